Context: an optimization exercise on an open-source flow, tuned for small area, a short achievable clock period and few clock cycles per item. The choices shown serve that exercise and are no tape-out recipe.
Only simulation tests tie the RTL to the original design; equivalence was not proved.
The runs stand in the order in which they began. Some may have run side by side, so a run need not build on the results above it, and the first need not be the original design.
Some runs may be left out. An edit can pass the tests and still lose a function that they never use.

--- design/flow/config.mk ---
export PLATFORM = sky130hd
export DESIGN_NAME = aligned_dot8
export DESIGN_NICKNAME = aligned_dot8
export VERILOG_FILES = /design/flow/design.v
export SDC_FILE = /design/flow/constraint.sdc
export NUM_CORES = 4
export LEC_CHECK = 0
export CAP_MARGIN = 20
export CORE_MARGIN = 2
export CORE_UTILIZATION = 25
export PLACE_DENSITY = 0.4
export SLEW_MARGIN = 20
--- design/flow/constraint.sdc ---
create_clock -name core_clock -period 90.0 [get_ports {clk}]
set_input_delay 18.0000 -clock core_clock [delete_from_list [all_inputs] [get_ports {clk}]]
set_output_delay 18.0000 -clock core_clock [all_outputs]
set_load 0.01 [all_outputs]
--- design/flow/design.v ---
module ad8_round32 (
    input  wire               neg,
    input  wire        [44:0] mag,
    input  wire signed [12:0] base,
    input  wire               ftz,
    output reg         [31:0] bits,
    output reg                ovf,
    output reg                res_zero,
    output reg                rem_neg,
    output reg         [44:0] rem_mag
);
    integer            i;
    reg         [5:0]  m;           
    reg  signed [12:0] x;           
    reg  signed [12:0] rs_norm;     
    reg  signed [12:0] rs_sub;      
    reg  signed [12:0] rs;
    reg                normal;
    reg         [5:0]  rsc;         
    reg         [46:0] mask;
    reg         [46:0] low;
    reg                guard;
    reg         [24:0] q;
    reg         [33:0] full;
    always @* begin
        m = 6'd0;
        for (i = 0; i < 45; i = i + 1)
            if (mag[i]) m = i[5:0];
        x       = base + $signed({7'd0, m});
        rs_norm = $signed({7'd0, m}) - 13'sd23;
        rs_sub  = -13'sd149 - base;
        normal  = (rs_norm >= rs_sub);
        rs      = normal ? rs_norm : rs_sub;
        rsc   = 6'd0;
        mask  = 47'd0;
        low   = 47'd0;
        guard = 1'b0;
        q     = 25'd0;
        if (rs <= 0) begin
            q = mag[24:0] << (-rs);
        end else begin
            rsc   = (rs > 46) ? 6'd46 : rs[5:0];
            mask  = (47'd1 << rsc) - 47'd1;
            low   = {2'b00, mag} & mask;
            guard = (rsc <= 6'd45) ? mag[rsc - 6'd1] : 1'b0;
            q     = ({2'b00, mag} >> rsc) + {46'd0, guard};
        end
        if (normal)
            full = ({{21{x[12]}}, x} + 34'd126) << 23;
        else
            full = 34'd0;
        full = full + {9'd0, q};
        ovf      = 1'b0;
        res_zero = 1'b0;
        rem_neg  = neg;
        rem_mag  = 45'd0;
        if (mag == 45'd0) begin
            bits     = 32'd0;
            res_zero = 1'b1;
            rem_neg  = 1'b0;
        end else if (full >= 34'h07F80_0000) begin
            bits = {neg, 8'hFF, 23'd0};
            ovf  = 1'b1;
        end else if (q == 25'd0 || (ftz && full < 34'h0_0080_0000)) begin
            bits     = {neg, 31'd0};
            res_zero = 1'b1;
            rem_mag  = mag;
        end else begin
            bits = {neg, full[30:0]};
            if (guard) begin
                rem_neg = ~neg;
                rem_mag = ((47'd1 << rsc) - low);
            end else begin
                rem_mag = low[44:0];
            end
        end
    end
endmodule
module aligned_dot8 (
    input  wire         clk,
    input  wire         rst,
    input  wire         in_valid,
    input  wire [127:0] a_vec,
    input  wire [127:0] b_vec,
    input  wire         ftz,
    output reg          out_valid,
    output reg  [31:0]  sum_word,
    output reg  [31:0]  comp_word,
    output reg          ovf
);
    reg         v1;
    reg [127:0] a1;
    reg [127:0] b1;
    reg         ftz1;
    always @(posedge clk) begin
        if (rst) v1 <= 1'b0;
        else     v1 <= in_valid;
        a1   <= a_vec;
        b1   <= b_vec;
        ftz1 <= ftz;
    end
    integer       k, j;
    reg    [7:0]  ea, eb;
    reg    [6:0]  ma, mb;
    reg           a_nan, b_nan, a_inf, b_inf, a_zero, b_zero;
    reg    [7:0]  p_nan, p_inf, p_zero, p_neg;
    reg    [15:0] prod;
    reg    [4:0]  lz;
    reg    [15:0] norm   [0:7];
    reg    [9:0]  lead   [0:7];    
    reg    [9:0]  lmax;
    reg    [9:0]  d;
    reg    [39:0] term;
    reg signed [45:0] s_sum;
    reg    [45:0] neg_sum;
    reg           any_nan, any_inf, inf_neg;
    reg           g_neg;
    reg    [44:0] g_mag;
    reg signed [12:0] base;
    always @* begin
        for (k = 0; k < 8; k = k + 1) begin
            ea = a1[16*k+7 +: 8];
            ma = a1[16*k   +: 7];
            eb = b1[16*k+7 +: 8];
            mb = b1[16*k   +: 7];
            a_nan  = (ea == 8'hFF) && (ma != 7'd0);
            b_nan  = (eb == 8'hFF) && (mb != 7'd0);
            a_inf  = (ea == 8'hFF) && (ma == 7'd0);
            b_inf  = (eb == 8'hFF) && (mb == 7'd0);
            a_zero = (ea == 8'h00) && ((ma == 7'd0) || ftz1);
            b_zero = (eb == 8'h00) && ((mb == 7'd0) || ftz1);
            p_neg[k]  = a1[16*k+15] ^ b1[16*k+15];
            p_nan[k]  = a_nan || b_nan || (a_inf && b_zero) || (b_inf && a_zero);
            p_inf[k]  = !p_nan[k] && (a_inf || b_inf);
            p_zero[k] = !p_nan[k] && !p_inf[k] && (a_zero || b_zero);
            prod = {(ea != 8'h00), ma} * {(eb != 8'h00), mb};
            lz = 5'd16;
            for (j = 0; j < 16; j = j + 1)
                if (prod[j]) lz = 5'd15 - j[4:0];
            norm[k] = prod << lz;
            if (p_zero[k] || p_nan[k] || p_inf[k])
                lead[k] = 10'd0;
            else
                lead[k] = {2'b00, (ea == 8'h00) ? 8'd1 : ea}
                        + {2'b00, (eb == 8'h00) ? 8'd1 : eb}
                        + 10'd15 - {5'd0, lz};
        end
        lmax = 10'd0;
        for (k = 0; k < 8; k = k + 1)
            if (lead[k] > lmax) lmax = lead[k];
        s_sum = 46'sd0;
        for (k = 0; k < 8; k = k + 1) begin
            d    = lmax - lead[k];
            term = {norm[k], 24'd0} >> d;
            if (p_zero[k] || p_nan[k] || p_inf[k])
                term = 40'd0;
            if (p_neg[k])
                s_sum = s_sum - $signed({6'd0, term});
            else
                s_sum = s_sum + $signed({6'd0, term});
        end
        any_nan = (|p_nan) || ((|(p_inf & p_neg)) && (|(p_inf & ~p_neg)));
        any_inf = |p_inf;
        inf_neg = |(p_inf & p_neg);
        neg_sum = -s_sum;
        g_neg   = s_sum[45];
        g_mag   = s_sum[45] ? neg_sum[44:0] : s_sum[44:0];
        base  = $signed({3'd0, lmax}) - 13'sd307;
    end
    wire [31:0] g_bits;
    wire        g_ovf;
    wire        g_zero;
    wire        r_neg;
    wire [44:0] r_mag;
    ad8_round32 u_round_g (
        .neg      (g_neg),
        .mag      (g_mag),
        .base     (base),
        .ftz      (ftz1),
        .bits     (g_bits),
        .ovf      (g_ovf),
        .res_zero (g_zero),
        .rem_neg  (r_neg),
        .rem_mag  (r_mag)
    );
    wire [31:0] c_bits;
    wire        c_ovf_unused;
    wire        c_zero_unused;
    wire        c_rneg_unused;
    wire [44:0] c_rmag_unused;
    ad8_round32 u_round_c (
        .neg      (r_neg),
        .mag      (r_mag),
        .base     (base),
        .ftz      (ftz1),
        .bits     (c_bits),
        .ovf      (c_ovf_unused),
        .res_zero (c_zero_unused),
        .rem_neg  (c_rneg_unused),
        .rem_mag  (c_rmag_unused)
    );
    always @(posedge clk) begin
        if (rst) out_valid <= 1'b0;
        else     out_valid <= v1;
        if (any_nan) begin
            sum_word  <= 32'h7FC0_0000;
            comp_word <= 32'h0000_0000;
            ovf       <= 1'b0;
        end else if (any_inf) begin
            sum_word  <= {inf_neg, 31'h7F80_0000};
            comp_word <= 32'h0000_0000;
            ovf       <= 1'b0;
        end else if (g_ovf) begin
            sum_word  <= g_bits;
            comp_word <= 32'h0000_0000;
            ovf       <= 1'b1;
        end else begin
            sum_word  <= g_zero ? 32'h0000_0000 : g_bits;
            comp_word <= c_bits;
            ovf       <= 1'b0;
        end
    end
endmodule
--- design/flow/run.sh ---
#!/bin/bash
# synth_recipe.tcl (not shown) runs the flow's synth.tcl, then flattens the netlist and writes it again
# the make line also repeats each setting of config.mk as NAME=value (left out here)
make -C /OpenROAD-flow-scripts/flow DESIGN_CONFIG=/design/flow/config.mk WORK_HOME=/design/flow/orfs CLKGATE_MAP_FILE= SYNTH_SCRIPT=/design/flow/synth_recipe.tcl finish
==> reports/results.ini, run 1 <==
[status]
status=finished clean

[route]
postRouteAntennaNets=0
detail_route.vias_per_cell=5.49
drc=0
drt_pass1_iterations=8
drt-initial-drc-count=10700
vias=108000
drt_wl_total_um=478000
wl_per_cell_um=24.2

[yosys]
synth_adder_area_share_pct=19.6
synthesis.nets=16000
dominantRegCellSynth=dfxtp_1
synth.avg_cell_area_sq_um=6.99
yosysSeqAreaShare_pct=6.47
synthSimpleGateAreaFrac_pct=25.6
synth_cell_types=144
synthMuxAreaShare_pct=4.85
ys_seq_elements=324
ys_async_sr_fraction_pct=0
synth.cell_area_sq_um=100000
yosys_warnings=4
syn_inst=14300
synth-compound-area-share_pct=27.5
synth-edff-count=0
synth_comb_area_leader=compound AO/OA/AOI/OAI gates
synth-xor-area-share_pct=9.02

[clock_network]
clock-sinks=324
worstSkewPairLatency_ns=0.73
cts_buffers=44
cts_root_buffer=clkbuf_16
cts_max_level=2
cts_buffer_depth=3
post_cts_buffers=0
clk_pin_slew_ns=0.06
cts_hold_buf=0
cts_tree=done
post_cts_resized=0

[die]
die_area_sq_um=406000
ios=326
rows=232
initial_core_util_pct=25.1
die_x_um=637
core_area_sq_um=399000
fp.dieH_um=637

[hold_path]
hold_path_depth=1
hold_path.class=flop to flop

[placement]
pre_cts_slack_ns=14.44
gp_congestion=0.984
dp.cells=19700
dpl.hpwl_um=393000
portBuffers=325

[critical_path]
worstSetupPathType=flop to flop
arrival_ns=77.15
end_kind=flop
crit_path_frequent_cell=a21oi_1
reg2reg_depth=323
cpMaxStageDelayCell=a2111oi_1
critPathLaunchType=flop
crit_fanout=66
cp.required_ns=90.62
slowest_delay_ns=0.97

[sta]
finalHoldViolCount=0
fin_crit_ns=76.53
worst_pin_slew_ns=1.21
setup_viol=0
post-route-period-util_pct=85.0
relSlewSlack_pct=18.7
fin_tns_setup_ns=0
rsz0062_at_grt=false
slew_viol_final=0
skew_ns=0.0415
fin_ws_ns=13.47
fmaxAchievable_mhz=13.1

[layout]
drive_above_1_share_pct=5.95
nNetsFinal=16100
layout.cells.non_filler=19800
final_cell_mix=nor2_1 (1406), nand2_1 (1309), inv_1 (1163), a21oi_1 (1007), ha_1 (1002)
fillers=44500
syn_to_final_growth_pct=12.0
fin_util_pct=28.1
final_common_cell=nor2_1

[global_routing]
grt_usage_pct=22.6
grt_pass1_vias=104000
grt.overflow.total=0
antenna_found_initial=20
grt_max_degree=86
grt_first_pass_wirelength_um=705000

[job]
maxCapViolCount=0

layer usage:
metal,vias to the layer above,routed length [um],track usage (%)
li1,51800,-,-
met1,52100,216000,30.6
met2,3910,214000,36.6
met3,709,28300,2.59
met4,4,20100,8.45
met5,-,29,0
synthesized netlist by cell type (all sizes together), types with 41 or more instances:
master / count / area, sq um
a211o: 46 / 403
a211oi: 198 / 1510
a21boi: 78 / 586
a21o: 242 / 1820
a21oi: 1017 / 5140
a22oi: 125 / 943
a31oi: 206 / 1310
a32oi: 43 / 384
and2: 580 / 3630
and3: 98 / 613
buf: 138 / 757
clkbuf: 465 / 1750
dfxtp: 324 / 6490
fa: 356 / 7130
ha: 1002 / 12500
inv: 1179 / 4430
mux2: 98 / 1110
mux2i: 283 / 2860
nand2: 1315 / 4950
nand2b: 164 / 1030
nand3: 432 / 2170
nand4: 141 / 910
nor2: 1412 / 5310
nor2b: 125 / 782
nor3: 446 / 2260
nor4: 172 / 1160
o2111ai: 41 / 359
o211ai: 161 / 1240
o21a: 93 / 699
o21ai: 874 / 4400
o21bai: 173 / 1300
o221ai: 43 / 377
o22ai: 131 / 845
o31ai: 110 / 850
o32ai: 45 / 409
or2: 85 / 532
or3: 123 / 769
or4: 50 / 387
xnor2: 645 / 5660
xor2: 373 / 3270
critical path: cells and delay by family, from the launching register on:
kind	cells	cell delay (ns)
AO/OA/AOI/OAI	159	33.95
AND/OR/NAND/NOR	85	17.63
adder cells (fa/ha/maj)	34	11.67
buffers and inverters	23	6.51
XOR/XNOR	16	4.05
multiplexers	6	2.03
flip-flops	1	0.34
final timing paths:
kind / start / end / slack [ns]
setup / recovery: b1[27] / comp_word[25] / 13.47
hold / removal: v1 / out_valid / 0.43
setup reg to reg: b1[27] / comp_word[25] / 13.47
hold reg to reg: v1 / out_valid / 0.43
registers in the layout, summed over array words and instances (netlist names):
| signal | count |
|---|---|
| a1 | 128 |
| b1 | 128 |
| comp_word | 32 |
| ftz1 | 1 |
| out_valid | 1 |
| ovf | 1 |
| sum_word | 32 |
| v1 | 1 |
per-stage QoR:
stage | hold WS, ns | instance area, sq um
floorplan | 0.414 | 100000
global placement | 0.425 | 111000
detailed placement | 0.422 | 111000
CTS | 0.436 | 112000
global route | 0.464 | 112000
finish | 0.432 | 112000
layout make-up:
cell class	instances	area (sq um)	area share (%)
antenna	10	25.0	0.0223
clock buffer	55	1210	1.08
clock inverter	23	294	0.262
inverter	1193	4480	3.99
multi-input combinational	12200	87400	77.9
sequential	324	6490	5.78
tap	5265	6590	5.87
timing repair buffer	659	5760	5.13
logic make-up after synthesis:
kind of cell	Yosys count
flops	324
compound gates	4140
xor+xnor	1023
buf+inv	1796
simple gates	5280
mux	421
fa+ha+maj	1358
Testbench counts, summed over its fixed seeds: cycles 24,008, items 24,000.
Power of run 1 is not shown: default switching activity piles up to over one toggle a cycle in this logic, so the estimate is an artifact.
==> inputs of run 2 (changes only) <==
==> design/flow/design.v (replaced) <==
module ad8_fa (input wire a, input wire b, input wire c, output wire s, output wire co);
    assign s  = a ^ b ^ c;
    assign co = (a & b) | (a & c) | (b & c);
endmodule
module ad8_ha (input wire a, input wire b, output wire s, output wire co);
    assign s  = a ^ b;
    assign co = a & b;
endmodule
module ad8_mul8 (input wire [7:0] a, input wire [7:0] b, output wire [15:0] p);
    wire [63:0] pp;
    genvar i, j;
    generate for (i = 0; i < 8; i = i + 1) begin : g_i
        for (j = 0; j < 8; j = j + 1) begin : g_j
            assign pp[8*i+j] = a[i] & b[j];
        end
    end endgenerate
    wire m_1, m_2;
    ad8_ha u_m_1 (.a(pp[6]), .b(pp[13]), .s(m_1), .co(m_2));
    wire m_3, m_4;
    ad8_fa u_m_3 (.a(pp[7]), .b(pp[14]), .c(pp[21]), .s(m_3), .co(m_4));
    wire m_5, m_6;
    ad8_ha u_m_5 (.a(pp[28]), .b(pp[35]), .s(m_5), .co(m_6));
    wire m_7, m_8;
    ad8_fa u_m_7 (.a(pp[15]), .b(pp[22]), .c(pp[29]), .s(m_7), .co(m_8));
    wire m_9, m_10;
    ad8_ha u_m_9 (.a(pp[36]), .b(pp[43]), .s(m_9), .co(m_10));
    wire m_11, m_12;
    ad8_fa u_m_11 (.a(pp[23]), .b(pp[30]), .c(pp[37]), .s(m_11), .co(m_12));
    wire m_13, m_14;
    ad8_ha u_m_13 (.a(pp[4]), .b(pp[11]), .s(m_13), .co(m_14));
    wire m_15, m_16;
    ad8_fa u_m_15 (.a(pp[5]), .b(pp[12]), .c(pp[19]), .s(m_15), .co(m_16));
    wire m_17, m_18;
    ad8_ha u_m_17 (.a(pp[26]), .b(pp[33]), .s(m_17), .co(m_18));
    wire m_19, m_20;
    ad8_fa u_m_19 (.a(m_1), .b(pp[20]), .c(pp[27]), .s(m_19), .co(m_20));
    wire m_21, m_22;
    ad8_fa u_m_21 (.a(pp[34]), .b(pp[41]), .c(pp[48]), .s(m_21), .co(m_22));
    wire m_23, m_24;
    ad8_fa u_m_23 (.a(m_3), .b(m_5), .c(pp[42]), .s(m_23), .co(m_24));
    wire m_25, m_26;
    ad8_fa u_m_25 (.a(pp[49]), .b(pp[56]), .c(m_2), .s(m_25), .co(m_26));
    wire m_27, m_28;
    ad8_fa u_m_27 (.a(m_7), .b(m_9), .c(pp[50]), .s(m_27), .co(m_28));
    wire m_29, m_30;
    ad8_fa u_m_29 (.a(pp[57]), .b(m_4), .c(m_6), .s(m_29), .co(m_30));
    wire m_31, m_32;
    ad8_fa u_m_31 (.a(m_11), .b(pp[44]), .c(pp[51]), .s(m_31), .co(m_32));
    wire m_33, m_34;
    ad8_fa u_m_33 (.a(pp[58]), .b(m_8), .c(m_10), .s(m_33), .co(m_34));
    wire m_35, m_36;
    ad8_fa u_m_35 (.a(pp[31]), .b(pp[38]), .c(pp[45]), .s(m_35), .co(m_36));
    wire m_37, m_38;
    ad8_fa u_m_37 (.a(pp[52]), .b(pp[59]), .c(m_12), .s(m_37), .co(m_38));
    wire m_39, m_40;
    ad8_fa u_m_39 (.a(pp[39]), .b(pp[46]), .c(pp[53]), .s(m_39), .co(m_40));
    wire m_41, m_42;
    ad8_ha u_m_41 (.a(pp[3]), .b(pp[10]), .s(m_41), .co(m_42));
    wire m_43, m_44;
    ad8_fa u_m_43 (.a(m_13), .b(pp[18]), .c(pp[25]), .s(m_43), .co(m_44));
    wire m_45, m_46;
    ad8_fa u_m_45 (.a(m_15), .b(m_17), .c(pp[40]), .s(m_45), .co(m_46));
    wire m_47, m_48;
    ad8_fa u_m_47 (.a(m_19), .b(m_21), .c(m_16), .s(m_47), .co(m_48));
    wire m_49, m_50;
    ad8_fa u_m_49 (.a(m_23), .b(m_25), .c(m_20), .s(m_49), .co(m_50));
    wire m_51, m_52;
    ad8_fa u_m_51 (.a(m_27), .b(m_29), .c(m_24), .s(m_51), .co(m_52));
    wire m_53, m_54;
    ad8_fa u_m_53 (.a(m_31), .b(m_33), .c(m_28), .s(m_53), .co(m_54));
    wire m_55, m_56;
    ad8_fa u_m_55 (.a(m_35), .b(m_37), .c(m_32), .s(m_55), .co(m_56));
    wire m_57, m_58;
    ad8_fa u_m_57 (.a(m_39), .b(pp[60]), .c(m_36), .s(m_57), .co(m_58));
    wire m_59, m_60;
    ad8_fa u_m_59 (.a(pp[47]), .b(pp[54]), .c(pp[61]), .s(m_59), .co(m_60));
    wire m_61, m_62;
    ad8_ha u_m_61 (.a(pp[2]), .b(pp[9]), .s(m_61), .co(m_62));
    wire m_63, m_64;
    ad8_fa u_m_63 (.a(m_41), .b(pp[17]), .c(pp[24]), .s(m_63), .co(m_64));
    wire m_65, m_66;
    ad8_fa u_m_65 (.a(m_43), .b(pp[32]), .c(m_42), .s(m_65), .co(m_66));
    wire m_67, m_68;
    ad8_fa u_m_67 (.a(m_45), .b(m_14), .c(m_44), .s(m_67), .co(m_68));
    wire m_69, m_70;
    ad8_fa u_m_69 (.a(m_47), .b(m_18), .c(m_46), .s(m_69), .co(m_70));
    wire m_71, m_72;
    ad8_fa u_m_71 (.a(m_49), .b(m_22), .c(m_48), .s(m_71), .co(m_72));
    wire m_73, m_74;
    ad8_fa u_m_73 (.a(m_51), .b(m_26), .c(m_50), .s(m_73), .co(m_74));
    wire m_75, m_76;
    ad8_fa u_m_75 (.a(m_53), .b(m_30), .c(m_52), .s(m_75), .co(m_76));
    wire m_77, m_78;
    ad8_fa u_m_77 (.a(m_55), .b(m_34), .c(m_54), .s(m_77), .co(m_78));
    wire m_79, m_80;
    ad8_fa u_m_79 (.a(m_57), .b(m_38), .c(m_56), .s(m_79), .co(m_80));
    wire m_81, m_82;
    ad8_fa u_m_81 (.a(m_59), .b(m_40), .c(m_58), .s(m_81), .co(m_82));
    wire m_83, m_84;
    ad8_fa u_m_83 (.a(pp[55]), .b(pp[62]), .c(m_60), .s(m_83), .co(m_84));
    wire m_85, m_86;
    ad8_ha u_m_85 (.a(pp[1]), .b(pp[8]), .s(m_85), .co(m_86));
    wire m_87, m_88;
    ad8_fa u_m_87 (.a(m_61), .b(pp[16]), .c(m_86), .s(m_87), .co(m_88));
    wire m_89, m_90;
    ad8_fa u_m_89 (.a(m_63), .b(m_62), .c(m_88), .s(m_89), .co(m_90));
    wire m_91, m_92;
    ad8_fa u_m_91 (.a(m_65), .b(m_64), .c(m_90), .s(m_91), .co(m_92));
    wire m_93, m_94;
    ad8_fa u_m_93 (.a(m_67), .b(m_66), .c(m_92), .s(m_93), .co(m_94));
    wire m_95, m_96;
    ad8_fa u_m_95 (.a(m_69), .b(m_68), .c(m_94), .s(m_95), .co(m_96));
    wire m_97, m_98;
    ad8_fa u_m_97 (.a(m_71), .b(m_70), .c(m_96), .s(m_97), .co(m_98));
    wire m_99, m_100;
    ad8_fa u_m_99 (.a(m_73), .b(m_72), .c(m_98), .s(m_99), .co(m_100));
    wire m_101, m_102;
    ad8_fa u_m_101 (.a(m_75), .b(m_74), .c(m_100), .s(m_101), .co(m_102));
    wire m_103, m_104;
    ad8_fa u_m_103 (.a(m_77), .b(m_76), .c(m_102), .s(m_103), .co(m_104));
    wire m_105, m_106;
    ad8_fa u_m_105 (.a(m_79), .b(m_78), .c(m_104), .s(m_105), .co(m_106));
    wire m_107, m_108;
    ad8_fa u_m_107 (.a(m_81), .b(m_80), .c(m_106), .s(m_107), .co(m_108));
    wire m_109, m_110;
    ad8_fa u_m_109 (.a(m_83), .b(m_82), .c(m_108), .s(m_109), .co(m_110));
    wire m_111, m_112;
    ad8_fa u_m_111 (.a(pp[63]), .b(m_84), .c(m_110), .s(m_111), .co(m_112));
    assign p = {m_112, m_111, m_109, m_107, m_105, m_103, m_101, m_99, m_97, m_95, m_93, m_91, m_89, m_87, m_85, pp[0]};
endmodule
module ad8_csa8 (
    input  wire [39:0] x0, x1, x2, x3, x4, x5, x6, x7,
    input  wire [3:0]  cnt,
    output wire [42:0] r0,
    output wire [42:0] r1
);
    wire s_1, s_2;
    ad8_fa u_s_1 (.a(x0[0]), .b(x1[0]), .c(x2[0]), .s(s_1), .co(s_2));
    wire s_3, s_4;
    ad8_ha u_s_3 (.a(x3[0]), .b(x4[0]), .s(s_3), .co(s_4));
    wire s_5, s_6;
    ad8_fa u_s_5 (.a(x0[1]), .b(x1[1]), .c(x2[1]), .s(s_5), .co(s_6));
    wire s_7, s_8;
    ad8_fa u_s_7 (.a(x3[1]), .b(x4[1]), .c(x5[1]), .s(s_7), .co(s_8));
    wire s_9, s_10;
    ad8_ha u_s_9 (.a(x6[1]), .b(x7[1]), .s(s_9), .co(s_10));
    wire s_11, s_12;
    ad8_fa u_s_11 (.a(x0[2]), .b(x1[2]), .c(x2[2]), .s(s_11), .co(s_12));
    wire s_13, s_14;
    ad8_fa u_s_13 (.a(x3[2]), .b(x4[2]), .c(x5[2]), .s(s_13), .co(s_14));
    wire s_15, s_16;
    ad8_fa u_s_15 (.a(x6[2]), .b(x7[2]), .c(cnt[2]), .s(s_15), .co(s_16));
    wire s_17, s_18;
    ad8_fa u_s_17 (.a(x0[3]), .b(x1[3]), .c(x2[3]), .s(s_17), .co(s_18));
    wire s_19, s_20;
    ad8_fa u_s_19 (.a(x3[3]), .b(x4[3]), .c(x5[3]), .s(s_19), .co(s_20));
    wire s_21, s_22;
    ad8_fa u_s_21 (.a(x6[3]), .b(x7[3]), .c(cnt[3]), .s(s_21), .co(s_22));
    wire s_23, s_24;
    ad8_fa u_s_23 (.a(x0[4]), .b(x1[4]), .c(x2[4]), .s(s_23), .co(s_24));
    wire s_25, s_26;
    ad8_fa u_s_25 (.a(x3[4]), .b(x4[4]), .c(x5[4]), .s(s_25), .co(s_26));
    wire s_27, s_28;
    ad8_ha u_s_27 (.a(x6[4]), .b(x7[4]), .s(s_27), .co(s_28));
    wire s_29, s_30;
    ad8_fa u_s_29 (.a(x0[5]), .b(x1[5]), .c(x2[5]), .s(s_29), .co(s_30));
    wire s_31, s_32;
    ad8_fa u_s_31 (.a(x3[5]), .b(x4[5]), .c(x5[5]), .s(s_31), .co(s_32));
    wire s_33, s_34;
    ad8_ha u_s_33 (.a(x6[5]), .b(x7[5]), .s(s_33), .co(s_34));
    wire s_35, s_36;
    ad8_fa u_s_35 (.a(x0[6]), .b(x1[6]), .c(x2[6]), .s(s_35), .co(s_36));
    wire s_37, s_38;
    ad8_fa u_s_37 (.a(x3[6]), .b(x4[6]), .c(x5[6]), .s(s_37), .co(s_38));
    wire s_39, s_40;
    ad8_ha u_s_39 (.a(x6[6]), .b(x7[6]), .s(s_39), .co(s_40));
    wire s_41, s_42;
    ad8_fa u_s_41 (.a(x0[7]), .b(x1[7]), .c(x2[7]), .s(s_41), .co(s_42));
    wire s_43, s_44;
    ad8_fa u_s_43 (.a(x3[7]), .b(x4[7]), .c(x5[7]), .s(s_43), .co(s_44));
    wire s_45, s_46;
    ad8_ha u_s_45 (.a(x6[7]), .b(x7[7]), .s(s_45), .co(s_46));
    wire s_47, s_48;
    ad8_fa u_s_47 (.a(x0[8]), .b(x1[8]), .c(x2[8]), .s(s_47), .co(s_48));
    wire s_49, s_50;
    ad8_fa u_s_49 (.a(x3[8]), .b(x4[8]), .c(x5[8]), .s(s_49), .co(s_50));
    wire s_51, s_52;
    ad8_ha u_s_51 (.a(x6[8]), .b(x7[8]), .s(s_51), .co(s_52));
    wire s_53, s_54;
    ad8_fa u_s_53 (.a(x0[9]), .b(x1[9]), .c(x2[9]), .s(s_53), .co(s_54));
    wire s_55, s_56;
    ad8_fa u_s_55 (.a(x3[9]), .b(x4[9]), .c(x5[9]), .s(s_55), .co(s_56));
    wire s_57, s_58;
    ad8_ha u_s_57 (.a(x6[9]), .b(x7[9]), .s(s_57), .co(s_58));
    wire s_59, s_60;
    ad8_fa u_s_59 (.a(x0[10]), .b(x1[10]), .c(x2[10]), .s(s_59), .co(s_60));
    wire s_61, s_62;
    ad8_fa u_s_61 (.a(x3[10]), .b(x4[10]), .c(x5[10]), .s(s_61), .co(s_62));
    wire s_63, s_64;
    ad8_ha u_s_63 (.a(x6[10]), .b(x7[10]), .s(s_63), .co(s_64));
    wire s_65, s_66;
    ad8_fa u_s_65 (.a(x0[11]), .b(x1[11]), .c(x2[11]), .s(s_65), .co(s_66));
    wire s_67, s_68;
    ad8_fa u_s_67 (.a(x3[11]), .b(x4[11]), .c(x5[11]), .s(s_67), .co(s_68));
    wire s_69, s_70;
    ad8_ha u_s_69 (.a(x6[11]), .b(x7[11]), .s(s_69), .co(s_70));
    wire s_71, s_72;
    ad8_fa u_s_71 (.a(x0[12]), .b(x1[12]), .c(x2[12]), .s(s_71), .co(s_72));
    wire s_73, s_74;
    ad8_fa u_s_73 (.a(x3[12]), .b(x4[12]), .c(x5[12]), .s(s_73), .co(s_74));
    wire s_75, s_76;
    ad8_ha u_s_75 (.a(x6[12]), .b(x7[12]), .s(s_75), .co(s_76));
    wire s_77, s_78;
    ad8_fa u_s_77 (.a(x0[13]), .b(x1[13]), .c(x2[13]), .s(s_77), .co(s_78));
    wire s_79, s_80;
    ad8_fa u_s_79 (.a(x3[13]), .b(x4[13]), .c(x5[13]), .s(s_79), .co(s_80));
    wire s_81, s_82;
    ad8_ha u_s_81 (.a(x6[13]), .b(x7[13]), .s(s_81), .co(s_82));
    wire s_83, s_84;
    ad8_fa u_s_83 (.a(x0[14]), .b(x1[14]), .c(x2[14]), .s(s_83), .co(s_84));
    wire s_85, s_86;
    ad8_fa u_s_85 (.a(x3[14]), .b(x4[14]), .c(x5[14]), .s(s_85), .co(s_86));
    wire s_87, s_88;
    ad8_ha u_s_87 (.a(x6[14]), .b(x7[14]), .s(s_87), .co(s_88));
    wire s_89, s_90;
    ad8_fa u_s_89 (.a(x0[15]), .b(x1[15]), .c(x2[15]), .s(s_89), .co(s_90));
    wire s_91, s_92;
    ad8_fa u_s_91 (.a(x3[15]), .b(x4[15]), .c(x5[15]), .s(s_91), .co(s_92));
    wire s_93, s_94;
    ad8_ha u_s_93 (.a(x6[15]), .b(x7[15]), .s(s_93), .co(s_94));
    wire s_95, s_96;
    ad8_fa u_s_95 (.a(x0[16]), .b(x1[16]), .c(x2[16]), .s(s_95), .co(s_96));
    wire s_97, s_98;
    ad8_fa u_s_97 (.a(x3[16]), .b(x4[16]), .c(x5[16]), .s(s_97), .co(s_98));
    wire s_99, s_100;
    ad8_ha u_s_99 (.a(x6[16]), .b(x7[16]), .s(s_99), .co(s_100));
    wire s_101, s_102;
    ad8_fa u_s_101 (.a(x0[17]), .b(x1[17]), .c(x2[17]), .s(s_101), .co(s_102));
    wire s_103, s_104;
    ad8_fa u_s_103 (.a(x3[17]), .b(x4[17]), .c(x5[17]), .s(s_103), .co(s_104));
    wire s_105, s_106;
    ad8_ha u_s_105 (.a(x6[17]), .b(x7[17]), .s(s_105), .co(s_106));
    wire s_107, s_108;
    ad8_fa u_s_107 (.a(x0[18]), .b(x1[18]), .c(x2[18]), .s(s_107), .co(s_108));
    wire s_109, s_110;
    ad8_fa u_s_109 (.a(x3[18]), .b(x4[18]), .c(x5[18]), .s(s_109), .co(s_110));
    wire s_111, s_112;
    ad8_ha u_s_111 (.a(x6[18]), .b(x7[18]), .s(s_111), .co(s_112));
    wire s_113, s_114;
    ad8_fa u_s_113 (.a(x0[19]), .b(x1[19]), .c(x2[19]), .s(s_113), .co(s_114));
    wire s_115, s_116;
    ad8_fa u_s_115 (.a(x3[19]), .b(x4[19]), .c(x5[19]), .s(s_115), .co(s_116));
    wire s_117, s_118;
    ad8_ha u_s_117 (.a(x6[19]), .b(x7[19]), .s(s_117), .co(s_118));
    wire s_119, s_120;
    ad8_fa u_s_119 (.a(x0[20]), .b(x1[20]), .c(x2[20]), .s(s_119), .co(s_120));
    wire s_121, s_122;
    ad8_fa u_s_121 (.a(x3[20]), .b(x4[20]), .c(x5[20]), .s(s_121), .co(s_122));
    wire s_123, s_124;
    ad8_ha u_s_123 (.a(x6[20]), .b(x7[20]), .s(s_123), .co(s_124));
    wire s_125, s_126;
    ad8_fa u_s_125 (.a(x0[21]), .b(x1[21]), .c(x2[21]), .s(s_125), .co(s_126));
    wire s_127, s_128;
    ad8_fa u_s_127 (.a(x3[21]), .b(x4[21]), .c(x5[21]), .s(s_127), .co(s_128));
    wire s_129, s_130;
    ad8_ha u_s_129 (.a(x6[21]), .b(x7[21]), .s(s_129), .co(s_130));
    wire s_131, s_132;
    ad8_fa u_s_131 (.a(x0[22]), .b(x1[22]), .c(x2[22]), .s(s_131), .co(s_132));
    wire s_133, s_134;
    ad8_fa u_s_133 (.a(x3[22]), .b(x4[22]), .c(x5[22]), .s(s_133), .co(s_134));
    wire s_135, s_136;
    ad8_ha u_s_135 (.a(x6[22]), .b(x7[22]), .s(s_135), .co(s_136));
    wire s_137, s_138;
    ad8_fa u_s_137 (.a(x0[23]), .b(x1[23]), .c(x2[23]), .s(s_137), .co(s_138));
    wire s_139, s_140;
    ad8_fa u_s_139 (.a(x3[23]), .b(x4[23]), .c(x5[23]), .s(s_139), .co(s_140));
    wire s_141, s_142;
    ad8_ha u_s_141 (.a(x6[23]), .b(x7[23]), .s(s_141), .co(s_142));
    wire s_143, s_144;
    ad8_fa u_s_143 (.a(x0[24]), .b(x1[24]), .c(x2[24]), .s(s_143), .co(s_144));
    wire s_145, s_146;
    ad8_fa u_s_145 (.a(x3[24]), .b(x4[24]), .c(x5[24]), .s(s_145), .co(s_146));
    wire s_147, s_148;
    ad8_ha u_s_147 (.a(x6[24]), .b(x7[24]), .s(s_147), .co(s_148));
    wire s_149, s_150;
    ad8_fa u_s_149 (.a(x0[25]), .b(x1[25]), .c(x2[25]), .s(s_149), .co(s_150));
    wire s_151, s_152;
    ad8_fa u_s_151 (.a(x3[25]), .b(x4[25]), .c(x5[25]), .s(s_151), .co(s_152));
    wire s_153, s_154;
    ad8_ha u_s_153 (.a(x6[25]), .b(x7[25]), .s(s_153), .co(s_154));
    wire s_155, s_156;
    ad8_fa u_s_155 (.a(x0[26]), .b(x1[26]), .c(x2[26]), .s(s_155), .co(s_156));
    wire s_157, s_158;
    ad8_fa u_s_157 (.a(x3[26]), .b(x4[26]), .c(x5[26]), .s(s_157), .co(s_158));
    wire s_159, s_160;
    ad8_ha u_s_159 (.a(x6[26]), .b(x7[26]), .s(s_159), .co(s_160));
    wire s_161, s_162;
    ad8_fa u_s_161 (.a(x0[27]), .b(x1[27]), .c(x2[27]), .s(s_161), .co(s_162));
    wire s_163, s_164;
    ad8_fa u_s_163 (.a(x3[27]), .b(x4[27]), .c(x5[27]), .s(s_163), .co(s_164));
    wire s_165, s_166;
    ad8_ha u_s_165 (.a(x6[27]), .b(x7[27]), .s(s_165), .co(s_166));
    wire s_167, s_168;
    ad8_fa u_s_167 (.a(x0[28]), .b(x1[28]), .c(x2[28]), .s(s_167), .co(s_168));
    wire s_169, s_170;
    ad8_fa u_s_169 (.a(x3[28]), .b(x4[28]), .c(x5[28]), .s(s_169), .co(s_170));
    wire s_171, s_172;
    ad8_ha u_s_171 (.a(x6[28]), .b(x7[28]), .s(s_171), .co(s_172));
    wire s_173, s_174;
    ad8_fa u_s_173 (.a(x0[29]), .b(x1[29]), .c(x2[29]), .s(s_173), .co(s_174));
    wire s_175, s_176;
    ad8_fa u_s_175 (.a(x3[29]), .b(x4[29]), .c(x5[29]), .s(s_175), .co(s_176));
    wire s_177, s_178;
    ad8_ha u_s_177 (.a(x6[29]), .b(x7[29]), .s(s_177), .co(s_178));
    wire s_179, s_180;
    ad8_fa u_s_179 (.a(x0[30]), .b(x1[30]), .c(x2[30]), .s(s_179), .co(s_180));
    wire s_181, s_182;
    ad8_fa u_s_181 (.a(x3[30]), .b(x4[30]), .c(x5[30]), .s(s_181), .co(s_182));
    wire s_183, s_184;
    ad8_ha u_s_183 (.a(x6[30]), .b(x7[30]), .s(s_183), .co(s_184));
    wire s_185, s_186;
    ad8_fa u_s_185 (.a(x0[31]), .b(x1[31]), .c(x2[31]), .s(s_185), .co(s_186));
    wire s_187, s_188;
    ad8_fa u_s_187 (.a(x3[31]), .b(x4[31]), .c(x5[31]), .s(s_187), .co(s_188));
    wire s_189, s_190;
    ad8_ha u_s_189 (.a(x6[31]), .b(x7[31]), .s(s_189), .co(s_190));
    wire s_191, s_192;
    ad8_fa u_s_191 (.a(x0[32]), .b(x1[32]), .c(x2[32]), .s(s_191), .co(s_192));
    wire s_193, s_194;
    ad8_fa u_s_193 (.a(x3[32]), .b(x4[32]), .c(x5[32]), .s(s_193), .co(s_194));
    wire s_195, s_196;
    ad8_ha u_s_195 (.a(x6[32]), .b(x7[32]), .s(s_195), .co(s_196));
    wire s_197, s_198;
    ad8_fa u_s_197 (.a(x0[33]), .b(x1[33]), .c(x2[33]), .s(s_197), .co(s_198));
    wire s_199, s_200;
    ad8_fa u_s_199 (.a(x3[33]), .b(x4[33]), .c(x5[33]), .s(s_199), .co(s_200));
    wire s_201, s_202;
    ad8_ha u_s_201 (.a(x6[33]), .b(x7[33]), .s(s_201), .co(s_202));
    wire s_203, s_204;
    ad8_fa u_s_203 (.a(x0[34]), .b(x1[34]), .c(x2[34]), .s(s_203), .co(s_204));
    wire s_205, s_206;
    ad8_fa u_s_205 (.a(x3[34]), .b(x4[34]), .c(x5[34]), .s(s_205), .co(s_206));
    wire s_207, s_208;
    ad8_ha u_s_207 (.a(x6[34]), .b(x7[34]), .s(s_207), .co(s_208));
    wire s_209, s_210;
    ad8_fa u_s_209 (.a(x0[35]), .b(x1[35]), .c(x2[35]), .s(s_209), .co(s_210));
    wire s_211, s_212;
    ad8_fa u_s_211 (.a(x3[35]), .b(x4[35]), .c(x5[35]), .s(s_211), .co(s_212));
    wire s_213, s_214;
    ad8_ha u_s_213 (.a(x6[35]), .b(x7[35]), .s(s_213), .co(s_214));
    wire s_215, s_216;
    ad8_fa u_s_215 (.a(x0[36]), .b(x1[36]), .c(x2[36]), .s(s_215), .co(s_216));
    wire s_217, s_218;
    ad8_fa u_s_217 (.a(x3[36]), .b(x4[36]), .c(x5[36]), .s(s_217), .co(s_218));
    wire s_219, s_220;
    ad8_ha u_s_219 (.a(x6[36]), .b(x7[36]), .s(s_219), .co(s_220));
    wire s_221, s_222;
    ad8_fa u_s_221 (.a(x0[37]), .b(x1[37]), .c(x2[37]), .s(s_221), .co(s_222));
    wire s_223, s_224;
    ad8_fa u_s_223 (.a(x3[37]), .b(x4[37]), .c(x5[37]), .s(s_223), .co(s_224));
    wire s_225, s_226;
    ad8_ha u_s_225 (.a(x6[37]), .b(x7[37]), .s(s_225), .co(s_226));
    wire s_227, s_228;
    ad8_fa u_s_227 (.a(x0[38]), .b(x1[38]), .c(x2[38]), .s(s_227), .co(s_228));
    wire s_229, s_230;
    ad8_fa u_s_229 (.a(x3[38]), .b(x4[38]), .c(x5[38]), .s(s_229), .co(s_230));
    wire s_231, s_232;
    ad8_ha u_s_231 (.a(x6[38]), .b(x7[38]), .s(s_231), .co(s_232));
    wire s_233, s_234;
    ad8_fa u_s_233 (.a(x0[39]), .b(x1[39]), .c(x2[39]), .s(s_233), .co(s_234));
    wire s_235, s_236;
    ad8_fa u_s_235 (.a(x3[39]), .b(x4[39]), .c(x5[39]), .s(s_235), .co(s_236));
    wire s_237, s_238;
    ad8_ha u_s_237 (.a(x6[39]), .b(x7[39]), .s(s_237), .co(s_238));
    wire s_239, s_240;
    ad8_fa u_s_239 (.a(s_1), .b(s_3), .c(x5[0]), .s(s_239), .co(s_240));
    wire s_241, s_242;
    ad8_fa u_s_241 (.a(s_5), .b(s_7), .c(s_9), .s(s_241), .co(s_242));
    wire s_243, s_244;
    ad8_ha u_s_243 (.a(cnt[1]), .b(s_2), .s(s_243), .co(s_244));
    wire s_245, s_246;
    ad8_fa u_s_245 (.a(s_11), .b(s_13), .c(s_15), .s(s_245), .co(s_246));
    wire s_247, s_248;
    ad8_fa u_s_247 (.a(s_6), .b(s_8), .c(s_10), .s(s_247), .co(s_248));
    wire s_249, s_250;
    ad8_fa u_s_249 (.a(s_17), .b(s_19), .c(s_21), .s(s_249), .co(s_250));
    wire s_251, s_252;
    ad8_fa u_s_251 (.a(s_12), .b(s_14), .c(s_16), .s(s_251), .co(s_252));
    wire s_253, s_254;
    ad8_fa u_s_253 (.a(s_23), .b(s_25), .c(s_27), .s(s_253), .co(s_254));
    wire s_255, s_256;
    ad8_fa u_s_255 (.a(s_18), .b(s_20), .c(s_22), .s(s_255), .co(s_256));
    wire s_257, s_258;
    ad8_fa u_s_257 (.a(s_29), .b(s_31), .c(s_33), .s(s_257), .co(s_258));
    wire s_259, s_260;
    ad8_fa u_s_259 (.a(s_24), .b(s_26), .c(s_28), .s(s_259), .co(s_260));
    wire s_261, s_262;
    ad8_fa u_s_261 (.a(s_35), .b(s_37), .c(s_39), .s(s_261), .co(s_262));
    wire s_263, s_264;
    ad8_fa u_s_263 (.a(s_30), .b(s_32), .c(s_34), .s(s_263), .co(s_264));
    wire s_265, s_266;
    ad8_fa u_s_265 (.a(s_41), .b(s_43), .c(s_45), .s(s_265), .co(s_266));
    wire s_267, s_268;
    ad8_fa u_s_267 (.a(s_36), .b(s_38), .c(s_40), .s(s_267), .co(s_268));
    wire s_269, s_270;
    ad8_fa u_s_269 (.a(s_47), .b(s_49), .c(s_51), .s(s_269), .co(s_270));
    wire s_271, s_272;
    ad8_fa u_s_271 (.a(s_42), .b(s_44), .c(s_46), .s(s_271), .co(s_272));
    wire s_273, s_274;
    ad8_fa u_s_273 (.a(s_53), .b(s_55), .c(s_57), .s(s_273), .co(s_274));
    wire s_275, s_276;
    ad8_fa u_s_275 (.a(s_48), .b(s_50), .c(s_52), .s(s_275), .co(s_276));
    wire s_277, s_278;
    ad8_fa u_s_277 (.a(s_59), .b(s_61), .c(s_63), .s(s_277), .co(s_278));
    wire s_279, s_280;
    ad8_fa u_s_279 (.a(s_54), .b(s_56), .c(s_58), .s(s_279), .co(s_280));
    wire s_281, s_282;
    ad8_fa u_s_281 (.a(s_65), .b(s_67), .c(s_69), .s(s_281), .co(s_282));
    wire s_283, s_284;
    ad8_fa u_s_283 (.a(s_60), .b(s_62), .c(s_64), .s(s_283), .co(s_284));
    wire s_285, s_286;
    ad8_fa u_s_285 (.a(s_71), .b(s_73), .c(s_75), .s(s_285), .co(s_286));
    wire s_287, s_288;
    ad8_fa u_s_287 (.a(s_66), .b(s_68), .c(s_70), .s(s_287), .co(s_288));
    wire s_289, s_290;
    ad8_fa u_s_289 (.a(s_77), .b(s_79), .c(s_81), .s(s_289), .co(s_290));
    wire s_291, s_292;
    ad8_fa u_s_291 (.a(s_72), .b(s_74), .c(s_76), .s(s_291), .co(s_292));
    wire s_293, s_294;
    ad8_fa u_s_293 (.a(s_83), .b(s_85), .c(s_87), .s(s_293), .co(s_294));
    wire s_295, s_296;
    ad8_fa u_s_295 (.a(s_78), .b(s_80), .c(s_82), .s(s_295), .co(s_296));
    wire s_297, s_298;
    ad8_fa u_s_297 (.a(s_89), .b(s_91), .c(s_93), .s(s_297), .co(s_298));
    wire s_299, s_300;
    ad8_fa u_s_299 (.a(s_84), .b(s_86), .c(s_88), .s(s_299), .co(s_300));
    wire s_301, s_302;
    ad8_fa u_s_301 (.a(s_95), .b(s_97), .c(s_99), .s(s_301), .co(s_302));
    wire s_303, s_304;
    ad8_fa u_s_303 (.a(s_90), .b(s_92), .c(s_94), .s(s_303), .co(s_304));
    wire s_305, s_306;
    ad8_fa u_s_305 (.a(s_101), .b(s_103), .c(s_105), .s(s_305), .co(s_306));
    wire s_307, s_308;
    ad8_fa u_s_307 (.a(s_96), .b(s_98), .c(s_100), .s(s_307), .co(s_308));
    wire s_309, s_310;
    ad8_fa u_s_309 (.a(s_107), .b(s_109), .c(s_111), .s(s_309), .co(s_310));
    wire s_311, s_312;
    ad8_fa u_s_311 (.a(s_102), .b(s_104), .c(s_106), .s(s_311), .co(s_312));
    wire s_313, s_314;
    ad8_fa u_s_313 (.a(s_113), .b(s_115), .c(s_117), .s(s_313), .co(s_314));
    wire s_315, s_316;
    ad8_fa u_s_315 (.a(s_108), .b(s_110), .c(s_112), .s(s_315), .co(s_316));
    wire s_317, s_318;
    ad8_fa u_s_317 (.a(s_119), .b(s_121), .c(s_123), .s(s_317), .co(s_318));
    wire s_319, s_320;
    ad8_fa u_s_319 (.a(s_114), .b(s_116), .c(s_118), .s(s_319), .co(s_320));
    wire s_321, s_322;
    ad8_fa u_s_321 (.a(s_125), .b(s_127), .c(s_129), .s(s_321), .co(s_322));
    wire s_323, s_324;
    ad8_fa u_s_323 (.a(s_120), .b(s_122), .c(s_124), .s(s_323), .co(s_324));
    wire s_325, s_326;
    ad8_fa u_s_325 (.a(s_131), .b(s_133), .c(s_135), .s(s_325), .co(s_326));
    wire s_327, s_328;
    ad8_fa u_s_327 (.a(s_126), .b(s_128), .c(s_130), .s(s_327), .co(s_328));
    wire s_329, s_330;
    ad8_fa u_s_329 (.a(s_137), .b(s_139), .c(s_141), .s(s_329), .co(s_330));
    wire s_331, s_332;
    ad8_fa u_s_331 (.a(s_132), .b(s_134), .c(s_136), .s(s_331), .co(s_332));
    wire s_333, s_334;
    ad8_fa u_s_333 (.a(s_143), .b(s_145), .c(s_147), .s(s_333), .co(s_334));
    wire s_335, s_336;
    ad8_fa u_s_335 (.a(s_138), .b(s_140), .c(s_142), .s(s_335), .co(s_336));
    wire s_337, s_338;
    ad8_fa u_s_337 (.a(s_149), .b(s_151), .c(s_153), .s(s_337), .co(s_338));
    wire s_339, s_340;
    ad8_fa u_s_339 (.a(s_144), .b(s_146), .c(s_148), .s(s_339), .co(s_340));
    wire s_341, s_342;
    ad8_fa u_s_341 (.a(s_155), .b(s_157), .c(s_159), .s(s_341), .co(s_342));
    wire s_343, s_344;
    ad8_fa u_s_343 (.a(s_150), .b(s_152), .c(s_154), .s(s_343), .co(s_344));
    wire s_345, s_346;
    ad8_fa u_s_345 (.a(s_161), .b(s_163), .c(s_165), .s(s_345), .co(s_346));
    wire s_347, s_348;
    ad8_fa u_s_347 (.a(s_156), .b(s_158), .c(s_160), .s(s_347), .co(s_348));
    wire s_349, s_350;
    ad8_fa u_s_349 (.a(s_167), .b(s_169), .c(s_171), .s(s_349), .co(s_350));
    wire s_351, s_352;
    ad8_fa u_s_351 (.a(s_162), .b(s_164), .c(s_166), .s(s_351), .co(s_352));
    wire s_353, s_354;
    ad8_fa u_s_353 (.a(s_173), .b(s_175), .c(s_177), .s(s_353), .co(s_354));
    wire s_355, s_356;
    ad8_fa u_s_355 (.a(s_168), .b(s_170), .c(s_172), .s(s_355), .co(s_356));
    wire s_357, s_358;
    ad8_fa u_s_357 (.a(s_179), .b(s_181), .c(s_183), .s(s_357), .co(s_358));
    wire s_359, s_360;
    ad8_fa u_s_359 (.a(s_174), .b(s_176), .c(s_178), .s(s_359), .co(s_360));
    wire s_361, s_362;
    ad8_fa u_s_361 (.a(s_185), .b(s_187), .c(s_189), .s(s_361), .co(s_362));
    wire s_363, s_364;
    ad8_fa u_s_363 (.a(s_180), .b(s_182), .c(s_184), .s(s_363), .co(s_364));
    wire s_365, s_366;
    ad8_fa u_s_365 (.a(s_191), .b(s_193), .c(s_195), .s(s_365), .co(s_366));
    wire s_367, s_368;
    ad8_fa u_s_367 (.a(s_186), .b(s_188), .c(s_190), .s(s_367), .co(s_368));
    wire s_369, s_370;
    ad8_fa u_s_369 (.a(s_197), .b(s_199), .c(s_201), .s(s_369), .co(s_370));
    wire s_371, s_372;
    ad8_fa u_s_371 (.a(s_192), .b(s_194), .c(s_196), .s(s_371), .co(s_372));
    wire s_373, s_374;
    ad8_fa u_s_373 (.a(s_203), .b(s_205), .c(s_207), .s(s_373), .co(s_374));
    wire s_375, s_376;
    ad8_fa u_s_375 (.a(s_198), .b(s_200), .c(s_202), .s(s_375), .co(s_376));
    wire s_377, s_378;
    ad8_fa u_s_377 (.a(s_209), .b(s_211), .c(s_213), .s(s_377), .co(s_378));
    wire s_379, s_380;
    ad8_fa u_s_379 (.a(s_204), .b(s_206), .c(s_208), .s(s_379), .co(s_380));
    wire s_381, s_382;
    ad8_fa u_s_381 (.a(s_215), .b(s_217), .c(s_219), .s(s_381), .co(s_382));
    wire s_383, s_384;
    ad8_fa u_s_383 (.a(s_210), .b(s_212), .c(s_214), .s(s_383), .co(s_384));
    wire s_385, s_386;
    ad8_fa u_s_385 (.a(s_221), .b(s_223), .c(s_225), .s(s_385), .co(s_386));
    wire s_387, s_388;
    ad8_fa u_s_387 (.a(s_216), .b(s_218), .c(s_220), .s(s_387), .co(s_388));
    wire s_389, s_390;
    ad8_fa u_s_389 (.a(s_227), .b(s_229), .c(s_231), .s(s_389), .co(s_390));
    wire s_391, s_392;
    ad8_fa u_s_391 (.a(s_222), .b(s_224), .c(s_226), .s(s_391), .co(s_392));
    wire s_393, s_394;
    ad8_fa u_s_393 (.a(s_233), .b(s_235), .c(s_237), .s(s_393), .co(s_394));
    wire s_395, s_396;
    ad8_fa u_s_395 (.a(s_228), .b(s_230), .c(s_232), .s(s_395), .co(s_396));
    wire s_397, s_398;
    ad8_ha u_s_397 (.a(s_234), .b(s_236), .s(s_397), .co(s_398));
    wire s_399, s_400;
    ad8_ha u_s_399 (.a(s_239), .b(x6[0]), .s(s_399), .co(s_400));
    wire s_401, s_402;
    ad8_fa u_s_401 (.a(s_241), .b(s_243), .c(s_4), .s(s_401), .co(s_402));
    wire s_403, s_404;
    ad8_fa u_s_403 (.a(s_245), .b(s_247), .c(s_242), .s(s_403), .co(s_404));
    wire s_405, s_406;
    ad8_fa u_s_405 (.a(s_249), .b(s_251), .c(s_246), .s(s_405), .co(s_406));
    wire s_407, s_408;
    ad8_fa u_s_407 (.a(s_253), .b(s_255), .c(s_250), .s(s_407), .co(s_408));
    wire s_409, s_410;
    ad8_fa u_s_409 (.a(s_257), .b(s_259), .c(s_254), .s(s_409), .co(s_410));
    wire s_411, s_412;
    ad8_fa u_s_411 (.a(s_261), .b(s_263), .c(s_258), .s(s_411), .co(s_412));
    wire s_413, s_414;
    ad8_fa u_s_413 (.a(s_265), .b(s_267), .c(s_262), .s(s_413), .co(s_414));
    wire s_415, s_416;
    ad8_fa u_s_415 (.a(s_269), .b(s_271), .c(s_266), .s(s_415), .co(s_416));
    wire s_417, s_418;
    ad8_fa u_s_417 (.a(s_273), .b(s_275), .c(s_270), .s(s_417), .co(s_418));
    wire s_419, s_420;
    ad8_fa u_s_419 (.a(s_277), .b(s_279), .c(s_274), .s(s_419), .co(s_420));
    wire s_421, s_422;
    ad8_fa u_s_421 (.a(s_281), .b(s_283), .c(s_278), .s(s_421), .co(s_422));
    wire s_423, s_424;
    ad8_fa u_s_423 (.a(s_285), .b(s_287), .c(s_282), .s(s_423), .co(s_424));
    wire s_425, s_426;
    ad8_fa u_s_425 (.a(s_289), .b(s_291), .c(s_286), .s(s_425), .co(s_426));
    wire s_427, s_428;
    ad8_fa u_s_427 (.a(s_293), .b(s_295), .c(s_290), .s(s_427), .co(s_428));
    wire s_429, s_430;
    ad8_fa u_s_429 (.a(s_297), .b(s_299), .c(s_294), .s(s_429), .co(s_430));
    wire s_431, s_432;
    ad8_fa u_s_431 (.a(s_301), .b(s_303), .c(s_298), .s(s_431), .co(s_432));
    wire s_433, s_434;
    ad8_fa u_s_433 (.a(s_305), .b(s_307), .c(s_302), .s(s_433), .co(s_434));
    wire s_435, s_436;
    ad8_fa u_s_435 (.a(s_309), .b(s_311), .c(s_306), .s(s_435), .co(s_436));
    wire s_437, s_438;
    ad8_fa u_s_437 (.a(s_313), .b(s_315), .c(s_310), .s(s_437), .co(s_438));
    wire s_439, s_440;
    ad8_fa u_s_439 (.a(s_317), .b(s_319), .c(s_314), .s(s_439), .co(s_440));
    wire s_441, s_442;
    ad8_fa u_s_441 (.a(s_321), .b(s_323), .c(s_318), .s(s_441), .co(s_442));
    wire s_443, s_444;
    ad8_fa u_s_443 (.a(s_325), .b(s_327), .c(s_322), .s(s_443), .co(s_444));
    wire s_445, s_446;
    ad8_fa u_s_445 (.a(s_329), .b(s_331), .c(s_326), .s(s_445), .co(s_446));
    wire s_447, s_448;
    ad8_fa u_s_447 (.a(s_333), .b(s_335), .c(s_330), .s(s_447), .co(s_448));
    wire s_449, s_450;
    ad8_fa u_s_449 (.a(s_337), .b(s_339), .c(s_334), .s(s_449), .co(s_450));
    wire s_451, s_452;
    ad8_fa u_s_451 (.a(s_341), .b(s_343), .c(s_338), .s(s_451), .co(s_452));
    wire s_453, s_454;
    ad8_fa u_s_453 (.a(s_345), .b(s_347), .c(s_342), .s(s_453), .co(s_454));
    wire s_455, s_456;
    ad8_fa u_s_455 (.a(s_349), .b(s_351), .c(s_346), .s(s_455), .co(s_456));
    wire s_457, s_458;
    ad8_fa u_s_457 (.a(s_353), .b(s_355), .c(s_350), .s(s_457), .co(s_458));
    wire s_459, s_460;
    ad8_fa u_s_459 (.a(s_357), .b(s_359), .c(s_354), .s(s_459), .co(s_460));
    wire s_461, s_462;
    ad8_fa u_s_461 (.a(s_361), .b(s_363), .c(s_358), .s(s_461), .co(s_462));
    wire s_463, s_464;
    ad8_fa u_s_463 (.a(s_365), .b(s_367), .c(s_362), .s(s_463), .co(s_464));
    wire s_465, s_466;
    ad8_fa u_s_465 (.a(s_369), .b(s_371), .c(s_366), .s(s_465), .co(s_466));
    wire s_467, s_468;
    ad8_fa u_s_467 (.a(s_373), .b(s_375), .c(s_370), .s(s_467), .co(s_468));
    wire s_469, s_470;
    ad8_fa u_s_469 (.a(s_377), .b(s_379), .c(s_374), .s(s_469), .co(s_470));
    wire s_471, s_472;
    ad8_fa u_s_471 (.a(s_381), .b(s_383), .c(s_378), .s(s_471), .co(s_472));
    wire s_473, s_474;
    ad8_fa u_s_473 (.a(s_385), .b(s_387), .c(s_382), .s(s_473), .co(s_474));
    wire s_475, s_476;
    ad8_fa u_s_475 (.a(s_389), .b(s_391), .c(s_386), .s(s_475), .co(s_476));
    wire s_477, s_478;
    ad8_fa u_s_477 (.a(s_393), .b(s_395), .c(s_390), .s(s_477), .co(s_478));
    wire s_479, s_480;
    ad8_fa u_s_479 (.a(s_397), .b(s_238), .c(s_394), .s(s_479), .co(s_480));
    wire s_481, s_482;
    ad8_ha u_s_481 (.a(s_399), .b(x7[0]), .s(s_481), .co(s_482));
    wire s_483, s_484;
    ad8_fa u_s_483 (.a(s_401), .b(s_240), .c(s_400), .s(s_483), .co(s_484));
    wire s_485, s_486;
    ad8_fa u_s_485 (.a(s_403), .b(s_244), .c(s_402), .s(s_485), .co(s_486));
    wire s_487, s_488;
    ad8_fa u_s_487 (.a(s_405), .b(s_248), .c(s_404), .s(s_487), .co(s_488));
    wire s_489, s_490;
    ad8_fa u_s_489 (.a(s_407), .b(s_252), .c(s_406), .s(s_489), .co(s_490));
    wire s_491, s_492;
    ad8_fa u_s_491 (.a(s_409), .b(s_256), .c(s_408), .s(s_491), .co(s_492));
    wire s_493, s_494;
    ad8_fa u_s_493 (.a(s_411), .b(s_260), .c(s_410), .s(s_493), .co(s_494));
    wire s_495, s_496;
    ad8_fa u_s_495 (.a(s_413), .b(s_264), .c(s_412), .s(s_495), .co(s_496));
    wire s_497, s_498;
    ad8_fa u_s_497 (.a(s_415), .b(s_268), .c(s_414), .s(s_497), .co(s_498));
    wire s_499, s_500;
    ad8_fa u_s_499 (.a(s_417), .b(s_272), .c(s_416), .s(s_499), .co(s_500));
    wire s_501, s_502;
    ad8_fa u_s_501 (.a(s_419), .b(s_276), .c(s_418), .s(s_501), .co(s_502));
    wire s_503, s_504;
    ad8_fa u_s_503 (.a(s_421), .b(s_280), .c(s_420), .s(s_503), .co(s_504));
    wire s_505, s_506;
    ad8_fa u_s_505 (.a(s_423), .b(s_284), .c(s_422), .s(s_505), .co(s_506));
    wire s_507, s_508;
    ad8_fa u_s_507 (.a(s_425), .b(s_288), .c(s_424), .s(s_507), .co(s_508));
    wire s_509, s_510;
    ad8_fa u_s_509 (.a(s_427), .b(s_292), .c(s_426), .s(s_509), .co(s_510));
    wire s_511, s_512;
    ad8_fa u_s_511 (.a(s_429), .b(s_296), .c(s_428), .s(s_511), .co(s_512));
    wire s_513, s_514;
    ad8_fa u_s_513 (.a(s_431), .b(s_300), .c(s_430), .s(s_513), .co(s_514));
    wire s_515, s_516;
    ad8_fa u_s_515 (.a(s_433), .b(s_304), .c(s_432), .s(s_515), .co(s_516));
    wire s_517, s_518;
    ad8_fa u_s_517 (.a(s_435), .b(s_308), .c(s_434), .s(s_517), .co(s_518));
    wire s_519, s_520;
    ad8_fa u_s_519 (.a(s_437), .b(s_312), .c(s_436), .s(s_519), .co(s_520));
    wire s_521, s_522;
    ad8_fa u_s_521 (.a(s_439), .b(s_316), .c(s_438), .s(s_521), .co(s_522));
    wire s_523, s_524;
    ad8_fa u_s_523 (.a(s_441), .b(s_320), .c(s_440), .s(s_523), .co(s_524));
    wire s_525, s_526;
    ad8_fa u_s_525 (.a(s_443), .b(s_324), .c(s_442), .s(s_525), .co(s_526));
    wire s_527, s_528;
    ad8_fa u_s_527 (.a(s_445), .b(s_328), .c(s_444), .s(s_527), .co(s_528));
    wire s_529, s_530;
    ad8_fa u_s_529 (.a(s_447), .b(s_332), .c(s_446), .s(s_529), .co(s_530));
    wire s_531, s_532;
    ad8_fa u_s_531 (.a(s_449), .b(s_336), .c(s_448), .s(s_531), .co(s_532));
    wire s_533, s_534;
    ad8_fa u_s_533 (.a(s_451), .b(s_340), .c(s_450), .s(s_533), .co(s_534));
    wire s_535, s_536;
    ad8_fa u_s_535 (.a(s_453), .b(s_344), .c(s_452), .s(s_535), .co(s_536));
    wire s_537, s_538;
    ad8_fa u_s_537 (.a(s_455), .b(s_348), .c(s_454), .s(s_537), .co(s_538));
    wire s_539, s_540;
    ad8_fa u_s_539 (.a(s_457), .b(s_352), .c(s_456), .s(s_539), .co(s_540));
    wire s_541, s_542;
    ad8_fa u_s_541 (.a(s_459), .b(s_356), .c(s_458), .s(s_541), .co(s_542));
    wire s_543, s_544;
    ad8_fa u_s_543 (.a(s_461), .b(s_360), .c(s_460), .s(s_543), .co(s_544));
    wire s_545, s_546;
    ad8_fa u_s_545 (.a(s_463), .b(s_364), .c(s_462), .s(s_545), .co(s_546));
    wire s_547, s_548;
    ad8_fa u_s_547 (.a(s_465), .b(s_368), .c(s_464), .s(s_547), .co(s_548));
    wire s_549, s_550;
    ad8_fa u_s_549 (.a(s_467), .b(s_372), .c(s_466), .s(s_549), .co(s_550));
    wire s_551, s_552;
    ad8_fa u_s_551 (.a(s_469), .b(s_376), .c(s_468), .s(s_551), .co(s_552));
    wire s_553, s_554;
    ad8_fa u_s_553 (.a(s_471), .b(s_380), .c(s_470), .s(s_553), .co(s_554));
    wire s_555, s_556;
    ad8_fa u_s_555 (.a(s_473), .b(s_384), .c(s_472), .s(s_555), .co(s_556));
    wire s_557, s_558;
    ad8_fa u_s_557 (.a(s_475), .b(s_388), .c(s_474), .s(s_557), .co(s_558));
    wire s_559, s_560;
    ad8_fa u_s_559 (.a(s_477), .b(s_392), .c(s_476), .s(s_559), .co(s_560));
    wire s_561, s_562;
    ad8_fa u_s_561 (.a(s_479), .b(s_396), .c(s_478), .s(s_561), .co(s_562));
    wire s_563, s_564;
    ad8_ha u_s_563 (.a(s_398), .b(s_480), .s(s_563), .co(s_564));
    assign r0 = {s_564, s_563, s_561, s_559, s_557, s_555, s_553, s_551, s_549, s_547, s_545, s_543, s_541, s_539, s_537, s_535, s_533, s_531, s_529, s_527, s_525, s_523, s_521, s_519, s_517, s_515, s_513, s_511, s_509, s_507, s_505, s_503, s_501, s_499, s_497, s_495, s_493, s_491, s_489, s_487, s_485, s_483, s_481};
    assign r1 = {1'b0, s_562, s_560, s_558, s_556, s_554, s_552, s_550, s_548, s_546, s_544, s_542, s_540, s_538, s_536, s_534, s_532, s_530, s_528, s_526, s_524, s_522, s_520, s_518, s_516, s_514, s_512, s_510, s_508, s_506, s_504, s_502, s_500, s_498, s_496, s_494, s_492, s_490, s_488, s_486, s_484, s_482, cnt[0]};
endmodule
module aligned_dot8 (
    input  wire         clk,
    input  wire         rst,
    input  wire         in_valid,
    input  wire [127:0] a_vec,
    input  wire [127:0] b_vec,
    input  wire         ftz,
    output wire         out_valid,
    output wire [31:0]  sum_word,
    output wire [31:0]  comp_word,
    output wire         ovf
);
    localparam P_IN  = 1;    
    localparam P_A   = 0;    
    localparam P_B   = 0;    
    localparam P_C   = 0;    
    localparam P_D   = 1;    
    localparam P_E   = 0;    
    localparam P_OUT = 1;    
    localparam LAT   = P_IN + P_A + P_B + P_C + P_D + P_E + P_OUT;
    reg [LAT-1:0] vpipe;
    always @(posedge clk) begin
        if (rst) vpipe <= {LAT{1'b0}};
        else     vpipe <= {vpipe, in_valid};
    end
    assign out_valid = vpipe[LAT-1];
    reg  [256:0] in_r;
    always @(posedge clk) in_r <= {ftz, b_vec, a_vec};
    wire [256:0] in_q = P_IN ? in_r : {ftz, b_vec, a_vec};
    wire [127:0] a0   = in_q[127:0];
    wire [127:0] b0   = in_q[255:128];
    wire         ftz0 = in_q[256];
    wire [8*16-1:0] prod_a;
    wire [8*9-1:0]  raw_a;
    wire [8*10-1:0] lead_a;
    wire [7:0]      fin_a, neg_a, nan_a, inf_a;
    genvar gk;
    generate
        for (gk = 0; gk < 8; gk = gk + 1) begin : g_lane
            wire [15:0] a = a0[16*gk +: 16];
            wire [15:0] b = b0[16*gk +: 16];
            wire [7:0] ea = a[14:7];
            wire [7:0] eb = b[14:7];
            wire [6:0] ma = a[6:0];
            wire [6:0] mb = b[6:0];
            wire a_e0 = (ea == 8'h00);
            wire b_e0 = (eb == 8'h00);
            wire a_ef = (ea == 8'hFF);
            wire b_ef = (eb == 8'hFF);
            wire a_m0 = (ma == 7'd0);
            wire b_m0 = (mb == 7'd0);
            wire a_zero = a_e0 & (a_m0 | ftz0);
            wire b_zero = b_e0 & (b_m0 | ftz0);
            wire a_inf  = a_ef & a_m0;
            wire b_inf  = b_ef & b_m0;
            wire fin    = ~(a_ef | b_ef | a_zero | b_zero);
            assign neg_a[gk] = a[15] ^ b[15];
            assign nan_a[gk] = (a_ef & ~a_m0) | (b_ef & ~b_m0) | (a_inf & b_zero) | (b_inf & a_zero);
            assign inf_a[gk] = ~nan_a[gk] & (a_inf | b_inf);
            assign fin_a[gk] = fin;
            wire [15:0] p;
            ad8_mul8 u_mul (.a({~a_e0, ma}), .b({~b_e0, mb}), .p(p));
            wire [8:0] raw = {1'b0, ea[7:1], ea[0] | a_e0} + {1'b0, eb[7:1], eb[0] | b_e0};
            reg  [3:0] msb;
            integer j;
            always @* begin
                msb = 4'd0;
                for (j = 0; j < 16; j = j + 1)
                    if (p[j]) msb = j[3:0];
            end
            assign prod_a[16*gk +: 16] = p;
            assign raw_a[9*gk +: 9]    = raw;
            assign lead_a[10*gk +: 10] = fin ? ({1'b0, raw} + {6'd0, msb}) : 10'd0;
        end
    endgenerate
    wire [7:0] nks_a = fin_a & neg_a;
    wire       infp_a = |(inf_a & ~neg_a);
    wire       infn_a = |(inf_a & neg_a);
    wire [2:0] fl_a   = {(|nan_a) | (infp_a & infn_a), infp_a | infn_a, infn_a};
    localparam WA = 8*16 + 8*9 + 8*10 + 8 + 3 + 1;
    wire [WA-1:0] a_d = {ftz0, fl_a, nks_a, lead_a, raw_a, prod_a};
    reg  [WA-1:0] a_r;
    always @(posedge clk) a_r <= a_d;
    wire [WA-1:0] a_q = P_A ? a_r : a_d;
    wire [8*16-1:0] prod_b = a_q[0 +: 128];
    wire [8*9-1:0]  raw_b  = a_q[128 +: 72];
    wire [8*10-1:0] lead_b = a_q[200 +: 80];
    wire [7:0]      nks_b  = a_q[280 +: 8];
    wire [2:0]      fl_b   = a_q[288 +: 3];
    wire            ftz_b  = a_q[291];
    function [9:0] max2(input [9:0] x, input [9:0] y);
        max2 = (x > y) ? x : y;
    endfunction
    wire [9:0] e_b = max2(max2(max2(lead_b[0 +: 10], lead_b[10 +: 10]), max2(lead_b[20 +: 10], lead_b[30 +: 10])),
                          max2(max2(lead_b[40 +: 10], lead_b[50 +: 10]), max2(lead_b[60 +: 10], lead_b[70 +: 10])));
    localparam WB = 128 + 72 + 80 + 8 + 3 + 1 + 10;
    wire [WB-1:0] b_d = {e_b, ftz_b, fl_b, nks_b, lead_b, raw_b, prod_b};
    reg  [WB-1:0] b_r;
    always @(posedge clk) b_r <= b_d;
    wire [WB-1:0] b_q = P_B ? b_r : b_d;
    wire [8*16-1:0] prod_c = b_q[0 +: 128];
    wire [8*9-1:0]  raw_c  = b_q[128 +: 72];
    wire [8*10-1:0] lead_c = b_q[200 +: 80];
    wire [7:0]      nks_c  = b_q[280 +: 8];
    wire [2:0]      fl_c   = b_q[288 +: 3];
    wire            ftz_c  = b_q[291];
    wire [9:0]      e_c    = b_q[292 +: 10];
    wire [8*40-1:0] x_c;
    generate
        for (gk = 0; gk < 8; gk = gk + 1) begin : g_align
            wire               nk = nks_c[gk];
            wire [9:0]         t  = e_c - {1'b0, raw_c[9*gk +: 9]};
            wire signed [55:0] v  = {nk, prod_c[16*gk +: 16] ^ {16{nk}}, {39{nk}}};
            wire signed [55:0] sh = v >>> t[5:0];
            wire               z  = (lead_c[10*gk +: 10] == 10'd0) | (|t[9:6]);
            assign x_c[40*gk +: 40] = z ? {40{nk}} : sh[39:0];
        end
    endgenerate
    reg [3:0] cnt_c;
    integer kc;
    always @* begin
        cnt_c = 4'd0;
        for (kc = 0; kc < 8; kc = kc + 1) cnt_c = cnt_c + {3'd0, nks_c[kc]};
    end
    localparam WC = 320 + 4 + 10 + 3 + 1;
    wire [WC-1:0] c_d = {ftz_c, fl_c, e_c, cnt_c, x_c};
    reg  [WC-1:0] c_r;
    always @(posedge clk) c_r <= c_d;
    wire [WC-1:0] c_q = P_C ? c_r : c_d;
    wire [319:0] x_d   = c_q[0 +: 320];
    wire [3:0]   cnt_d = c_q[320 +: 4];
    wire [9:0]   e_d   = c_q[324 +: 10];
    wire [2:0]   fl_d  = c_q[334 +: 3];
    wire         ftz_d = c_q[337];
    wire [42:0] r0_d, r1_d;
    ad8_csa8 u_csa (.x0(x_d[0 +: 40]), .x1(x_d[40 +: 40]), .x2(x_d[80 +: 40]), .x3(x_d[120 +: 40]),
                    .x4(x_d[160 +: 40]), .x5(x_d[200 +: 40]), .x6(x_d[240 +: 40]), .x7(x_d[280 +: 40]),
                    .cnt(cnt_d), .r0(r0_d), .r1(r1_d));
    wire [42:0] u_d = r0_d + r1_d;
    wire [43:0] s_d = {{1'b0, u_d[42:40]} - cnt_d, u_d[39:0]};
    localparam WD = 44 + 10 + 3 + 1;
    wire [WD-1:0] d_d = {ftz_d, fl_d, e_d, s_d};
    reg  [WD-1:0] d_r;
    always @(posedge clk) d_r <= d_d;
    wire [WD-1:0] d_q = P_D ? d_r : d_d;
    wire [43:0] s_e   = d_q[0 +: 44];
    wire [9:0]  e_e   = d_q[44 +: 10];
    wire [2:0]  fl_e  = d_q[54 +: 3];
    wire        ftz_e = d_q[57];
    wire        sgn_e = s_e[43];
    wire [42:0] mag_e = sgn_e ? (~s_e[42:0] + 43'd1) : s_e[42:0];
    wire        mzero_e = (s_e == 44'd0);
    reg  [5:0]  lz_e;
    integer i;
    always @* begin
        lz_e = 6'd42;
        for (i = 0; i < 43; i = i + 1)
            if (mag_e[i]) lz_e = 6'd42 - i[5:0];
    end
    wire signed [11:0] eb139_e  = $signed({2'b00, e_e}) - 12'sd139;
    wire signed [11:0] eadjs_e  = eb139_e - $signed({6'd0, lz_e});
    wire               gnorm_e  = ~eadjs_e[11];
    wire signed [11:0] ssh_e    = gnorm_e ? $signed({6'd0, lz_e}) : eb139_e;
    wire        sund_e  = (ssh_e < -12'sd25);
    wire [6:0]  samt_e  = sund_e ? 7'd0 : ssh_e[6:0] + 7'd25;
    wire [67:0] fx_e    = {25'd0, mag_e} << samt_e;
    wire [42:0] f_e     = sund_e ? 43'd0 : fx_e[67:25];
    wire        lost_e  = sund_e | (|fx_e[24:0]);
    wire [24:0] q_e     = {1'b0, f_e[42:19]} + {24'd0, f_e[18]};
    wire [8:0]  eadj_e  = gnorm_e ? eadjs_e[8:0] : 9'd0;
    wire [9:0]  efld_e  = {1'b0, eadj_e} + {8'd0, q_e[24:23]};
    wire        g_ovf_e  = ~mzero_e & (efld_e >= 10'd255);
    wire        g_zero_e = mzero_e | ((efld_e == 10'd0) & (ftz_e | (q_e[22:0] == 23'd0)));
    wire [31:0] g_bits_e = {sgn_e, efld_e[7:0], q_e[22:0]};
    wire [18:0] low_e    = f_e[18:0];
    wire        guard_e  = f_e[18];
    wire        below0_e = (f_e[17:0] == 18'd0) & ~lost_e;
    localparam WE = 32 + 19 + 6 + 6 + 10 + 3 + 1;
    wire [WE-1:0] e_dd = {ftz_e, fl_e, e_e, lz_e, sgn_e, gnorm_e, g_ovf_e, g_zero_e, guard_e, below0_e, low_e, g_bits_e};
    reg  [WE-1:0] e_r;
    always @(posedge clk) e_r <= e_dd;
    wire [WE-1:0] e_q = P_E ? e_r : e_dd;
    wire [31:0] g_bits_f = e_q[0 +: 32];
    wire [18:0] low_f    = e_q[32 +: 19];
    wire        below0_f = e_q[51];
    wire        guard_f  = e_q[52];
    wire        g_zero_f = e_q[53];
    wire        g_ovf_f  = e_q[54];
    wire        gnorm_f  = e_q[55];
    wire        sgn_f    = e_q[56];
    wire [5:0]  lz_f     = e_q[57 +: 6];
    wire [9:0]  e_f      = e_q[63 +: 10];
    wire [2:0]  fl_f     = e_q[73 +: 3];
    wire        ftz_f    = e_q[76];
    wire        rneg_f  = sgn_f ^ guard_f;
    wire [18:0] rem_f   = guard_f ? (~low_f + 19'd1) : low_f;
    wire        rzero_f = (rem_f == 19'd0);
    reg  [4:0]  lzr_f;
    always @* begin
        lzr_f = 5'd18;
        for (i = 0; i < 19; i = i + 1)
            if (rem_f[i]) lzr_f = 5'd18 - i[4:0];
    end
    wire signed [11:0] s2_f    = $signed({2'b00, e_f}) - 12'sd158 - $signed({6'd0, lz_f});
    wire signed [11:0] lzr5_f  = $signed({7'd0, lzr_f}) + 12'sd5;
    wire               cnorm_f = (s2_f >= lzr5_f);
    wire signed [11:0] sc_f    = cnorm_f ? lzr5_f : s2_f;
    wire [5:0]  scamt_f = (sc_f < -12'sd19) ? 6'd0 : sc_f[5:0] + 6'd19;
    wire [61:0] cx_f    = {43'd0, rem_f} << scamt_f;
    wire [23:0] cfld_f  = cx_f[42:19];
    wire [23:0] q2_f    = cfld_f + {23'd0, cx_f[18]};
    wire [11:0] efc_f   = $signed({2'b00, e_f}) - 12'sd162 - $signed({6'd0, lz_f}) - $signed({7'd0, lzr_f});
    wire [31:0] cn_f    = cnorm_f ? {rneg_f, efc_f[7:0], cfld_f[22:0]}
                                  : (ftz_f ? {rneg_f, 31'd0} : {rneg_f, 8'd0, q2_f[22:0]});
    reg  [31:0] c_bits_f;
    always @* begin
        if (g_zero_f)
            c_bits_f = {sgn_f, 31'd0};
        else if (gnorm_f)
            c_bits_f = rzero_f ? 32'd0 : cn_f;
        else if (!below0_f)
            c_bits_f = {rneg_f, 31'd0};
        else if (!guard_f)
            c_bits_f = 32'd0;
        else
            c_bits_f = {rneg_f, 30'd0, ~ftz_f};
    end
    reg  [64:0] o_d;
    always @* begin
        if (fl_f[2])
            o_d = {1'b0, 32'd0, 32'h7FC0_0000};
        else if (fl_f[1])
            o_d = {1'b0, 32'd0, fl_f[0], 31'h7F80_0000};
        else if (g_ovf_f)
            o_d = {1'b1, 32'd0, sgn_f, 31'h7F80_0000};
        else
            o_d = {1'b0, c_bits_f, g_zero_f ? 32'd0 : g_bits_f};
    end
    reg  [64:0] o_r;
    always @(posedge clk) o_r <= o_d;
    wire [64:0] o_q = P_OUT ? o_r : o_d;
    assign sum_word  = o_q[31:0];
    assign comp_word = o_q[63:32];
    assign ovf       = o_q[64];
endmodule
--- a/design/flow/config.mk
+++ b/design/flow/config.mk
@@ -6,7 +6,9 @@
 export NUM_CORES = 4
 export LEC_CHECK = 0
+export ABC_AREA = 1
 export CAP_MARGIN = 20
 export CORE_MARGIN = 2
-export CORE_UTILIZATION = 25
-export PLACE_DENSITY = 0.4
+export CORE_UTILIZATION = 40
+export PLACE_DENSITY = 0.55
 export SLEW_MARGIN = 20
+export SYNTH_HIERARCHICAL = 1
==> run 2 against run 1 <==
Still clean. Maximum frequency rose to 2.8 times the previous value. First-iteration DRC count is 47% lower. Flip-flop and latch count is 59 higher. Wire length is 50% lower. Critical path depth is 214 lower. Hold slack got worse by 0.019 ns. Largest cell class unchanged. Highest routed layer is now met4.
==> reports/results.ini, run 2 <==
[status]
status=finished clean

[clock_network]
clock-sinks=383  ; +18%
cts_hold_buf=0  ; unchanged
worstSkewPairLatency_ns=0.66  ; -0.07 ns
post_cts_resized=0  ; unchanged
cts_buffer_depth=3  ; unchanged
cts_tree=done
cts_root_buffer=clkbuf_16
post_cts_buffers=0  ; unchanged
cts_max_level=2  ; unchanged
cts_buffers=46  ; +4.5%
clk_pin_slew_ns=0.06  ; about the same

[yosys]
ys_seq_elements=383  ; +18%
synth_comb_area_leader=adder cells
synth.cell_area_sq_um=67500  ; -33%
ys_async_sr_fraction_pct=0  ; unchanged
synth-compound-area-share_pct=15.9  ; -12 points
synthSimpleGateAreaFrac_pct=25.5  ; -0.086 points
yosys_warnings=7  ; +3
synth_top_cell_by_area=fa_1
synthTopCellsByCount=nand2_1 (2330), inv_1 (1482), o21ai_0 (1048)
synth_cell_types=82  ; -43%
syn_inst=9960  ; -31%
synth.top_cell.area_share_pct=19.7  ; +7.2 points
synth-edff-count=0  ; unchanged
synth.avg_cell_area_sq_um=6.78  ; -3.1%
synthTopCellsByArea=fa_1 (20%), nand2_1 (13%), dfxtp_1 (11%), inv_1 (8.2%), ha_1 (8.1%)
synth-xor-area-share_pct=4.65  ; -4.4 points
synth.most_common_cell=nand2_1
yosysSeqAreaShare_pct=11.4  ; +4.9 points
synthMuxAreaShare_pct=0.297  ; -4.6 points
synth_adder_area_share_pct=27.8  ; +8.2 points
synthesis.nets=11300  ; -29%
dominantRegCellSynth=dfxtp_1

[layout]
final_cell_mix=nand2_1 (2330), inv_1 (1482), o21ai_0 (1036), fa_1 (663), nand3_1 (627)
final_common_cell=nand2_1
syn_to_final_growth_pct=6.24
nNetsFinal=11100  ; -31%
postLayoutCellArea_sq_um=71700  ; -36%
regMostFlops=in_r
reg.largest.list=in_r x257, o_r x65, d_r x58
largest_reg_flops=257
fillers=17600  ; -60%
fin_util_pct=42.8  ; +15 points
drive_above_1_share_pct=3.87  ; -2.1 points

[route]
postRouteAntennaNets=0  ; unchanged
wl_per_cell_um=19.8  ; -18%
drt_wl_total_um=238000  ; -50%
vias=63900  ; -41%
drt-initial-drc-count=5624  ; -47%
drt_pass1_iterations=8  ; unchanged
drc=0  ; unchanged
detail_route.vias_per_cell=5.33  ; -3.0%

[die]
rows=150  ; -35%
ios=326  ; unchanged
core_area_sq_um=167000  ; -58%
fp.dieH_um=415  ; -35%
die_x_um=415  ; -35%
die_area_sq_um=172000  ; -58%
initial_core_util_pct=40.3  ; +15 points

[critical_path]
slowest_delay_ns=0.98  ; about the same
crit_fanout=24  ; -64%
critPathTopFamily=adder cells
arrival_ns=27.40  ; -49.75 ns
cp.buffers_inverters=9  ; -61%
worstSetupPathType=flop to flop
cp.required_ns=90.54  ; -0.08 ns
critPathLaunchType=flop
crit_path_frequent_cell=fa_1
cpMaxStageDelayCell=nand4_1
end_kind=flop

[sta]
rsz0062_at_grt=false
relSlewSlack_pct=18.8  ; +0.037 points
worst_pin_slew_ns=1.22  ; +0.0122 ns
setup_viol=0  ; unchanged
post-route-period-util_pct=29.8  ; -55 points
fmaxAchievable_mhz=37.2  ; +180%
slew_viol_final=0  ; unchanged
skew_ns=0.0206  ; -0.0209 ns
fin_tns_setup_ns=0  ; unchanged
fin_crit_ns=26.86  ; -49.67 ns
finalHoldViolCount=0  ; unchanged

[global_routing]
grt.overflow.total=0  ; unchanged
antenna_found_initial=3  ; -85%
grt_max_degree=66  ; -23%
grt_first_pass_wirelength_um=364000  ; -48%
grt_usage_pct=27.1  ; +4.5 points
grt_pass1_vias=61100  ; -41%

[placement]
placed_area_sq_um=70100  ; -37%
portBuffers=325  ; unchanged
dpl.hpwl_um=202000  ; -49%
gp_congestion=1.04  ; +5.4%

[hold_path]
hold_path.class=flop to flop

[job]
maxCapViolCount=0  ; unchanged

[run 2: through the flow]
stage               hold WS (ns)  cells  setup slack (ns)
floorplan                  0.329   9960             66.15
global placement           0.398  11900             63.56
detailed placement         0.403  11900             63.18
CTS                        0.414  12000             63.09
global route               0.430  12000             60.69
finish                     0.412  12000             63.14
[run 2: modules after synthesis (local to each module, per instance)]
module        cells inside  area [sq um]  flops+latches
ad8_csa8                87           649              0
ad8_mul8               160           681              0
aligned_dot8          7863         47600            383
ad8_fa                   1          20.0              0
ad8_ha                   1          12.5              0
[run 2: path summary, 6_finish.rpt]
check / startpoint / endpoint / slack, ns / depth (start not counted)
setup reg to reg: in_r[200] / d_r[43] / 63.14 / 109
hold / removal: vpipe[0] / vpipe[1] / 0.41 / 2
setup / recovery: in_r[200] / d_r[43] / 63.14 / 109
hold reg to reg: vpipe[0] / vpipe[1] / 0.41 / 2
[run 2: routing by layer]
layer	vias up	routed length (um)	GRT usage, %	part of all wire [%]
met5	-	0	0	0
met3	283	13000	2.85	5.5
met2	1878	109000	44.4	46
met4	0	7770	8.21	3.3
li1	31500	-	-	-
met1	30200	109000	37.4	46
[run 2: layout make-up]
class	instances	area, sq um	area share [%]
repair buffers	396	3790	5.28
clock inverters	20	200	0.279
flip-flops and latches	383	7670	10.7
multi-input cells	7375	50100	69.9
inverters	1541	5810	8.11
clock buffers	65	1360	1.90
well taps	2204	2760	3.85
diodes	1	2.50	0.00349
[run 2: worst min-delay path, cell delays in order (launching register included)]
cell and delay, ns:
dfxtp_1 0.30, inv_1 0.04, nor2_1 0.03
[run 2: cells by family after synthesis]
family                     after synthesis
DFF                                    383
buffers and inverters                 2202
other                                    2
AOI/OAI and AO/OA                     1901
and+or+nand+nor                       3998
muxes                                   20
adders and majority gates             1100
xor gates and xnor gates               354
Testbench counts for the RTL of run 2, summed over its fixed seeds: cycles 24,016, items 24,000.
Power of run 2 is left out for the same reason.
==> inputs of run 3 (changes only) <==
--- a/design/flow/design.v
+++ b/design/flow/design.v
@@ -716,5 +716,5 @@
     localparam P_IN  = 1;    
     localparam P_A   = 0;    
-    localparam P_B   = 0;    
+    localparam P_B   = 1;    
     localparam P_C   = 0;    
     localparam P_D   = 1;    
@@ -797,6 +797,12 @@
     wire [9:0] e_b = max2(max2(max2(lead_b[0 +: 10], lead_b[10 +: 10]), max2(lead_b[20 +: 10], lead_b[30 +: 10])),
                           max2(max2(lead_b[40 +: 10], lead_b[50 +: 10]), max2(lead_b[60 +: 10], lead_b[70 +: 10])));
-    localparam WB = 128 + 72 + 80 + 8 + 3 + 1 + 10;
-    wire [WB-1:0] b_d = {e_b, ftz_b, fl_b, nks_b, lead_b, raw_b, prod_b};
+    wire [7:0] live_b;
+    generate
+        for (gk = 0; gk < 8; gk = gk + 1) begin : g_live
+            assign live_b[gk] = (lead_b[10*gk +: 10] != 10'd0);
+        end
+    endgenerate
+    localparam WB = 128 + 72 + 8 + 8 + 3 + 1 + 10;
+    wire [WB-1:0] b_d = {e_b, ftz_b, fl_b, nks_b, live_b, raw_b, prod_b};
     reg  [WB-1:0] b_r;
     always @(posedge clk) b_r <= b_d;
@@ -804,9 +810,9 @@
     wire [8*16-1:0] prod_c = b_q[0 +: 128];
     wire [8*9-1:0]  raw_c  = b_q[128 +: 72];
-    wire [8*10-1:0] lead_c = b_q[200 +: 80];
-    wire [7:0]      nks_c  = b_q[280 +: 8];
-    wire [2:0]      fl_c   = b_q[288 +: 3];
-    wire            ftz_c  = b_q[291];
-    wire [9:0]      e_c    = b_q[292 +: 10];
+    wire [7:0]      live_c = b_q[200 +: 8];
+    wire [7:0]      nks_c  = b_q[208 +: 8];
+    wire [2:0]      fl_c   = b_q[216 +: 3];
+    wire            ftz_c  = b_q[219];
+    wire [9:0]      e_c    = b_q[220 +: 10];
     wire [8*40-1:0] x_c;
     generate
@@ -816,5 +822,5 @@
             wire signed [55:0] v  = {nk, prod_c[16*gk +: 16] ^ {16{nk}}, {39{nk}}};
             wire signed [55:0] sh = v >>> t[5:0];
-            wire               z  = (lead_c[10*gk +: 10] == 10'd0) | (|t[9:6]);
+            wire               z  = ~live_c[gk] | (|t[9:6]);
             assign x_c[40*gk +: 40] = z ? {40{nk}} : sh[39:0];
         end
==> run 3 against run 2 <==
Wire length is 2.1% lower. Maximum frequency is 37% higher. Register-to-register slack better by 8.3 ns. Die area is 5.5% higher. Design area is 6.7% higher. First-iteration DRC count is 15% lower. Cell count is 1.3% higher. Synthesized area is 5.5% higher. Hold slack worse by 0.081 ns. Synthesized cell count is 0.19% lower. Flip-flop and latch count is 231 higher. Clock-buffer cell count is 24 higher. Largest cell class unchanged.
==> reports/results.ini, run 3 <==
[critical_path]
crit_end=comp_word[10]
cp-startpoint=o_r[42]
cp.required_ns=72.00  ; -18.54 ns
critPathLaunchType=flop
end_kind=output port
reg2reg_depth=129  ; +18%
r2r_slack_ns=71.41  ; +8.27 ns
critPathTopFamily=buffers and inverters
worstSetupPathType=flop to output port
crit_fanout=1  ; -96%
worstReg2RegEnd=o_r[52]
cpMaxStageDelayCell=clkdlybuf4s50_1
slowest_delay_ns=0.54  ; -0.44 ns
cp.depth=1  ; -99%
arrival_ns=1.57  ; -25.83 ns
cp_cell_sequence=clkdlybuf4s50_1
cp.buffers_inverters=1  ; -8
r2r-start=d_r[43]

[global_routing]
grt_pass1_vias=61200  ; +0.092%
antenna_found_initial=1  ; -2
grt_first_pass_wirelength_um=358000  ; -1.7%
grt_max_degree=58  ; -12%
grt_usage_pct=25.4  ; -1.7 points
grt.overflow.total=0  ; unchanged

[placement]
dpl.hpwl_um=195000  ; -3.5%
gp_congestion=1.01  ; -2.3%
portBuffers=325  ; unchanged

[clock_network]
clk_pin_slew_ns=0.06  ; about the same
worstSkewPairLatency_ns=0.72  ; +0.06 ns
clock-sinks=614  ; +60%
post_cts_resized=0  ; unchanged
cts_hold_buf=0  ; unchanged
cts_buffers=74  ; +61%
cts_max_level=3  ; +1
cts_tree=done
post_cts_buffers=0  ; unchanged
cts_buffer_depth=3  ; unchanged
cts_root_buffer=clkbuf_16

[sta]
fin_tns_setup_ns=0  ; unchanged
slew_viol_final=0  ; unchanged
fin_crit_ns=19.57  ; -7.29 ns
relSlewSlack_pct=22.1  ; +3.3 points
rsz0062_at_grt=false
post-route-period-util_pct=21.7  ; -8.1 points
worst_pin_slew_ns=1.17  ; -0.0518 ns
skew_ns=0.0271  ; +0.00648 ns
setup_viol=0  ; unchanged
finalHoldViolCount=0  ; unchanged
fmaxAchievable_mhz=51.1  ; +37%

[yosys]
ys_async_sr_fraction_pct=0  ; unchanged
yosys_warnings=7  ; unchanged
synthTopCellsByArea=fa_1 (19%), dfxtp_1 (17%), nand2_1 (12%), inv_1 (7.8%), ha_1 (7.7%)
synth-edff-count=0  ; unchanged
synth_top_cell_by_area=fa_1
synth_cell_types=93  ; +13%
synth.top_cell.area_share_pct=18.6  ; -1.0 points
syn_inst=9941  ; -0.19%
synth.cell_area_sq_um=71200  ; +5.5%
synth.most_common_cell=nand2_1
dominantRegCellSynth=dfxtp_1
synthesis.nets=11300  ; -0.17%
synthTopCellsByCount=nand2_1 (2218), inv_1 (1482), o21ai_0 (971)
ys_seq_elements=614  ; +60%
synth.avg_cell_area_sq_um=7.17  ; +5.7%
yosysSeqAreaShare_pct=17.3  ; +5.9 points

[route]
wl_per_cell_um=19.2  ; -3.4%
top_layer=met4
postRouteAntennaNets=0  ; unchanged
dr_wl_met2_um=107000  ; -1.6%
drc=0  ; unchanged
drt_wl_total_um=233000  ; -2.1%
wl_met1_um=106000  ; -2.3%
vias=63200  ; -1.0%
detail_route.vias_per_cell=5.21  ; -2.3%
wl_met3_um=10900  ; -16%
drt_pass1_iterations=6  ; -2
drt-initial-drc-count=4770  ; -15%

[die]
fp.dieH_um=426  ; +2.7%
die_area_sq_um=181000  ; +5.5%
core_area_sq_um=176000  ; +5.4%
ios=326  ; unchanged
die_x_um=426  ; +2.7%
rows=154  ; +2.7%
initial_core_util_pct=40.4  ; +0.042 points

[hold_path]
hold_path.class=flop to flop

[layout]
regMostFlops=in_r
syn_to_final_growth_pct=7.43
reg.largest.list=in_r x257, b_r x230, o_r x65
drive_above_1_share_pct=4.64  ; +0.78 points
antennaDiodeCount=0  ; -1
largest_reg_flops=257  ; unchanged
final_cell_mix=nand2_1 (2218), inv_1 (1482), o21ai_0 (971), fa_1 (663), dfxtp_1 (613)
final_common_cell=nand2_1
nNetsFinal=11100  ; +0.054%

[status]
status=finished clean

[job]
maxCapViolCount=0  ; unchanged

[run 3: changes by cell type after synthesis, moves of 29 or more]
cell and delta:
nor2_1 +29, or2_2 +50, nand2_1 -112, o21ai_0 -77
o211ai_1 -39, o221ai_1 +79, nand3_1 -127, dfxtp_1 +231
a21oi_1 -52
[run 3: metal layers]
metal | up-vias | global-route usage [%]
li1 | 31400 | -
met1 | 29900 | 34.4
met2 | 1570 | 41.6
met3 | 295 | 2.71
met4 | 0 | 9.59
met5 | - | 0
[run 3: cell families after synthesis]
logic type               share of synthesized area (%)
XOR/XNOR                                          4.15
flip-flops                                        17.3
AND/OR/NAND/NOR                                   23.5
AO/OA/AOI/OAI                                     14.7
adder cells (fa/ha/maj)                           26.3
multiplexers                                     0.464
buffers and inverters                             13.6
other                                           0.0105
[run 3: layout make-up]
type | count | area [sq um]
fill | 18300 | 100000
tap | 2340 | 2930
multi-input combinational | 7130 | 49300
clock inverter | 43 | 543
timing repair buffer | 378 | 3650
inverter | 1551 | 5850
sequential | 614 | 12300
clock buffer | 89 | 2010
[run 3: metrics by stage]
| stage | instance area (sq um) | hold WS [ns] | instances | util (%) | worst slack (ns) |
|---|---|---|---|---|---|
| after floorplan | 71200 | 0.310 | 9941 | - | 71.67 |
| after global placement | 73900 | 0.312 | 12000 | 41.9 | 71.16 |
| after detailed placement | 73900 | 0.325 | 12000 | 41.9 | 71.15 |
| after CTS | 76500 | 0.330 | 12100 | 43.3 | 70.33 |
| after global routing | 76500 | 0.341 | 12100 | 43.4 | 69.15 |
| final | 76500 | 0.331 | 12100 | 43.4 | 70.43 |
[run 3: worst min path at each step]
stage / start / to / slack, ns / cells past startpoint
3_3_place_gp: b_r[219] / d_r[57] / 0.31 / 0
5_1_grt: b_r[216] / d_r[54] / 0.34 / 0
2_1_floorplan: b_r[216] / d_r[54] / 0.31 / 0
3_5_place_dp: b_r[219] / d_r[57] / 0.32 / 0
4_1_cts: b_r[219] / d_r[57] / 0.33 / 0
6_report: b_r[219] / d_r[57] / 0.33 / 0
[run 3: Yosys stat by module (local to each module, per instance)]
module	area, sq um	copies in the design	flops+latches	cells
aligned_dot8	51300	1	614	7844
ad8_csa8	649	1	0	87
ad8_fa	20.0	623	0	1
ad8_ha	12.5	107	0	1
ad8_mul8	681	8	0	160
Testbench counts for the RTL of run 3, summed over its fixed seeds: cycles 24,024, items 24,000.
Power of run 3 is left out for the same reason.
==> inputs of run 4 (changes only) <==
--- a/design/flow/design.v
+++ b/design/flow/design.v
@@ -722,4 +722,28 @@
     localparam P_OUT = 1;    
     localparam LAT   = P_IN + P_A + P_B + P_C + P_D + P_E + P_OUT;
+    function [12:0] radd(input [11:0] x, input [11:0] y, input ci);
+        integer n;
+        reg c;
+        begin
+            c = ci;
+            for (n = 0; n < 12; n = n + 1) begin
+                radd[n] = x[n] ^ y[n] ^ c;
+                c = (x[n] & y[n]) | (x[n] & c) | (y[n] & c);
+            end
+            radd[12] = c;
+        end
+    endfunction
+    function [16:0] radd16(input [15:0] x, input [15:0] y, input ci);
+        integer n;
+        reg c;
+        begin
+            c = ci;
+            for (n = 0; n < 16; n = n + 1) begin
+                radd16[n] = x[n] ^ y[n] ^ c;
+                c = (x[n] & y[n]) | (x[n] & c) | (y[n] & c);
+            end
+            radd16[16] = c;
+        end
+    endfunction
     reg [LAT-1:0] vpipe;
     always @(posedge clk) begin
@@ -764,5 +788,6 @@
             wire [15:0] p;
             ad8_mul8 u_mul (.a({~a_e0, ma}), .b({~b_e0, mb}), .p(p));
-            wire [8:0] raw = {1'b0, ea[7:1], ea[0] | a_e0} + {1'b0, eb[7:1], eb[0] | b_e0};
+            wire [12:0] rawx = radd({4'd0, ea[7:1], ea[0] | a_e0}, {4'd0, eb[7:1], eb[0] | b_e0}, 1'b0);
+            wire [8:0] raw = rawx[8:0];
             reg  [3:0] msb;
             integer j;
@@ -772,7 +797,8 @@
                     if (p[j]) msb = j[3:0];
             end
+            wire [12:0] leadx = radd({3'd0, raw}, {8'd0, msb}, 1'b0);
             assign prod_a[16*gk +: 16] = p;
             assign raw_a[9*gk +: 9]    = raw;
-            assign lead_a[10*gk +: 10] = fin ? ({1'b0, raw} + {6'd0, msb}) : 10'd0;
+            assign lead_a[10*gk +: 10] = fin ? leadx[9:0] : 10'd0;
         end
     endgenerate
@@ -819,5 +845,6 @@
         for (gk = 0; gk < 8; gk = gk + 1) begin : g_align
             wire               nk = nks_c[gk];
-            wire [9:0]         t  = e_c - {1'b0, raw_c[9*gk +: 9]};
+            wire [12:0]        tx = radd({2'd0, e_c}, ~{3'd0, raw_c[9*gk +: 9]}, 1'b1);
+            wire [9:0]         t  = tx[9:0];
             wire signed [55:0] v  = {nk, prod_c[16*gk +: 16] ^ {16{nk}}, {39{nk}}};
             wire signed [55:0] sh = v >>> t[5:0];
@@ -846,5 +873,11 @@
                     .x4(x_d[160 +: 40]), .x5(x_d[200 +: 40]), .x6(x_d[240 +: 40]), .x7(x_d[280 +: 40]),
                     .cnt(cnt_d), .r0(r0_d), .r1(r1_d));
-    wire [42:0] u_d = r0_d + r1_d;
+    wire [16:0] ul_d  = radd16({1'b0, r0_d[14:0]}, {1'b0, r1_d[14:0]}, 1'b0);
+    wire [16:0] um0_d = radd16({2'b0, r0_d[28:15]}, {2'b0, r1_d[28:15]}, 1'b0);
+    wire [16:0] um1_d = radd16({2'b0, r0_d[28:15]}, {2'b0, r1_d[28:15]}, 1'b1);
+    wire [16:0] uh0_d = radd16({2'b0, r0_d[42:29]}, {2'b0, r1_d[42:29]}, 1'b0);
+    wire [16:0] uh1_d = radd16({2'b0, r0_d[42:29]}, {2'b0, r1_d[42:29]}, 1'b1);
+    wire [14:0] um_d  = ul_d[15] ? um1_d[14:0] : um0_d[14:0];
+    wire [42:0] u_d   = {um_d[14] ? uh1_d[13:0] : uh0_d[13:0], um_d[13:0], ul_d[14:0]};
     wire [43:0] s_d = {{1'b0, u_d[42:40]} - cnt_d, u_d[39:0]};
     localparam WD = 44 + 10 + 3 + 1;
@@ -867,10 +900,12 @@
             if (mag_e[i]) lz_e = 6'd42 - i[5:0];
     end
-    wire signed [11:0] eb139_e  = $signed({2'b00, e_e}) - 12'sd139;
-    wire signed [11:0] eadjs_e  = eb139_e - $signed({6'd0, lz_e});
-    wire               gnorm_e  = ~eadjs_e[11];
-    wire signed [11:0] ssh_e    = gnorm_e ? $signed({6'd0, lz_e}) : eb139_e;
-    wire        sund_e  = (ssh_e < -12'sd25);
-    wire [6:0]  samt_e  = sund_e ? 7'd0 : ssh_e[6:0] + 7'd25;
+    wire [12:0] eb139x_e = radd({2'b00, e_e}, ~12'd139, 1'b1);
+    wire [11:0] eb139_e  = eb139x_e[11:0];
+    wire [12:0] eadjx_e  = radd(eb139_e, ~{6'd0, lz_e}, 1'b1);
+    wire [11:0] eadjs_e  = eadjx_e[11:0];
+    wire        gnorm_e  = ~eadjs_e[11];
+    wire [12:0] eb25x_e  = radd({2'b00, e_e}, ~12'd114, 1'b1);    
+    wire        sund_e  = ~gnorm_e & eb25x_e[11];
+    wire [6:0]  samt_e  = gnorm_e ? {1'b0, lz_e} + 7'd25 : (sund_e ? 7'd0 : eb25x_e[6:0]);
     wire [67:0] fx_e    = {25'd0, mag_e} << samt_e;
     wire [42:0] f_e     = sund_e ? 43'd0 : fx_e[67:25];
@@ -878,6 +913,7 @@
     wire [24:0] q_e     = {1'b0, f_e[42:19]} + {24'd0, f_e[18]};
     wire [8:0]  eadj_e  = gnorm_e ? eadjs_e[8:0] : 9'd0;
-    wire [9:0]  efld_e  = {1'b0, eadj_e} + {8'd0, q_e[24:23]};
-    wire        g_ovf_e  = ~mzero_e & (efld_e >= 10'd255);
+    wire [12:0] efldx_e = radd({3'd0, eadj_e}, {10'd0, q_e[24:23]}, 1'b0);
+    wire [9:0]  efld_e  = efldx_e[9:0];
+    wire        g_ovf_e  = ~mzero_e & (efld_e[9] | efld_e[8] | (&efld_e[7:0]));
     wire        g_zero_e = mzero_e | ((efld_e == 10'd0) & (ftz_e | (q_e[22:0] == 23'd0)));
     wire [31:0] g_bits_e = {sgn_e, efld_e[7:0], q_e[22:0]};
@@ -885,6 +921,6 @@
     wire        guard_e  = f_e[18];
     wire        below0_e = (f_e[17:0] == 18'd0) & ~lost_e;
-    localparam WE = 32 + 19 + 6 + 6 + 10 + 3 + 1;
-    wire [WE-1:0] e_dd = {ftz_e, fl_e, e_e, lz_e, sgn_e, gnorm_e, g_ovf_e, g_zero_e, guard_e, below0_e, low_e, g_bits_e};
+    localparam WE = 32 + 19 + 6 + 12 + 3 + 1;
+    wire [WE-1:0] e_dd = {ftz_e, fl_e, eadjs_e, sgn_e, gnorm_e, g_ovf_e, g_zero_e, guard_e, below0_e, low_e, g_bits_e};
     reg  [WE-1:0] e_r;
     always @(posedge clk) e_r <= e_dd;
@@ -898,8 +934,7 @@
     wire        gnorm_f  = e_q[55];
     wire        sgn_f    = e_q[56];
-    wire [5:0]  lz_f     = e_q[57 +: 6];
-    wire [9:0]  e_f      = e_q[63 +: 10];
-    wire [2:0]  fl_f     = e_q[73 +: 3];
-    wire        ftz_f    = e_q[76];
+    wire [11:0] eadjs_f  = e_q[57 +: 12];
+    wire [2:0]  fl_f     = e_q[69 +: 3];
+    wire        ftz_f    = e_q[72];
     wire        rneg_f  = sgn_f ^ guard_f;
     wire [18:0] rem_f   = guard_f ? (~low_f + 19'd1) : low_f;
@@ -911,13 +946,12 @@
             if (rem_f[i]) lzr_f = 5'd18 - i[4:0];
     end
-    wire signed [11:0] s2_f    = $signed({2'b00, e_f}) - 12'sd158 - $signed({6'd0, lz_f});
-    wire signed [11:0] lzr5_f  = $signed({7'd0, lzr_f}) + 12'sd5;
-    wire               cnorm_f = (s2_f >= lzr5_f);
-    wire signed [11:0] sc_f    = cnorm_f ? lzr5_f : s2_f;
-    wire [5:0]  scamt_f = (sc_f < -12'sd19) ? 6'd0 : sc_f[5:0] + 6'd19;
+    wire [12:0] dcx_f   = radd(eadjs_f, ~({7'd0, lzr_f} + 12'd24), 1'b1);   
+    wire        cnorm_f = ~dcx_f[11];
+    wire [5:0]  scamt_f = cnorm_f ? {1'b0, lzr_f} + 6'd24 : eadjs_f[5:0];
     wire [61:0] cx_f    = {43'd0, rem_f} << scamt_f;
     wire [23:0] cfld_f  = cx_f[42:19];
     wire [23:0] q2_f    = cfld_f + {23'd0, cx_f[18]};
-    wire [11:0] efc_f   = $signed({2'b00, e_f}) - 12'sd162 - $signed({6'd0, lz_f}) - $signed({7'd0, lzr_f});
+    wire [12:0] efcx_f  = radd(eadjs_f, ~({7'd0, lzr_f} + 12'd23), 1'b1);   
+    wire [11:0] efc_f   = efcx_f[11:0];
     wire [31:0] cn_f    = cnorm_f ? {rneg_f, efc_f[7:0], cfld_f[22:0]}
                                   : (ftz_f ? {rneg_f, 31'd0} : {rneg_f, 8'd0, q2_f[22:0]});
==> run 4 against run 3 <==
Non-clock buffer count decreased by 14. Cell count decreased by 5.9%. Synthesized area decreased by 3.8%. Utilization about the same. Via count decreased by 4.5%. Synthesized cell count decreased by 5.7%. Register-to-register slack got worse by 0.03 ns. Design area decreased by 3.7%. Sequential share of layout area increased by 0.62 points. Maximum frequency about the same. Setup slack improved by 0.0015 ns. Global-route usage increased by 0.49 points. Largest cell class unchanged. Highest routed layer is now met5.
==> reports/results.ini, run 4 <==
[critical_path]
r2r_slack_ns=71.38  ; -0.03 ns
cpMaxStageDelayCell=clkdlybuf4s50_1
cp.required_ns=72.00  ; about the same
critPathLaunchType=flop
arrival_ns=1.57  ; about the same
crit_fanout=1  ; unchanged
worstSetupPathType=flop to output port
cp.buffers_inverters=1  ; unchanged
slowest_delay_ns=0.53  ; about the same
critPathTopFamily=buffers and inverters
cp_cell_sequence=clkdlybuf4s50_1
end_kind=output port

[global_routing]
grt_max_degree=57  ; -1.7%
grt.overflow.total=0  ; unchanged
grt_pass1_vias=59300  ; -3.0%
grt_usage_pct=25.9  ; +0.49 points
antenna_found_initial=8  ; +7
grt_first_pass_wirelength_um=350000  ; -2.4%

[layout]
multiInputGateArea_sq_um=47500  ; -3.6%
syn_to_final_growth_pct=7.49  ; about the same
postLayoutCellArea_sq_um=73700  ; -3.7%
reg.largest.list=in_r x257, b_r x230, o_r x65
fin_util_pct=43.4  ; about the same
regArea_sq_um=12300  ; about the same
drive_above_1_share_pct=3.77  ; -0.87 points
largest_reg_flops=257  ; unchanged
fillers=17400  ; -4.8%
regMostFlops=in_r
final_cell_mix=nand2_1 (2124), inv_1 (1284), o21ai_0 (962), fa_1 (798), nand3_1 (710)
nNetsFinal=10500  ; -5.4%
final_common_cell=nand2_1

[yosys]
synthTopCellsByCount=nand2_1 (2124), inv_1 (1284), o21ai_0 (962)
synthTopCellsByArea=fa_1 (23%), dfxtp_1 (18%), nand2_1 (12%), inv_1 (7.0%), o21ai_0 (7.0%)
syn_inst=9370  ; -5.7%
synthesis.nets=10700  ; -4.9%
synth.avg_cell_area_sq_um=7.32  ; +2.1%
ys_seq_elements=614  ; unchanged
synth.top_cell.area_share_pct=23.3  ; +4.7 points
ys_async_sr_fraction_pct=0  ; unchanged
synth.most_common_cell=nand2_1
yosys_warnings=7  ; unchanged
yosysSeqAreaShare_pct=17.9  ; +0.67 points
synth_top_cell_by_area=fa_1
synth.cell_area_sq_um=68600  ; -3.8%
synth_cell_types=79  ; -15%
synth-edff-count=0  ; unchanged
dominantRegCellSynth=dfxtp_1

[clock_network]
post_cts_resized=0  ; unchanged
cts_max_level=3  ; unchanged
post_cts_buffers=0  ; unchanged
cts_buffer_depth=3  ; unchanged
worstSkewPairLatency_ns=0.75  ; +0.03 ns
cts_root_buffer=clkbuf_16
clk_pin_slew_ns=0.06  ; about the same
clock-sinks=614  ; unchanged
cts_tree=done
cts_hold_buf=0  ; unchanged
cts_buffers=74  ; unchanged

[sta]
setup_viol=0  ; unchanged
skew_ns=0.0551  ; +0.0280 ns
relSlewSlack_pct=23.4  ; +1.3 points
rsz0062_at_grt=false
finalHoldViolCount=0  ; unchanged
slew_viol_final=0  ; unchanged
fmaxAchievable_mhz=51.1  ; about the same
fin_tns_setup_ns=0  ; unchanged
worst_pin_slew_ns=1.14  ; -0.0306 ns
fin_ws_ns=70.43  ; +0.00150 ns
post-route-period-util_pct=21.7  ; about the same
fin_crit_ns=19.57  ; -0.00150 ns

[die]
ios=326  ; unchanged
fp.dieH_um=418  ; -1.9%
die_area_sq_um=175000  ; -3.7%
core_area_sq_um=170000  ; -3.8%
initial_core_util_pct=40.4  ; about the same
rows=151  ; -1.9%
die_x_um=418  ; -1.9%

[route]
vias=60400  ; -4.5%
postRouteAntennaNets=0  ; unchanged
detail_route.vias_per_cell=5.28  ; +1.5%
wl_met1_um=102000  ; -3.5%
dr_wl_met2_um=106000  ; -1.1%
wl_per_cell_um=19.9  ; +3.9%
drc=0  ; unchanged
top_layer=met5
drt-initial-drc-count=5031  ; +5.5%
wl_met3_um=12100  ; +11%
drt_wl_total_um=228000  ; -2.3%
drt_pass1_iterations=6  ; unchanged

[placement]
dpl.hpwl_um=191000  ; -2.0%
pre_cts_slack_ns=71.15  ; +0.00470 ns
gp_congestion=1.02  ; +1.1%
portBuffers=325  ; unchanged
placed_area_sq_um=71200  ; -3.8%

[status]
status=finished clean

[hold_path]
hold_path.class=flop to flop

[job]
maxCapViolCount=0  ; unchanged

[run 4: kinds of logic after synthesis]
group,Yosys count,share of synthesized area [%]
mux,35,0.513
flops,614,17.9
buf+inv,2015,12.8
other cells,1,0.00547
simple gates,3776,23.6
compound gates,1583,13.1
fa+ha+maj,1113,29.1
xor+xnor,233,3.01
[run 4: routing by layer]
metal | vias up | track usage [%]
met2 | 1688 | 42.6
met3 | 272 | 3.28
met1 | 29000 | 35.1
met4 | 4 | 8.47
met5 | - | 0
li1 | 29400 | -
[run 4: final timing paths]
check	from	cells past startpoint	end
max	o_r[52]	1	comp_word[20]
min	b_r[219]	0	d_r[57]
max reg2reg	b_r[220]	69	d_r[43]
min reg2reg	b_r[219]	0	d_r[57]
[run 4: per-stage QoR]
stage / instances / hold WS, ns
global route: 11400 / 0.338
global placement: 11300 / 0.312
finish: 11400 / 0.325
CTS: 11400 / 0.327
detailed placement: 11300 / 0.314
floorplan: 9370 / 0.310
[run 4: layout make-up]
class | count | area share [%]
Multi-Input combinational cell | 6741 | 64.5
Sequential cell | 614 | 16.7
Clock inverter | 49 | 0.689
Clock buffer | 87 | 2.72
Tap cell | 2218 | 3.77
Inverter | 1345 | 6.85
Timing Repair Buffer | 364 | 4.81
Antenna cell | 8 | 0.0272
[run 4: modules after synthesis, one instance, submodules excluded]
| module | cell area, sq um | cells inside | copies in the design | flip-flops and latches |
|---|---|---|---|---|
| ad8_csa8 | 649 | 87 | 1 | 0 |
| ad8_fa | 20.0 | 1 | 623 | 0 |
| ad8_ha | 12.5 | 1 | 107 | 0 |
| ad8_mul8 | 681 | 160 | 8 | 0 |
| aligned_dot8 | 48600 | 7273 | 1 | 614 |
Testbench counts for the RTL of run 4, summed over its fixed seeds: cycles 24,024, items 24,000.
Power of run 4 is left out for the same reason.
==> inputs of run 5 (changes only) <==
--- a/design/flow/design.v
+++ b/design/flow/design.v
@@ -7,30 +7,30 @@
     assign co = a & b;
 endmodule
-module ad8_mul8 (input wire [7:0] a, input wire [7:0] b, output wire [15:0] p);
+module ad8_mul8 (input wire [7:0] a, input wire [7:0] b, output wire [15:0] pn);
     wire [63:0] pp;
     genvar i, j;
     generate for (i = 0; i < 8; i = i + 1) begin : g_i
         for (j = 0; j < 8; j = j + 1) begin : g_j
-            assign pp[8*i+j] = a[i] & b[j];
+            assign pp[8*i+j] = ~(a[i] & b[j]);
         end
     end endgenerate
-    wire m_1, m_2;
-    ad8_ha u_m_1 (.a(pp[6]), .b(pp[13]), .s(m_1), .co(m_2));
+    wire m_1 = ~(pp[6] ^ pp[13]);
+    wire m_2 = pp[6] | pp[13];
     wire m_3, m_4;
     ad8_fa u_m_3 (.a(pp[7]), .b(pp[14]), .c(pp[21]), .s(m_3), .co(m_4));
-    wire m_5, m_6;
-    ad8_ha u_m_5 (.a(pp[28]), .b(pp[35]), .s(m_5), .co(m_6));
+    wire m_5 = ~(pp[28] ^ pp[35]);
+    wire m_6 = pp[28] | pp[35];
     wire m_7, m_8;
     ad8_fa u_m_7 (.a(pp[15]), .b(pp[22]), .c(pp[29]), .s(m_7), .co(m_8));
-    wire m_9, m_10;
-    ad8_ha u_m_9 (.a(pp[36]), .b(pp[43]), .s(m_9), .co(m_10));
+    wire m_9 = ~(pp[36] ^ pp[43]);
+    wire m_10 = pp[36] | pp[43];
     wire m_11, m_12;
     ad8_fa u_m_11 (.a(pp[23]), .b(pp[30]), .c(pp[37]), .s(m_11), .co(m_12));
-    wire m_13, m_14;
-    ad8_ha u_m_13 (.a(pp[4]), .b(pp[11]), .s(m_13), .co(m_14));
+    wire m_13 = ~(pp[4] ^ pp[11]);
+    wire m_14 = pp[4] | pp[11];
     wire m_15, m_16;
     ad8_fa u_m_15 (.a(pp[5]), .b(pp[12]), .c(pp[19]), .s(m_15), .co(m_16));
-    wire m_17, m_18;
-    ad8_ha u_m_17 (.a(pp[26]), .b(pp[33]), .s(m_17), .co(m_18));
+    wire m_17 = ~(pp[26] ^ pp[33]);
+    wire m_18 = pp[26] | pp[33];
     wire m_19, m_20;
     ad8_fa u_m_19 (.a(m_1), .b(pp[20]), .c(pp[27]), .s(m_19), .co(m_20));
@@ -55,6 +55,6 @@
     wire m_39, m_40;
     ad8_fa u_m_39 (.a(pp[39]), .b(pp[46]), .c(pp[53]), .s(m_39), .co(m_40));
-    wire m_41, m_42;
-    ad8_ha u_m_41 (.a(pp[3]), .b(pp[10]), .s(m_41), .co(m_42));
+    wire m_41 = ~(pp[3] ^ pp[10]);
+    wire m_42 = pp[3] | pp[10];
     wire m_43, m_44;
     ad8_fa u_m_43 (.a(m_13), .b(pp[18]), .c(pp[25]), .s(m_43), .co(m_44));
@@ -75,6 +75,6 @@
     wire m_59, m_60;
     ad8_fa u_m_59 (.a(pp[47]), .b(pp[54]), .c(pp[61]), .s(m_59), .co(m_60));
-    wire m_61, m_62;
-    ad8_ha u_m_61 (.a(pp[2]), .b(pp[9]), .s(m_61), .co(m_62));
+    wire m_61 = ~(pp[2] ^ pp[9]);
+    wire m_62 = pp[2] | pp[9];
     wire m_63, m_64;
     ad8_fa u_m_63 (.a(m_41), .b(pp[17]), .c(pp[24]), .s(m_63), .co(m_64));
@@ -99,6 +99,6 @@
     wire m_83, m_84;
     ad8_fa u_m_83 (.a(pp[55]), .b(pp[62]), .c(m_60), .s(m_83), .co(m_84));
-    wire m_85, m_86;
-    ad8_ha u_m_85 (.a(pp[1]), .b(pp[8]), .s(m_85), .co(m_86));
+    wire m_85 = ~(pp[1] ^ pp[8]);
+    wire m_86 = pp[1] | pp[8];
     wire m_87, m_88;
     ad8_fa u_m_87 (.a(m_61), .b(pp[16]), .c(m_86), .s(m_87), .co(m_88));
@@ -127,5 +127,5 @@
     wire m_111, m_112;
     ad8_fa u_m_111 (.a(pp[63]), .b(m_84), .c(m_110), .s(m_111), .co(m_112));
-    assign p = {m_112, m_111, m_109, m_107, m_105, m_103, m_101, m_99, m_97, m_95, m_93, m_91, m_89, m_87, m_85, pp[0]};
+    assign pn = {m_112, m_111, m_109, m_107, m_105, m_103, m_101, m_99, m_97, m_95, m_93, m_91, m_89, m_87, m_85, pp[0]};
 endmodule
 module ad8_csa8 (
@@ -786,6 +786,7 @@
             assign inf_a[gk] = ~nan_a[gk] & (a_inf | b_inf);
             assign fin_a[gk] = fin;
-            wire [15:0] p;
-            ad8_mul8 u_mul (.a({~a_e0, ma}), .b({~b_e0, mb}), .p(p));
+            wire [15:0] pn;
+            ad8_mul8 u_mul (.a({~a_e0, ma}), .b({~b_e0, mb}), .pn(pn));
+            wire [15:0] p = ~pn;
             wire [12:0] rawx = radd({4'd0, ea[7:1], ea[0] | a_e0}, {4'd0, eb[7:1], eb[0] | b_e0}, 1'b0);
             wire [8:0] raw = rawx[8:0];
==> run 5 against run 4 <==
Register-to-register slack gained 0.40 ns. Die area shrank 1.1%. Design area shrank 1.5%. Cell count shrank 2.8%. Synthesized area shrank 1.1%. Maximum frequency is essentially flat. Flip-flop and latch count is the same. Via count shrank 3.0%. Critical path depth is the same. Largest cell class unchanged. Highest routed layer is now met4.
==> reports/results.ini, run 5 <==
[critical_path]
cp.buffers_inverters=1  ; unchanged
cpMaxStageDelayCell=clkdlybuf4s50_1
slowest_delay_ns=0.53  ; about the same
cp.required_ns=72.00  ; about the same
critPathTopFamily=buffers and inverters
r2r-start=b_r[220]
worstReg2RegEnd=d_r[43]
arrival_ns=1.58  ; about the same
reg2reg_depth=69  ; unchanged
crit_fanout=1  ; unchanged
critPathLaunchType=flop
worstSetupPathType=flop to output port
r2r_slack_ns=71.78  ; +0.40 ns
end_kind=output port
cp_cell_sequence=clkdlybuf4s50_1

[layout]
final_common_cell=nand2_1
final_cell_mix=nand2_1 (2164), inv_1 (1133), o21ai_0 (978), fa_1 (798), dfxtp_1 (610)
regMostFlops=in_r
drive_above_1_share_pct=4.00  ; +0.22 points
reg.largest.list=in_r x257, b_r x230, o_r x65
largest_reg_flops=257  ; unchanged
nNetsFinal=10200  ; -3.0%
syn_to_final_growth_pct=7.07

[sta]
fin_crit_ns=19.58  ; +0.00640 ns
post-route-period-util_pct=21.8  ; about the same
fmaxAchievable_mhz=51.1  ; about the same
setup_viol=0  ; unchanged
skew_ns=0.0384  ; -0.0166 ns
relSlewSlack_pct=25.9  ; +2.4 points
rsz0062_at_grt=false
worst_pin_slew_ns=1.11  ; -0.0244 ns
finalHoldViolCount=0  ; unchanged
fin_tns_setup_ns=0  ; unchanged
slew_viol_final=0  ; unchanged

[placement]
portBuffers=325  ; unchanged
gp_congestion=1.04  ; +1.8%
dpl.hpwl_um=185000  ; -3.3%

[clock_network]
post_cts_buffers=0  ; unchanged
worstSkewPairLatency_ns=0.74  ; about the same
clk_pin_slew_ns=0.06  ; about the same
cts_tree=done
cts_buffers=75  ; +1.4%
clock-sinks=614  ; unchanged
cts_hold_buf=0  ; unchanged
cts_max_level=3  ; unchanged
cts_root_buffer=clkbuf_16
post_cts_resized=0  ; unchanged
cts_buffer_depth=3  ; unchanged

[die]
rows=151  ; unchanged
ios=326  ; unchanged
initial_core_util_pct=40.1  ; -0.24 points
die_x_um=416  ; -0.57%
fp.dieH_um=416  ; -0.57%
die_area_sq_um=173000  ; -1.1%
core_area_sq_um=169000  ; -0.56%

[global_routing]
antenna_found_initial=4  ; -4
grt_pass1_vias=57300  ; -3.4%
grt_max_degree=57  ; unchanged
grt_first_pass_wirelength_um=337000  ; -3.6%
grt.overflow.total=0  ; unchanged
grt_usage_pct=25.2  ; -0.64 points

[route]
postRouteAntennaNets=0  ; unchanged
wl_per_cell_um=19.8  ; -0.53%
drt_wl_total_um=220000  ; -3.3%
drt_pass1_iterations=6  ; unchanged
drt-initial-drc-count=4499  ; -11%
drc=0  ; unchanged
vias=58600  ; -3.0%
detail_route.vias_per_cell=5.27  ; -0.21%

[yosys]
synthesis.nets=10400  ; -3.1%
ys_seq_elements=614  ; unchanged
synth_cell_types=73  ; -7.6%
synth.avg_cell_area_sq_um=7.50  ; +2.5%
yosys_warnings=7  ; unchanged
syn_inst=9033  ; -3.6%
synth.cell_area_sq_um=67800  ; -1.1%
synth.most_common_cell=nand2_1
synthTopCellsByArea=fa_1 (24%), dfxtp_1 (18%), nand2_1 (12%), o21ai_0 (7.2%), inv_1 (6.3%)
yosysSeqAreaShare_pct=18.1  ; +0.21 points
synth-edff-count=0  ; unchanged
ys_async_sr_fraction_pct=0  ; unchanged
dominantRegCellSynth=dfxtp_1
synth.top_cell.area_share_pct=23.6  ; +0.27 points
synthTopCellsByCount=nand2_1 (2164), inv_1 (1133), o21ai_0 (978)
synth_top_cell_by_area=fa_1

[hold_path]
min_to=d_r[57]
hp-start=b_r[219]
hold_path_depth=0  ; unchanged
hold_path.class=flop to flop

[status]
status=finished clean

[job]
maxCapViolCount=0  ; unchanged

run 5: changes by cell type in the layout (fill, tap and decap cells not counted), sizes merged, moves of 29 or more:
cell,change
inv,-166
nand3,-158
nor2,-65
nand2,+41
o211ai,-32
o221ai,+29
run 5: worst max path at each step:
stage	from	end	slack [ns]	cells past startpoint
global route	o_r[49]	comp_word[17]	70.35	1
floorplan	o_r[32]	comp_word[0]	71.67	0
finish	o_r[49]	comp_word[17]	70.42	1
global placement	o_r[35]	comp_word[3]	71.17	1
CTS	o_r[17]	sum_word[17]	70.33	1
detailed placement	o_r[35]	comp_word[3]	71.16	1
run 5: per-module statistics from Yosys (local to each module, per instance):
module / flip-flops and latches / times used
aligned_dot8: 614 / 1
ad8_mul8: 0 / 8
ad8_csa8: 0 / 1
ad8_fa: 0 / 623
ad8_ha: 0 / 43
run 5: cell families (layout without fill, tap and decap cells):
kind of cell	count (synthesis)	in the layout	share of synthesized area, %
adders and majority gates	1113	1113	29.4
muxes	38	38	0.563
xor gates and xnor gates	233	233	3.04
AOI/OAI and AO/OA	1617	1617	13.5
and+or+nand+nor	3573	3573	22.6
buffers and inverters	1844	1695	12.8
other	1	7	0.00553
DFF	614	614	18.1
run 5: cell type report:
| type | count | area [sq um] |
|---|---|---|
| Multi-Input combinational cell | 6575 | 46800 |
| Fill cell | 17600 | 96300 |
| Clock buffer | 97 | 2130 |
| Antenna cell | 6 | 15.0 |
| Inverter | 1188 | 4460 |
| Timing Repair Buffer | 369 | 3580 |
| Sequential cell | 614 | 12300 |
| Tap cell | 2218 | 2780 |
| Clock inverter | 41 | 459 |
run 5: stage by stage:
step	hold WS (ns)	setup WS, ns	std cells	util (%)	cell area, sq um
floorplan	0.310	71.67	9033	-	67800
global placement	0.313	71.17	11000	41.4	69900
global route	0.335	70.35	11100	43.0	72600
finish	0.328	70.42	11100	43.0	72600
detailed placement	0.316	71.16	11000	41.4	69900
CTS	0.330	70.33	11100	42.9	72500
run 5: worst register-to-register path, delay by kind of cell (launching register included):
family                   cells  cell delay (ns)
XOR/XNOR                     3             0.36
AND/OR/NAND/NOR             23             3.35
adder cells (fa/ha/maj)     28            10.81
buffers and inverters        6             1.70
AO/OA/AOI/OAI                9             1.60
flip-flops                   1             0.30
run 5: metal layers:
layer,up-vias,track usage (%),share of wire [%],wire (um)
met5,-,0,0,0
met4,0,8.55,3.3,7320
met3,258,2.67,4.8,10600
met2,1557,41.6,46,102000
met1,28300,34.5,46,100000
li1,28500,-,-,-
Testbench counts for the RTL of run 5, summed over its fixed seeds: cycles 24,024, items 24,000.
Power of run 5 is left out for the same reason.
==> inputs of run 6 (changes only) <==
--- a/design/flow/design.v
+++ b/design/flow/design.v
@@ -702,4 +702,199 @@
     assign r1 = {1'b0, s_562, s_560, s_558, s_556, s_554, s_552, s_550, s_548, s_546, s_544, s_542, s_540, s_538, s_536, s_534, s_532, s_530, s_528, s_526, s_524, s_522, s_520, s_518, s_516, s_514, s_512, s_510, s_508, s_506, s_504, s_502, s_500, s_498, s_496, s_494, s_492, s_490, s_488, s_486, s_484, s_482, cnt[0]};
 endmodule
+module ad8_add43 (input wire [42:0] a, input wire [42:0] b, output wire [42:0] s);
+    wire c_1, c_2;
+    ad8_ha u_c_1 (.a(a[0]), .b(b[0]), .s(c_1), .co(c_2));
+    wire c_3, c_4;
+    ad8_fa u_c_3 (.a(a[1]), .b(b[1]), .c(c_2), .s(c_3), .co(c_4));
+    wire c_5, c_6;
+    ad8_fa u_c_5 (.a(a[2]), .b(b[2]), .c(c_4), .s(c_5), .co(c_6));
+    wire c_7, c_8;
+    ad8_fa u_c_7 (.a(a[3]), .b(b[3]), .c(c_6), .s(c_7), .co(c_8));
+    wire c_9, c_10;
+    ad8_fa u_c_9 (.a(a[4]), .b(b[4]), .c(c_8), .s(c_9), .co(c_10));
+    wire c_11, c_12;
+    ad8_fa u_c_11 (.a(a[5]), .b(b[5]), .c(c_10), .s(c_11), .co(c_12));
+    wire c_13, c_14;
+    ad8_fa u_c_13 (.a(a[6]), .b(b[6]), .c(c_12), .s(c_13), .co(c_14));
+    wire c_15, c_16;
+    ad8_fa u_c_15 (.a(a[7]), .b(b[7]), .c(c_14), .s(c_15), .co(c_16));
+    wire c_17, c_18;
+    ad8_fa u_c_17 (.a(a[8]), .b(b[8]), .c(c_16), .s(c_17), .co(c_18));
+    wire c_19, c_20;
+    ad8_ha u_c_19 (.a(a[9]), .b(b[9]), .s(c_19), .co(c_20));
+    wire c_21, c_22;
+    ad8_fa u_c_21 (.a(a[10]), .b(b[10]), .c(c_20), .s(c_21), .co(c_22));
+    wire c_23, c_24;
+    ad8_fa u_c_23 (.a(a[11]), .b(b[11]), .c(c_22), .s(c_23), .co(c_24));
+    wire c_25, c_26;
+    ad8_fa u_c_25 (.a(a[12]), .b(b[12]), .c(c_24), .s(c_25), .co(c_26));
+    wire c_27, c_28;
+    ad8_fa u_c_27 (.a(a[13]), .b(b[13]), .c(c_26), .s(c_27), .co(c_28));
+    wire c_29, c_30;
+    ad8_fa u_c_29 (.a(a[14]), .b(b[14]), .c(c_28), .s(c_29), .co(c_30));
+    wire c_31, c_32;
+    ad8_fa u_c_31 (.a(a[15]), .b(b[15]), .c(c_30), .s(c_31), .co(c_32));
+    wire c_33, c_34;
+    ad8_fa u_c_33 (.a(a[16]), .b(b[16]), .c(c_32), .s(c_33), .co(c_34));
+    wire c_35 = ~(a[9] ^ b[9]);
+    wire c_36 = a[9] | b[9];
+    wire c_37, c_38;
+    ad8_fa u_c_37 (.a(a[10]), .b(b[10]), .c(c_36), .s(c_37), .co(c_38));
+    wire c_39, c_40;
+    ad8_fa u_c_39 (.a(a[11]), .b(b[11]), .c(c_38), .s(c_39), .co(c_40));
+    wire c_41, c_42;
+    ad8_fa u_c_41 (.a(a[12]), .b(b[12]), .c(c_40), .s(c_41), .co(c_42));
+    wire c_43, c_44;
+    ad8_fa u_c_43 (.a(a[13]), .b(b[13]), .c(c_42), .s(c_43), .co(c_44));
+    wire c_45, c_46;
+    ad8_fa u_c_45 (.a(a[14]), .b(b[14]), .c(c_44), .s(c_45), .co(c_46));
+    wire c_47, c_48;
+    ad8_fa u_c_47 (.a(a[15]), .b(b[15]), .c(c_46), .s(c_47), .co(c_48));
+    wire c_49, c_50;
+    ad8_fa u_c_49 (.a(a[16]), .b(b[16]), .c(c_48), .s(c_49), .co(c_50));
+    wire c_51 = c_18 ? c_35 : c_19;
+    wire c_52 = c_18 ? c_37 : c_21;
+    wire c_53 = c_18 ? c_39 : c_23;
+    wire c_54 = c_18 ? c_41 : c_25;
+    wire c_55 = c_18 ? c_43 : c_27;
+    wire c_56 = c_18 ? c_45 : c_29;
+    wire c_57 = c_18 ? c_47 : c_31;
+    wire c_58 = c_18 ? c_49 : c_33;
+    wire c_59 = c_18 ? c_50 : c_34;
+    wire c_60, c_61;
+    ad8_ha u_c_60 (.a(a[17]), .b(b[17]), .s(c_60), .co(c_61));
+    wire c_62, c_63;
+    ad8_fa u_c_62 (.a(a[18]), .b(b[18]), .c(c_61), .s(c_62), .co(c_63));
+    wire c_64, c_65;
+    ad8_fa u_c_64 (.a(a[19]), .b(b[19]), .c(c_63), .s(c_64), .co(c_65));
+    wire c_66, c_67;
+    ad8_fa u_c_66 (.a(a[20]), .b(b[20]), .c(c_65), .s(c_66), .co(c_67));
+    wire c_68, c_69;
+    ad8_fa u_c_68 (.a(a[21]), .b(b[21]), .c(c_67), .s(c_68), .co(c_69));
+    wire c_70, c_71;
+    ad8_fa u_c_70 (.a(a[22]), .b(b[22]), .c(c_69), .s(c_70), .co(c_71));
+    wire c_72, c_73;
+    ad8_fa u_c_72 (.a(a[23]), .b(b[23]), .c(c_71), .s(c_72), .co(c_73));
+    wire c_74, c_75;
+    ad8_fa u_c_74 (.a(a[24]), .b(b[24]), .c(c_73), .s(c_74), .co(c_75));
+    wire c_76, c_77;
+    ad8_fa u_c_76 (.a(a[25]), .b(b[25]), .c(c_75), .s(c_76), .co(c_77));
+    wire c_78 = ~(a[17] ^ b[17]);
+    wire c_79 = a[17] | b[17];
+    wire c_80, c_81;
+    ad8_fa u_c_80 (.a(a[18]), .b(b[18]), .c(c_79), .s(c_80), .co(c_81));
+    wire c_82, c_83;
+    ad8_fa u_c_82 (.a(a[19]), .b(b[19]), .c(c_81), .s(c_82), .co(c_83));
+    wire c_84, c_85;
+    ad8_fa u_c_84 (.a(a[20]), .b(b[20]), .c(c_83), .s(c_84), .co(c_85));
+    wire c_86, c_87;
+    ad8_fa u_c_86 (.a(a[21]), .b(b[21]), .c(c_85), .s(c_86), .co(c_87));
+    wire c_88, c_89;
+    ad8_fa u_c_88 (.a(a[22]), .b(b[22]), .c(c_87), .s(c_88), .co(c_89));
+    wire c_90, c_91;
+    ad8_fa u_c_90 (.a(a[23]), .b(b[23]), .c(c_89), .s(c_90), .co(c_91));
+    wire c_92, c_93;
+    ad8_fa u_c_92 (.a(a[24]), .b(b[24]), .c(c_91), .s(c_92), .co(c_93));
+    wire c_94, c_95;
+    ad8_fa u_c_94 (.a(a[25]), .b(b[25]), .c(c_93), .s(c_94), .co(c_95));
+    wire c_96 = c_59 ? c_78 : c_60;
+    wire c_97 = c_59 ? c_80 : c_62;
+    wire c_98 = c_59 ? c_82 : c_64;
+    wire c_99 = c_59 ? c_84 : c_66;
+    wire c_100 = c_59 ? c_86 : c_68;
+    wire c_101 = c_59 ? c_88 : c_70;
+    wire c_102 = c_59 ? c_90 : c_72;
+    wire c_103 = c_59 ? c_92 : c_74;
+    wire c_104 = c_59 ? c_94 : c_76;
+    wire c_105 = c_59 ? c_95 : c_77;
+    wire c_106, c_107;
+    ad8_ha u_c_106 (.a(a[26]), .b(b[26]), .s(c_106), .co(c_107));
+    wire c_108, c_109;
+    ad8_fa u_c_108 (.a(a[27]), .b(b[27]), .c(c_107), .s(c_108), .co(c_109));
+    wire c_110, c_111;
+    ad8_fa u_c_110 (.a(a[28]), .b(b[28]), .c(c_109), .s(c_110), .co(c_111));
+    wire c_112, c_113;
+    ad8_fa u_c_112 (.a(a[29]), .b(b[29]), .c(c_111), .s(c_112), .co(c_113));
+    wire c_114, c_115;
+    ad8_fa u_c_114 (.a(a[30]), .b(b[30]), .c(c_113), .s(c_114), .co(c_115));
+    wire c_116, c_117;
+    ad8_fa u_c_116 (.a(a[31]), .b(b[31]), .c(c_115), .s(c_116), .co(c_117));
+    wire c_118, c_119;
+    ad8_fa u_c_118 (.a(a[32]), .b(b[32]), .c(c_117), .s(c_118), .co(c_119));
+    wire c_120, c_121;
+    ad8_fa u_c_120 (.a(a[33]), .b(b[33]), .c(c_119), .s(c_120), .co(c_121));
+    wire c_122 = ~(a[26] ^ b[26]);
+    wire c_123 = a[26] | b[26];
+    wire c_124, c_125;
+    ad8_fa u_c_124 (.a(a[27]), .b(b[27]), .c(c_123), .s(c_124), .co(c_125));
+    wire c_126, c_127;
+    ad8_fa u_c_126 (.a(a[28]), .b(b[28]), .c(c_125), .s(c_126), .co(c_127));
+    wire c_128, c_129;
+    ad8_fa u_c_128 (.a(a[29]), .b(b[29]), .c(c_127), .s(c_128), .co(c_129));
+    wire c_130, c_131;
+    ad8_fa u_c_130 (.a(a[30]), .b(b[30]), .c(c_129), .s(c_130), .co(c_131));
+    wire c_132, c_133;
+    ad8_fa u_c_132 (.a(a[31]), .b(b[31]), .c(c_131), .s(c_132), .co(c_133));
+    wire c_134, c_135;
+    ad8_fa u_c_134 (.a(a[32]), .b(b[32]), .c(c_133), .s(c_134), .co(c_135));
+    wire c_136, c_137;
+    ad8_fa u_c_136 (.a(a[33]), .b(b[33]), .c(c_135), .s(c_136), .co(c_137));
+    wire c_138 = c_105 ? c_122 : c_106;
+    wire c_139 = c_105 ? c_124 : c_108;
+    wire c_140 = c_105 ? c_126 : c_110;
+    wire c_141 = c_105 ? c_128 : c_112;
+    wire c_142 = c_105 ? c_130 : c_114;
+    wire c_143 = c_105 ? c_132 : c_116;
+    wire c_144 = c_105 ? c_134 : c_118;
+    wire c_145 = c_105 ? c_136 : c_120;
+    wire c_146 = c_105 ? c_137 : c_121;
+    wire c_147, c_148;
+    ad8_ha u_c_147 (.a(a[34]), .b(b[34]), .s(c_147), .co(c_148));
+    wire c_149, c_150;
+    ad8_fa u_c_149 (.a(a[35]), .b(b[35]), .c(c_148), .s(c_149), .co(c_150));
+    wire c_151, c_152;
+    ad8_fa u_c_151 (.a(a[36]), .b(b[36]), .c(c_150), .s(c_151), .co(c_152));
+    wire c_153, c_154;
+    ad8_fa u_c_153 (.a(a[37]), .b(b[37]), .c(c_152), .s(c_153), .co(c_154));
+    wire c_155, c_156;
+    ad8_fa u_c_155 (.a(a[38]), .b(b[38]), .c(c_154), .s(c_155), .co(c_156));
+    wire c_157, c_158;
+    ad8_fa u_c_157 (.a(a[39]), .b(b[39]), .c(c_156), .s(c_157), .co(c_158));
+    wire c_159, c_160;
+    ad8_fa u_c_159 (.a(a[40]), .b(b[40]), .c(c_158), .s(c_159), .co(c_160));
+    wire c_161, c_162;
+    ad8_fa u_c_161 (.a(a[41]), .b(b[41]), .c(c_160), .s(c_161), .co(c_162));
+    wire c_163, c_164;
+    ad8_fa u_c_163 (.a(a[42]), .b(b[42]), .c(c_162), .s(c_163), .co(c_164));
+    wire c_165 = ~(a[34] ^ b[34]);
+    wire c_166 = a[34] | b[34];
+    wire c_167, c_168;
+    ad8_fa u_c_167 (.a(a[35]), .b(b[35]), .c(c_166), .s(c_167), .co(c_168));
+    wire c_169, c_170;
+    ad8_fa u_c_169 (.a(a[36]), .b(b[36]), .c(c_168), .s(c_169), .co(c_170));
+    wire c_171, c_172;
+    ad8_fa u_c_171 (.a(a[37]), .b(b[37]), .c(c_170), .s(c_171), .co(c_172));
+    wire c_173, c_174;
+    ad8_fa u_c_173 (.a(a[38]), .b(b[38]), .c(c_172), .s(c_173), .co(c_174));
+    wire c_175, c_176;
+    ad8_fa u_c_175 (.a(a[39]), .b(b[39]), .c(c_174), .s(c_175), .co(c_176));
+    wire c_177, c_178;
+    ad8_fa u_c_177 (.a(a[40]), .b(b[40]), .c(c_176), .s(c_177), .co(c_178));
+    wire c_179, c_180;
+    ad8_fa u_c_179 (.a(a[41]), .b(b[41]), .c(c_178), .s(c_179), .co(c_180));
+    wire c_181, c_182;
+    ad8_fa u_c_181 (.a(a[42]), .b(b[42]), .c(c_180), .s(c_181), .co(c_182));
+    wire c_183 = c_146 ? c_165 : c_147;
+    wire c_184 = c_146 ? c_167 : c_149;
+    wire c_185 = c_146 ? c_169 : c_151;
+    wire c_186 = c_146 ? c_171 : c_153;
+    wire c_187 = c_146 ? c_173 : c_155;
+    wire c_188 = c_146 ? c_175 : c_157;
+    wire c_189 = c_146 ? c_177 : c_159;
+    wire c_190 = c_146 ? c_179 : c_161;
+    wire c_191 = c_146 ? c_181 : c_163;
+    wire c_192 = c_146 ? c_182 : c_164;
+    assign s = {c_191, c_190, c_189, c_188, c_187, c_186, c_185, c_184, c_183, c_145, c_144, c_143, c_142, c_141, c_140, c_139, c_138, c_104, c_103, c_102, c_101, c_100, c_99, c_98, c_97, c_96, c_58, c_57, c_56, c_55, c_54, c_53, c_52, c_51, c_17, c_15, c_13, c_11, c_9, c_7, c_5, c_3, c_1};
+endmodule
 module aligned_dot8 (
     input  wire         clk,
@@ -849,7 +1044,7 @@
             wire [9:0]         t  = tx[9:0];
             wire signed [55:0] v  = {nk, prod_c[16*gk +: 16] ^ {16{nk}}, {39{nk}}};
-            wire signed [55:0] sh = v >>> t[5:0];
             wire               z  = ~live_c[gk] | (|t[9:6]);
-            assign x_c[40*gk +: 40] = z ? {40{nk}} : sh[39:0];
+            wire signed [55:0] sh = v >>> (t[5:0] | {6{z}});
+            assign x_c[40*gk +: 40] = sh[39:0];
         end
     endgenerate
@@ -874,11 +1069,6 @@
                     .x4(x_d[160 +: 40]), .x5(x_d[200 +: 40]), .x6(x_d[240 +: 40]), .x7(x_d[280 +: 40]),
                     .cnt(cnt_d), .r0(r0_d), .r1(r1_d));
-    wire [16:0] ul_d  = radd16({1'b0, r0_d[14:0]}, {1'b0, r1_d[14:0]}, 1'b0);
-    wire [16:0] um0_d = radd16({2'b0, r0_d[28:15]}, {2'b0, r1_d[28:15]}, 1'b0);
-    wire [16:0] um1_d = radd16({2'b0, r0_d[28:15]}, {2'b0, r1_d[28:15]}, 1'b1);
-    wire [16:0] uh0_d = radd16({2'b0, r0_d[42:29]}, {2'b0, r1_d[42:29]}, 1'b0);
-    wire [16:0] uh1_d = radd16({2'b0, r0_d[42:29]}, {2'b0, r1_d[42:29]}, 1'b1);
-    wire [14:0] um_d  = ul_d[15] ? um1_d[14:0] : um0_d[14:0];
-    wire [42:0] u_d   = {um_d[14] ? uh1_d[13:0] : uh0_d[13:0], um_d[13:0], ul_d[14:0]};
+    wire [42:0] u_d;
+    ad8_add43 u_add (.a(r0_d), .b(r1_d), .s(u_d));
     wire [43:0] s_d = {{1'b0, u_d[42:40]} - cnt_d, u_d[39:0]};
     localparam WD = 44 + 10 + 3 + 1;
==> run 6 against run 5 <==
Register-to-register slack gained 0.86 ns. Non-clock buffer count is 3 lower. Hold slack better by 0.046 ns. Critical path type unchanged. Clock skew up 0.034 ns. Global-route usage barely moved. Critical path depth unchanged. Maximum frequency grew 0.12%. Flip-flop and latch count did not move. Clock-buffer cell count decreased by 7. Cell count down 1.7%. Synthesized area up 0.91%. Via count down 1.4%.
==> reports/results.ini, run 6 <==
[status]
status=finished clean

[global_routing]
grt_pass1_vias=56700  ; -1.1%
grt.overflow.total=0  ; unchanged
grt_first_pass_wirelength_um=339000  ; +0.51%
grtUsageMet3_pct=2.74  ; +0.079 points
grt_usage_pct=25.2  ; about the same
grt.busiest_layer=met2
use_met2_pct=42.2  ; +0.63 points
antenna_found_initial=3  ; -1
use_met1_pct=33.8  ; -0.71 points
grt_max_degree=56  ; -1.8%

[hold_path]
hold_path.class=flop to flop

[sta]
fmaxAchievable_mhz=51.1  ; +0.12%
rsz0062_at_grt=false
fin_tns_setup_ns=0  ; unchanged
worst_pin_slew_ns=1.05  ; -0.0636 ns
skew_ns=0.0720  ; +0.0336 ns
fin_crit_ns=19.55  ; -0.0228 ns
slew_viol_final=0  ; unchanged
setup_viol=0  ; unchanged
relSlewSlack_pct=30.0  ; +4.2 points
post-route-period-util_pct=21.7  ; -0.025 points
finalHoldViolCount=0  ; unchanged

[yosys]
yosys_warnings=7  ; unchanged
synth_cell_types=78  ; +6.8%
synth.most_common_cell=nand2_1
synthTopCellsByCount=nand2_1 (2156), inv_1 (1023), o21ai_0 (895)
dominantRegCellSynth=dfxtp_1
synth.avg_cell_area_sq_um=7.68  ; +2.4%
syn_inst=8899  ; -1.5%
yosysSeqAreaShare_pct=18.0  ; -0.16 points
synth-edff-count=0  ; unchanged
synth_top_cell_by_area=fa_1
synth.cell_area_sq_um=68400  ; +0.91%
ys_seq_elements=614  ; unchanged
synthesis.nets=10300  ; -0.97%
ys_async_sr_fraction_pct=0  ; unchanged
synthTopCellsByArea=fa_1 (25%), dfxtp_1 (18%), nand2_1 (12%), o21ai_0 (6.6%), inv_1 (5.6%)
synth.top_cell.area_share_pct=24.9  ; +1.4 points

[die]
rows=151  ; unchanged
fp.dieH_um=417  ; +0.45%
die_x_um=417  ; +0.45%
core_area_sq_um=170000  ; +0.45%
die_area_sq_um=174000  ; +0.90%
initial_core_util_pct=40.3  ; +0.18 points
ios=326  ; unchanged

[critical_path]
critPathTopFamily=buffers and inverters
cp_cell_sequence=clkdlybuf4s50_1
critPathLaunchType=flop
slowest_delay_ns=0.54  ; about the same
cp.buffers_inverters=1  ; unchanged
worstSetupPathType=flop to output port
cpMaxStageDelayCell=clkdlybuf4s50_1
arrival_ns=1.55  ; -0.03 ns
cp.required_ns=72.00  ; about the same
crit_fanout=1  ; unchanged
end_kind=output port
r2r_slack_ns=72.64  ; +0.86 ns

[layout]
largest_reg_flops=257  ; unchanged
regMostFlops=in_r
final_common_cell=nand2_1
syn_to_final_growth_pct=6.37
drive_above_1_share_pct=4.87  ; +0.87 points
reg.largest.list=in_r x257, b_r x230, o_r x65
final_cell_mix=nand2_1 (2156), inv_1 (1023), o21ai_0 (895), fa_1 (852), nand3_1 (687)
nNetsFinal=10100  ; -1.4%
antennaDiodeCount=0  ; -6

[route]
drt-initial-drc-count=4780  ; +6.2%
wl_per_cell_um=20.4  ; +2.8%
detail_route.vias_per_cell=5.29  ; +0.29%
vias=57700  ; -1.4%
drt_pass1_iterations=6  ; unchanged
drt_wl_total_um=222000  ; +1.1%
drc=0  ; unchanged
postRouteAntennaNets=0  ; unchanged

[clock_network]
cts_max_level=3  ; unchanged
clk_pin_slew_ns=0.06  ; about the same
cts_tree=done
cts_hold_buf=0  ; unchanged
post_cts_buffers=0  ; unchanged
cts_root_buffer=clkbuf_16
cts_buffer_depth=3  ; unchanged
cts_buffers=74  ; -1.3%
post_cts_resized=0  ; unchanged
clock-sinks=614  ; unchanged
worstSkewPairLatency_ns=0.72  ; -0.02 ns

[placement]
gp_congestion=1.02  ; -1.8%
portBuffers=325  ; unchanged
dpl.hpwl_um=186000  ; +0.89%

[job]
maxCapViolCount=0  ; unchanged

==> run 6: through the flow <==
step	area (sq um)	util [%]	hold slack, ns	setup slack [ns]	cells
after floorplan	68400	-	0.310	71.67	8899
after global placement	70200	41.4	0.380	71.16	10800
after detailed placement	70200	41.4	0.375	71.15	10800
after CTS	72700	42.9	0.379	70.36	10900
after global routing	72700	42.9	0.379	70.38	10900
final	72700	42.9	0.373	70.45	10900
==> run 6: metal layers <==
layer	up-vias	part of all wire (%)	wire, um
met4	0	3.8	8340
met2	1663	47	105000
met1	27800	44	98400
met3	296	4.9	10900
met5	-	0	0
li1	28000	-	-
==> run 6: Yosys stat by module, one instance, submodules excluded <==
module,cells inside,cell area [sq um]
ad8_add43,167,1060
ad8_csa8,87,649
ad8_fa,1,20.0
aligned_dot8,6818,46400
ad8_mul8,136,731
ad8_ha,1,12.5
==> run 6: final timing paths <==
| kind | start | end | cells after the start |
|---|---|---|---|
| max | o_r[30] | sum_word[30] | 1 |
| min | b_r[219] | d_r[57] | 0 |
| max reg2reg | d_r[43] | o_r[42] | 94 |
| min reg2reg | b_r[219] | d_r[57] | 0 |
==> run 6: cell type report <==
type | instances | area (sq um)
Sequential cell | 614 | 12300
Fill cell | 17200 | 96900
Inverter | 1096 | 4130
Clock buffer | 90 | 2020
Clock inverter | 42 | 477
Multi-Input combinational cell | 6497 | 47500
Tap cell | 2218 | 2780
Timing Repair Buffer | 366 | 3560
==> run 6: kinds of logic after synthesis <==
group           after synthesis  synth area share, %
simple gates               3632                 23.2
fa+ha+maj                  1146                 30.3
buf+inv                    1788                 12.6
other cells                   1              0.00548
xor+xnor                    203                 2.61
mux                         101                 1.54
flops                       614                 18.0
compound gates             1414                 11.7
Testbench counts for the RTL of run 6, summed over its fixed seeds: cycles 24,024, items 24,000.
Power of run 6 is left out for the same reason.
==> inputs of run 7 (changes only) <==
==> design/flow/flow/run.sh (new file) <==
#!/bin/bash
# The standard layout, with the port buffers made from the small buf_2 cell
# (the standard flow's buffer_ports picks clkdlybuf4s50_1). Every port still
# gets its own buffer. make's full output goes to flow_make.log here; ORFS
# keeps each step's own log under orfs/logs.
set -euo pipefail
export BUFFER_PORTS_ARGS="-buffer_cell sky130_fd_sc_hd__buf_2"
bash standard.sh > flow_make.log 2>&1
==> design/flow/standard.sh (new file) <==
#!/bin/bash
# synth_recipe.tcl (not shown) runs the flow's synth.tcl, then flattens the netlist and writes it again
# the make line also repeats each setting of config.mk as NAME=value (left out here)
make -C /OpenROAD-flow-scripts/flow DESIGN_CONFIG=/design/flow/config.mk WORK_HOME=/design/flow/orfs CLKGATE_MAP_FILE= SYNTH_SCRIPT=/design/flow/synth_recipe.tcl "${@:-finish}"
removed: design/flow/run.sh
==> run 7 against run 6 <==
Still clean on timing, DRC and antenna. Clock skew decreased by 0.0083 ns. Clock-buffer cell count increased by 1. Global-route usage fell by 0.34 points. Design area shrank 2.2%. Via count grew 0.65%. Hold slack worse by 0.045 ns. Register-to-register slack gained 0.21 ns. Synthesized area is the same. Critical path type unchanged. Critical endpoint is now comp_word[2].
==> reports/results.ini, run 7 <==
[die]
die_x_um=417  ; unchanged
die_area_sq_um=174000  ; unchanged
initial_core_util_pct=40.3  ; unchanged
fp.dieH_um=417  ; unchanged
core_area_sq_um=170000  ; unchanged
ios=326  ; unchanged
rows=151  ; unchanged

[sta]
fmaxAchievable_mhz=52.1  ; +2.0%
relSlewSlack_pct=24.6  ; -5.5 points
slew_viol_final=0  ; unchanged
setup_viol=0  ; unchanged
skew_ns=0.0637  ; -0.00834 ns
rsz0062_at_grt=false
fin_tns_setup_ns=0  ; unchanged
fin_crit_ns=19.18  ; -0.375 ns
finalHoldViolCount=0  ; unchanged
worst_pin_slew_ns=1.12  ; +0.0729 ns
post-route-period-util_pct=21.3  ; -0.42 points

[clock_network]
cts_root_buffer=clkbuf_16
post_cts_resized=0  ; unchanged
cts_hold_buf=0  ; unchanged
cts_buffers=74  ; unchanged
cts_buffer_depth=3  ; unchanged
worstSkewPairLatency_ns=0.73  ; about the same
clk_pin_slew_ns=0.06  ; about the same
clock-sinks=614  ; unchanged
cts_max_level=3  ; unchanged
cts_tree=done
post_cts_buffers=0  ; unchanged

[route]
top_layer=met5
drt-initial-drc-count=5151  ; +7.8%
vias=58100  ; +0.65%
wl_per_cell_um=20.0  ; -1.6%
wl_met1_um=97000  ; -1.4%
dr_wl_met2_um=101000  ; -3.5%
detail_route.vias_per_cell=5.32  ; +0.63%
wl_met3_um=11700  ; +7.3%
drt_wl_total_um=219000  ; -1.6%
postRouteAntennaNets=0  ; unchanged
drt_pass1_iterations=6  ; unchanged
drc=0  ; unchanged

[critical_path]
critPathTopFamily=flip-flops
worstSetupPathType=flop to output port
critPathLaunchType=flop
cp.buffers_inverters=1  ; unchanged
cp.required_ns=72.00  ; about the same
slowest_delay_ns=0.33  ; -0.21 ns
cpMaxStageDelayCell=dfxtp_1
arrival_ns=1.18  ; -0.37 ns
crit_fanout=1  ; unchanged
end_kind=output port
cp_cell_sequence=buf_2

[yosys]
synth_top_cell_by_area=fa_1
synth.avg_cell_area_sq_um=7.68  ; unchanged
ys_async_sr_fraction_pct=0  ; unchanged
synthTopCellsByArea=fa_1 (25%), dfxtp_1 (18%), nand2_1 (12%), o21ai_0 (6.6%), inv_1 (5.6%)
dominantRegCellSynth=dfxtp_1
yosys_warnings=7  ; unchanged
synthTopCellsByCount=nand2_1 (2156), inv_1 (1023), o21ai_0 (895)
synth.most_common_cell=nand2_1
synth.cell_area_sq_um=68400  ; unchanged
synth-edff-count=0  ; unchanged
ys_seq_elements=614  ; unchanged
yosysSeqAreaShare_pct=18.0  ; unchanged
syn_inst=8899  ; unchanged
synth.top_cell.area_share_pct=24.9  ; unchanged
synthesis.nets=10300  ; unchanged
synth_cell_types=78  ; unchanged

[layout]
syn_to_final_growth_pct=4.06
nNetsFinal=10100  ; -0.0099%
multiInputGateArea_sq_um=47500  ; about the same
final_cell_mix=nand2_1 (2156), inv_1 (1023), o21ai_0 (895), fa_1 (852), nand3_1 (687)
regMostFlops=in_r
regArea_sq_um=12300  ; unchanged
postLayoutCellArea_sq_um=71200  ; -2.2%
final_common_cell=nand2_1
reg.largest.list=in_r x257, b_r x230, o_r x65
drive_above_1_share_pct=8.57  ; +3.7 points
fillers=17500  ; +2.2%
largest_reg_flops=257  ; unchanged

[global_routing]
antenna_found_initial=4  ; +1
grt_usage_pct=24.9  ; -0.34 points
grt_max_degree=56  ; unchanged
grt_first_pass_wirelength_um=336000  ; -0.88%
grt.overflow.total=0  ; unchanged
grt_pass1_vias=56500  ; -0.34%

[status]
status=finished clean

[placement]
gp_congestion=1.00  ; -2.0%
dpl.hpwl_um=183000  ; -2.0%
portBuffers=325  ; unchanged
placed_area_sq_um=68600  ; -2.3%

[hold_path]
hold_path.class=flop to flop

[job]
maxCapViolCount=0  ; unchanged

run 7: cell counts after synthesis:
Identical to the previous run, type by type.
run 7: final cells by class:
cell class                 count  area share (%)
clock buffer                  91            2.79
sequential                   614            17.3
multi-input combinational   6497            66.7
tap                         2218            3.90
inverter                    1096            5.80
clock inverter                43           0.802
antenna                        1         0.00352
timing repair buffer         365            2.70
run 7: per-layer routing:
metal  global-route usage [%]  vias up
met5                        0        -
met1                     33.6    28000
met4                     9.24        2
met2                     40.7     1793
met3                     3.14      322
li1                         -    28000
run 7: path summary, 6_finish.rpt:
| path | startpoint | to | slack [ns] | cells after the start |
|---|---|---|---|---|
| worst max-delay path | o_r[34] | comp_word[2] | 70.82 | 1 |
| worst min-delay path | b_r[217] | d_r[55] | 0.33 | 0 |
| worst max register to register | d_r[0] | o_r[42] | 72.85 | 87 |
| worst min register to register | b_r[217] | d_r[55] | 0.33 | 0 |
run 7: cell families (layout without fill, tap and decap cells):
group	Yosys count	after routing	synth area share, %
AO/OA/AOI/OAI	1414	1414	11.7
flip-flops	614	614	18.0
XOR/XNOR	203	203	2.61
multiplexers	101	101	1.54
buffers and inverters	1788	1595	12.6
other	1	2	0.00548
AND/OR/NAND/NOR	3632	3632	23.2
adder cells (fa/ha/maj)	1146	1146	30.3
run 7: through the flow:
stage	setup slack [ns]	cells	hold slack (ns)	utilization, %
floorplan	71.67	8899	0.310	-
global placement	71.59	10800	0.314	40.4
detailed placement	71.56	10800	0.321	40.4
CTS	70.75	10900	0.333	41.9
global route	70.76	10900	0.344	41.9
finish	70.82	10900	0.328	41.9
run 7: modules after synthesis, one instance, submodules excluded:
module / cell area [sq um] / times used / cells
ad8_add43: 1060 / 1 / 167
ad8_csa8: 649 / 1 / 87
ad8_ha: 12.5 / 48 / 1
aligned_dot8: 46400 / 1 / 6818
ad8_mul8: 731 / 8 / 136
ad8_fa: 20.0 / 691 / 1
Power of run 7 is left out for the same reason.
==> inputs of run 8 (changes only) <==
==> design/flow/flow/run.sh (replaced) <==
#!/bin/bash
# The standard layout, with the port buffers made from the small buf_1 cell
# (the standard flow's buffer_ports picks clkdlybuf4s50_1). Every port still
# gets its own buffer. make's full output goes to flow_make.log here; ORFS
# keeps each step's own log under orfs/logs.
set -euo pipefail
export BUFFER_PORTS_ARGS="-buffer_cell sky130_fd_sc_hd__buf_1"
bash standard.sh > flow_make.log 2>&1
--- a/design/flow/config.mk
+++ b/design/flow/config.mk
@@ -9,6 +9,6 @@
 export CAP_MARGIN = 20
 export CORE_MARGIN = 2
-export CORE_UTILIZATION = 40
-export PLACE_DENSITY = 0.55
+export CORE_UTILIZATION = 55
+export PLACE_DENSITY = 0.7
 export SLEW_MARGIN = 20
 export SYNTH_HIERARCHICAL = 1
==> run 8 against run 7 <==
Via count is 1.3% higher. Still clean. Highest routed layer is now met4. Synthesized cell count stayed put. Flip-flop and latch count stayed put. Clock-buffer cell count is 6 lower. Maximum frequency hardly changed. Critical path type unchanged. Clock skew is 0.023 ns lower. First-iteration DRC count is 11% higher. Cell count is 5.4% lower.
==> reports/results.ini, run 8 <==
[status]
status=finished clean

[yosys]
synth_top_cell_by_area=fa_1
synth_comb_area_leader=adder cells
synthTopCellsByArea=fa_1 (25%), dfxtp_1 (18%), nand2_1 (12%), o21ai_0 (6.6%), inv_1 (5.6%)
synth_cell_types=78  ; unchanged
yosys_warnings=7  ; unchanged
yosysSeqAreaShare_pct=18.0  ; unchanged
synth.cell_area_sq_um=68400  ; unchanged
synthMuxAreaShare_pct=1.54  ; unchanged
synthTopCellsByCount=nand2_1 (2156), inv_1 (1023), o21ai_0 (895)
synthSimpleGateAreaFrac_pct=23.2  ; unchanged
ys_async_sr_fraction_pct=0  ; unchanged
synth-edff-count=0  ; unchanged
synth_adder_area_share_pct=30.3  ; unchanged
synth.avg_cell_area_sq_um=7.68  ; unchanged
synth-compound-area-share_pct=11.7  ; unchanged
syn_inst=8899  ; unchanged
synthesis.nets=10300  ; unchanged
synth.most_common_cell=nand2_1
synth.top_cell.area_share_pct=24.9  ; unchanged
ys_seq_elements=614  ; unchanged
dominantRegCellSynth=dfxtp_1
synth-xor-area-share_pct=2.61  ; unchanged

[layout]
regArea_sq_um=12300  ; unchanged
nNetsFinal=10100  ; -0.040%
regMostFlops=in_r
layout.cells.non_filler=10300  ; -5.4%
syn_to_final_growth_pct=2.28
reg.largest.list=in_r x257, b_r x230, o_r x65
drive_above_1_share_pct=4.79  ; -3.8 points
final_common_cell=nand2_1
multiInputGateArea_sq_um=47500  ; about the same
final_cell_mix=nand2_1 (2156), inv_1 (1023), o21ai_0 (895), fa_1 (852), nand3_1 (687)
fillers=11700  ; -33%
largest_reg_flops=257  ; unchanged

[clock_network]
cts_root_buffer=clkbuf_16
clk_pin_slew_ns=0.06  ; about the same
cts_max_level=3  ; unchanged
cts_tree=done
cts_buffers=71  ; -4.1%
worstSkewPairLatency_ns=0.69  ; -0.04 ns
cts_hold_buf=0  ; unchanged
post_cts_resized=0  ; unchanged
post_cts_buffers=0  ; unchanged
clock-sinks=614  ; unchanged
cts_buffer_depth=3  ; unchanged

[global_routing]
grt.overflow.total=0  ; unchanged
grt_usage_pct=33.3  ; +8.5 points
grt_max_degree=56  ; unchanged
antenna_found_initial=0  ; -4
grt_pass1_vias=56400  ; -0.25%
grt_first_pass_wirelength_um=327000  ; -2.5%

[sta]
fin_ws_ns=70.81  ; -0.00580 ns
rsz0062_at_grt=false
setup_viol=0  ; unchanged
fin_crit_ns=19.19  ; +0.00580 ns
fmaxAchievable_mhz=52.1  ; about the same
post-route-period-util_pct=21.3  ; about the same
relSlewSlack_pct=27.3  ; +2.8 points
finalHoldViolCount=0  ; unchanged
fin_tns_setup_ns=0  ; unchanged
slew_viol_final=0  ; unchanged
worst_pin_slew_ns=1.09  ; -0.0343 ns
skew_ns=0.0404  ; -0.0233 ns
holdWs_ns=0.342  ; +0.0137 ns

[hold_path]
hp-start=b_r[219]
hold_path.class=flop to flop

[critical_path]
r2r_slack_ns=72.46  ; -0.39 ns
cp_cell_sequence=buf_1
worstSetupPathType=flop to output port
cp-startpoint=o_r[23]
r2r-start=d_r[0]
arrival_ns=1.19  ; about the same
slowest_delay_ns=0.33  ; about the same
end_kind=output port
cp.buffers_inverters=1  ; unchanged
crit_fanout=1  ; unchanged
critPathTopFamily=flip-flops
cp.required_ns=72.00  ; about the same
cpMaxStageDelayCell=dfxtp_1
critPathLaunchType=flop

[job]
maxCapViolCount=0  ; unchanged

[route]
drt-initial-drc-count=5714  ; +11%
drt_wl_total_um=213000  ; -2.5%
wl_per_cell_um=20.6  ; +3.0%
vias=58900  ; +1.3%
drt_pass1_iterations=6  ; unchanged
detail_route.vias_per_cell=5.70  ; +7.1%
drc=0  ; unchanged
postRouteAntennaNets=0  ; unchanged

[die]
initial_core_util_pct=55.4  ; +15 points
ios=326  ; unchanged
core_area_sq_um=123000  ; -27%
die_area_sq_um=127000  ; -27%
fp.dieH_um=357  ; -15%
die_x_um=357  ; -15%
rows=129  ; -15%

[placement]
pre_cts_slack_ns=71.53  ; -0.0284 ns
portBuffers=325  ; unchanged
dpl.hpwl_um=177000  ; -2.9%
dp.cells=10200  ; -5.4%
gp_congestion=1.07  ; +6.6%

[run 8: cell types whose count changed in the layout (fill, tap and decap cells not counted), moves of 2 or more]
cell,change
clkbuf_16,-2
inv_6,+4
buf_1,+325
clkinvlp_4,+2
clkinv_8,-2
buf_2,-326
clkinv_2,-3
clkbuf_8,-2
nor4_2,+2
nor4_1,-2
clkbuf_1,-2
bufinv_16,+2
[run 8: per-module statistics from Yosys, one instance, submodules excluded]
module	cells inside	cell area, sq um	copies in the design	flops+latches
ad8_csa8	87	649	1	0
aligned_dot8	6818	46400	1	614
ad8_add43	167	1060	1	0
ad8_fa	1	20.0	691	0
ad8_mul8	136	731	8	0
ad8_ha	1	12.5	48	0
[run 8: stage by stage]
step,util [%],instance area [sq um]
2_1_floorplan,-,68400
3_3_place_gp,54.6,67500
3_5_place_dp,54.6,67500
4_1_cts,56.6,69900
5_1_grt,56.6,69900
6_report,56.6,69900
[run 8: kinds of logic after synthesis]
logic type / count (synthesis)
AOI/OAI and AO/OA: 1414
muxes: 101
xor gates and xnor gates: 203
adders and majority gates: 1146
other: 1
buffers and inverters: 1788
and+or+nand+nor: 3632
DFF: 614
[run 8: final cells by class]
| type | count | share of cell area (%) |
|---|---|---|
| clock inverter | 43 | 0.818 |
| clock buffer | 85 | 2.72 |
| antenna | 1 | 0.00358 |
| tap | 1637 | 2.93 |
| multi-input combinational | 6497 | 67.9 |
| inverter | 1096 | 5.90 |
| sequential | 614 | 17.6 |
| timing repair buffer | 364 | 2.16 |
[run 8: final timing paths]
kind,to,depth (start not counted)
setup / recovery,sum_word[23],1
hold / removal,d_r[57],0
setup reg to reg,o_r[42],78
hold reg to reg,d_r[57],0
[run 8: per-layer routing]
metal	vias up	GRT usage (%)	share of wire, %
met2	2329	53.9	46
met1	28200	45.8	43
met4	0	12.9	4.3
met5	-	0	0
met3	361	3.92	6.8
li1	28000	-	-
[run 8: worst reg2reg max path, delay by kind of cell (launching register included)]
kind | cells | cell delay (ns)
flops | 1 | 0.30
simple gates | 38 | 7.81
compound gates | 3 | 0.41
xor+xnor | 2 | 0.44
fa+ha+maj | 20 | 5.95
buf+inv | 15 | 2.53
Power of run 8 is left out for the same reason.
==> inputs of run 9 (changes only) <==
--- a/design/flow/design.v
+++ b/design/flow/design.v
@@ -1014,9 +1014,16 @@
     wire [2:0]      fl_b   = a_q[288 +: 3];
     wire            ftz_b  = a_q[291];
-    function [9:0] max2(input [9:0] x, input [9:0] y);
-        max2 = (x > y) ? x : y;
-    endfunction
-    wire [9:0] e_b = max2(max2(max2(lead_b[0 +: 10], lead_b[10 +: 10]), max2(lead_b[20 +: 10], lead_b[30 +: 10])),
-                          max2(max2(lead_b[40 +: 10], lead_b[50 +: 10]), max2(lead_b[60 +: 10], lead_b[70 +: 10])));
+    reg [9:0] e_b;
+    reg [7:0] cand, hit;
+    integer kb, ib;
+    always @* begin
+        cand = 8'hFF;
+        for (ib = 9; ib >= 0; ib = ib - 1) begin
+            for (kb = 0; kb < 8; kb = kb + 1)
+                hit[kb] = cand[kb] & lead_b[10*kb + ib];
+            e_b[ib] = |hit;
+            if (e_b[ib]) cand = hit;
+        end
+    end
     wire [7:0] live_b;
     generate
==> run 9 against run 8 <==
Setup slack got worse by 0.029 ns. Synthesized area shrank 1.3%. Critical path type unchanged. Clock skew is 0.011 ns higher. Sequential share of layout area up 0.24 points. Register-to-register slack worse by 0.65 ns. Cell count down 0.28%. Via count is 0.97% lower. Design area fell by 1.3%. Non-clock buffer count down 5. First-iteration DRC count decreased by 0.19%.
==> reports/results.ini, run 9 <==
[sta]
relSlewSlack_pct=28.1  ; +0.77 points
fin_crit_ns=19.21  ; +0.0287 ns
finalHoldViolCount=0  ; unchanged
post-route-period-util_pct=21.3  ; +0.032 points
fmaxAchievable_mhz=52.0  ; -0.15%
setup_viol=0  ; unchanged
fin_ws_ns=70.79  ; -0.0287 ns
slew_viol_final=0  ; unchanged
skew_ns=0.0514  ; +0.0111 ns
worst_pin_slew_ns=1.08  ; -0.00965 ns
fin_tns_setup_ns=0  ; unchanged
rsz0062_at_grt=false

[clock_network]
cts_tree=done
clk_pin_slew_ns=0.06  ; about the same
post_cts_resized=0  ; unchanged
cts_buffer_depth=3  ; unchanged
post_cts_buffers=0  ; unchanged
cts_buffers=71  ; unchanged
cts_root_buffer=clkbuf_16
clock-sinks=614  ; unchanged
cts_hold_buf=0  ; unchanged
worstSkewPairLatency_ns=0.71  ; +0.02 ns
cts_max_level=3  ; unchanged

[yosys]
synth_cell_types=75  ; -3.8%
synth.avg_cell_area_sq_um=7.61  ; -0.99%
ys_seq_elements=614  ; unchanged
synthTopCellsByCount=nand2_1 (2161), inv_1 (1081), o21ai_0 (856)
dominantRegCellSynth=dfxtp_1
yosysSeqAreaShare_pct=18.2  ; +0.23 points
synthTopCellsByArea=fa_1 (25%), dfxtp_1 (18%), nand2_1 (12%), o21ai_0 (6.3%), inv_1 (6.0%)
synth_top_cell_by_area=fa_1
yosys_warnings=7  ; unchanged
synthesis.nets=10200  ; -0.92%
synth.cell_area_sq_um=67500  ; -1.3%
syn_inst=8874  ; -0.28%
synth-edff-count=0  ; unchanged
ys_async_sr_fraction_pct=0  ; unchanged
synth.top_cell.area_share_pct=25.3  ; +0.32 points
synth.most_common_cell=nand2_1

[layout]
nNetsFinal=9962  ; -0.88%
final_cell_mix=nand2_1 (2161), inv_1 (1081), o21ai_0 (856), fa_1 (852), nand3_1 (699)
fillers=11600  ; -0.77%
antennaDiodeCount=0  ; -1
reg.largest.list=in_r x257, b_r x230, o_r x65
layout.cells.non_filler=10300  ; -0.28%
final_common_cell=nand2_1
regMostFlops=in_r
syn_to_final_growth_pct=2.21  ; about the same
largest_reg_flops=257  ; unchanged
drive_above_1_share_pct=4.65  ; -0.14 points
fin_util_pct=56.7  ; about the same

[critical_path]
critPathLaunchType=flop
cp_cell_sequence=buf_1
critPathTopFamily=flip-flops
worstSetupPathType=flop to output port
arrival_ns=1.21  ; +0.02 ns
cp.required_ns=72.00  ; about the same
slowest_delay_ns=0.35  ; +0.02 ns
cpMaxStageDelayCell=dfxtp_1
end_kind=output port
cp-startpoint=o_r[35]
cp.buffers_inverters=1  ; unchanged
r2r-start=in_r[142]
crit_fanout=1  ; unchanged

[route]
drt_wl_total_um=222000  ; +4.1%
drt-initial-drc-count=5703  ; -0.19%
drt_pass1_iterations=6  ; unchanged
drc=0  ; unchanged
vias=58300  ; -0.97%
wl_per_cell_um=21.5  ; +4.4%
detail_route.vias_per_cell=5.66  ; -0.69%
postRouteAntennaNets=0  ; unchanged

[hold_path]
hold_path.class=flop to flop
hp-start=b_r[219]

[global_routing]
grt_max_degree=57  ; +1.8%
grt_pass1_vias=57200  ; +1.5%
grt_usage_pct=35.2  ; +1.9 points
antenna_found_initial=2  ; +2
grt.overflow.total=0  ; unchanged
grt_first_pass_wirelength_um=339000  ; +3.4%

[status]
status=finished clean

[placement]
dp.cells=10200  ; -0.29%
dpl.hpwl_um=187000  ; +5.5%
pre_cts_slack_ns=71.51  ; -0.0276 ns
gp_congestion=1.04  ; -2.8%
portBuffers=325  ; unchanged

[job]
maxCapViolCount=0  ; unchanged

[die]
rows=128  ; -0.78%
die_x_um=354  ; -0.63%
initial_core_util_pct=55.5  ; +0.085 points
core_area_sq_um=122000  ; -1.4%
ios=326  ; unchanged
fp.dieH_um=354  ; -0.63%
die_area_sq_um=126000  ; -1.3%

-- run 9: metrics by stage --
step                      cell area [sq um]  hold WS [ns]
after floorplan                       67500         0.310
after global placement                66500         0.315
after detailed placement              66500         0.328
after CTS                             69000         0.341
after global routing                  69000         0.350
final                                 69000         0.345
-- run 9: final timing paths --
check | cells after the start | to | slack, ns
setup / recovery | 1 | comp_word[3] | 70.79
hold / removal | 0 | d_r[57] | 0.35
setup reg to reg | 82 | b_r[220] | 71.81
hold reg to reg | 0 | d_r[57] | 0.35
-- run 9: per-module statistics from Yosys, one instance, submodules excluded --
module / flops+latches / copies in the design / cells inside / area (sq um)
ad8_add43: 0 / 1 / 167 / 1060
ad8_csa8: 0 / 1 / 87 / 649
ad8_fa: 0 / 691 / 1 / 20.0
ad8_ha: 0 / 48 / 1 / 12.5
ad8_mul8: 0 / 8 / 136 / 731
aligned_dot8: 614 / 1 / 6793 / 45500
-- run 9: layout make-up --
cell class | instances | area [sq um] | share of cell area, %
Multi-Input combinational cell | 6431 | 46400 | 67.2
Sequential cell | 614 | 12300 | 17.8
Inverter | 1149 | 4320 | 6.26
Clock buffer | 97 | 2070 | 2.99
Tap cell | 1625 | 2030 | 2.95
Timing Repair Buffer | 359 | 1480 | 2.14
Clock inverter | 33 | 452 | 0.655
-- run 9: cell families after synthesis --
logic type	synth area share, %
DFF	18.2
muxes	1.54
buffers and inverters	13.1
other	0.00555
AOI/OAI and AO/OA	11.5
xor gates and xnor gates	2.76
and+or+nand+nor	23.5
adders and majority gates	29.4
-- run 9: metal layers --
| layer | up-vias | GRT usage (%) | wire length [um] |
|---|---|---|---|
| li1 | 27600 | - | - |
| met1 | 28100 | 47.6 | 94800 |
| met2 | 2177 | 56.1 | 101000 |
| met3 | 408 | 5.52 | 15400 |
| met4 | 2 | 15.3 | 11200 |
| met5 | - | 0 | 15 |
Testbench counts for the RTL of run 9, summed over its fixed seeds: cycles 24,024, items 24,000.
Power of run 9 is left out for the same reason.
==> inputs of run 10 (changes only) <==
--- a/design/flow/config.mk
+++ b/design/flow/config.mk
@@ -10,4 +10,6 @@
 export CORE_MARGIN = 2
 export CORE_UTILIZATION = 55
+export CTS_CLUSTER_DIAMETER = 150
+export CTS_CLUSTER_SIZE = 20
 export PLACE_DENSITY = 0.7
 export SLEW_MARGIN = 20
==> run 10 against run 9 <==
Still clean on timing, DRC and antenna. Clock skew down 0.011 ns. First-iteration DRC count is 2.9% lower. Global-route usage decreased by 0.35 points. Synthesized area unchanged. Non-clock buffer count is the same. Wire length shrank 0.58%. Critical path depth unchanged. Flip-flop and latch count did not move. Synthesized cell count did not move. Maximum frequency increased by 0.34%. Setup slack improved by 0.065 ns. Sequential share of layout area increased by 0.41 points.
==> reports/results.ini, run 10 <==
[status]
status=finished clean

[critical_path]
critPathTopFamily=flip-flops
worstSetupPathType=flop to output port
cp.buffers_inverters=1  ; unchanged
cp_cell_sequence=buf_1
cp.depth=1  ; unchanged
critPathLaunchType=flop
slowest_delay_ns=0.36  ; about the same
arrival_ns=1.15  ; -0.06 ns
end_kind=output port
crit_fanout=1  ; unchanged
cp.required_ns=72.00  ; about the same
reg2reg_depth=82  ; unchanged
cpMaxStageDelayCell=dfxtp_1

[clock_network]
cts_tree=done
clock-sinks=614  ; unchanged
cts_root_buffer=clkbuf_16
cts_hold_buf=0  ; unchanged
cts_max_level=2  ; -1
clk_pin_slew_ns=0.09  ; +0.03 ns
cts_buffer_depth=3  ; unchanged
worstSkewPairLatency_ns=0.65  ; -0.06 ns
cts_buffers=37  ; -48%
post_cts_buffers=0  ; unchanged
post_cts_resized=0  ; unchanged

[yosys]
ys_async_sr_fraction_pct=0  ; unchanged
synth.avg_cell_area_sq_um=7.61  ; unchanged
synth.cell_area_sq_um=67500  ; unchanged
synth.most_common_cell=nand2_1
yosys_warnings=7  ; unchanged
syn_inst=8874  ; unchanged
yosysSeqAreaShare_pct=18.2  ; unchanged
synthesis.nets=10200  ; unchanged
dominantRegCellSynth=dfxtp_1
synth_cell_types=75  ; unchanged
synth_top_cell_by_area=fa_1
ys_seq_elements=614  ; unchanged
synth.top_cell.area_share_pct=25.3  ; unchanged
synthTopCellsByCount=nand2_1 (2161), inv_1 (1081), o21ai_0 (856)
synthTopCellsByArea=fa_1 (25%), dfxtp_1 (18%), nand2_1 (12%), o21ai_0 (6.3%), inv_1 (6.0%)
synth-edff-count=0  ; unchanged

[global_routing]
antenna_found_initial=2  ; unchanged
grt.overflow.total=0  ; unchanged
grt_usage_pct=34.9  ; -0.35 points
grt_pass1_vias=56700  ; -0.92%
grt_first_pass_wirelength_um=336000  ; -0.72%
grt_max_degree=57  ; unchanged

[route]
detail_route.vias_per_cell=5.67  ; +0.18%
vias=57900  ; -0.66%
dr_wl_met2_um=100000  ; -0.64%
wl_per_cell_um=21.6  ; +0.26%
top_layer=met5
wl_met3_um=15300  ; -0.82%
drt_wl_total_um=221000  ; -0.58%
postRouteAntennaNets=0  ; unchanged
wl_met1_um=94600  ; -0.25%
drt-initial-drc-count=5538  ; -2.9%
drt_pass1_iterations=6  ; unchanged
drc=0  ; unchanged

[placement]
dpl.hpwl_um=187000  ; unchanged
pre_cts_slack_ns=71.51  ; unchanged
gp_congestion=1.04  ; unchanged
portBuffers=325  ; unchanged

[die]
rows=128  ; unchanged
fp.dieH_um=354  ; unchanged
core_area_sq_um=122000  ; unchanged
ios=326  ; unchanged
die_area_sq_um=126000  ; unchanged
initial_core_util_pct=55.5  ; unchanged
die_x_um=354  ; unchanged

[sta]
setup_viol=0  ; unchanged
relSlewSlack_pct=26.7  ; -1.4 points
fin_crit_ns=19.15  ; -0.0654 ns
fin_tns_setup_ns=0  ; unchanged
rsz0062_at_grt=false
post-route-period-util_pct=21.3  ; -0.073 points
fin_ws_ns=70.85  ; +0.0654 ns
finalHoldViolCount=0  ; unchanged
fmaxAchievable_mhz=52.2  ; +0.34%
slew_viol_final=0  ; unchanged
worst_pin_slew_ns=1.10  ; +0.0229 ns
skew_ns=0.0405  ; -0.0109 ns

[layout]
fillers=11800  ; +1.8%
syn_to_final_growth_pct=-0.0611
drive_above_1_share_pct=3.77  ; -0.88 points
reg.largest.list=in_r x257, b_r x230, o_r x65
final_cell_mix=nand2_1 (2161), inv_1 (1081), o21ai_0 (856), fa_1 (852), nand3_1 (699)
nNetsFinal=9928  ; -0.34%
regMostFlops=in_r
antennaDiodeCount=0  ; unchanged
largest_reg_flops=257  ; unchanged
final_common_cell=nand2_1

[hold_path]
hold_path.class=flop to flop
hold_path_depth=0  ; unchanged

[job]
maxCapViolCount=0  ; unchanged

==> run 10: changes by cell type in the layout (fill, tap and decap cells not counted) <==
cell / before / now
clkbuf_16: 72 / 37
clkbuf_8: 17 / 0
clkbuf_1: 8 / 1
clkinvlp_4: 6 / 0
bufinv_16: 5 / 0
clkinv_2: 5 / 0
inv_6: 8 / 3
clkinv_16: 3 / 0
clkinv_4: 4 / 1
inv_16: 1 / 0
==> run 10: layer usage <==
metal	vias to the layer above	GRT usage, %
met5	-	0
met4	2	14.7
met3	378	5.03
li1	27500	-
met1	27900	47.5
met2	2169	55.8
==> run 10: final cells by class <==
class / instances / area [sq um] / area share, %
clock buffer: 38 / 930 / 1.38
clock inverter: 5 / 51.3 / 0.0760
inverter: 1149 / 4320 / 6.40
multi-input combinational: 6431 / 46400 / 68.7
sequential: 614 / 12300 / 18.2
tap: 1625 / 2030 / 3.01
timing repair buffer: 359 / 1480 / 2.19
==> run 10: Yosys stat by module (local to each module, per instance) <==
| module | flops+latches | times used |
|---|---|---|
| ad8_mul8 | 0 | 8 |
| ad8_fa | 0 | 691 |
| ad8_add43 | 0 | 1 |
| ad8_ha | 0 | 48 |
| aligned_dot8 | 614 | 1 |
| ad8_csa8 | 0 | 1 |
==> run 10: metrics by stage <==
stage	hold slack [ns]	utilization, %	instances	instance area, sq um
2_1_floorplan	0.310	-	8874	67500
3_3_place_gp	0.315	54.6	10200	66500
3_5_place_dp	0.328	54.6	10200	66500
4_1_cts	0.349	55.4	10200	67500
5_1_grt	0.356	55.4	10200	67500
6_report	0.345	55.4	10200	67500
==> run 10: kinds of logic after synthesis <==
logic type                 count (synthesis)  share of synthesized area [%]
AOI/OAI and AO/OA                       1372                           11.5
xor gates and xnor gates                 207                           2.76
adders and majority gates               1076                           29.4
buffers and inverters                   1829                           13.1
DFF                                      614                           18.2
muxes                                    100                           1.54
other                                      1                        0.00555
and+or+nand+nor                         3675                           23.5
==> run 10: path summary, 6_finish.rpt <==
check | startpoint | to | slack [ns]
setup / recovery | o_r[35] | comp_word[3] | 70.85
setup reg to reg | in_r[142] | b_r[220] | 71.92
hold / removal | b_r[219] | d_r[57] | 0.35
hold reg to reg | b_r[219] | d_r[57] | 0.35
Power of run 10 is left out for the same reason.
==> inputs of run 11 (changes only) <==
--- a/design/flow/design.v
+++ b/design/flow/design.v
@@ -947,19 +947,29 @@
     end
     assign out_valid = vpipe[LAT-1];
-    reg  [256:0] in_r;
-    always @(posedge clk) in_r <= {ftz, b_vec, a_vec};
-    wire [256:0] in_q = P_IN ? in_r : {ftz, b_vec, a_vec};
-    wire [127:0] a0   = in_q[127:0];
-    wire [127:0] b0   = in_q[255:128];
-    wire         ftz0 = in_q[256];
+    genvar gk;
+    wire [119:0] ma_in, mb_in;
+    wire [7:0]   sg_in;
+    generate
+        for (gk = 0; gk < 8; gk = gk + 1) begin : g_in
+            assign ma_in[15*gk +: 15] = a_vec[16*gk +: 15];
+            assign mb_in[15*gk +: 15] = b_vec[16*gk +: 15];
+            assign sg_in[gk]          = a_vec[16*gk + 15] ^ b_vec[16*gk + 15];
+        end
+    endgenerate
+    reg  [248:0] in_r;
+    always @(posedge clk) in_r <= {ftz, sg_in, mb_in, ma_in};
+    wire [248:0] in_q = P_IN ? in_r : {ftz, sg_in, mb_in, ma_in};
+    wire [119:0] a0   = in_q[119:0];
+    wire [119:0] b0   = in_q[239:120];
+    wire [7:0]   sg0  = in_q[247:240];
+    wire         ftz0 = in_q[248];
     wire [8*16-1:0] prod_a;
     wire [8*9-1:0]  raw_a;
     wire [8*10-1:0] lead_a;
     wire [7:0]      fin_a, neg_a, nan_a, inf_a;
-    genvar gk;
     generate
         for (gk = 0; gk < 8; gk = gk + 1) begin : g_lane
-            wire [15:0] a = a0[16*gk +: 16];
-            wire [15:0] b = b0[16*gk +: 16];
+            wire [14:0] a = a0[15*gk +: 15];
+            wire [14:0] b = b0[15*gk +: 15];
             wire [7:0] ea = a[14:7];
             wire [7:0] eb = b[14:7];
@@ -977,5 +987,5 @@
             wire b_inf  = b_ef & b_m0;
             wire fin    = ~(a_ef | b_ef | a_zero | b_zero);
-            assign neg_a[gk] = a[15] ^ b[15];
+            assign neg_a[gk] = sg0[gk];
             assign nan_a[gk] = (a_ef & ~a_m0) | (b_ef & ~b_m0) | (a_inf & b_zero) | (b_inf & a_zero);
             assign inf_a[gk] = ~nan_a[gk] & (a_inf | b_inf);
==> run 11 against run 10 <==
Still clean. Cell count down 0.39%. Setup slack better by 0.0063 ns. Synthesized cell count down 0.48%. Critical endpoint is now comp_word[4].
==> reports/results.ini, run 11 <==
[yosys]
synth_top_cell_by_area=fa_1
synthTopCellsByArea=fa_1 (25%), dfxtp_1 (18%), nand2_1 (12%), o21ai_0 (6.4%), inv_1 (6.1%)
synth.avg_cell_area_sq_um=7.60  ; about the same
synth.most_common_cell=nand2_1
synth_cell_types=74  ; -1.3%
synthesis.nets=10200  ; -0.42%
synth.top_cell.area_share_pct=25.4  ; +0.14 points
synthTopCellsByCount=nand2_1 (2165), inv_1 (1091), o21ai_0 (853)
synth-edff-count=0  ; unchanged
yosysSeqAreaShare_pct=18.1  ; -0.14 points
ys_async_sr_fraction_pct=0  ; unchanged
syn_inst=8831  ; -0.48%
yosys_warnings=7  ; unchanged
synth.cell_area_sq_um=67100  ; -0.56%
ys_seq_elements=606  ; -1.3%
dominantRegCellSynth=dfxtp_1

[clock_network]
cts_tree=done
clk_pin_slew_ns=0.09  ; about the same
cts_root_buffer=clkbuf_16
post_cts_buffers=0  ; unchanged
cts_max_level=2  ; unchanged
clock-sinks=606  ; -1.3%
cts_buffers=38  ; +2.7%
cts_buffer_depth=3  ; unchanged
post_cts_resized=0  ; unchanged
cts_hold_buf=0  ; unchanged
worstSkewPairLatency_ns=0.66  ; about the same

[sta]
setup_viol=0  ; unchanged
relSlewSlack_pct=21.3  ; -5.4 points
holdWs_ns=0.336  ; -0.00901 ns
fmaxAchievable_mhz=52.2  ; about the same
finalHoldViolCount=0  ; unchanged
skew_ns=0.0400  ; -0.000538 ns
fin_tns_setup_ns=0  ; unchanged
worst_pin_slew_ns=1.17  ; +0.0698 ns
rsz0062_at_grt=false
slew_viol_final=0  ; unchanged
post-route-period-util_pct=21.3  ; about the same
fin_crit_ns=19.14  ; -0.00630 ns

[critical_path]
worstReg2RegEnd=o_r[41]
worstSetupPathType=flop to output port
cpMaxStageDelayCell=dfxtp_1
crit_fanout=1  ; unchanged
r2r-start=d_r[0]
cp_cell_sequence=buf_1
end_kind=output port
r2r_slack_ns=71.59  ; -0.33 ns
critPathLaunchType=flop
cp.depth=1  ; unchanged
critPathTopFamily=flip-flops
cp.buffers_inverters=1  ; unchanged
slowest_delay_ns=0.35  ; about the same
cp-startpoint=o_r[36]
cp.required_ns=72.00  ; about the same
reg2reg_depth=92  ; +12%
crit_end=comp_word[4]
arrival_ns=1.14  ; about the same

[die]
rows=128  ; unchanged
fp.dieH_um=353  ; -0.28%
ios=326  ; unchanged
core_area_sq_um=121000  ; -0.26%
die_area_sq_um=125000  ; -0.56%
initial_core_util_pct=55.3  ; -0.17 points
die_x_um=353  ; -0.28%

[layout]
multiInputGateArea_sq_um=46200  ; -0.28%
final_cell_mix=nand2_1 (2165), inv_1 (1091), o21ai_0 (853), fa_1 (852), nand3_1 (665)
syn_to_final_growth_pct=0.155
antennaDiodeCount=0  ; unchanged
reg.largest.list=in_r x249, b_r x230, o_r x65
final_common_cell=nand2_1
drive_above_1_share_pct=3.42  ; -0.34 points
regArea_sq_um=12100  ; -1.3%
fillers=11700  ; -0.60%
largest_reg_flops=249  ; -3.1%
nNetsFinal=9884  ; -0.44%
regMostFlops=in_r

[placement]
gp_congestion=1.07  ; +2.8%
portBuffers=325  ; unchanged
dpl.hpwl_um=177000  ; -5.6%

[hold_path]
hold_path.class=flop to flop

[global_routing]
grt_first_pass_wirelength_um=326000  ; -3.2%
grt_pass1_vias=56600  ; -0.13%
grt_max_degree=57  ; unchanged
grt.overflow.total=0  ; unchanged
antenna_found_initial=4  ; +2
grt_usage_pct=33.4  ; -1.4 points

[route]
drc=0  ; unchanged
drt_wl_total_um=211000  ; -4.4%
detail_route.vias_per_cell=5.71  ; +0.76%
postRouteAntennaNets=0  ; unchanged
wl_per_cell_um=20.7  ; -4.0%
vias=58100  ; +0.37%
drt-initial-drc-count=6301  ; +14%
drt_pass1_iterations=7  ; +1

[status]
status=finished clean

[job]
maxCapViolCount=0  ; unchanged

[run 11: final cells by class]
class	instances	area share (%)
repair buffers	352	2.12
clock inverters	10	0.184
clock buffers	38	1.41
inverters	1153	6.44
multi-input cells	6397	68.8
flip-flops and latches	606	18.0
well taps	1625	3.02
[run 11: Yosys stat by module (local to each module, per instance)]
| module | cells inside | cell area (sq um) | flip-flops and latches | copies in the design |
|---|---|---|---|---|
| ad8_csa8 | 87 | 649 | 0 | 1 |
| ad8_ha | 1 | 12.5 | 0 | 48 |
| ad8_add43 | 167 | 1060 | 0 | 1 |
| aligned_dot8 | 6750 | 45100 | 606 | 1 |
| ad8_fa | 1 | 20.0 | 0 | 691 |
| ad8_mul8 | 136 | 731 | 0 | 8 |
[run 11: worst min-delay path by stage]
stage	start	end	slack (ns)	cells past startpoint
CTS	b_r[219]	d_r[57]	0.34	0
global route	b_r[219]	d_r[57]	0.34	0
finish	b_r[219]	d_r[57]	0.34	0
global placement	b_r[219]	d_r[57]	0.31	0
detailed placement	b_r[219]	d_r[57]	0.32	0
floorplan	b_r[216]	d_r[54]	0.31	0
[run 11: through the flow]
| stage | instances | setup slack [ns] | area, sq um | utilization [%] |
|---|---|---|---|---|
| finish | 10200 | 70.86 | 67200 | 55.4 |
| global route | 10200 | 69.80 | 67200 | 55.4 |
| CTS | 10200 | 70.81 | 67200 | 55.4 |
| detailed placement | 10100 | 71.53 | 66200 | 54.5 |
| global placement | 10100 | 71.53 | 66200 | 54.5 |
| floorplan | 8831 | 71.67 | 67100 | - |
[run 11: layer usage]
metal | track usage (%) | routed length [um] | vias up | part of all wire [%]
met5 | 0 | 12 | - | 0.0057
met4 | 15.5 | 11600 | 2 | 5.5
met3 | 4.40 | 15600 | 421 | 7.4
met2 | 54.3 | 96700 | 2459 | 46
met1 | 44.5 | 87300 | 27900 | 41
li1 | - | - | 27400 | -
[run 11: kinds of logic (layout without fill, tap and decap cells)]
logic type	count (synthesis)	count (layout)	share of synthesized area [%]
AOI/OAI and AO/OA	1391	1391	11.8
xor gates and xnor gates	207	207	2.70
adders and majority gates	1076	1076	29.6
buffers and inverters	1828	1553	13.0
DFF	606	606	18.1
muxes	105	105	1.63
other	1	1	0.00559
and+or+nand+nor	3617	3617	23.2
Testbench counts for the RTL of run 11, summed over its fixed seeds: cycles 24,024, items 24,000.
Power of run 11 is left out for the same reason.
==> inputs of run 12 (changes only) <==
--- a/design/flow/config.mk
+++ b/design/flow/config.mk
@@ -9,8 +9,8 @@
 export CAP_MARGIN = 20
 export CORE_MARGIN = 2
-export CORE_UTILIZATION = 55
+export CORE_UTILIZATION = 62
 export CTS_CLUSTER_DIAMETER = 150
 export CTS_CLUSTER_SIZE = 20
-export PLACE_DENSITY = 0.7
+export PLACE_DENSITY = 0.78
 export SLEW_MARGIN = 20
 export SYNTH_HIERARCHICAL = 1
==> run 12 against run 11 <==
Wire length is 2.8% higher. Sequential share of layout area up 0.086 points. Maximum frequency shrank 0.24%. First-iteration DRC count is essentially flat. Non-clock buffer count up 2. Largest cell class unchanged. Cell count decreased by 2.2%. Synthesized area unchanged. Register-to-register slack worse by 0.45 ns. Clock skew grew 0.021 ns.
==> reports/results.ini, run 12 <==
[status]
status=finished clean

[clock_network]
post_cts_resized=0  ; unchanged
clock-sinks=606  ; unchanged
cts_max_level=2  ; unchanged
cts_buffer_depth=3  ; unchanged
cts_hold_buf=0  ; unchanged
worstSkewPairLatency_ns=0.69  ; +0.03 ns
cts_root_buffer=clkbuf_16
cts_buffers=36  ; -5.3%
clk_pin_slew_ns=0.08  ; about the same
post_cts_buffers=0  ; unchanged
cts_tree=done

[critical_path]
end_kind=output port
arrival_ns=1.19  ; +0.05 ns
cpMaxStageDelayCell=dfxtp_1
cp_cell_sequence=buf_1
cp.depth=1  ; unchanged
cp.buffers_inverters=1  ; unchanged
worstReg2RegEnd=o_r[41]
r2r_slack_ns=71.14  ; -0.45 ns
worstSetupPathType=flop to output port
slowest_delay_ns=0.34  ; about the same
critPathTopFamily=flip-flops
critPathLaunchType=flop
crit_fanout=1  ; unchanged
reg2reg_depth=92  ; unchanged
cp.required_ns=72.00  ; about the same
r2r-start=d_r[0]

[die]
initial_core_util_pct=62.6  ; +7.3 points
rows=120  ; -6.3%
ios=326  ; unchanged
die_area_sq_um=111000  ; -11%
core_area_sq_um=107000  ; -12%
fp.dieH_um=333  ; -5.7%
die_x_um=333  ; -5.7%

[layout]
nNetsFinal=9884  ; unchanged
largest_reg_flops=249  ; unchanged
final_cell_mix=nand2_1 (2165), inv_1 (1091), o21ai_0 (853), fa_1 (852), nand3_1 (665)
fin_util_pct=62.4  ; +7.0 points
final_common_cell=nand2_1
layout.cells.non_filler=9955  ; -2.2%
regMostFlops=in_r
reg.largest.list=in_r x249, b_r x230, o_r x65
drive_above_1_share_pct=3.38  ; -0.045 points
syn_to_final_growth_pct=-0.321
antennaDiodeCount=0  ; unchanged
fillers=9597  ; -18%

[sta]
setup_viol=0  ; unchanged
finalHoldViolCount=0  ; unchanged
skew_ns=0.0608  ; +0.0208 ns
fin_crit_ns=19.19  ; +0.0469 ns
fmaxAchievable_mhz=52.1  ; -0.24%
rsz0062_at_grt=false
fin_tns_setup_ns=0  ; unchanged
worst_pin_slew_ns=1.21  ; +0.0391 ns
relSlewSlack_pct=18.7  ; -2.6 points
slew_viol_final=0  ; unchanged
post-route-period-util_pct=21.3  ; +0.052 points

[route]
drt-initial-drc-count=6299  ; -0.032%
vias=59100  ; +1.6%
detail_route.vias_per_cell=5.94  ; +3.9%
drt_wl_total_um=217000  ; +2.8%
wl_per_cell_um=21.8  ; +5.2%
drt_pass1_iterations=10  ; +3
drc=0  ; unchanged
postRouteAntennaNets=0  ; unchanged

[job]
maxCapViolCount=0  ; unchanged

[placement]
gp_congestion=1.08  ; +0.92%
dp.cells=9913  ; -2.2%
portBuffers=325  ; unchanged
dpl.hpwl_um=182000  ; +3.0%

[global_routing]
grt_max_degree=57  ; unchanged
grt_usage_pct=38.7  ; +5.3 points
antenna_found_initial=3  ; -1
grt_first_pass_wirelength_um=331000  ; +1.6%
grt_pass1_vias=56800  ; +0.32%
grt.overflow.total=0  ; unchanged

[yosys]
synth.top_cell.area_share_pct=25.4  ; unchanged
synthTopCellsByArea=fa_1 (25%), dfxtp_1 (18%), nand2_1 (12%), o21ai_0 (6.4%), inv_1 (6.1%)
synthesis.nets=10200  ; unchanged
yosys_warnings=7  ; unchanged
synth.cell_area_sq_um=67100  ; unchanged
synth-edff-count=0  ; unchanged
syn_inst=8831  ; unchanged
synth_cell_types=74  ; unchanged
yosysSeqAreaShare_pct=18.1  ; unchanged
synth.avg_cell_area_sq_um=7.60  ; unchanged
dominantRegCellSynth=dfxtp_1
ys_async_sr_fraction_pct=0  ; unchanged
synth_top_cell_by_area=fa_1
synth.most_common_cell=nand2_1
ys_seq_elements=606  ; unchanged
synthTopCellsByCount=nand2_1 (2165), inv_1 (1091), o21ai_0 (853)

[hold_path]
hold_path.class=flop to flop
hold_path_depth=0  ; unchanged
min_to=d_r[55]
hp-start=b_r[217]

run 12: cell count changes in the layout (fill, tap and decap cells not counted), moves of 2 or more:
cell       delta
buf_4         +2
clkbuf_16     -2
inv_6         -4
inv_8         -2
run 12: how the worst max path moves through the flow:
| stage | start | slack (ns) | to |
|---|---|---|---|
| final | o_r[64] | 70.81 | ovf |
| after detailed placement | d_r[0] | 71.35 | o_r[41] |
| after CTS | o_r[64] | 70.79 | ovf |
| after floorplan | o_r[32] | 71.67 | comp_word[0] |
| after global routing | d_r[0] | 69.57 | o_r[42] |
| after global placement | o_r[64] | 71.51 | ovf |
run 12: layout make-up:
cell class                      count  area, sq um  area share, %
Clock buffer                       37          905           1.35
Clock inverter                      5          108          0.161
Inverter                         1153         4330           6.47
Multi-Input combinational cell   6397        46200           69.1
Sequential cell                   606        12100           18.1
Tap cell                         1403         1760           2.62
Timing Repair Buffer              354         1440           2.15
run 12: through the flow:
stage          worst slack (ns)  area [sq um]  hold slack [ns]
6_report                  70.81         66900            0.337
5_1_grt                   69.57         66900            0.340
4_1_cts                   70.79         66900            0.339
3_5_place_dp              71.35         65900            0.317
3_3_place_gp              71.51         65900            0.310
2_1_floorplan             71.67         67100            0.310
run 12: kinds of logic (layout without fill, tap and decap cells):
group,count (synthesis),count (layout),share of synthesized area [%]
multiplexers,105,105,1.63
AO/OA/AOI/OAI,1391,1391,11.8
other,1,1,0.00559
AND/OR/NAND/NOR,3617,3617,23.2
buffers and inverters,1828,1549,13.0
XOR/XNOR,207,207,2.70
flip-flops,606,606,18.1
adder cells (fa/ha/maj),1076,1076,29.6
run 12: modules after synthesis, one instance, submodules excluded:
module / flip-flops and latches / copies in the design / cell area [sq um] / cells
ad8_csa8: 0 / 1 / 649 / 87
aligned_dot8: 606 / 1 / 45100 / 6750
ad8_mul8: 0 / 8 / 731 / 136
ad8_add43: 0 / 1 / 1060 / 167
ad8_ha: 0 / 48 / 12.5 / 1
ad8_fa: 0 / 691 / 20.0 / 1
run 12: metal layers:
metal / share of wire, % / track usage [%]
met1: 40 / 51.3
met2: 45 / 61.6
met3: 8.2 / 5.63
met4: 6.2 / 20.5
met5: 0 / 0
Power of run 12 is left out for the same reason.

-- afterwards: timing with drivers on the ports --
How much do the figures lean on ideal ports? The routed layouts below were timed once more, with nothing changed but the port constraints.
Step 1 (the two cells are an assumption about what drives the block):
set clk [get_ports {clk}]
set_driving_cell -lib_cell sky130_fd_sc_hd__clkbuf_16 $clk
set_driving_cell -lib_cell sky130_fd_sc_hd__buf_2 [delete_from_list [all_inputs] $clk]
Step 2 moves the port delays by t, midway between the first and last clock arrival at a register: inputs arrive t later, outputs are due t later. That takes back most of the time a late clock gives input paths.
Slacks: ideal / step 1 / step 2; pairs: ideal / step 1.
| run | t, ns | setup WS [ns] | latest minus earliest clock arrival (ns) | slew at the worst register clock pin (ns) | cell pins on the clock port's net |
|---|---|---|---|---|---|
| run 1 | 0.818 | 13.467 / 13.467 / 13.467 | 0.042 / 0.042 | 0.07 / 0.07 | 1 |
| run 2 | 0.742 | 63.139 / 63.139 / 63.139 | 0.022 / 0.022 | 0.07 / 0.07 | 1 |
| run 3 | 0.796 | 70.428 / 70.339 / 71.135 | 0.031 / 0.031 | 0.07 / 0.07 | 1 |
| run 4 | 0.798 | 70.429 / 70.350 / 71.148 | 0.055 / 0.056 | 0.08 / 0.08 | 1 |
| run 5 | 0.813 | 70.423 / 70.333 / 71.146 | 0.039 / 0.038 | 0.07 / 0.07 | 1 |
| run 6 | 0.780 | 70.446 / 70.352 / 71.132 | 0.072 / 0.072 | 0.09 / 0.09 | 1 |
| run 7 | 0.786 | 70.821 / 70.738 / 71.524 | 0.064 / 0.064 | 0.07 / 0.07 | 1 |
| run 8 | 0.756 | 70.815 / 70.733 / 71.489 | 0.045 / 0.045 | 0.07 / 0.07 | 1 |
| run 9 | 0.770 | 70.786 / 70.703 / 71.474 | 0.052 / 0.051 | 0.07 / 0.07 | 1 |
| run 10 | 0.705 | 70.851 / 70.773 / 71.478 | 0.041 / 0.041 | 0.10 / 0.10 | 1 |
| run 11 | 0.728 | 70.858 / 70.775 / 71.503 | 0.042 / 0.042 | 0.10 / 0.10 | 1 |
| run 12 | 0.736 | 70.811 / 70.729 / 71.137 | 0.064 / 0.063 | 0.11 / 0.11 | 1 |
After both steps setup and hold are still met in every run listed.
